This is an optimization exercise on Yosys and OpenROAD, whose aim is small area, a short achievable clock period and few clock cycles, not a production implementation. The RTL was checked by simulation tests, not by an equivalence proof against the original design. The runs stand in the order in which they began. Some may have run side by side, so a run need not build on the results above it, and the first need not be the original design. Not every run is shown, and edits may drop behaviour that the tests do not exercise.

`design/flow/config.mk`:
```
export PLATFORM = sky130hd
export DESIGN_NAME = loop_chain
export DESIGN_NICKNAME = loop_chain
export VERILOG_FILES = /design/flow/design.v
export SDC_FILE = /design/flow/constraint.sdc
export NUM_CORES = 4
export LEC_CHECK = 0
export CAP_MARGIN = 20
export CELL_PAD_IN_SITES_DETAIL_PLACEMENT = 1
export CELL_PAD_IN_SITES_GLOBAL_PLACEMENT = 2
export CORE_MARGIN = 2
export CORE_UTILIZATION = 25
export PLACE_DENSITY = 0.4
export SLEW_MARGIN = 20
```
`design/flow/constraint.sdc`:
```
create_clock -name core_clock -period 28.0 [get_ports {clk}]
set_input_delay 5.6000 -clock core_clock [delete_from_list [all_inputs] [get_ports {clk}]]
set_output_delay 5.6000 -clock core_clock [all_outputs]
set_load 0.01 [all_outputs]
```
`design/flow/design.v`:
```
module lc_term (
    input  wire signed [31:0] coef,
    input  wire signed [31:0] x,
    input  wire        [2:0]  lsh,
    input  wire        [4:0]  rsh,
    input  wire               first,
    input  wire signed [63:0] acc_in,
    output reg  signed [63:0] acc_out,
    output reg  signed [31:0] sum32
);
    localparam signed [71:0] MAX64 = 72'sh00_7FFF_FFFF_FFFF_FFFF;
    localparam signed [71:0] MIN64 = -72'sh00_8000_0000_0000_0000;
    reg signed [63:0] prod;
    reg signed [71:0] shl;
    reg signed [63:0] shl_sat;
    reg signed [64:0] rnd_add;
    reg signed [64:0] shr;
    reg signed [63:0] t;
    reg signed [64:0] a;
    reg signed [64:0] s;
    always @* begin
        prod = coef * x;
        shl = {{8{prod[63]}}, prod} <<< lsh;
        if (shl > MAX64)
            shl_sat = MAX64[63:0];
        else if (shl < MIN64)
            shl_sat = MIN64[63:0];
        else
            shl_sat = shl[63:0];
        if (rsh == 5'd0) begin
            rnd_add = 65'sd0;
        end else begin
            rnd_add = (65'sd1 <<< (rsh - 5'd1));
            if (shl_sat < 0)
                rnd_add = rnd_add - 65'sd1;
        end
        shr = ($signed({shl_sat[63], shl_sat}) + rnd_add) >>> rsh;
        t   = shr[63:0];
        a = first ? 65'sd0 : $signed({acc_in[63], acc_in});
        s = a + $signed({t[63], t});
        if (s > $signed(MAX64[64:0]))
            acc_out = MAX64[63:0];
        else if (s < $signed(MIN64[64:0]))
            acc_out = MIN64[63:0];
        else
            acc_out = s[63:0];
        if (acc_out > 64'sh0000_0000_7FFF_FFFF)
            sum32 = 32'sh7FFF_FFFF;
        else if (acc_out < -64'sh0000_0000_8000_0000)
            sum32 = 32'sh8000_0000;
        else
            sum32 = acc_out[31:0];
    end
endmodule
module loop_chain (
    input  wire        clk,
    input  wire        rst,         
    input  wire        cfg_we,
    input  wire [5:0]  cfg_addr,
    input  wire [31:0] cfg_data,
    input  wire        start,
    input  wire [31:0] in0,         
    input  wire [31:0] in1,         
    input  wire [31:0] in2,         
    output wire        ready,
    output reg         done,
    output reg  [31:0] y,
    output reg         limited,
    input  wire [3:0]  st_sel,
    output wire [31:0] st_q
);
    reg signed [31:0] coef [0:15];
    reg        [2:0]  lsh  [0:15];
    reg        [4:0]  rsh  [0:15];
    reg               b1_en, b2_en, aw_mode, wrap_en;
    reg signed [31:0] umin, umax, imin, imax;
    reg        [31:0] rate;
    reg signed [31:0] s [0:15];
    assign st_q = s[st_sel];
    localparam [4:0] ST_IDLE = 5'd0,
                     ST_E    = 5'd1,
                     ST_B1_0 = 5'd2,
                     ST_B1_1 = 5'd3,
                     ST_B1_2 = 5'd4,
                     ST_B1_3 = 5'd5,
                     ST_B1_4 = 5'd6,
                     ST_P    = 5'd7,
                     ST_D0   = 5'd8,
                     ST_D1   = 5'd9,
                     ST_I0   = 5'd10,
                     ST_I1   = 5'd11,
                     ST_I    = 5'd12,
                     ST_FF   = 5'd13,
                     ST_U1   = 5'd14,
                     ST_B2_0 = 5'd15,
                     ST_B2_1 = 5'd16,
                     ST_B2_2 = 5'd17,
                     ST_B2_3 = 5'd18,
                     ST_B2_4 = 5'd19,
                     ST_FIN  = 5'd20;
    reg [4:0] state;
    reg signed [31:0] in0_r, in1_r, in2_r;
    reg signed [31:0] e_r, ef_r, p_r, d_r, di_r, i_r, ff_r, u1_r, u2_r;
    reg signed [63:0] acc;
    assign ready = (state == ST_IDLE);
    function signed [31:0] sat32;
        input signed [35:0] v;
        begin
            if (v > 36'sh0_7FFF_FFFF)
                sat32 = 32'sh7FFF_FFFF;
            else if (v < -36'sh0_8000_0000)
                sat32 = 32'sh8000_0000;
            else
                sat32 = v[31:0];
        end
    endfunction
    function signed [31:0] clamp;
        input signed [31:0] v;
        input signed [31:0] lo;
        input signed [31:0] hi;
        begin
            if (v < lo)
                clamp = lo;
            else if (v > hi)
                clamp = hi;
            else
                clamp = v;
        end
    endfunction
    wire signed [35:0] e_full = {{4{in0_r[31]}}, in0_r} - {{4{in1_r[31]}}, in1_r};
    wire signed [31:0] e_val  = wrap_en ? e_full[31:0] : sat32(e_full);
    wire signed [35:0] efd_full = {{4{ef_r[31]}}, ef_r} - {{4{s[0][31]}}, s[0]};
    wire signed [31:0] efd      = sat32(efd_full);
    wire signed [35:0] i_full = {{4{s[2][31]}}, s[2]} + {{4{di_r[31]}}, di_r};
    wire signed [31:0] i_val  = clamp(sat32(i_full), imin, imax);
    wire signed [35:0] u1_full = {{4{p_r[31]}}, p_r} + {{4{i_r[31]}}, i_r}
                               + {{4{d_r[31]}}, d_r} + {{4{ff_r[31]}}, ff_r};
    wire signed [31:0] u1_val  = sat32(u1_full);
    wire signed [31:0] u_lim  = clamp(u2_r, umin, umax);
    wire signed [35:0] r_lo   = {{4{s[3][31]}}, s[3]} - {4'b0, rate};
    wire signed [35:0] r_hi   = {{4{s[3][31]}}, s[3]} + {4'b0, rate};
    wire signed [35:0] u_lim36 = {{4{u_lim[31]}}, u_lim};
    reg  signed [31:0] u_val;
    always @* begin
        u_val = u_lim;
        if (rate != 32'd0) begin
            if (u_lim36 < r_lo)
                u_val = r_lo[31:0];
            else if (u_lim36 > r_hi)
                u_val = r_hi[31:0];
        end
    end
    wire signed [35:0] s4_full = {{4{u_val[31]}}, u_val} - {{4{u2_r[31]}}, u2_r};
    reg [3:0]         tsel;       
    reg signed [31:0] opnd;       
    reg               tfirst;     
    always @* begin
        tsel   = 4'd0;
        opnd   = 32'sd0;
        tfirst = 1'b0;
        case (state)
            ST_B1_0: begin tsel = 4'd0;  opnd = e_r;  tfirst = 1'b1; end
            ST_B1_1: begin tsel = 4'd1;  opnd = s[5]; end
            ST_B1_2: begin tsel = 4'd2;  opnd = s[6]; end
            ST_B1_3: begin tsel = 4'd3;  opnd = s[7]; end
            ST_B1_4: begin tsel = 4'd4;  opnd = s[8]; end
            ST_P:    begin tsel = 4'd5;  opnd = ef_r; tfirst = 1'b1; end
            ST_D0:   begin tsel = 4'd8;  opnd = s[1]; tfirst = 1'b1; end
            ST_D1:   begin tsel = 4'd7;  opnd = efd;  end
            ST_I0:   begin tsel = 4'd6;  opnd = ef_r; tfirst = 1'b1; end
            ST_I1:   begin tsel = 4'd10; opnd = s[4]; end
            ST_FF:   begin tsel = 4'd9;  opnd = in2_r; tfirst = 1'b1; end
            ST_B2_0: begin tsel = 4'd11; opnd = u1_r; tfirst = 1'b1; end
            ST_B2_1: begin tsel = 4'd12; opnd = s[9]; end
            ST_B2_2: begin tsel = 4'd13; opnd = s[10]; end
            ST_B2_3: begin tsel = 4'd14; opnd = s[11]; end
            ST_B2_4: begin tsel = 4'd15; opnd = s[12]; end
            default: ;
        endcase
    end
    wire signed [63:0] acc_next;
    wire signed [31:0] sum32;
    lc_term u_term (
        .coef    (coef[tsel]),
        .x       (opnd),
        .lsh     (lsh[tsel]),
        .rsh     (rsh[tsel]),
        .first   (tfirst),
        .acc_in  (acc),
        .acc_out (acc_next),
        .sum32   (sum32)
    );
    wire aw_hold = (s[14] > 0 && ef_r > 0) || (s[14] < 0 && ef_r < 0);
    integer k;
    always @(posedge clk) begin
        if (rst) begin
            state   <= ST_IDLE;
            done    <= 1'b0;
            y       <= 32'd0;
            limited <= 1'b0;
            acc     <= 64'sd0;
            in0_r   <= 32'sd0;
            in1_r   <= 32'sd0;
            in2_r   <= 32'sd0;
            e_r     <= 32'sd0;
            ef_r    <= 32'sd0;
            p_r     <= 32'sd0;
            d_r     <= 32'sd0;
            di_r    <= 32'sd0;
            i_r     <= 32'sd0;
            ff_r    <= 32'sd0;
            u1_r    <= 32'sd0;
            u2_r    <= 32'sd0;
            b1_en   <= 1'b0;
            b2_en   <= 1'b0;
            aw_mode <= 1'b0;
            wrap_en <= 1'b0;
            umin    <= 32'sd0;
            umax    <= 32'sd0;
            imin    <= 32'sd0;
            imax    <= 32'sd0;
            rate    <= 32'd0;
            for (k = 0; k < 16; k = k + 1) begin
                coef[k] <= 32'sd0;
                lsh[k]  <= 3'd0;
                rsh[k]  <= 5'd0;
                s[k]    <= 32'sd0;
            end
        end else begin
            done <= 1'b0;
            acc  <= acc_next;
            case (state)
                ST_IDLE: begin
                    if (start) begin
                        in0_r <= in0;
                        in1_r <= in1;
                        in2_r <= in2;
                        state <= ST_E;
                    end else if (cfg_we) begin
                        case (cfg_addr[5:4])
                            2'd0: coef[cfg_addr[3:0]] <= cfg_data;
                            2'd1: begin
                                rsh[cfg_addr[3:0]] <= cfg_data[4:0];
                                lsh[cfg_addr[3:0]] <= cfg_data[7:5];
                            end
                            2'd2: case (cfg_addr[3:0])
                                4'd0: begin
                                    b1_en   <= cfg_data[0];
                                    b2_en   <= cfg_data[1];
                                    aw_mode <= cfg_data[2];
                                    wrap_en <= cfg_data[3];
                                end
                                4'd1: umin <= cfg_data;
                                4'd2: umax <= cfg_data;
                                4'd3: rate <= cfg_data;
                                4'd4: imin <= cfg_data;
                                4'd5: imax <= cfg_data;
                                default: ;
                            endcase
                            2'd3: s[cfg_addr[3:0]] <= cfg_data;
                        endcase
                    end
                end
                ST_E: begin
                    e_r <= e_val;
                    if (b1_en) begin
                        state <= ST_B1_0;
                    end else begin
                        ef_r  <= e_val;
                        state <= ST_P;
                    end
                end
                ST_B1_0: state <= ST_B1_1;
                ST_B1_1: state <= ST_B1_2;
                ST_B1_2: state <= ST_B1_3;
                ST_B1_3: state <= ST_B1_4;
                ST_B1_4: begin
                    ef_r  <= sum32;
                    s[6]  <= s[5];
                    s[5]  <= e_r;
                    s[8]  <= s[7];
                    s[7]  <= sum32;
                    state <= ST_P;
                end
                ST_P: begin
                    p_r   <= sum32;
                    state <= ST_D0;
                end
                ST_D0: state <= ST_D1;
                ST_D1: begin
                    d_r   <= sum32;
                    state <= ST_I0;
                end
                ST_I0: begin
                    if (aw_mode) begin
                        state <= ST_I1;
                    end else begin
                        di_r  <= aw_hold ? 32'sd0 : sum32;
                        state <= ST_I;
                    end
                end
                ST_I1: begin
                    di_r  <= sum32;
                    state <= ST_I;
                end
                ST_I: begin
                    i_r   <= i_val;
                    state <= ST_FF;
                end
                ST_FF: begin
                    ff_r  <= sum32;
                    state <= ST_U1;
                end
                ST_U1: begin
                    u1_r <= u1_val;
                    if (b2_en) begin
                        state <= ST_B2_0;
                    end else begin
                        u2_r  <= u1_val;
                        state <= ST_FIN;
                    end
                end
                ST_B2_0: state <= ST_B2_1;
                ST_B2_1: state <= ST_B2_2;
                ST_B2_2: state <= ST_B2_3;
                ST_B2_3: state <= ST_B2_4;
                ST_B2_4: begin
                    u2_r  <= sum32;
                    s[10] <= s[9];
                    s[9]  <= u1_r;
                    s[12] <= s[11];
                    s[11] <= sum32;
                    state <= ST_FIN;
                end
                ST_FIN: begin
                    s[14]   <= (u_val < u2_r) ? 32'sd1 :
                               (u_val > u2_r) ? -32'sd1 : 32'sd0;
                    s[4]    <= sat32(s4_full);
                    s[0]    <= ef_r;
                    s[1]    <= d_r;
                    s[2]    <= i_r;
                    s[3]    <= u_val;
                    y       <= u_val;
                    limited <= (u_val != u2_r);
                    done    <= 1'b1;
                    state   <= ST_IDLE;
                end
                default: state <= ST_IDLE;
            endcase
        end
    end
endmodule
```
`design/flow/run.sh`:
```
#!/bin/bash
# synth_recipe.tcl (not shown) runs the flow's synth.tcl, then flattens the netlist and writes it again
# the make line also repeats each setting of config.mk as NAME=value (left out here)
make -C /OpenROAD-flow-scripts/flow DESIGN_CONFIG=/design/flow/config.mk WORK_HOME=/design/flow/orfs CLKGATE_MAP_FILE= SYNTH_SCRIPT=/design/flow/synth_recipe.tcl finish
```
==> results of run 1 <==
cells by family (layout without fill, tap and decap cells):
family                     after synthesis  in the layout  synth area share, %
buffers and inverters                 2633           2629                6.561
and+or+nand+nor                       5845           5845                17.91
DFF                                   1803           1803                31.26
muxes                                  490            490                4.598
AOI/OAI and AO/OA                     3698           3698                16.30
adders and majority gates             1896           1896                21.27
xor gates and xnor gates               365            365                2.098
other                                    1             75             0.002462
registers in the layout, indices dropped and copies added (netlist names), 48 cells and up:
name  cells
s       512
lsh      48
coef    512
rsh      80
acc      64
synth_stat cells (178+ instances only):
cell type	n	area, sq um
a211oi_1	243	1824
a21o_1	274	2057
a21oi_1	999	5000
a22o_1	288	2522
a22oi_1	178	1336
and2_1	775	4848
clkbuf_1	1007	3780
dfxtp_1	651	13030
edfxtp_1	1152	34590
fa_1	1156	23140
ha_1	738	9234
inv_1	1423	5341
mux2i_1	252	2522
nand2_1	2308	8663
nand2b_1	264	1652
nand3_1	330	1652
nor2_1	1223	4591
nor2b_1	227	1420
o21ai_0	581	2908
xnor2_1	238	2085
worst max path at each step:
stage	startpoint	to
global placement	ef_r[0]	ef_r[25]
finish	ef_r[0]	s[11][10]
CTS	ef_r[0]	s[11][25]
global route	ef_r[0]	ef_r[25]
detailed placement	ef_r[0]	s[11][25]
floorplan	ef_r[0]	s[11][10]
worst reg2reg max path, delay by kind of cell, from the launching register on:
kind / cells / cell delay (ns)
compound gates: 29 / 10.58
mux: 2 / 0.70
xor+xnor: 1 / 0.54
buf+inv: 9 / 2.85
simple gates: 17 / 4.88
flops: 1 / 0.40
fa+ha+maj: 13 / 6.25
cell type report:
cell class	count	area (sq um)	area share (%)
clock buffers	332	6810	3.914
inverters	1427	5366	3.084
repair buffers	740	6136	3.526
flip-flops and latches	1803	47630	27.37
multi-input cells	12310	96440	55.42
well taps	8064	10090	5.799
clock inverters	130	1374	0.7896
diodes	63	157.7	0.09061
layer usage:
metal | part of all wire, % | GRT usage, % | wire length [um]
met5 | 0.019 | 0 | 179
met4 | 5.1 | 12.79 | 48090
met3 | 5.2 | 4.394 | 48490
met2 | 47 | 49.31 | 436800
met1 | 43 | 38.90 | 405300
cells in the final DEF (no fill, tap or decap), drive strengths merged, types with 333 or more instances in the layout:
master	n
and2	776
ha	738
dfxtp	651
fa	1156
o21ai	597
a21oi	999
inv	1430
nor2	1225
nand2	2308
buf	568
edfxtp	1152
clkbuf	333
stage by stage:
step	hold slack [ns]	cells	utilization [%]
floorplan	0.4319	16740	-
global placement	0.4502	24340	27.27
detailed placement	0.4539	24340	27.29
CTS	0.4625	24800	28.64
global route	0.4738	24810	28.65
finish	0.4588	24870	28.67
what timing repair did:
| item | in CTS | in global routing |
|---|---|---|
| gates resized for setup | 0 | 2 |
| hold buffers | 0 | 0 |
| setup endpoints to repair | 0 | 142 |
==> results.json, run 1 <==
{
  "area_delta_synth_final_pct": 14.22,
  "worstHoldPathType": "register to register",
  "drive_gt1_share_pct": 9.093,
  "hp-start": "in1_r[17]",
  "layout_setup_ws_ns": 1.443,
  "num_vias": 133900,
  "r2r_slack_ns": 1.44,
  "maxSlewHeadroom_pct": 12.39,
  "clk_latency_ns": 1.11,
  "yosys.cell_types.count": 98,
  "reg2reg_depth": 71,
  "cts_made_buffers": 245,
  "grt_pass1_vias": 140500,
  "initial_utilization_pct": 25.10,
  "regToRegEndpoint": "s[11][10]",
  "clk_pin_slew_ns": 0.06,
  "hold_end": "in1_r[17]",
  "synth_edf_count": 1152,
  "postCtsSetupBuffers": 0,
  "final.setup.tns_ns": 0,
  "crit_path_start_kind": "register",
  "final.fill_count": 69250,
  "cp.buffers_inverters": 9,
  "min_path_cells": 2,
  "root_buffer": "clkbuf_16",
  "path_max_fanout": 53,
  "detail_route.vias_per_cell": 5.385,
  "grt_pass1_wl_um": 1266000,
  "die_w_um": 784.6,
  "cp-end-kind": "register",
  "ant_nets": 0,
  "die_area_sq_um": 615600,
  "slew_violations": 0,
  "ys_warn_count": 2,
  "drtIter0Drc": 11850,
  "grt_overflow": 0,
  "die_h_um": 784.6,
  "crit_top_cell": "fa_1",
  "first_pass_iters": 8,
  "drc": 0,
  "placed_area_sq_um": 165600,
  "fmax_mhz": 37.65,
  "synth_area_sq_um": 152300,
  "postSynthCellCount": 16730,
  "cts_tree": "built",
  "cts_max_path_buffers": 4,
  "layout_min_cycle_time_ns": 26.56,
  "io_pins": 209,
  "synth-main-ff-cell": "edfxtp_1",
  "wire_per_inst_um": 37.76,
  "synthArstFlopShare_pct": 0,
  "hold_violations": 0,
  "rows": 286,
  "required_ns": 28.75,
  "fin_crit_sh_pct": 94.85,
  "globalRouteTotalUtil_pct": 29.87,
  "io_buffers": 208,
  "final_area_sq_um": 174000,
  "final_nets": 18560,
  "tightest_slew_ns": 1.314,
  "maxCapViolCount": 0,
  "setup_viol": 0,
  "dp_hpwl_um": 735500,
  "gp_congestion": 0.9389,
  "yosysSeqAreaShare_pct": 31.26,
  "core_sq_um": 606900,
  "worst-path-stages": 71,
  "grt_start_max_net_pins": 129,
  "place_worst_setup_slack_ns": 1.775,
  "rsz0062_at_grt": "no",
  "htree_num_levels": 4,
  "wl_um": 938900,
  "status": "finished clean",
  "finalClockSkew_ns": 0.1732,
  "arrival_ns": 27.31,
  "synth-seq-cells": 1803,
  "antenna_found_initial": 143,
  "r2r-start": "ef_r[0]",
  "clock_sinks": 1803,
  "crit_slowest_cell": "o21ai_0",
  "syn_avg_cell_area_sq_um": 9.105,
  "critPathKind": "register to register",
  "cpLargestDelayFamily": "compound AO/OA/AOI/OAI gates",
  "cp_slowest_stage_delay_ns": 0.91
}
Testbench counts, summed over its fixed seeds: cycles 31,424.
Power of run 1 is not shown: default switching activity piles up to over one toggle a cycle in this logic, so the estimate is an artifact.
==> run 2: changes to the inputs <==
==> design/flow/design.v (replaced) <==
module lc_term (
    input  wire [31:0] c,
    input  wire [31:0] x,
    input  wire [2:0]  l,
    input  wire [4:0]  r,
    input  wire [5:0]  sh,
    input  wire [63:0] acc_in,
    output wire [63:0] acc_out,
    output wire [31:0] sum32,
    output wire [31:0] t32
);
    wire neg_p = c[31] ^ x[31];
    wire [63:0] row [0:15];
    wire [15:0] bneg;
    genvar j;
    generate
        for (j = 0; j < 16; j = j + 1) begin : g_booth
            wire xm1 = (j == 0) ? 1'b0 : x[2*j-1];
            wire x0  = x[2*j];
            wire x1  = x[2*j+1];
            wire one = x0 ^ xm1;
            wire two = (x1 & ~x0 & ~xm1) | (~x1 & x0 & xm1);
            wire [32:0] m  = ({33{one}} & {c[31], c}) | ({33{two}} & {c, 1'b0});
            wire [32:0] pp = m ^ {33{x1}};
            wire [63:0] base = {31'd0, ~pp[32], pp[31:0]} << (2*j);
            if (j == 0) begin : g_r0
                assign row[j] = base;
            end else begin : g_rn
                assign row[j] = base | ({63'd0, bneg[j-1]} << (2*j-2));
            end
            assign bneg[j] = x1;
        end
    endgenerate
    wire        rnd_on = (sh >= 6'd8);
    wire [4:0]  rpos   = sh[4:0] - 5'd8;           
    wire [31:0] hbit   = rnd_on ? (32'd1 << rpos) : 32'd0;
    wire [31:0] lmask  = rnd_on ? (hbit - 32'd1) : 32'd0;
    wire [63:0] rnd    = {32'd0, lmask};
    wire [63:0] kconst = 64'hAAAA_AAAB_0000_0000 | ({63'd0, bneg[15]} << 30) |
                         {63'd0, rnd_on & ~neg_p};
    function [127:0] csa;
        input [63:0] a, b, d;
        begin
            csa[63:0]   = a ^ b ^ d;
            csa[127:64] = {((a & b) | (a & d) | (b & d)), 1'b0};
        end
    endfunction
    wire [127:0] l1a = csa(row[0],  row[1],  row[2]);
    wire [127:0] l1b = csa(row[3],  row[4],  row[5]);
    wire [127:0] l1c = csa(row[6],  row[7],  row[8]);
    wire [127:0] l1d = csa(row[9],  row[10], row[11]);
    wire [127:0] l1e = csa(row[12], row[13], row[14]);
    wire [127:0] l1f = csa(row[15], rnd,     kconst);
    wire [127:0] l2a = csa(l1a[63:0],   l1a[127:64], l1b[63:0]);
    wire [127:0] l2b = csa(l1b[127:64], l1c[63:0],   l1c[127:64]);
    wire [127:0] l2c = csa(l1d[63:0],   l1d[127:64], l1e[63:0]);
    wire [127:0] l2d = csa(l1e[127:64], l1f[63:0],   l1f[127:64]);
    wire [127:0] l3a = csa(l2a[63:0],   l2a[127:64], l2b[63:0]);
    wire [127:0] l3b = csa(l2b[127:64], l2c[63:0],   l2c[127:64]);
    wire [127:0] l4a = csa(l3a[63:0],   l3a[127:64], l3b[63:0]);
    wire [127:0] l4b = csa(l3b[127:64], l2d[63:0],   l2d[127:64]);
    wire [127:0] l5a = csa(l4a[63:0],   l4a[127:64], l4b[63:0]);
    wire [127:0] l6a = csa(l5a[63:0],   l5a[127:64], l4b[127:64]);
    wire [63:0] p = l6a[63:0] + l6a[127:64];
    wire [70:0] v   = {p, 7'd0};
    wire [70:0] vs  = $signed(v) >>> sh;
    wire [63:0] shifted = vs[63:0];
    wire [7:1] eqv;
    genvar q;
    generate
        for (q = 1; q <= 7; q = q + 1) begin : g_eq
            assign eqv[q] = ~(p[63] ^ p[63-q]);
        end
    endgenerate
    reg ovf;
    always @* begin
        case (l)
            3'd0: ovf = 1'b0;
            3'd1: ovf = ~eqv[1];
            3'd2: ovf = ~&eqv[2:1];
            3'd3: ovf = ~&eqv[3:1];
            3'd4: ovf = ~&eqv[4:1];
            3'd5: ovf = ~&eqv[5:1];
            3'd6: ovf = ~&eqv[6:1];
            default: ovf = ~&eqv[7:1];
        endcase
    end
    wire [63:0] sbit = 64'h8000_0000_0000_0000 >> r;
    wire [63:0] satp = (r == 5'd0) ? 64'h7FFF_FFFF_FFFF_FFFF : sbit;
    wire [63:0] satn = $signed(64'h8000_0000_0000_0000) >>> r;
    wire [63:0] t = ovf ? (neg_p ? satn : satp) : shifted;
    wire [64:0] s = {acc_in[63], acc_in} + {t[63], t};
    assign acc_out = (s[64] != s[63]) ? (s[64] ? 64'h8000_0000_0000_0000
                                               : 64'h7FFF_FFFF_FFFF_FFFF)
                                      : s[63:0];
    wire s_fit = (s[64:31] == {34{1'b0}}) | (s[64:31] == {34{1'b1}});
    assign sum32 = s_fit ? s[31:0] : (s[64] ? 32'h8000_0000 : 32'h7FFF_FFFF);
    wire t_fit = (t[63:31] == {33{1'b0}}) | (t[63:31] == {33{1'b1}});
    assign t32 = t_fit ? t[31:0] : (t[63] ? 32'h8000_0000 : 32'h7FFF_FFFF);
endmodule
module loop_chain (
    input  wire        clk,
    input  wire        rst,         
    input  wire        cfg_we,
    input  wire [5:0]  cfg_addr,
    input  wire [31:0] cfg_data,
    input  wire        start,
    input  wire [31:0] in0,         
    input  wire [31:0] in1,         
    input  wire [31:0] in2,         
    output wire        ready,
    output reg         done,
    output wire [31:0] y,
    output wire        limited,
    input  wire [3:0]  st_sel,
    output wire [31:0] st_q
);
    reg [31:0] coef [0:15];
    reg [2:0]  lsh  [0:15];
    reg [4:0]  rsh  [0:15];
    reg        b1_en, b2_en, aw_mode, wrap_en;
    reg [31:0] umin, umax, imin, imax;
    reg [31:0] rate;
    reg [31:0] s [0:15];
    localparam [3:0] ST_IDLE = 4'd0,
                     ST_B1_0 = 4'd1,
                     ST_B1_1 = 4'd2,
                     ST_B1_2 = 4'd3,
                     ST_B1_3 = 4'd4,
                     ST_B1_4 = 4'd5,
                     ST_I0   = 4'd6,
                     ST_I1   = 4'd7,
                     ST_P    = 4'd8,
                     ST_D    = 4'd9,
                     ST_F    = 4'd10,
                     ST_B2_0 = 4'd11,
                     ST_B2_1 = 4'd12,
                     ST_B2_2 = 4'd13,
                     ST_B2_3 = 4'd14,
                     ST_B2_4 = 4'd15;
    reg [3:0] state;
    assign ready = (state == ST_IDLE);
    wire go = ready & start;
    wire wr = ready & cfg_we & ~start;
    reg [31:0] c_r, x_r;
    reg [2:0]  l_r;
    reg [4:0]  r_r;
    reg [5:0]  sh_r;
    reg [63:0] acc, dacc;
    reg [31:0] ef_r, p_r, in2_r, u2_r;
    function [31:0] sat32;
        input [33:0] v;
        begin
            if (v[33:31] == 3'b000 || v[33:31] == 3'b111)
                sat32 = v[31:0];
            else
                sat32 = v[33] ? 32'h8000_0000 : 32'h7FFF_FFFF;
        end
    endfunction
    function [33:0] sx;
        input [31:0] v;
        begin
            sx = {{2{v[31]}}, v};
        end
    endfunction
    function [31:0] clamp;
        input [31:0] v;
        input [31:0] lo;
        input [31:0] hi;
        begin
            if ($signed(v) < $signed(lo))
                clamp = lo;
            else if ($signed(v) > $signed(hi))
                clamp = hi;
            else
                clamp = v;
        end
    endfunction
    wire first = (state == ST_IDLE) | (state == ST_B1_0) | (state == ST_I0) |
                 (state == ST_P) | (state == ST_F) | (state == ST_B2_0);
    wire [63:0] acc_in = first ? 64'd0 : ((state == ST_D) ? dacc : acc);
    wire [63:0] acc_out;
    wire [31:0] sum32, t32;
    lc_term u_term (
        .c       (c_r),
        .x       (x_r),
        .l       (l_r),
        .r       (r_r),
        .sh      (sh_r),
        .acc_in  (acc_in),
        .acc_out (acc_out),
        .sum32   (sum32),
        .t32     (t32)
    );
    wire [33:0] e_full = sx(in0) - sx(in1);
    wire [31:0] e_val  = wrap_en ? e_full[31:0] : sat32(e_full);
    wire [31:0] efd = sat32(sx(ef_r) - sx(s[0]));
    wire ef_pos  = ~ef_r[31] & (|ef_r);
    wire s14_pos = ~s[14][31] & (|s[14]);
    wire aw_hold = (s14_pos & ef_pos) | (s[14][31] & ef_r[31]);
    wire        di_fit = (acc[63:31] == {33{1'b0}}) | (acc[63:31] == {33{1'b1}});
    wire [31:0] di     = di_fit ? acc[31:0] : (acc[63] ? 32'h8000_0000 : 32'h7FFF_FFFF);
    wire [31:0] i_val = clamp(sat32(sx(s[2]) + sx(di)), imin, imax);
    wire [33:0] pid   = sx(p_r) + sx(s[2]) + sx(s[1]);
    wire [31:0] u1    = sat32(pid + sx(t32));
    wire [31:0] u_lim = clamp(u2_r, umin, umax);
    wire [33:0] r_lo  = sx(s[3]) - {2'b00, rate};
    wire [33:0] r_hi  = sx(s[3]) + {2'b00, rate};
    wire        below = $signed(sx(u_lim)) < $signed(r_lo);
    wire        above = $signed(sx(u_lim)) > $signed(r_hi);
    wire        rt_on = |rate;
    wire [31:0] u_val = (rt_on & below) ? r_lo[31:0] :
                        (rt_on & above) ? r_hi[31:0] : u_lim;
    wire        u_lt  = $signed(u_val) < $signed(u2_r);
    wire        u_gt  = $signed(u_val) > $signed(u2_r);
    wire [31:0] s14_val = u_lt ? 32'd1 : (u_gt ? 32'hFFFF_FFFF : 32'd0);
    wire [31:0] s4_val  = sat32(sx(u_val) - sx(u2_r));
    assign y       = u_val;
    assign limited = u_lt | u_gt;
    wire [31:0] s3_q  = done ? u_val   : s[3];
    wire [31:0] s4_q  = done ? s4_val  : s[4];
    wire [31:0] s14_q = done ? s14_val : s[14];
    reg  [31:0] stq;
    always @* begin
        case (st_sel)
            4'd3:    stq = s3_q;
            4'd4:    stq = s4_q;
            4'd14:   stq = s14_q;
            default: stq = s[st_sel];
        endcase
    end
    assign st_q = stq;
    reg [3:0] nstate;
    always @* begin
        nstate = state;
        case (state)
            ST_IDLE: if (go) nstate = b1_en ? ST_B1_0 : ST_I0;
            ST_B1_0: nstate = ST_B1_1;
            ST_B1_1: nstate = ST_B1_2;
            ST_B1_2: nstate = ST_B1_3;
            ST_B1_3: nstate = ST_B1_4;
            ST_B1_4: nstate = ST_I0;
            ST_I0:   nstate = aw_mode ? ST_I1 : ST_P;
            ST_I1:   nstate = ST_P;
            ST_P:    nstate = ST_D;
            ST_D:    nstate = ST_F;
            ST_F:    nstate = b2_en ? ST_B2_0 : ST_IDLE;
            ST_B2_0: nstate = ST_B2_1;
            ST_B2_1: nstate = ST_B2_2;
            ST_B2_2: nstate = ST_B2_3;
            ST_B2_3: nstate = ST_B2_4;
            default: nstate = ST_IDLE;
        endcase
    end
    reg [3:0] tn;
    always @* begin
        case (nstate)
            ST_B1_0: tn = 4'd0;
            ST_B1_1: tn = 4'd1;
            ST_B1_2: tn = 4'd2;
            ST_B1_3: tn = 4'd3;
            ST_B1_4: tn = 4'd4;
            ST_I0:   tn = 4'd6;
            ST_I1:   tn = 4'd10;
            ST_P:    tn = 4'd5;
            ST_D:    tn = 4'd7;
            ST_F:    tn = 4'd9;
            ST_B2_0: tn = 4'd11;
            ST_B2_1: tn = 4'd12;
            ST_B2_2: tn = 4'd13;
            ST_B2_3: tn = 4'd14;
            ST_B2_4: tn = 4'd15;
            default: tn = 4'd8;
        endcase
    end
    wire fw_c = wr & (cfg_addr == 6'h08);
    wire fw_s = wr & (cfg_addr == 6'h18);
    wire fw_x = wr & (cfg_addr == 6'h31);
    wire [31:0] c_nx = fw_c ? cfg_data      : coef[tn];
    wire [2:0]  l_nx = fw_s ? cfg_data[7:5] : lsh[tn];
    wire [4:0]  r_nx = fw_s ? cfg_data[4:0] : rsh[tn];
    reg [31:0] x_nx;
    always @* begin
        case (state)
            ST_IDLE: x_nx = go ? e_val : (fw_x ? cfg_data : s[1]);
            ST_B1_0: x_nx = s[5];
            ST_B1_1: x_nx = s[6];
            ST_B1_2: x_nx = s[7];
            ST_B1_3: x_nx = s[8];
            ST_B1_4: x_nx = sum32;
            ST_I0:   x_nx = aw_mode ? s[4] : ef_r;
            ST_I1:   x_nx = ef_r;
            ST_P:    x_nx = efd;
            ST_D:    x_nx = in2_r;
            ST_F:    x_nx = b2_en ? u1 : s[1];
            ST_B2_0: x_nx = s[9];
            ST_B2_1: x_nx = s[10];
            ST_B2_2: x_nx = s[11];
            ST_B2_3: x_nx = s[12];
            default: x_nx = s[1];
        endcase
    end
    integer k;
    always @(posedge clk) begin
        if (rst) begin
            state <= ST_IDLE;
            done  <= 1'b0;
        end else begin
            state <= nstate;
            done  <= ((state == ST_F) & ~b2_en) | (state == ST_B2_4);
        end
    end
    always @(posedge clk) begin
        c_r  <= c_nx;
        l_r  <= l_nx;
        r_r  <= r_nx;
        sh_r <= {1'b0, r_nx} - {3'b000, l_nx} + 6'd7;
        x_r  <= x_nx;
        if (state == ST_IDLE)
            dacc <= acc_out;
        if (state == ST_I0 && !aw_mode && aw_hold)
            acc <= 64'd0;
        else
            acc <= acc_out;
        if (go && !b1_en)
            ef_r <= e_val;
        if (state == ST_B1_4)
            ef_r <= sum32;
        if (go)
            in2_r <= in2;
        if (state == ST_P)
            p_r <= sum32;
        if (state == ST_F)
            u2_r <= u1;
        if (state == ST_B2_4)
            u2_r <= sum32;
    end
    always @(posedge clk) begin
        if (wr) begin
            case (cfg_addr[5:4])
                2'd0: coef[cfg_addr[3:0]] <= cfg_data;
                2'd1: begin
                    rsh[cfg_addr[3:0]] <= cfg_data[4:0];
                    lsh[cfg_addr[3:0]] <= cfg_data[7:5];
                end
                2'd2: case (cfg_addr[3:0])
                    4'd0: begin
                        b1_en   <= cfg_data[0];
                        b2_en   <= cfg_data[1];
                        aw_mode <= cfg_data[2];
                        wrap_en <= cfg_data[3];
                    end
                    4'd1: umin <= cfg_data;
                    4'd2: umax <= cfg_data;
                    4'd3: rate <= cfg_data;
                    4'd4: imin <= cfg_data;
                    4'd5: imax <= cfg_data;
                    default: ;
                endcase
                default: ;
            endcase
        end
    end
    wire swr = wr & (cfg_addr[5:4] == 2'd3);
    always @(posedge clk) begin
        if (rst) begin
            for (k = 0; k < 16; k = k + 1)
                s[k] <= 32'd0;
        end else begin
            case (state)
                ST_B1_0: s[5] <= x_r;             
                ST_B1_1: s[6] <= x_r;             
                ST_B1_3: s[8] <= x_r;             
                ST_B1_4: s[7] <= sum32;           
                ST_P: begin
                    s[0] <= ef_r;
                    s[2] <= i_val;
                end
                ST_D:    s[1] <= sum32;           
                ST_B2_0: s[9]  <= x_r;            
                ST_B2_1: s[10] <= x_r;            
                ST_B2_3: s[12] <= x_r;            
                ST_B2_4: s[11] <= sum32;          
                default: ;
            endcase
            if (done) begin
                s[3]  <= u_val;
                s[4]  <= s4_val;
                s[14] <= s14_val;
            end
            if (swr)
                s[cfg_addr[3:0]] <= cfg_data;
        end
    end
endmodule
==> run 2 against run 1 <==
  * Critical path depth down 9
  * Clock skew decreased by 0.055 ns
  * First-iteration DRC count up 18%
  * Core utilization shrank 0.30 points
  * Non-clock buffer count decreased by 23
  * Hold slack improved by 0.17 ns
  * Routed wire length decreased by 7.6%
  * Global-route usage hardly changed
  * Register-to-register slack improved by 2.0 ns
  * Synthesized area shrank 8.9%
  * Die area shrank 8.9%
  * Highest routed layer unchanged
==> results.json, run 2 <==
{
  "status": "finished clean",
  "syn_avg_cell_area_sq_um": 9.008,
  "r2r_slack_ns": 3.48,
  "path_max_fanout": 63,
  "final.fill_count": 62890,
  "synthArstFlopShare_pct": 0,
  "num_vias": 129700,
  "core_sq_um": 552700,
  "worstHoldPathType": "register to register",
  "ant_nets": 0,
  "regToRegEndpoint": "s[7][13]",
  "postSynthCellCount": 15400,
  "netlist.area_leader.share_pct": 32.64,
  "initial_utilization_pct": 25.10,
  "dp_hpwl_um": 645400,
  "globalRouteTotalUtil_pct": 29.89,
  "cts_tree": "built",
  "setup_viol": 0,
  "synthTopCellsByCount": "1734 x nand2_1, 1508 x edfxtp_1, 1357 x a21oi_1, 1133 x nor2_1, 1126 x clkbuf_1",
  "final.setup.tns_ns": 0,
  "yosys.cell_types.count": 118,
  "most-common-layout-cells": "1723 x nand2_1, 1508 x edfxtp_1, 1351 x a21oi_1",
  "cts_max_path_buffers": 4,
  "first_pass_iters": 7,
  "clk_pin_slew_ns": 0.06,
  "crit_top_cell": "a21o_1",
  "cts_made_buffers": 219,
  "clk_latency_ns": 1.02,
  "cp-startpoint": "u2_r[1]",
  "crit_slowest_cell": "a2111oi_0",
  "fin_util_pct": 28.37,
  "drc": 0,
  "yosysSeqAreaShare_pct": 34.76,
  "fmax_mhz": 40.01,
  "drtIter0Drc": 13970,
  "grt_start_max_net_pins": 157,
  "rows": 273,
  "ys_top_cells_by_area": "edfxtp_1 33%, fa_1 7.7%, ha_1 6.2%, a21oi_1 4.9%, nand2_1 4.7%",
  "io_pins": 209,
  "tightest_slew_ns": 1.345,
  "ff_latch_area_sq_um": 48420,
  "endpoint": "st_q[4]",
  "root_buffer": "clkbuf_16",
  "synth_edf_count": 1508,
  "required_ns": 22.40,
  "io_buffers": 208,
  "antenna_found_initial": 129,
  "multi_input_area_sq_um": 82300,
  "grt_overflow": 0,
  "cp_slowest_stage_delay_ns": 1.09,
  "r2r-start": "x_r[26]",
  "cts_hold_buffers": 0,
  "synth_area_sq_um": 138700,
  "synth-main-ff-cell": "edfxtp_1",
  "layout_commonest_cell": "nand2_1",
  "finalClockSkew_ns": 0.1177,
  "wl_um": 867100,
  "cp-end-kind": "primary output",
  "die_h_um": 748.9,
  "hold_violations": 0,
  "arrival_ns": 19.39,
  "post-synth-top-count-cell": "nand2_1",
  "critPathKind": "register to primary output",
  "synth-seq-cells": 1655,
  "drive_gt1_share_pct": 9.205,
  "maxCapViolCount": 0,
  "fin_crit_sh_pct": 89.27,
  "grt_pass1_vias": 129600,
  "rsz0062_at_grt": "no",
  "die_area_sq_um": 560900,
  "postCtsSetupBuffers": 0,
  "htree_num_levels": 4,
  "cts_resized": 0,
  "crit_path_start_kind": "register",
  "layout_min_cycle_time_ns": 24.99,
  "reg2reg_depth": 68,
  "clock_sinks": 1655,
  "yosys.area.top_type": "edfxtp_1",
  "ys_warn_count": 2,
  "detail_route.vias_per_cell": 5.764,
  "slew_violations": 0,
  "gp_congestion": 0.9538,
  "die_w_um": 748.9,
  "maxSlewHeadroom_pct": 9.526,
  "grt_pass1_wl_um": 1168000,
  "area_delta_synth_final_pct": 13.01,
  "wire_per_inst_um": 38.55,
  "final_nets": 16300
}
==> run 2: changes by cell type in the layout (fill, tap and decap cells not counted), moves of 113 or more <==
cell | before | now
nor2b_1 | 226 | 113
o21ai_0 | 540 | 979
a22oi_1 | 177 | 342
a221oi_1 | 65 | 211
and2_1 | 770 | 273
nand2b_1 | 262 | 140
o22ai_1 | 68 | 257
a21oi_1 | 986 | 1351
dfxtp_1 | 650 | 84
fa_1 | 1155 | 536
nand2_1 | 2299 | 1723
inv_1 | 1421 | 1030
edfxtp_1 | 1152 | 1508
nand3_1 | 325 | 170
==> run 2: cell type report <==
type                            instances  area share [%]
Multi-Input combinational cell      11290           52.49
Sequential cell                      1655           30.88
Tap cell                             7287           5.815
Timing Repair Buffer                  717           3.742
Clock buffer                          288           3.699
Inverter                             1040           2.492
Clock inverter                        118          0.7246
Antenna cell                           96          0.1532
==> run 2: how the worst min path moves through the flow <==
stage	startpoint	end	slack, ns	cells after the start
4_1_cts	x_r[24]	s[9][24]	0.61	1
2_1_floorplan	s[1][15]	x_r[15]	0.52	2
5_1_grt	x_r[24]	s[6][24]	0.63	1
3_3_place_gp	x_r[3]	s[6][3]	0.64	1
3_5_place_dp	x_r[3]	s[8][3]	0.65	1
6_report	x_r[24]	s[9][24]	0.63	1
==> run 2: worst max-delay path, delay by kind of cell (launching register included) <==
kind                     cells  cell delay [ns]
AO/OA/AOI/OAI               41            12.15
AND/OR/NAND/NOR             11             2.22
buffers and inverters        6             2.21
adder cells (fa/ha/maj)      3             0.97
flip-flops                   1             0.59
multiplexers                 1             0.12
==> run 2: per-layer routing <==
| layer | up-vias | wire (um) | track usage [%] | share of wire [%] |
|---|---|---|---|---|
| li1 | 55430 | - | - | - |
| met1 | 68460 | 403200 | 42.67 | 46 |
| met2 | 4819 | 375900 | 45.54 | 43 |
| met3 | 952 | 57620 | 5.492 | 6.6 |
| met4 | 4 | 30410 | 9.265 | 3.5 |
| met5 | - | 32 | 0 | 0.0037 |
==> run 2: logic make-up (layout without fill, tap and decap cells) <==
group	count (synthesis)	count (layout)	share of synthesized area [%]
simple gates	4179	4179	13.49
xor+xnor	331	331	2.090
buf+inv	2453	2163	6.706
fa+ha+maj	1259	1259	14.20
compound gates	5065	5065	24.02
flops	1655	1655	34.76
mux	458	458	4.733
other cells	1	97	0.002703
==> run 2: through the flow <==
step / cell area (sq um) / instances / hold WS [ns] / setup WS [ns]
floorplan: 138700 / 15400 / 0.5216 / 9.214
global placement: 149400 / 21990 / 0.6371 / 4.004
detailed placement: 149500 / 21990 / 0.6490 / 4.344
CTS: 156500 / 22400 / 0.6133 / 3.304
global route: 156700 / 22450 / 0.6268 / 2.293
finish: 156800 / 22490 / 0.6306 / 3.005
Testbench counts for the RTL of run 2, summed over its fixed seeds: cycles 21,824.
Power of run 2 is left out for the same reason.
==> run 3: changes to the inputs <==
--- a/design/flow/design.v
+++ b/design/flow/design.v
@@ -7,11 +7,15 @@
     input  wire [63:0] acc_in,
     output wire [63:0] acc_out,
     output wire [31:0] sum32,
-    output wire [31:0] t32
+    output wire [31:0] t32,
+    output wire        t_fit,
+    output wire        t_neg
 );
     wire neg_p = c[31] ^ x[31];
-    wire [63:0] row [0:15];
     wire [15:0] bneg;
+    wire [32:0] row0, row1, row2, row3, row4, row5, row6, row7,
+                row8, row9, row10, row11, row12, row13, row14, row15;
+    wire [32:0] rows [0:15];
     genvar j;
     generate
         for (j = 0; j < 16; j = j + 1) begin : g_booth
@@ -22,46 +26,1049 @@
             wire two = (x1 & ~x0 & ~xm1) | (~x1 & x0 & xm1);
             wire [32:0] m  = ({33{one}} & {c[31], c}) | ({33{two}} & {c, 1'b0});
             wire [32:0] pp = m ^ {33{x1}};
-            wire [63:0] base = {31'd0, ~pp[32], pp[31:0]} << (2*j);
-            if (j == 0) begin : g_r0
-                assign row[j] = base;
-            end else begin : g_rn
-                assign row[j] = base | ({63'd0, bneg[j-1]} << (2*j-2));
-            end
+            assign rows[j] = {~pp[32], pp[31:0]};
             assign bneg[j] = x1;
         end
     endgenerate
+    assign row0 = rows[0];   assign row1 = rows[1];   assign row2 = rows[2];
+    assign row3 = rows[3];   assign row4 = rows[4];   assign row5 = rows[5];
+    assign row6 = rows[6];   assign row7 = rows[7];   assign row8 = rows[8];
+    assign row9 = rows[9];   assign row10 = rows[10]; assign row11 = rows[11];
+    assign row12 = rows[12]; assign row13 = rows[13]; assign row14 = rows[14];
+    assign row15 = rows[15];
     wire        rnd_on = (sh >= 6'd8);
     wire [4:0]  rpos   = sh[4:0] - 5'd8;           
     wire [31:0] hbit   = rnd_on ? (32'd1 << rpos) : 32'd0;
     wire [31:0] lmask  = rnd_on ? (hbit - 32'd1) : 32'd0;
-    wire [63:0] rnd    = {32'd0, lmask};
-    wire [63:0] kconst = 64'hAAAA_AAAB_0000_0000 | ({63'd0, bneg[15]} << 30) |
-                         {63'd0, rnd_on & ~neg_p};
-    function [127:0] csa;
-        input [63:0] a, b, d;
-        begin
-            csa[63:0]   = a ^ b ^ d;
-            csa[127:64] = {((a & b) | (a & d) | (b & d)), 1'b0};
-        end
-    endfunction
-    wire [127:0] l1a = csa(row[0],  row[1],  row[2]);
-    wire [127:0] l1b = csa(row[3],  row[4],  row[5]);
-    wire [127:0] l1c = csa(row[6],  row[7],  row[8]);
-    wire [127:0] l1d = csa(row[9],  row[10], row[11]);
-    wire [127:0] l1e = csa(row[12], row[13], row[14]);
-    wire [127:0] l1f = csa(row[15], rnd,     kconst);
-    wire [127:0] l2a = csa(l1a[63:0],   l1a[127:64], l1b[63:0]);
-    wire [127:0] l2b = csa(l1b[127:64], l1c[63:0],   l1c[127:64]);
-    wire [127:0] l2c = csa(l1d[63:0],   l1d[127:64], l1e[63:0]);
-    wire [127:0] l2d = csa(l1e[127:64], l1f[63:0],   l1f[127:64]);
-    wire [127:0] l3a = csa(l2a[63:0],   l2a[127:64], l2b[63:0]);
-    wire [127:0] l3b = csa(l2b[127:64], l2c[63:0],   l2c[127:64]);
-    wire [127:0] l4a = csa(l3a[63:0],   l3a[127:64], l3b[63:0]);
-    wire [127:0] l4b = csa(l3b[127:64], l2d[63:0],   l2d[127:64]);
-    wire [127:0] l5a = csa(l4a[63:0],   l4a[127:64], l4b[63:0]);
-    wire [127:0] l6a = csa(l5a[63:0],   l5a[127:64], l4b[127:64]);
-    wire [63:0] p = l6a[63:0] + l6a[127:64];
+    wire [30:0] rnd     = lmask[30:0];
+    wire        rnd_pos = rnd_on & ~neg_p;
+    wire hs0 = bneg[11] ^ row0[22];
+    wire hc0 = bneg[11] & row0[22];
+    wire hs1 = row0[23] ^ row1[21];
+    wire hc1 = row0[23] & row1[21];
+    wire fs0 = bneg[12] ^ row0[24] ^ row1[22];
+    wire fc0 = (bneg[12] & row0[24]) | (bneg[12] & row1[22]) | (row0[24] & row1[22]);
+    wire hs2 = row2[20] ^ row3[18];
+    wire hc2 = row2[20] & row3[18];
+    wire fs1 = row0[25] ^ row1[23] ^ row2[21];
+    wire fc1 = (row0[25] & row1[23]) | (row0[25] & row2[21]) | (row1[23] & row2[21]);
+    wire hs3 = row3[19] ^ row4[17];
+    wire hc3 = row3[19] & row4[17];
+    wire fs2 = bneg[13] ^ row0[26] ^ row1[24];
+    wire fc2 = (bneg[13] & row0[26]) | (bneg[13] & row1[24]) | (row0[26] & row1[24]);
+    wire fs3 = row2[22] ^ row3[20] ^ row4[18];
+    wire fc3 = (row2[22] & row3[20]) | (row2[22] & row4[18]) | (row3[20] & row4[18]);
+    wire hs4 = row5[16] ^ row6[14];
+    wire hc4 = row5[16] & row6[14];
+    wire fs4 = row0[27] ^ row1[25] ^ row2[23];
+    wire fc4 = (row0[27] & row1[25]) | (row0[27] & row2[23]) | (row1[25] & row2[23]);
+    wire fs5 = row3[21] ^ row4[19] ^ row5[17];
+    wire fc5 = (row3[21] & row4[19]) | (row3[21] & row5[17]) | (row4[19] & row5[17]);
+    wire hs5 = row6[15] ^ row7[13];
+    wire hc5 = row6[15] & row7[13];
+    wire fs6 = bneg[14] ^ row0[28] ^ row1[26];
+    wire fc6 = (bneg[14] & row0[28]) | (bneg[14] & row1[26]) | (row0[28] & row1[26]);
+    wire fs7 = row2[24] ^ row3[22] ^ row4[20];
+    wire fc7 = (row2[24] & row3[22]) | (row2[24] & row4[20]) | (row3[22] & row4[20]);
+    wire fs8 = row5[18] ^ row6[16] ^ row7[14];
+    wire fc8 = (row5[18] & row6[16]) | (row5[18] & row7[14]) | (row6[16] & row7[14]);
+    wire hs6 = row8[12] ^ row9[10];
+    wire hc6 = row8[12] & row9[10];
+    wire fs9 = row0[29] ^ row1[27] ^ row2[25];
+    wire fc9 = (row0[29] & row1[27]) | (row0[29] & row2[25]) | (row1[27] & row2[25]);
+    wire fs10 = row3[23] ^ row4[21] ^ row5[19];
+    wire fc10 = (row3[23] & row4[21]) | (row3[23] & row5[19]) | (row4[21] & row5[19]);
+    wire fs11 = row6[17] ^ row7[15] ^ row8[13];
+    wire fc11 = (row6[17] & row7[15]) | (row6[17] & row8[13]) | (row7[15] & row8[13]);
+    wire hs7 = row9[11] ^ row10[9];
+    wire hc7 = row9[11] & row10[9];
+    wire fs12 = bneg[15] ^ row0[30] ^ row1[28];
+    wire fc12 = (bneg[15] & row0[30]) | (bneg[15] & row1[28]) | (row0[30] & row1[28]);
+    wire fs13 = row2[26] ^ row3[24] ^ row4[22];
+    wire fc13 = (row2[26] & row3[24]) | (row2[26] & row4[22]) | (row3[24] & row4[22]);
+    wire fs14 = row5[20] ^ row6[18] ^ row7[16];
+    wire fc14 = (row5[20] & row6[18]) | (row5[20] & row7[16]) | (row6[18] & row7[16]);
+    wire fs15 = row8[14] ^ row9[12] ^ row10[10];
+    wire fc15 = (row8[14] & row9[12]) | (row8[14] & row10[10]) | (row9[12] & row10[10]);
+    wire hs8 = row11[8] ^ row12[6];
+    wire hc8 = row11[8] & row12[6];
+    wire fs16 = row0[31] ^ row1[29] ^ row2[27];
+    wire fc16 = (row0[31] & row1[29]) | (row0[31] & row2[27]) | (row1[29] & row2[27]);
+    wire fs17 = row3[25] ^ row4[23] ^ row5[21];
+    wire fc17 = (row3[25] & row4[23]) | (row3[25] & row5[21]) | (row4[23] & row5[21]);
+    wire fs18 = row6[19] ^ row7[17] ^ row8[15];
+    wire fc18 = (row6[19] & row7[17]) | (row6[19] & row8[15]) | (row7[17] & row8[15]);
+    wire fs19 = row9[13] ^ row10[11] ^ row11[9];
+    wire fc19 = (row9[13] & row10[11]) | (row9[13] & row11[9]) | (row10[11] & row11[9]);
+    wire fs20 = 1'b1 ^ row0[32] ^ row1[30];
+    wire fc20 = (1'b1 & row0[32]) | (1'b1 & row1[30]) | (row0[32] & row1[30]);
+    wire fs21 = row2[28] ^ row3[26] ^ row4[24];
+    wire fc21 = (row2[28] & row3[26]) | (row2[28] & row4[24]) | (row3[26] & row4[24]);
+    wire fs22 = row5[22] ^ row6[20] ^ row7[18];
+    wire fc22 = (row5[22] & row6[20]) | (row5[22] & row7[18]) | (row6[20] & row7[18]);
+    wire fs23 = row8[16] ^ row9[14] ^ row10[12];
+    wire fc23 = (row8[16] & row9[14]) | (row8[16] & row10[12]) | (row9[14] & row10[12]);
+    wire fs24 = 1'b1 ^ row1[31] ^ row2[29];
+    wire fc24 = (1'b1 & row1[31]) | (1'b1 & row2[29]) | (row1[31] & row2[29]);
+    wire fs25 = row3[27] ^ row4[25] ^ row5[23];
+    wire fc25 = (row3[27] & row4[25]) | (row3[27] & row5[23]) | (row4[25] & row5[23]);
+    wire fs26 = row6[21] ^ row7[19] ^ row8[17];
+    wire fc26 = (row6[21] & row7[19]) | (row6[21] & row8[17]) | (row7[19] & row8[17]);
+    wire hs9 = row9[15] ^ row10[13];
+    wire hc9 = row9[15] & row10[13];
+    wire fs27 = row1[32] ^ row2[30] ^ row3[28];
+    wire fc27 = (row1[32] & row2[30]) | (row1[32] & row3[28]) | (row2[30] & row3[28]);
+    wire fs28 = row4[26] ^ row5[24] ^ row6[22];
+    wire fc28 = (row4[26] & row5[24]) | (row4[26] & row6[22]) | (row5[24] & row6[22]);
+    wire fs29 = row7[20] ^ row8[18] ^ row9[16];
+    wire fc29 = (row7[20] & row8[18]) | (row7[20] & row9[16]) | (row8[18] & row9[16]);
+    wire fs30 = 1'b1 ^ row2[31] ^ row3[29];
+    wire fc30 = (1'b1 & row2[31]) | (1'b1 & row3[29]) | (row2[31] & row3[29]);
+    wire fs31 = row4[27] ^ row5[25] ^ row6[23];
+    wire fc31 = (row4[27] & row5[25]) | (row4[27] & row6[23]) | (row5[25] & row6[23]);
+    wire hs10 = row7[21] ^ row8[19];
+    wire hc10 = row7[21] & row8[19];
+    wire fs32 = row2[32] ^ row3[30] ^ row4[28];
+    wire fc32 = (row2[32] & row3[30]) | (row2[32] & row4[28]) | (row3[30] & row4[28]);
+    wire fs33 = row5[26] ^ row6[24] ^ row7[22];
+    wire fc33 = (row5[26] & row6[24]) | (row5[26] & row7[22]) | (row6[24] & row7[22]);
+    wire fs34 = 1'b1 ^ row3[31] ^ row4[29];
+    wire fc34 = (1'b1 & row3[31]) | (1'b1 & row4[29]) | (row3[31] & row4[29]);
+    wire hs11 = row5[27] ^ row6[25];
+    wire hc11 = row5[27] & row6[25];
+    wire fs35 = row3[32] ^ row4[30] ^ row5[28];
+    wire fc35 = (row3[32] & row4[30]) | (row3[32] & row5[28]) | (row4[30] & row5[28]);
+    wire hs12 = 1'b1 ^ row4[31];
+    wire hc12 = 1'b1 & row4[31];
+    wire hs13 = bneg[7] ^ row0[14];
+    wire hc13 = bneg[7] & row0[14];
+    wire hs14 = row0[15] ^ row1[13];
+    wire hc14 = row0[15] & row1[13];
+    wire fs36 = bneg[8] ^ row0[16] ^ row1[14];
+    wire fc36 = (bneg[8] & row0[16]) | (bneg[8] & row1[14]) | (row0[16] & row1[14]);
+    wire hs15 = row2[12] ^ row3[10];
+    wire hc15 = row2[12] & row3[10];
+    wire fs37 = row0[17] ^ row1[15] ^ row2[13];
+    wire fc37 = (row0[17] & row1[15]) | (row0[17] & row2[13]) | (row1[15] & row2[13]);
+    wire hs16 = row3[11] ^ row4[9];
+    wire hc16 = row3[11] & row4[9];
+    wire fs38 = bneg[9] ^ row0[18] ^ row1[16];
+    wire fc38 = (bneg[9] & row0[18]) | (bneg[9] & row1[16]) | (row0[18] & row1[16]);
+    wire fs39 = row2[14] ^ row3[12] ^ row4[10];
+    wire fc39 = (row2[14] & row3[12]) | (row2[14] & row4[10]) | (row3[12] & row4[10]);
+    wire hs17 = row5[8] ^ row6[6];
+    wire hc17 = row5[8] & row6[6];
+    wire fs40 = row0[19] ^ row1[17] ^ row2[15];
+    wire fc40 = (row0[19] & row1[17]) | (row0[19] & row2[15]) | (row1[17] & row2[15]);
+    wire fs41 = row3[13] ^ row4[11] ^ row5[9];
+    wire fc41 = (row3[13] & row4[11]) | (row3[13] & row5[9]) | (row4[11] & row5[9]);
+    wire hs18 = row6[7] ^ row7[5];
+    wire hc18 = row6[7] & row7[5];
+    wire fs42 = bneg[10] ^ row0[20] ^ row1[18];
+    wire fc42 = (bneg[10] & row0[20]) | (bneg[10] & row1[18]) | (row0[20] & row1[18]);
+    wire fs43 = row2[16] ^ row3[14] ^ row4[12];
+    wire fc43 = (row2[16] & row3[14]) | (row2[16] & row4[12]) | (row3[14] & row4[12]);
+    wire fs44 = row5[10] ^ row6[8] ^ row7[6];
+    wire fc44 = (row5[10] & row6[8]) | (row5[10] & row7[6]) | (row6[8] & row7[6]);
+    wire hs19 = row8[4] ^ row9[2];
+    wire hc19 = row8[4] & row9[2];
+    wire fs45 = row0[21] ^ row1[19] ^ row2[17];
+    wire fc45 = (row0[21] & row1[19]) | (row0[21] & row2[17]) | (row1[19] & row2[17]);
+    wire fs46 = row3[15] ^ row4[13] ^ row5[11];
+    wire fc46 = (row3[15] & row4[13]) | (row3[15] & row5[11]) | (row4[13] & row5[11]);
+    wire fs47 = row6[9] ^ row7[7] ^ row8[5];
+    wire fc47 = (row6[9] & row7[7]) | (row6[9] & row8[5]) | (row7[7] & row8[5]);
+    wire hs20 = row9[3] ^ row10[1];
+    wire hc20 = row9[3] & row10[1];
+    wire fs48 = row1[20] ^ row2[18] ^ row3[16];
+    wire fc48 = (row1[20] & row2[18]) | (row1[20] & row3[16]) | (row2[18] & row3[16]);
+    wire fs49 = row4[14] ^ row5[12] ^ row6[10];
+    wire fc49 = (row4[14] & row5[12]) | (row4[14] & row6[10]) | (row5[12] & row6[10]);
+    wire fs50 = row7[8] ^ row8[6] ^ row9[4];
+    wire fc50 = (row7[8] & row8[6]) | (row7[8] & row9[4]) | (row8[6] & row9[4]);
+    wire fs51 = row10[2] ^ row11[0] ^ hs0;
+    wire fc51 = (row10[2] & row11[0]) | (row10[2] & hs0) | (row11[0] & hs0);
+    wire fs52 = row2[19] ^ row3[17] ^ row4[15];
+    wire fc52 = (row2[19] & row3[17]) | (row2[19] & row4[15]) | (row3[17] & row4[15]);
+    wire fs53 = row5[13] ^ row6[11] ^ row7[9];
+    wire fc53 = (row5[13] & row6[11]) | (row5[13] & row7[9]) | (row6[11] & row7[9]);
+    wire fs54 = row8[7] ^ row9[5] ^ row10[3];
+    wire fc54 = (row8[7] & row9[5]) | (row8[7] & row10[3]) | (row9[5] & row10[3]);
+    wire fs55 = row11[1] ^ hc0 ^ hs1;
+    wire fc55 = (row11[1] & hc0) | (row11[1] & hs1) | (hc0 & hs1);
+    wire fs56 = row4[16] ^ row5[14] ^ row6[12];
+    wire fc56 = (row4[16] & row5[14]) | (row4[16] & row6[12]) | (row5[14] & row6[12]);
+    wire fs57 = row7[10] ^ row8[8] ^ row9[6];
+    wire fc57 = (row7[10] & row8[8]) | (row7[10] & row9[6]) | (row8[8] & row9[6]);
+    wire fs58 = row10[4] ^ row11[2] ^ row12[0];
+    wire fc58 = (row10[4] & row11[2]) | (row10[4] & row12[0]) | (row11[2] & row12[0]);
+    wire fs59 = hc1 ^ hs2 ^ fs0;
+    wire fc59 = (hc1 & hs2) | (hc1 & fs0) | (hs2 & fs0);
+    wire fs60 = row5[15] ^ row6[13] ^ row7[11];
+    wire fc60 = (row5[15] & row6[13]) | (row5[15] & row7[11]) | (row6[13] & row7[11]);
+    wire fs61 = row8[9] ^ row9[7] ^ row10[5];
+    wire fc61 = (row8[9] & row9[7]) | (row8[9] & row10[5]) | (row9[7] & row10[5]);
+    wire fs62 = row11[3] ^ row12[1] ^ hc2;
+    wire fc62 = (row11[3] & row12[1]) | (row11[3] & hc2) | (row12[1] & hc2);
+    wire fs63 = hs3 ^ fc0 ^ fs1;
+    wire fc63 = (hs3 & fc0) | (hs3 & fs1) | (fc0 & fs1);
+    wire fs64 = row7[12] ^ row8[10] ^ row9[8];
+    wire fc64 = (row7[12] & row8[10]) | (row7[12] & row9[8]) | (row8[10] & row9[8]);
+    wire fs65 = row10[6] ^ row11[4] ^ row12[2];
+    wire fc65 = (row10[6] & row11[4]) | (row10[6] & row12[2]) | (row11[4] & row12[2]);
+    wire fs66 = row13[0] ^ hc3 ^ hs4;
+    wire fc66 = (row13[0] & hc3) | (row13[0] & hs4) | (hc3 & hs4);
+    wire fs67 = fc1 ^ fs2 ^ fs3;
+    wire fc67 = (fc1 & fs2) | (fc1 & fs3) | (fs2 & fs3);
+    wire fs68 = row8[11] ^ row9[9] ^ row10[7];
+    wire fc68 = (row8[11] & row9[9]) | (row8[11] & row10[7]) | (row9[9] & row10[7]);
+    wire fs69 = row11[5] ^ row12[3] ^ row13[1];
+    wire fc69 = (row11[5] & row12[3]) | (row11[5] & row13[1]) | (row12[3] & row13[1]);
+    wire fs70 = hc4 ^ hs5 ^ fc2;
+    wire fc70 = (hc4 & hs5) | (hc4 & fc2) | (hs5 & fc2);
+    wire fs71 = fc3 ^ fs4 ^ fs5;
+    wire fc71 = (fc3 & fs4) | (fc3 & fs5) | (fs4 & fs5);
+    wire fs72 = row10[8] ^ row11[6] ^ row12[4];
+    wire fc72 = (row10[8] & row11[6]) | (row10[8] & row12[4]) | (row11[6] & row12[4]);
+    wire fs73 = row13[2] ^ row14[0] ^ hc5;
+    wire fc73 = (row13[2] & row14[0]) | (row13[2] & hc5) | (row14[0] & hc5);
+    wire fs74 = hs6 ^ fc4 ^ fc5;
+    wire fc74 = (hs6 & fc4) | (hs6 & fc5) | (fc4 & fc5);
+    wire fs75 = fs6 ^ fs7 ^ fs8;
+    wire fc75 = (fs6 & fs7) | (fs6 & fs8) | (fs7 & fs8);
+    wire fs76 = row11[7] ^ row12[5] ^ row13[3];
+    wire fc76 = (row11[7] & row12[5]) | (row11[7] & row13[3]) | (row12[5] & row13[3]);
+    wire fs77 = row14[1] ^ hc6 ^ hs7;
+    wire fc77 = (row14[1] & hc6) | (row14[1] & hs7) | (hc6 & hs7);
+    wire fs78 = fc6 ^ fc7 ^ fc8;
+    wire fc78 = (fc6 & fc7) | (fc6 & fc8) | (fc7 & fc8);
+    wire fs79 = fs9 ^ fs10 ^ fs11;
+    wire fc79 = (fs9 & fs10) | (fs9 & fs11) | (fs10 & fs11);
+    wire fs80 = row13[4] ^ row14[2] ^ row15[0];
+    wire fc80 = (row13[4] & row14[2]) | (row13[4] & row15[0]) | (row14[2] & row15[0]);
+    wire fs81 = hc7 ^ hs8 ^ fc9;
+    wire fc81 = (hc7 & hs8) | (hc7 & fc9) | (hs8 & fc9);
+    wire fs82 = fc10 ^ fc11 ^ fs12;
+    wire fc82 = (fc10 & fc11) | (fc10 & fs12) | (fc11 & fs12);
+    wire fs83 = fs13 ^ fs14 ^ fs15;
+    wire fc83 = (fs13 & fs14) | (fs13 & fs15) | (fs14 & fs15);
+    wire fs84 = row12[7] ^ row13[5] ^ row14[3];
+    wire fc84 = (row12[7] & row13[5]) | (row12[7] & row14[3]) | (row13[5] & row14[3]);
+    wire fs85 = row15[1] ^ hc8 ^ fc12;
+    wire fc85 = (row15[1] & hc8) | (row15[1] & fc12) | (hc8 & fc12);
+    wire fs86 = fc13 ^ fc14 ^ fc15;
+    wire fc86 = (fc13 & fc14) | (fc13 & fc15) | (fc14 & fc15);
+    wire fs87 = fs16 ^ fs17 ^ fs18;
+    wire fc87 = (fs16 & fs17) | (fs16 & fs18) | (fs17 & fs18);
+    wire fs88 = row11[10] ^ row12[8] ^ row13[6];
+    wire fc88 = (row11[10] & row12[8]) | (row11[10] & row13[6]) | (row12[8] & row13[6]);
+    wire fs89 = row14[4] ^ row15[2] ^ fc16;
+    wire fc89 = (row14[4] & row15[2]) | (row14[4] & fc16) | (row15[2] & fc16);
+    wire fs90 = fc17 ^ fc18 ^ fc19;
+    wire fc90 = (fc17 & fc18) | (fc17 & fc19) | (fc18 & fc19);
+    wire fs91 = fs20 ^ fs21 ^ fs22;
+    wire fc91 = (fs20 & fs21) | (fs20 & fs22) | (fs21 & fs22);
+    wire fs92 = row11[11] ^ row12[9] ^ row13[7];
+    wire fc92 = (row11[11] & row12[9]) | (row11[11] & row13[7]) | (row12[9] & row13[7]);
+    wire fs93 = row14[5] ^ row15[3] ^ hs9;
+    wire fc93 = (row14[5] & row15[3]) | (row14[5] & hs9) | (row15[3] & hs9);
+    wire fs94 = fc20 ^ fc21 ^ fc22;
+    wire fc94 = (fc20 & fc21) | (fc20 & fc22) | (fc21 & fc22);
+    wire fs95 = fc23 ^ fs24 ^ fs25;
+    wire fc95 = (fc23 & fs24) | (fc23 & fs25) | (fs24 & fs25);
+    wire fs96 = row10[14] ^ row11[12] ^ row12[10];
+    wire fc96 = (row10[14] & row11[12]) | (row10[14] & row12[10]) | (row11[12] & row12[10]);
+    wire fs97 = row13[8] ^ row14[6] ^ row15[4];
+    wire fc97 = (row13[8] & row14[6]) | (row13[8] & row15[4]) | (row14[6] & row15[4]);
+    wire fs98 = hc9 ^ fc24 ^ fc25;
+    wire fc98 = (hc9 & fc24) | (hc9 & fc25) | (fc24 & fc25);
+    wire fs99 = fc26 ^ fs27 ^ fs28;
+    wire fc99 = (fc26 & fs27) | (fc26 & fs28) | (fs27 & fs28);
+    wire fs100 = row9[17] ^ row10[15] ^ row11[13];
+    wire fc100 = (row9[17] & row10[15]) | (row9[17] & row11[13]) | (row10[15] & row11[13]);
+    wire fs101 = row12[11] ^ row13[9] ^ row14[7];
+    wire fc101 = (row12[11] & row13[9]) | (row12[11] & row14[7]) | (row13[9] & row14[7]);
+    wire fs102 = row15[5] ^ hs10 ^ fc27;
+    wire fc102 = (row15[5] & hs10) | (row15[5] & fc27) | (hs10 & fc27);
+    wire fs103 = fc28 ^ fc29 ^ fs30;
+    wire fc103 = (fc28 & fc29) | (fc28 & fs30) | (fc29 & fs30);
+    wire fs104 = row8[20] ^ row9[18] ^ row10[16];
+    wire fc104 = (row8[20] & row9[18]) | (row8[20] & row10[16]) | (row9[18] & row10[16]);
+    wire fs105 = row11[14] ^ row12[12] ^ row13[10];
+    wire fc105 = (row11[14] & row12[12]) | (row11[14] & row13[10]) | (row12[12] & row13[10]);
+    wire fs106 = row14[8] ^ row15[6] ^ hc10;
+    wire fc106 = (row14[8] & row15[6]) | (row14[8] & hc10) | (row15[6] & hc10);
+    wire fs107 = fc30 ^ fc31 ^ fs32;
+    wire fc107 = (fc30 & fc31) | (fc30 & fs32) | (fc31 & fs32);
+    wire fs108 = row7[23] ^ row8[21] ^ row9[19];
+    wire fc108 = (row7[23] & row8[21]) | (row7[23] & row9[19]) | (row8[21] & row9[19]);
+    wire fs109 = row10[17] ^ row11[15] ^ row12[13];
+    wire fc109 = (row10[17] & row11[15]) | (row10[17] & row12[13]) | (row11[15] & row12[13]);
+    wire fs110 = row13[11] ^ row14[9] ^ row15[7];
+    wire fc110 = (row13[11] & row14[9]) | (row13[11] & row15[7]) | (row14[9] & row15[7]);
+    wire fs111 = hs11 ^ fc32 ^ fc33;
+    wire fc111 = (hs11 & fc32) | (hs11 & fc33) | (fc32 & fc33);
+    wire fs112 = row6[26] ^ row7[24] ^ row8[22];
+    wire fc112 = (row6[26] & row7[24]) | (row6[26] & row8[22]) | (row7[24] & row8[22]);
+    wire fs113 = row9[20] ^ row10[18] ^ row11[16];
+    wire fc113 = (row9[20] & row10[18]) | (row9[20] & row11[16]) | (row10[18] & row11[16]);
+    wire fs114 = row12[14] ^ row13[12] ^ row14[10];
+    wire fc114 = (row12[14] & row13[12]) | (row12[14] & row14[10]) | (row13[12] & row14[10]);
+    wire fs115 = row15[8] ^ hc11 ^ fc34;
+    wire fc115 = (row15[8] & hc11) | (row15[8] & fc34) | (hc11 & fc34);
+    wire fs116 = row5[29] ^ row6[27] ^ row7[25];
+    wire fc116 = (row5[29] & row6[27]) | (row5[29] & row7[25]) | (row6[27] & row7[25]);
+    wire fs117 = row8[23] ^ row9[21] ^ row10[19];
+    wire fc117 = (row8[23] & row9[21]) | (row8[23] & row10[19]) | (row9[21] & row10[19]);
+    wire fs118 = row11[17] ^ row12[15] ^ row13[13];
+    wire fc118 = (row11[17] & row12[15]) | (row11[17] & row13[13]) | (row12[15] & row13[13]);
+    wire fs119 = row14[11] ^ row15[9] ^ hs12;
+    wire fc119 = (row14[11] & row15[9]) | (row14[11] & hs12) | (row15[9] & hs12);
+    wire fs120 = row4[32] ^ row5[30] ^ row6[28];
+    wire fc120 = (row4[32] & row5[30]) | (row4[32] & row6[28]) | (row5[30] & row6[28]);
+    wire fs121 = row7[26] ^ row8[24] ^ row9[22];
+    wire fc121 = (row7[26] & row8[24]) | (row7[26] & row9[22]) | (row8[24] & row9[22]);
+    wire fs122 = row10[20] ^ row11[18] ^ row12[16];
+    wire fc122 = (row10[20] & row11[18]) | (row10[20] & row12[16]) | (row11[18] & row12[16]);
+    wire fs123 = row13[14] ^ row14[12] ^ row15[10];
+    wire fc123 = (row13[14] & row14[12]) | (row13[14] & row15[10]) | (row14[12] & row15[10]);
+    wire fs124 = 1'b1 ^ row5[31] ^ row6[29];
+    wire fc124 = (1'b1 & row5[31]) | (1'b1 & row6[29]) | (row5[31] & row6[29]);
+    wire fs125 = row7[27] ^ row8[25] ^ row9[23];
+    wire fc125 = (row7[27] & row8[25]) | (row7[27] & row9[23]) | (row8[25] & row9[23]);
+    wire fs126 = row10[21] ^ row11[19] ^ row12[17];
+    wire fc126 = (row10[21] & row11[19]) | (row10[21] & row12[17]) | (row11[19] & row12[17]);
+    wire hs21 = row13[15] ^ row14[13];
+    wire hc21 = row13[15] & row14[13];
+    wire fs127 = row5[32] ^ row6[30] ^ row7[28];
+    wire fc127 = (row5[32] & row6[30]) | (row5[32] & row7[28]) | (row6[30] & row7[28]);
+    wire fs128 = row8[26] ^ row9[24] ^ row10[22];
+    wire fc128 = (row8[26] & row9[24]) | (row8[26] & row10[22]) | (row9[24] & row10[22]);
+    wire fs129 = row11[20] ^ row12[18] ^ row13[16];
+    wire fc129 = (row11[20] & row12[18]) | (row11[20] & row13[16]) | (row12[18] & row13[16]);
+    wire fs130 = 1'b1 ^ row6[31] ^ row7[29];
+    wire fc130 = (1'b1 & row6[31]) | (1'b1 & row7[29]) | (row6[31] & row7[29]);
+    wire fs131 = row8[27] ^ row9[25] ^ row10[23];
+    wire fc131 = (row8[27] & row9[25]) | (row8[27] & row10[23]) | (row9[25] & row10[23]);
+    wire hs22 = row11[21] ^ row12[19];
+    wire hc22 = row11[21] & row12[19];
+    wire fs132 = row6[32] ^ row7[30] ^ row8[28];
+    wire fc132 = (row6[32] & row7[30]) | (row6[32] & row8[28]) | (row7[30] & row8[28]);
+    wire fs133 = row9[26] ^ row10[24] ^ row11[22];
+    wire fc133 = (row9[26] & row10[24]) | (row9[26] & row11[22]) | (row10[24] & row11[22]);
+    wire fs134 = 1'b1 ^ row7[31] ^ row8[29];
+    wire fc134 = (1'b1 & row7[31]) | (1'b1 & row8[29]) | (row7[31] & row8[29]);
+    wire hs23 = row9[27] ^ row10[25];
+    wire hc23 = row9[27] & row10[25];
+    wire fs135 = row7[32] ^ row8[30] ^ row9[28];
+    wire fc135 = (row7[32] & row8[30]) | (row7[32] & row9[28]) | (row8[30] & row9[28]);
+    wire hs24 = 1'b1 ^ row8[31];
+    wire hc24 = 1'b1 & row8[31];
+    wire hs25 = bneg[4] ^ row0[8];
+    wire hc25 = bneg[4] & row0[8];
+    wire hs26 = row0[9] ^ row1[7];
+    wire hc26 = row0[9] & row1[7];
+    wire fs136 = bneg[5] ^ row0[10] ^ row1[8];
+    wire fc136 = (bneg[5] & row0[10]) | (bneg[5] & row1[8]) | (row0[10] & row1[8]);
+    wire hs27 = row2[6] ^ row3[4];
+    wire hc27 = row2[6] & row3[4];
+    wire fs137 = row0[11] ^ row1[9] ^ row2[7];
+    wire fc137 = (row0[11] & row1[9]) | (row0[11] & row2[7]) | (row1[9] & row2[7]);
+    wire hs28 = row3[5] ^ row4[3];
+    wire hc28 = row3[5] & row4[3];
+    wire fs138 = bneg[6] ^ row0[12] ^ row1[10];
+    wire fc138 = (bneg[6] & row0[12]) | (bneg[6] & row1[10]) | (row0[12] & row1[10]);
+    wire fs139 = row2[8] ^ row3[6] ^ row4[4];
+    wire fc139 = (row2[8] & row3[6]) | (row2[8] & row4[4]) | (row3[6] & row4[4]);
+    wire hs29 = row5[2] ^ row6[0];
+    wire hc29 = row5[2] & row6[0];
+    wire fs140 = row0[13] ^ row1[11] ^ row2[9];
+    wire fc140 = (row0[13] & row1[11]) | (row0[13] & row2[9]) | (row1[11] & row2[9]);
+    wire fs141 = row3[7] ^ row4[5] ^ row5[3];
+    wire fc141 = (row3[7] & row4[5]) | (row3[7] & row5[3]) | (row4[5] & row5[3]);
+    wire hs30 = row6[1] ^ rnd[13];
+    wire hc30 = row6[1] & rnd[13];
+    wire fs142 = row1[12] ^ row2[10] ^ row3[8];
+    wire fc142 = (row1[12] & row2[10]) | (row1[12] & row3[8]) | (row2[10] & row3[8]);
+    wire fs143 = row4[6] ^ row5[4] ^ row6[2];
+    wire fc143 = (row4[6] & row5[4]) | (row4[6] & row6[2]) | (row5[4] & row6[2]);
+    wire fs144 = row7[0] ^ hs13 ^ rnd[14];
+    wire fc144 = (row7[0] & hs13) | (row7[0] & rnd[14]) | (hs13 & rnd[14]);
+    wire fs145 = row2[11] ^ row3[9] ^ row4[7];
+    wire fc145 = (row2[11] & row3[9]) | (row2[11] & row4[7]) | (row3[9] & row4[7]);
+    wire fs146 = row5[5] ^ row6[3] ^ row7[1];
+    wire fc146 = (row5[5] & row6[3]) | (row5[5] & row7[1]) | (row6[3] & row7[1]);
+    wire fs147 = hc13 ^ hs14 ^ rnd[15];
+    wire fc147 = (hc13 & hs14) | (hc13 & rnd[15]) | (hs14 & rnd[15]);
+    wire fs148 = row4[8] ^ row5[6] ^ row6[4];
+    wire fc148 = (row4[8] & row5[6]) | (row4[8] & row6[4]) | (row5[6] & row6[4]);
+    wire fs149 = row7[2] ^ row8[0] ^ hc14;
+    wire fc149 = (row7[2] & row8[0]) | (row7[2] & hc14) | (row8[0] & hc14);
+    wire fs150 = hs15 ^ fs36 ^ rnd[16];
+    wire fc150 = (hs15 & fs36) | (hs15 & rnd[16]) | (fs36 & rnd[16]);
+    wire fs151 = row5[7] ^ row6[5] ^ row7[3];
+    wire fc151 = (row5[7] & row6[5]) | (row5[7] & row7[3]) | (row6[5] & row7[3]);
+    wire fs152 = row8[1] ^ hc15 ^ hs16;
+    wire fc152 = (row8[1] & hc15) | (row8[1] & hs16) | (hc15 & hs16);
+    wire fs153 = fc36 ^ fs37 ^ rnd[17];
+    wire fc153 = (fc36 & fs37) | (fc36 & rnd[17]) | (fs37 & rnd[17]);
+    wire fs154 = row7[4] ^ row8[2] ^ row9[0];
+    wire fc154 = (row7[4] & row8[2]) | (row7[4] & row9[0]) | (row8[2] & row9[0]);
+    wire fs155 = hc16 ^ hs17 ^ fc37;
+    wire fc155 = (hc16 & hs17) | (hc16 & fc37) | (hs17 & fc37);
+    wire fs156 = fs38 ^ fs39 ^ rnd[18];
+    wire fc156 = (fs38 & fs39) | (fs38 & rnd[18]) | (fs39 & rnd[18]);
+    wire fs157 = row8[3] ^ row9[1] ^ hc17;
+    wire fc157 = (row8[3] & row9[1]) | (row8[3] & hc17) | (row9[1] & hc17);
+    wire fs158 = hs18 ^ fc38 ^ fc39;
+    wire fc158 = (hs18 & fc38) | (hs18 & fc39) | (fc38 & fc39);
+    wire fs159 = fs40 ^ fs41 ^ rnd[19];
+    wire fc159 = (fs40 & fs41) | (fs40 & rnd[19]) | (fs41 & rnd[19]);
+    wire fs160 = row10[0] ^ hc18 ^ hs19;
+    wire fc160 = (row10[0] & hc18) | (row10[0] & hs19) | (hc18 & hs19);
+    wire fs161 = fc40 ^ fc41 ^ fs42;
+    wire fc161 = (fc40 & fc41) | (fc40 & fs42) | (fc41 & fs42);
+    wire fs162 = fs43 ^ fs44 ^ rnd[20];
+    wire fc162 = (fs43 & fs44) | (fs43 & rnd[20]) | (fs44 & rnd[20]);
+    wire fs163 = hc19 ^ hs20 ^ fc42;
+    wire fc163 = (hc19 & hs20) | (hc19 & fc42) | (hs20 & fc42);
+    wire fs164 = fc43 ^ fc44 ^ fs45;
+    wire fc164 = (fc43 & fc44) | (fc43 & fs45) | (fc44 & fs45);
+    wire fs165 = fs46 ^ fs47 ^ rnd[21];
+    wire fc165 = (fs46 & fs47) | (fs46 & rnd[21]) | (fs47 & rnd[21]);
+    wire fs166 = hc20 ^ fc45 ^ fc46;
+    wire fc166 = (hc20 & fc45) | (hc20 & fc46) | (fc45 & fc46);
+    wire fs167 = fc47 ^ fs48 ^ fs49;
+    wire fc167 = (fc47 & fs48) | (fc47 & fs49) | (fs48 & fs49);
+    wire fs168 = fs50 ^ rnd[22] ^ fs51;
+    wire fc168 = (fs50 & rnd[22]) | (fs50 & fs51) | (rnd[22] & fs51);
+    wire fs169 = fc48 ^ fc49 ^ fc50;
+    wire fc169 = (fc48 & fc49) | (fc48 & fc50) | (fc49 & fc50);
+    wire fs170 = fs52 ^ fs53 ^ fs54;
+    wire fc170 = (fs52 & fs53) | (fs52 & fs54) | (fs53 & fs54);
+    wire fs171 = fc51 ^ rnd[23] ^ fs55;
+    wire fc171 = (fc51 & rnd[23]) | (fc51 & fs55) | (rnd[23] & fs55);
+    wire fs172 = fc52 ^ fc53 ^ fc54;
+    wire fc172 = (fc52 & fc53) | (fc52 & fc54) | (fc53 & fc54);
+    wire fs173 = fs56 ^ fs57 ^ fs58;
+    wire fc173 = (fs56 & fs57) | (fs56 & fs58) | (fs57 & fs58);
+    wire fs174 = fc55 ^ rnd[24] ^ fs59;
+    wire fc174 = (fc55 & rnd[24]) | (fc55 & fs59) | (rnd[24] & fs59);
+    wire fs175 = fc56 ^ fc57 ^ fc58;
+    wire fc175 = (fc56 & fc57) | (fc56 & fc58) | (fc57 & fc58);
+    wire fs176 = fs60 ^ fs61 ^ fs62;
+    wire fc176 = (fs60 & fs61) | (fs60 & fs62) | (fs61 & fs62);
+    wire fs177 = rnd[25] ^ fc59 ^ fs63;
+    wire fc177 = (rnd[25] & fc59) | (rnd[25] & fs63) | (fc59 & fs63);
+    wire fs178 = fc60 ^ fc61 ^ fs64;
+    wire fc178 = (fc60 & fc61) | (fc60 & fs64) | (fc61 & fs64);
+    wire fs179 = fs65 ^ fc62 ^ rnd[26];
+    wire fc179 = (fs65 & fc62) | (fs65 & rnd[26]) | (fc62 & rnd[26]);
+    wire fs180 = fs66 ^ fc63 ^ fs67;
+    wire fc180 = (fs66 & fc63) | (fs66 & fs67) | (fc63 & fs67);
+    wire fs181 = fc64 ^ fc65 ^ fs68;
+    wire fc181 = (fc64 & fc65) | (fc64 & fs68) | (fc65 & fs68);
+    wire fs182 = fs69 ^ fc66 ^ rnd[27];
+    wire fc182 = (fs69 & fc66) | (fs69 & rnd[27]) | (fc66 & rnd[27]);
+    wire fs183 = fc67 ^ fs70 ^ fs71;
+    wire fc183 = (fc67 & fs70) | (fc67 & fs71) | (fs70 & fs71);
+    wire fs184 = fc68 ^ fc69 ^ fs72;
+    wire fc184 = (fc68 & fc69) | (fc68 & fs72) | (fc69 & fs72);
+    wire fs185 = fs73 ^ fc70 ^ rnd[28];
+    wire fc185 = (fs73 & fc70) | (fs73 & rnd[28]) | (fc70 & rnd[28]);
+    wire fs186 = fc71 ^ fs74 ^ fs75;
+    wire fc186 = (fc71 & fs74) | (fc71 & fs75) | (fs74 & fs75);
+    wire fs187 = fc72 ^ fs76 ^ fc73;
+    wire fc187 = (fc72 & fs76) | (fc72 & fc73) | (fs76 & fc73);
+    wire fs188 = fc74 ^ rnd[29] ^ fs77;
+    wire fc188 = (fc74 & rnd[29]) | (fc74 & fs77) | (rnd[29] & fs77);
+    wire fs189 = fc75 ^ fs78 ^ fs79;
+    wire fc189 = (fc75 & fs78) | (fc75 & fs79) | (fs78 & fs79);
+    wire fs190 = fc76 ^ fs80 ^ fc77;
+    wire fc190 = (fc76 & fs80) | (fc76 & fc77) | (fs80 & fc77);
+    wire fs191 = fc78 ^ rnd[30] ^ fc79;
+    wire fc191 = (fc78 & rnd[30]) | (fc78 & fc79) | (rnd[30] & fc79);
+    wire fs192 = fs81 ^ fs82 ^ fs83;
+    wire fc192 = (fs81 & fs82) | (fs81 & fs83) | (fs82 & fs83);
+    wire fs193 = fc80 ^ fs84 ^ fs19;
+    wire fc193 = (fc80 & fs84) | (fc80 & fs19) | (fs84 & fs19);
+    wire fs194 = fc81 ^ fc82 ^ fc83;
+    wire fc194 = (fc81 & fc82) | (fc81 & fc83) | (fc82 & fc83);
+    wire fs195 = fs85 ^ fs86 ^ fs87;
+    wire fc195 = (fs85 & fs86) | (fs85 & fs87) | (fs86 & fs87);
+    wire fs196 = fc84 ^ fs88 ^ fs23;
+    wire fc196 = (fc84 & fs88) | (fc84 & fs23) | (fs88 & fs23);
+    wire fs197 = fc85 ^ fc86 ^ fc87;
+    wire fc197 = (fc85 & fc86) | (fc85 & fc87) | (fc86 & fc87);
+    wire fs198 = fs89 ^ fs90 ^ fs91;
+    wire fc198 = (fs89 & fs90) | (fs89 & fs91) | (fs90 & fs91);
+    wire fs199 = fc88 ^ fs92 ^ fs26;
+    wire fc199 = (fc88 & fs92) | (fc88 & fs26) | (fs92 & fs26);
+    wire fs200 = fc89 ^ fc90 ^ fs93;
+    wire fc200 = (fc89 & fc90) | (fc89 & fs93) | (fc90 & fs93);
+    wire fs201 = fc91 ^ fs94 ^ fs95;
+    wire fc201 = (fc91 & fs94) | (fc91 & fs95) | (fs94 & fs95);
+    wire fs202 = fc92 ^ fs96 ^ fs97;
+    wire fc202 = (fc92 & fs96) | (fc92 & fs97) | (fs96 & fs97);
+    wire fs203 = fs29 ^ fc93 ^ fc94;
+    wire fc203 = (fs29 & fc93) | (fs29 & fc94) | (fc93 & fc94);
+    wire fs204 = fc95 ^ fs98 ^ fs99;
+    wire fc204 = (fc95 & fs98) | (fc95 & fs99) | (fs98 & fs99);
+    wire fs205 = fc96 ^ fc97 ^ fs100;
+    wire fc205 = (fc96 & fc97) | (fc96 & fs100) | (fc97 & fs100);
+    wire fs206 = fs101 ^ fs31 ^ fc98;
+    wire fc206 = (fs101 & fs31) | (fs101 & fc98) | (fs31 & fc98);
+    wire fs207 = fc99 ^ fs102 ^ fs103;
+    wire fc207 = (fc99 & fs102) | (fc99 & fs103) | (fs102 & fs103);
+    wire fs208 = fc100 ^ fc101 ^ fs104;
+    wire fc208 = (fc100 & fc101) | (fc100 & fs104) | (fc101 & fs104);
+    wire fs209 = fs105 ^ fs33 ^ fs106;
+    wire fc209 = (fs105 & fs33) | (fs105 & fs106) | (fs33 & fs106);
+    wire fs210 = fc102 ^ fc103 ^ fs107;
+    wire fc210 = (fc102 & fc103) | (fc102 & fs107) | (fc103 & fs107);
+    wire fs211 = fc104 ^ fc105 ^ fs108;
+    wire fc211 = (fc104 & fc105) | (fc104 & fs108) | (fc105 & fs108);
+    wire fs212 = fs109 ^ fs110 ^ fs34;
+    wire fc212 = (fs109 & fs110) | (fs109 & fs34) | (fs110 & fs34);
+    wire fs213 = fc106 ^ fc107 ^ fs111;
+    wire fc213 = (fc106 & fc107) | (fc106 & fs111) | (fc107 & fs111);
+    wire fs214 = fc108 ^ fc109 ^ fc110;
+    wire fc214 = (fc108 & fc109) | (fc108 & fc110) | (fc109 & fc110);
+    wire fs215 = fs112 ^ fs113 ^ fs114;
+    wire fc215 = (fs112 & fs113) | (fs112 & fs114) | (fs113 & fs114);
+    wire fs216 = fs35 ^ fc111 ^ fs115;
+    wire fc216 = (fs35 & fc111) | (fs35 & fs115) | (fc111 & fs115);
+    wire fs217 = fc112 ^ fc113 ^ fc114;
+    wire fc217 = (fc112 & fc113) | (fc112 & fc114) | (fc113 & fc114);
+    wire fs218 = fc35 ^ fs116 ^ fs117;
+    wire fc218 = (fc35 & fs116) | (fc35 & fs117) | (fs116 & fs117);
+    wire fs219 = fs118 ^ fc115 ^ fs119;
+    wire fc219 = (fs118 & fc115) | (fs118 & fs119) | (fc115 & fs119);
+    wire fs220 = hc12 ^ fc116 ^ fc117;
+    wire fc220 = (hc12 & fc116) | (hc12 & fc117) | (fc116 & fc117);
+    wire fs221 = fc118 ^ fs120 ^ fs121;
+    wire fc221 = (fc118 & fs120) | (fc118 & fs121) | (fs120 & fs121);
+    wire fs222 = fs122 ^ fs123 ^ fc119;
+    wire fc222 = (fs122 & fs123) | (fs122 & fc119) | (fs123 & fc119);
+    wire fs223 = row15[11] ^ hs21 ^ fc120;
+    wire fc223 = (row15[11] & hs21) | (row15[11] & fc120) | (hs21 & fc120);
+    wire fs224 = fc121 ^ fc122 ^ fc123;
+    wire fc224 = (fc121 & fc122) | (fc121 & fc123) | (fc122 & fc123);
+    wire fs225 = fs124 ^ fs125 ^ fs126;
+    wire fc225 = (fs124 & fs125) | (fs124 & fs126) | (fs125 & fs126);
+    wire fs226 = row14[14] ^ row15[12] ^ hc21;
+    wire fc226 = (row14[14] & row15[12]) | (row14[14] & hc21) | (row15[12] & hc21);
+    wire fs227 = fc124 ^ fc125 ^ fc126;
+    wire fc227 = (fc124 & fc125) | (fc124 & fc126) | (fc125 & fc126);
+    wire fs228 = fs127 ^ fs128 ^ fs129;
+    wire fc228 = (fs127 & fs128) | (fs127 & fs129) | (fs128 & fs129);
+    wire fs229 = row13[17] ^ row14[15] ^ row15[13];
+    wire fc229 = (row13[17] & row14[15]) | (row13[17] & row15[13]) | (row14[15] & row15[13]);
+    wire fs230 = hs22 ^ fc127 ^ fc128;
+    wire fc230 = (hs22 & fc127) | (hs22 & fc128) | (fc127 & fc128);
+    wire fs231 = fc129 ^ fs130 ^ fs131;
+    wire fc231 = (fc129 & fs130) | (fc129 & fs131) | (fs130 & fs131);
+    wire fs232 = row12[20] ^ row13[18] ^ row14[16];
+    wire fc232 = (row12[20] & row13[18]) | (row12[20] & row14[16]) | (row13[18] & row14[16]);
+    wire fs233 = row15[14] ^ hc22 ^ fc130;
+    wire fc233 = (row15[14] & hc22) | (row15[14] & fc130) | (hc22 & fc130);
+    wire fs234 = fc131 ^ fs132 ^ fs133;
+    wire fc234 = (fc131 & fs132) | (fc131 & fs133) | (fs132 & fs133);
+    wire fs235 = row11[23] ^ row12[21] ^ row13[19];
+    wire fc235 = (row11[23] & row12[21]) | (row11[23] & row13[19]) | (row12[21] & row13[19]);
+    wire fs236 = row14[17] ^ row15[15] ^ hs23;
+    wire fc236 = (row14[17] & row15[15]) | (row14[17] & hs23) | (row15[15] & hs23);
+    wire fs237 = fc132 ^ fc133 ^ fs134;
+    wire fc237 = (fc132 & fc133) | (fc132 & fs134) | (fc133 & fs134);
+    wire fs238 = row10[26] ^ row11[24] ^ row12[22];
+    wire fc238 = (row10[26] & row11[24]) | (row10[26] & row12[22]) | (row11[24] & row12[22]);
+    wire fs239 = row13[20] ^ row14[18] ^ row15[16];
+    wire fc239 = (row13[20] & row14[18]) | (row13[20] & row15[16]) | (row14[18] & row15[16]);
+    wire fs240 = hc23 ^ fc134 ^ fs135;
+    wire fc240 = (hc23 & fc134) | (hc23 & fs135) | (fc134 & fs135);
+    wire fs241 = row9[29] ^ row10[27] ^ row11[25];
+    wire fc241 = (row9[29] & row10[27]) | (row9[29] & row11[25]) | (row10[27] & row11[25]);
+    wire fs242 = row12[23] ^ row13[21] ^ row14[19];
+    wire fc242 = (row12[23] & row13[21]) | (row12[23] & row14[19]) | (row13[21] & row14[19]);
+    wire fs243 = row15[17] ^ hs24 ^ fc135;
+    wire fc243 = (row15[17] & hs24) | (row15[17] & fc135) | (hs24 & fc135);
+    wire fs244 = row8[32] ^ row9[30] ^ row10[28];
+    wire fc244 = (row8[32] & row9[30]) | (row8[32] & row10[28]) | (row9[30] & row10[28]);
+    wire fs245 = row11[26] ^ row12[24] ^ row13[22];
+    wire fc245 = (row11[26] & row12[24]) | (row11[26] & row13[22]) | (row12[24] & row13[22]);
+    wire fs246 = row14[20] ^ row15[18] ^ hc24;
+    wire fc246 = (row14[20] & row15[18]) | (row14[20] & hc24) | (row15[18] & hc24);
+    wire fs247 = 1'b1 ^ row9[31] ^ row10[29];
+    wire fc247 = (1'b1 & row9[31]) | (1'b1 & row10[29]) | (row9[31] & row10[29]);
+    wire fs248 = row11[27] ^ row12[25] ^ row13[23];
+    wire fc248 = (row11[27] & row12[25]) | (row11[27] & row13[23]) | (row12[25] & row13[23]);
+    wire hs31 = row14[21] ^ row15[19];
+    wire hc31 = row14[21] & row15[19];
+    wire fs249 = row9[32] ^ row10[30] ^ row11[28];
+    wire fc249 = (row9[32] & row10[30]) | (row9[32] & row11[28]) | (row10[30] & row11[28]);
+    wire fs250 = row12[26] ^ row13[24] ^ row14[22];
+    wire fc250 = (row12[26] & row13[24]) | (row12[26] & row14[22]) | (row13[24] & row14[22]);
+    wire fs251 = 1'b1 ^ row10[31] ^ row11[29];
+    wire fc251 = (1'b1 & row10[31]) | (1'b1 & row11[29]) | (row10[31] & row11[29]);
+    wire hs32 = row12[27] ^ row13[25];
+    wire hc32 = row12[27] & row13[25];
+    wire fs252 = row10[32] ^ row11[30] ^ row12[28];
+    wire fc252 = (row10[32] & row11[30]) | (row10[32] & row12[28]) | (row11[30] & row12[28]);
+    wire hs33 = 1'b1 ^ row11[31];
+    wire hc33 = 1'b1 & row11[31];
+    wire hs34 = bneg[2] ^ row0[4];
+    wire hc34 = bneg[2] & row0[4];
+    wire hs35 = row0[5] ^ row1[3];
+    wire hc35 = row0[5] & row1[3];
+    wire fs253 = bneg[3] ^ row0[6] ^ row1[4];
+    wire fc253 = (bneg[3] & row0[6]) | (bneg[3] & row1[4]) | (row0[6] & row1[4]);
+    wire hs36 = row2[2] ^ row3[0];
+    wire hc36 = row2[2] & row3[0];
+    wire fs254 = row0[7] ^ row1[5] ^ row2[3];
+    wire fc254 = (row0[7] & row1[5]) | (row0[7] & row2[3]) | (row1[5] & row2[3]);
+    wire hs37 = row3[1] ^ rnd[7];
+    wire hc37 = row3[1] & rnd[7];
+    wire fs255 = row1[6] ^ row2[4] ^ row3[2];
+    wire fc255 = (row1[6] & row2[4]) | (row1[6] & row3[2]) | (row2[4] & row3[2]);
+    wire fs256 = row4[0] ^ hs25 ^ rnd[8];
+    wire fc256 = (row4[0] & hs25) | (row4[0] & rnd[8]) | (hs25 & rnd[8]);
+    wire fs257 = row2[5] ^ row3[3] ^ row4[1];
+    wire fc257 = (row2[5] & row3[3]) | (row2[5] & row4[1]) | (row3[3] & row4[1]);
+    wire fs258 = hc25 ^ hs26 ^ rnd[9];
+    wire fc258 = (hc25 & hs26) | (hc25 & rnd[9]) | (hs26 & rnd[9]);
+    wire fs259 = row4[2] ^ row5[0] ^ hc26;
+    wire fc259 = (row4[2] & row5[0]) | (row4[2] & hc26) | (row5[0] & hc26);
+    wire fs260 = hs27 ^ fs136 ^ rnd[10];
+    wire fc260 = (hs27 & fs136) | (hs27 & rnd[10]) | (fs136 & rnd[10]);
+    wire fs261 = row5[1] ^ hc27 ^ hs28;
+    wire fc261 = (row5[1] & hc27) | (row5[1] & hs28) | (hc27 & hs28);
+    wire fs262 = fc136 ^ fs137 ^ rnd[11];
+    wire fc262 = (fc136 & fs137) | (fc136 & rnd[11]) | (fs137 & rnd[11]);
+    wire fs263 = hc28 ^ hs29 ^ fc137;
+    wire fc263 = (hc28 & hs29) | (hc28 & fc137) | (hs29 & fc137);
+    wire fs264 = fs138 ^ fs139 ^ rnd[12];
+    wire fc264 = (fs138 & fs139) | (fs138 & rnd[12]) | (fs139 & rnd[12]);
+    wire fs265 = hc29 ^ fc138 ^ fc139;
+    wire fc265 = (hc29 & fc138) | (hc29 & fc139) | (fc138 & fc139);
+    wire fs266 = fs140 ^ fs141 ^ hs30;
+    wire fc266 = (fs140 & fs141) | (fs140 & hs30) | (fs141 & hs30);
+    wire fs267 = fc140 ^ fc141 ^ fs142;
+    wire fc267 = (fc140 & fc141) | (fc140 & fs142) | (fc141 & fs142);
+    wire fs268 = fs143 ^ hc30 ^ fs144;
+    wire fc268 = (fs143 & hc30) | (fs143 & fs144) | (hc30 & fs144);
+    wire fs269 = fc142 ^ fc143 ^ fs145;
+    wire fc269 = (fc142 & fc143) | (fc142 & fs145) | (fc143 & fs145);
+    wire fs270 = fs146 ^ fc144 ^ fs147;
+    wire fc270 = (fs146 & fc144) | (fs146 & fs147) | (fc144 & fs147);
+    wire fs271 = fc145 ^ fc146 ^ fs148;
+    wire fc271 = (fc145 & fc146) | (fc145 & fs148) | (fc146 & fs148);
+    wire fs272 = fs149 ^ fc147 ^ fs150;
+    wire fc272 = (fs149 & fc147) | (fs149 & fs150) | (fc147 & fs150);
+    wire fs273 = fc148 ^ fs151 ^ fc149;
+    wire fc273 = (fc148 & fs151) | (fc148 & fc149) | (fs151 & fc149);
+    wire fs274 = fs152 ^ fc150 ^ fs153;
+    wire fc274 = (fs152 & fc150) | (fs152 & fs153) | (fc150 & fs153);
+    wire fs275 = fc151 ^ fs154 ^ fc152;
+    wire fc275 = (fc151 & fs154) | (fc151 & fc152) | (fs154 & fc152);
+    wire fs276 = fs155 ^ fc153 ^ fs156;
+    wire fc276 = (fs155 & fc153) | (fs155 & fs156) | (fc153 & fs156);
+    wire fs277 = fc154 ^ fs157 ^ fc155;
+    wire fc277 = (fc154 & fs157) | (fc154 & fc155) | (fs157 & fc155);
+    wire fs278 = fs158 ^ fc156 ^ fs159;
+    wire fc278 = (fs158 & fc156) | (fs158 & fs159) | (fc156 & fs159);
+    wire fs279 = fc157 ^ fc158 ^ fs160;
+    wire fc279 = (fc157 & fc158) | (fc157 & fs160) | (fc158 & fs160);
+    wire fs280 = fs161 ^ fc159 ^ fs162;
+    wire fc280 = (fs161 & fc159) | (fs161 & fs162) | (fc159 & fs162);
+    wire fs281 = fc160 ^ fc161 ^ fs163;
+    wire fc281 = (fc160 & fc161) | (fc160 & fs163) | (fc161 & fs163);
+    wire fs282 = fs164 ^ fc162 ^ fs165;
+    wire fc282 = (fs164 & fc162) | (fs164 & fs165) | (fc162 & fs165);
+    wire fs283 = fc163 ^ fc164 ^ fs166;
+    wire fc283 = (fc163 & fc164) | (fc163 & fs166) | (fc164 & fs166);
+    wire fs284 = fs167 ^ fc165 ^ fs168;
+    wire fc284 = (fs167 & fc165) | (fs167 & fs168) | (fc165 & fs168);
+    wire fs285 = fc166 ^ fc167 ^ fs169;
+    wire fc285 = (fc166 & fc167) | (fc166 & fs169) | (fc167 & fs169);
+    wire fs286 = fs170 ^ fc168 ^ fs171;
+    wire fc286 = (fs170 & fc168) | (fs170 & fs171) | (fc168 & fs171);
+    wire fs287 = fc169 ^ fc170 ^ fs172;
+    wire fc287 = (fc169 & fc170) | (fc169 & fs172) | (fc170 & fs172);
+    wire fs288 = fs173 ^ fc171 ^ fs174;
+    wire fc288 = (fs173 & fc171) | (fs173 & fs174) | (fc171 & fs174);
+    wire fs289 = fc172 ^ fc173 ^ fs175;
+    wire fc289 = (fc172 & fc173) | (fc172 & fs175) | (fc173 & fs175);
+    wire fs290 = fs176 ^ fc174 ^ fs177;
+    wire fc290 = (fs176 & fc174) | (fs176 & fs177) | (fc174 & fs177);
+    wire fs291 = fc175 ^ fs178 ^ fc176;
+    wire fc291 = (fc175 & fs178) | (fc175 & fc176) | (fs178 & fc176);
+    wire fs292 = fs179 ^ fc177 ^ fs180;
+    wire fc292 = (fs179 & fc177) | (fs179 & fs180) | (fc177 & fs180);
+    wire fs293 = fc178 ^ fs181 ^ fc179;
+    wire fc293 = (fc178 & fs181) | (fc178 & fc179) | (fs181 & fc179);
+    wire fs294 = fs182 ^ fc180 ^ fs183;
+    wire fc294 = (fs182 & fc180) | (fs182 & fs183) | (fc180 & fs183);
+    wire fs295 = fc181 ^ fs184 ^ fc182;
+    wire fc295 = (fc181 & fs184) | (fc181 & fc182) | (fs184 & fc182);
+    wire fs296 = fs185 ^ fc183 ^ fs186;
+    wire fc296 = (fs185 & fc183) | (fs185 & fs186) | (fc183 & fs186);
+    wire fs297 = fc184 ^ fs187 ^ fc185;
+    wire fc297 = (fc184 & fs187) | (fc184 & fc185) | (fs187 & fc185);
+    wire fs298 = fs188 ^ fc186 ^ fs189;
+    wire fc298 = (fs188 & fc186) | (fs188 & fs189) | (fc186 & fs189);
+    wire fs299 = fc187 ^ fc188 ^ fs190;
+    wire fc299 = (fc187 & fc188) | (fc187 & fs190) | (fc188 & fs190);
+    wire fs300 = fc189 ^ fs191 ^ fs192;
+    wire fc300 = (fc189 & fs191) | (fc189 & fs192) | (fs191 & fs192);
+    wire fs301 = fs193 ^ fc190 ^ fc191;
+    wire fc301 = (fs193 & fc190) | (fs193 & fc191) | (fc190 & fc191);
+    wire fs302 = fc192 ^ fs194 ^ fs195;
+    wire fc302 = (fc192 & fs194) | (fc192 & fs195) | (fs194 & fs195);
+    wire fs303 = fc193 ^ fs196 ^ fc194;
+    wire fc303 = (fc193 & fs196) | (fc193 & fc194) | (fs196 & fc194);
+    wire fs304 = fc195 ^ fs197 ^ fs198;
+    wire fc304 = (fc195 & fs197) | (fc195 & fs198) | (fs197 & fs198);
+    wire fs305 = fc196 ^ fs199 ^ fc197;
+    wire fc305 = (fc196 & fs199) | (fc196 & fc197) | (fs199 & fc197);
+    wire fs306 = fs200 ^ fc198 ^ fs201;
+    wire fc306 = (fs200 & fc198) | (fs200 & fs201) | (fc198 & fs201);
+    wire fs307 = fc199 ^ fs202 ^ fc200;
+    wire fc307 = (fc199 & fs202) | (fc199 & fc200) | (fs202 & fc200);
+    wire fs308 = fs203 ^ fc201 ^ fs204;
+    wire fc308 = (fs203 & fc201) | (fs203 & fs204) | (fc201 & fs204);
+    wire fs309 = fc202 ^ fs205 ^ fc203;
+    wire fc309 = (fc202 & fs205) | (fc202 & fc203) | (fs205 & fc203);
+    wire fs310 = fs206 ^ fc204 ^ fs207;
+    wire fc310 = (fs206 & fc204) | (fs206 & fs207) | (fc204 & fs207);
+    wire fs311 = fc205 ^ fs208 ^ fc206;
+    wire fc311 = (fc205 & fs208) | (fc205 & fc206) | (fs208 & fc206);
+    wire fs312 = fs209 ^ fc207 ^ fs210;
+    wire fc312 = (fs209 & fc207) | (fs209 & fs210) | (fc207 & fs210);
+    wire fs313 = fc208 ^ fs211 ^ fs212;
+    wire fc313 = (fc208 & fs211) | (fc208 & fs212) | (fs211 & fs212);
+    wire fs314 = fc209 ^ fc210 ^ fs213;
+    wire fc314 = (fc209 & fc210) | (fc209 & fs213) | (fc210 & fs213);
+    wire fs315 = fc211 ^ fc212 ^ fs214;
+    wire fc315 = (fc211 & fc212) | (fc211 & fs214) | (fc212 & fs214);
+    wire fs316 = fs215 ^ fc213 ^ fs216;
+    wire fc316 = (fs215 & fc213) | (fs215 & fs216) | (fc213 & fs216);
+    wire fs317 = fc214 ^ fc215 ^ fs217;
+    wire fc317 = (fc214 & fc215) | (fc214 & fs217) | (fc215 & fs217);
+    wire fs318 = fs218 ^ fc216 ^ fs219;
+    wire fc318 = (fs218 & fc216) | (fs218 & fs219) | (fc216 & fs219);
+    wire fs319 = fc217 ^ fc218 ^ fs220;
+    wire fc319 = (fc217 & fc218) | (fc217 & fs220) | (fc218 & fs220);
+    wire fs320 = fs221 ^ fc219 ^ fs222;
+    wire fc320 = (fs221 & fc219) | (fs221 & fs222) | (fc219 & fs222);
+    wire fs321 = fc220 ^ fc221 ^ fs223;
+    wire fc321 = (fc220 & fc221) | (fc220 & fs223) | (fc221 & fs223);
+    wire fs322 = fs224 ^ fs225 ^ fc222;
+    wire fc322 = (fs224 & fs225) | (fs224 & fc222) | (fs225 & fc222);
+    wire fs323 = fs226 ^ fc223 ^ fc224;
+    wire fc323 = (fs226 & fc223) | (fs226 & fc224) | (fc223 & fc224);
+    wire fs324 = fc225 ^ fs227 ^ fs228;
+    wire fc324 = (fc225 & fs227) | (fc225 & fs228) | (fs227 & fs228);
+    wire fs325 = fs229 ^ fc226 ^ fc227;
+    wire fc325 = (fs229 & fc226) | (fs229 & fc227) | (fc226 & fc227);
+    wire fs326 = fc228 ^ fs230 ^ fs231;
+    wire fc326 = (fc228 & fs230) | (fc228 & fs231) | (fs230 & fs231);
+    wire fs327 = fc229 ^ fs232 ^ fc230;
+    wire fc327 = (fc229 & fs232) | (fc229 & fc230) | (fs232 & fc230);
+    wire fs328 = fc231 ^ fs233 ^ fs234;
+    wire fc328 = (fc231 & fs233) | (fc231 & fs234) | (fs233 & fs234);
+    wire fs329 = fc232 ^ fs235 ^ fc233;
+    wire fc329 = (fc232 & fs235) | (fc232 & fc233) | (fs235 & fc233);
+    wire fs330 = fs236 ^ fc234 ^ fs237;
+    wire fc330 = (fs236 & fc234) | (fs236 & fs237) | (fc234 & fs237);
+    wire fs331 = fc235 ^ fs238 ^ fs239;
+    wire fc331 = (fc235 & fs238) | (fc235 & fs239) | (fs238 & fs239);
+    wire fs332 = fc236 ^ fc237 ^ fs240;
+    wire fc332 = (fc236 & fc237) | (fc236 & fs240) | (fc237 & fs240);
+    wire fs333 = fc238 ^ fc239 ^ fs241;
+    wire fc333 = (fc238 & fc239) | (fc238 & fs241) | (fc239 & fs241);
+    wire fs334 = fs242 ^ fc240 ^ fs243;
+    wire fc334 = (fs242 & fc240) | (fs242 & fs243) | (fc240 & fs243);
+    wire fs335 = fc241 ^ fc242 ^ fs244;
+    wire fc335 = (fc241 & fc242) | (fc241 & fs244) | (fc242 & fs244);
+    wire fs336 = fs245 ^ fs246 ^ fc243;
+    wire fc336 = (fs245 & fs246) | (fs245 & fc243) | (fs246 & fc243);
+    wire fs337 = hs31 ^ fc244 ^ fc245;
+    wire fc337 = (hs31 & fc244) | (hs31 & fc245) | (fc244 & fc245);
+    wire fs338 = fs247 ^ fs248 ^ fc246;
+    wire fc338 = (fs247 & fs248) | (fs247 & fc246) | (fs248 & fc246);
+    wire fs339 = row15[20] ^ hc31 ^ fc247;
+    wire fc339 = (row15[20] & hc31) | (row15[20] & fc247) | (hc31 & fc247);
+    wire fs340 = fc248 ^ fs249 ^ fs250;
+    wire fc340 = (fc248 & fs249) | (fc248 & fs250) | (fs249 & fs250);
+    wire fs341 = row14[23] ^ row15[21] ^ hs32;
+    wire fc341 = (row14[23] & row15[21]) | (row14[23] & hs32) | (row15[21] & hs32);
+    wire fs342 = fc249 ^ fc250 ^ fs251;
+    wire fc342 = (fc249 & fc250) | (fc249 & fs251) | (fc250 & fs251);
+    wire fs343 = row13[26] ^ row14[24] ^ row15[22];
+    wire fc343 = (row13[26] & row14[24]) | (row13[26] & row15[22]) | (row14[24] & row15[22]);
+    wire fs344 = hc32 ^ fc251 ^ fs252;
+    wire fc344 = (hc32 & fc251) | (hc32 & fs252) | (fc251 & fs252);
+    wire fs345 = row12[29] ^ row13[27] ^ row14[25];
+    wire fc345 = (row12[29] & row13[27]) | (row12[29] & row14[25]) | (row13[27] & row14[25]);
+    wire fs346 = row15[23] ^ hs33 ^ fc252;
+    wire fc346 = (row15[23] & hs33) | (row15[23] & fc252) | (hs33 & fc252);
+    wire fs347 = row11[32] ^ row12[30] ^ row13[28];
+    wire fc347 = (row11[32] & row12[30]) | (row11[32] & row13[28]) | (row12[30] & row13[28]);
+    wire fs348 = row14[26] ^ row15[24] ^ hc33;
+    wire fc348 = (row14[26] & row15[24]) | (row14[26] & hc33) | (row15[24] & hc33);
+    wire fs349 = 1'b1 ^ row12[31] ^ row13[29];
+    wire fc349 = (1'b1 & row12[31]) | (1'b1 & row13[29]) | (row12[31] & row13[29]);
+    wire hs38 = row14[27] ^ row15[25];
+    wire hc38 = row14[27] & row15[25];
+    wire fs350 = row12[32] ^ row13[30] ^ row14[28];
+    wire fc350 = (row12[32] & row13[30]) | (row12[32] & row14[28]) | (row13[30] & row14[28]);
+    wire hs39 = 1'b1 ^ row13[31];
+    wire hc39 = 1'b1 & row13[31];
+    wire hs40 = bneg[0] ^ rnd_pos;
+    wire hc40 = bneg[0] & rnd_pos;
+    wire hs41 = bneg[1] ^ row0[2];
+    wire hc41 = bneg[1] & row0[2];
+    wire hs42 = row0[3] ^ row1[1];
+    wire hc42 = row0[3] & row1[1];
+    wire fs351 = row1[2] ^ row2[0] ^ hs34;
+    wire fc351 = (row1[2] & row2[0]) | (row1[2] & hs34) | (row2[0] & hs34);
+    wire fs352 = row2[1] ^ hc34 ^ hs35;
+    wire fc352 = (row2[1] & hc34) | (row2[1] & hs35) | (hc34 & hs35);
+    wire fs353 = hc35 ^ hs36 ^ fs253;
+    wire fc353 = (hc35 & hs36) | (hc35 & fs253) | (hs36 & fs253);
+    wire fs354 = hc36 ^ fc253 ^ fs254;
+    wire fc354 = (hc36 & fc253) | (hc36 & fs254) | (fc253 & fs254);
+    wire fs355 = fc254 ^ fs255 ^ hc37;
+    wire fc355 = (fc254 & fs255) | (fc254 & hc37) | (fs255 & hc37);
+    wire fs356 = fc255 ^ fs257 ^ fc256;
+    wire fc356 = (fc255 & fs257) | (fc255 & fc256) | (fs257 & fc256);
+    wire fs357 = fc257 ^ fs259 ^ fc258;
+    wire fc357 = (fc257 & fs259) | (fc257 & fc258) | (fs259 & fc258);
+    wire fs358 = fc259 ^ fs261 ^ fc260;
+    wire fc358 = (fc259 & fs261) | (fc259 & fc260) | (fs261 & fc260);
+    wire fs359 = fc261 ^ fs263 ^ fc262;
+    wire fc359 = (fc261 & fs263) | (fc261 & fc262) | (fs263 & fc262);
+    wire fs360 = fc263 ^ fs265 ^ fc264;
+    wire fc360 = (fc263 & fs265) | (fc263 & fc264) | (fs265 & fc264);
+    wire fs361 = fc265 ^ fs267 ^ fc266;
+    wire fc361 = (fc265 & fs267) | (fc265 & fc266) | (fs267 & fc266);
+    wire fs362 = fc267 ^ fs269 ^ fc268;
+    wire fc362 = (fc267 & fs269) | (fc267 & fc268) | (fs269 & fc268);
+    wire fs363 = fc269 ^ fs271 ^ fc270;
+    wire fc363 = (fc269 & fs271) | (fc269 & fc270) | (fs271 & fc270);
+    wire fs364 = fc271 ^ fs273 ^ fc272;
+    wire fc364 = (fc271 & fs273) | (fc271 & fc272) | (fs273 & fc272);
+    wire fs365 = fc273 ^ fs275 ^ fc274;
+    wire fc365 = (fc273 & fs275) | (fc273 & fc274) | (fs275 & fc274);
+    wire fs366 = fc275 ^ fs277 ^ fc276;
+    wire fc366 = (fc275 & fs277) | (fc275 & fc276) | (fs277 & fc276);
+    wire fs367 = fc277 ^ fs279 ^ fc278;
+    wire fc367 = (fc277 & fs279) | (fc277 & fc278) | (fs279 & fc278);
+    wire fs368 = fc279 ^ fs281 ^ fc280;
+    wire fc368 = (fc279 & fs281) | (fc279 & fc280) | (fs281 & fc280);
+    wire fs369 = fc281 ^ fs283 ^ fc282;
+    wire fc369 = (fc281 & fs283) | (fc281 & fc282) | (fs283 & fc282);
+    wire fs370 = fc283 ^ fs285 ^ fc284;
+    wire fc370 = (fc283 & fs285) | (fc283 & fc284) | (fs285 & fc284);
+    wire fs371 = fc285 ^ fs287 ^ fc286;
+    wire fc371 = (fc285 & fs287) | (fc285 & fc286) | (fs287 & fc286);
+    wire fs372 = fc287 ^ fs289 ^ fc288;
+    wire fc372 = (fc287 & fs289) | (fc287 & fc288) | (fs289 & fc288);
+    wire fs373 = fc289 ^ fs291 ^ fc290;
+    wire fc373 = (fc289 & fs291) | (fc289 & fc290) | (fs291 & fc290);
+    wire fs374 = fc291 ^ fs293 ^ fc292;
+    wire fc374 = (fc291 & fs293) | (fc291 & fc292) | (fs293 & fc292);
+    wire fs375 = fc293 ^ fs295 ^ fc294;
+    wire fc375 = (fc293 & fs295) | (fc293 & fc294) | (fs295 & fc294);
+    wire fs376 = fc295 ^ fs297 ^ fc296;
+    wire fc376 = (fc295 & fs297) | (fc295 & fc296) | (fs297 & fc296);
+    wire fs377 = fc297 ^ fs299 ^ fc298;
+    wire fc377 = (fc297 & fs299) | (fc297 & fc298) | (fs299 & fc298);
+    wire fs378 = fc299 ^ fs301 ^ fc300;
+    wire fc378 = (fc299 & fs301) | (fc299 & fc300) | (fs301 & fc300);
+    wire fs379 = fc301 ^ fs303 ^ fc302;
+    wire fc379 = (fc301 & fs303) | (fc301 & fc302) | (fs303 & fc302);
+    wire fs380 = fc303 ^ fs305 ^ fc304;
+    wire fc380 = (fc303 & fs305) | (fc303 & fc304) | (fs305 & fc304);
+    wire fs381 = fc305 ^ fs307 ^ fc306;
+    wire fc381 = (fc305 & fs307) | (fc305 & fc306) | (fs307 & fc306);
+    wire fs382 = fc307 ^ fs309 ^ fc308;
+    wire fc382 = (fc307 & fs309) | (fc307 & fc308) | (fs309 & fc308);
+    wire fs383 = fc309 ^ fs311 ^ fc310;
+    wire fc383 = (fc309 & fs311) | (fc309 & fc310) | (fs311 & fc310);
+    wire fs384 = fs313 ^ fc311 ^ fc312;
+    wire fc384 = (fs313 & fc311) | (fs313 & fc312) | (fc311 & fc312);
+    wire fs385 = fc313 ^ fs315 ^ fc314;
+    wire fc385 = (fc313 & fs315) | (fc313 & fc314) | (fs315 & fc314);
+    wire fs386 = fc315 ^ fs317 ^ fc316;
+    wire fc386 = (fc315 & fs317) | (fc315 & fc316) | (fs317 & fc316);
+    wire fs387 = fc317 ^ fs319 ^ fc318;
+    wire fc387 = (fc317 & fs319) | (fc317 & fc318) | (fs319 & fc318);
+    wire fs388 = fc319 ^ fs321 ^ fc320;
+    wire fc388 = (fc319 & fs321) | (fc319 & fc320) | (fs321 & fc320);
+    wire fs389 = fc321 ^ fs323 ^ fs324;
+    wire fc389 = (fc321 & fs323) | (fc321 & fs324) | (fs323 & fs324);
+    wire fs390 = fc323 ^ fs325 ^ fc324;
+    wire fc390 = (fc323 & fs325) | (fc323 & fc324) | (fs325 & fc324);
+    wire fs391 = fc325 ^ fs327 ^ fc326;
+    wire fc391 = (fc325 & fs327) | (fc325 & fc326) | (fs327 & fc326);
+    wire fs392 = fc327 ^ fs329 ^ fc328;
+    wire fc392 = (fc327 & fs329) | (fc327 & fc328) | (fs329 & fc328);
+    wire fs393 = fs331 ^ fc329 ^ fc330;
+    wire fc393 = (fs331 & fc329) | (fs331 & fc330) | (fc329 & fc330);
+    wire fs394 = fc331 ^ fs333 ^ fc332;
+    wire fc394 = (fc331 & fs333) | (fc331 & fc332) | (fs333 & fc332);
+    wire fs395 = fc333 ^ fs335 ^ fc334;
+    wire fc395 = (fc333 & fs335) | (fc333 & fc334) | (fs335 & fc334);
+    wire fs396 = fc335 ^ fs337 ^ fs338;
+    wire fc396 = (fc335 & fs337) | (fc335 & fs338) | (fs337 & fs338);
+    wire fs397 = fc337 ^ fs339 ^ fs340;
+    wire fc397 = (fc337 & fs339) | (fc337 & fs340) | (fs339 & fs340);
+    wire fs398 = fc339 ^ fs341 ^ fc340;
+    wire fc398 = (fc339 & fs341) | (fc339 & fc340) | (fs341 & fc340);
+    wire fs399 = fs343 ^ fc341 ^ fc342;
+    wire fc399 = (fs343 & fc341) | (fs343 & fc342) | (fc341 & fc342);
+    wire fs400 = fc343 ^ fs345 ^ fc344;
+    wire fc400 = (fc343 & fs345) | (fc343 & fc344) | (fs345 & fc344);
+    wire fs401 = fc345 ^ fs347 ^ fs348;
+    wire fc401 = (fc345 & fs347) | (fc345 & fs348) | (fs347 & fs348);
+    wire fs402 = hs38 ^ fc347 ^ fs349;
+    wire fc402 = (hs38 & fc347) | (hs38 & fs349) | (fc347 & fs349);
+    wire fs403 = row15[26] ^ hc38 ^ fc349;
+    wire fc403 = (row15[26] & hc38) | (row15[26] & fc349) | (hc38 & fc349);
+    wire fs404 = row14[29] ^ row15[27] ^ hs39;
+    wire fc404 = (row14[29] & row15[27]) | (row14[29] & hs39) | (row15[27] & hs39);
+    wire fs405 = row13[32] ^ row14[30] ^ row15[28];
+    wire fc405 = (row13[32] & row14[30]) | (row13[32] & row15[28]) | (row14[30] & row15[28]);
+    wire hs43 = 1'b1 ^ row14[31];
+    wire hc43 = 1'b1 & row14[31];
+    wire hs44 = hs40 ^ row0[0];
+    wire hc44 = hs40 & row0[0];
+    wire fs406 = hc40 ^ row0[1] ^ rnd[1];
+    wire fc406 = (hc40 & row0[1]) | (hc40 & rnd[1]) | (row0[1] & rnd[1]);
+    wire fs407 = row1[0] ^ hs41 ^ rnd[2];
+    wire fc407 = (row1[0] & hs41) | (row1[0] & rnd[2]) | (hs41 & rnd[2]);
+    wire fs408 = hc41 ^ hs42 ^ rnd[3];
+    wire fc408 = (hc41 & hs42) | (hc41 & rnd[3]) | (hs42 & rnd[3]);
+    wire fs409 = hc42 ^ rnd[4] ^ fs351;
+    wire fc409 = (hc42 & rnd[4]) | (hc42 & fs351) | (rnd[4] & fs351);
+    wire fs410 = fc351 ^ rnd[5] ^ fs352;
+    wire fc410 = (fc351 & rnd[5]) | (fc351 & fs352) | (rnd[5] & fs352);
+    wire fs411 = fc352 ^ rnd[6] ^ fs353;
+    wire fc411 = (fc352 & rnd[6]) | (fc352 & fs353) | (rnd[6] & fs353);
+    wire fs412 = fc353 ^ fs354 ^ hs37;
+    wire fc412 = (fc353 & fs354) | (fc353 & hs37) | (fs354 & hs37);
+    wire fs413 = fc354 ^ fs256 ^ fs355;
+    wire fc413 = (fc354 & fs256) | (fc354 & fs355) | (fs256 & fs355);
+    wire fs414 = fs258 ^ fc355 ^ fs356;
+    wire fc414 = (fs258 & fc355) | (fs258 & fs356) | (fc355 & fs356);
+    wire fs415 = fs260 ^ fc356 ^ fs357;
+    wire fc415 = (fs260 & fc356) | (fs260 & fs357) | (fc356 & fs357);
+    wire fs416 = fs262 ^ fc357 ^ fs358;
+    wire fc416 = (fs262 & fc357) | (fs262 & fs358) | (fc357 & fs358);
+    wire fs417 = fs264 ^ fc358 ^ fs359;
+    wire fc417 = (fs264 & fc358) | (fs264 & fs359) | (fc358 & fs359);
+    wire fs418 = fc359 ^ fs266 ^ fs360;
+    wire fc418 = (fc359 & fs266) | (fc359 & fs360) | (fs266 & fs360);
+    wire fs419 = fc360 ^ fs268 ^ fs361;
+    wire fc419 = (fc360 & fs268) | (fc360 & fs361) | (fs268 & fs361);
+    wire fs420 = fs270 ^ fc361 ^ fs362;
+    wire fc420 = (fs270 & fc361) | (fs270 & fs362) | (fc361 & fs362);
+    wire fs421 = fs272 ^ fc362 ^ fs363;
+    wire fc421 = (fs272 & fc362) | (fs272 & fs363) | (fc362 & fs363);
+    wire fs422 = fs274 ^ fc363 ^ fs364;
+    wire fc422 = (fs274 & fc363) | (fs274 & fs364) | (fc363 & fs364);
+    wire fs423 = fs276 ^ fc364 ^ fs365;
+    wire fc423 = (fs276 & fc364) | (fs276 & fs365) | (fc364 & fs365);
+    wire fs424 = fs278 ^ fc365 ^ fs366;
+    wire fc424 = (fs278 & fc365) | (fs278 & fs366) | (fc365 & fs366);
+    wire fs425 = fs280 ^ fc366 ^ fs367;
+    wire fc425 = (fs280 & fc366) | (fs280 & fs367) | (fc366 & fs367);
+    wire fs426 = fs282 ^ fc367 ^ fs368;
+    wire fc426 = (fs282 & fc367) | (fs282 & fs368) | (fc367 & fs368);
+    wire fs427 = fs284 ^ fc368 ^ fs369;
+    wire fc427 = (fs284 & fc368) | (fs284 & fs369) | (fc368 & fs369);
+    wire fs428 = fs286 ^ fc369 ^ fs370;
+    wire fc428 = (fs286 & fc369) | (fs286 & fs370) | (fc369 & fs370);
+    wire fs429 = fs288 ^ fc370 ^ fs371;
+    wire fc429 = (fs288 & fc370) | (fs288 & fs371) | (fc370 & fs371);
+    wire fs430 = fs290 ^ fc371 ^ fs372;
+    wire fc430 = (fs290 & fc371) | (fs290 & fs372) | (fc371 & fs372);
+    wire fs431 = fs292 ^ fc372 ^ fs373;
+    wire fc431 = (fs292 & fc372) | (fs292 & fs373) | (fc372 & fs373);
+    wire fs432 = fs294 ^ fc373 ^ fs374;
+    wire fc432 = (fs294 & fc373) | (fs294 & fs374) | (fc373 & fs374);
+    wire fs433 = fs296 ^ fc374 ^ fs375;
+    wire fc433 = (fs296 & fc374) | (fs296 & fs375) | (fc374 & fs375);
+    wire fs434 = fs298 ^ fc375 ^ fs376;
+    wire fc434 = (fs298 & fc375) | (fs298 & fs376) | (fc375 & fs376);
+    wire fs435 = fs300 ^ fc376 ^ fs377;
+    wire fc435 = (fs300 & fc376) | (fs300 & fs377) | (fc376 & fs377);
+    wire fs436 = fs302 ^ fc377 ^ fs378;
+    wire fc436 = (fs302 & fc377) | (fs302 & fs378) | (fc377 & fs378);
+    wire fs437 = fs304 ^ fc378 ^ fs379;
+    wire fc437 = (fs304 & fc378) | (fs304 & fs379) | (fc378 & fs379);
+    wire fs438 = fs306 ^ fc379 ^ fs380;
+    wire fc438 = (fs306 & fc379) | (fs306 & fs380) | (fc379 & fs380);
+    wire fs439 = fs308 ^ fc380 ^ fs381;
+    wire fc439 = (fs308 & fc380) | (fs308 & fs381) | (fc380 & fs381);
+    wire fs440 = fs310 ^ fc381 ^ fs382;
+    wire fc440 = (fs310 & fc381) | (fs310 & fs382) | (fc381 & fs382);
+    wire fs441 = fs312 ^ fc382 ^ fs383;
+    wire fc441 = (fs312 & fc382) | (fs312 & fs383) | (fc382 & fs383);
+    wire fs442 = fs314 ^ fc383 ^ fs384;
+    wire fc442 = (fs314 & fc383) | (fs314 & fs384) | (fc383 & fs384);
+    wire fs443 = fs316 ^ fc384 ^ fs385;
+    wire fc443 = (fs316 & fc384) | (fs316 & fs385) | (fc384 & fs385);
+    wire fs444 = fs318 ^ fc385 ^ fs386;
+    wire fc444 = (fs318 & fc385) | (fs318 & fs386) | (fc385 & fs386);
+    wire fs445 = fs320 ^ fc386 ^ fs387;
+    wire fc445 = (fs320 & fc386) | (fs320 & fs387) | (fc386 & fs387);
+    wire fs446 = fs322 ^ fc387 ^ fs388;
+    wire fc446 = (fs322 & fc387) | (fs322 & fs388) | (fc387 & fs388);
+    wire fs447 = fc322 ^ fs389 ^ fc388;
+    wire fc447 = (fc322 & fs389) | (fc322 & fc388) | (fs389 & fc388);
+    wire fs448 = fs326 ^ fc389 ^ fs390;
+    wire fc448 = (fs326 & fc389) | (fs326 & fs390) | (fc389 & fs390);
+    wire fs449 = fs328 ^ fc390 ^ fs391;
+    wire fc449 = (fs328 & fc390) | (fs328 & fs391) | (fc390 & fs391);
+    wire fs450 = fs330 ^ fc391 ^ fs392;
+    wire fc450 = (fs330 & fc391) | (fs330 & fs392) | (fc391 & fs392);
+    wire fs451 = fs332 ^ fc392 ^ fs393;
+    wire fc451 = (fs332 & fc392) | (fs332 & fs393) | (fc392 & fs393);
+    wire fs452 = fs334 ^ fc393 ^ fs394;
+    wire fc452 = (fs334 & fc393) | (fs334 & fs394) | (fc393 & fs394);
+    wire fs453 = fs336 ^ fc394 ^ fs395;
+    wire fc453 = (fs336 & fc394) | (fs336 & fs395) | (fc394 & fs395);
+    wire fs454 = fc336 ^ fs396 ^ fc395;
+    wire fc454 = (fc336 & fs396) | (fc336 & fc395) | (fs396 & fc395);
+    wire fs455 = fc338 ^ fs397 ^ fc396;
+    wire fc455 = (fc338 & fs397) | (fc338 & fc396) | (fs397 & fc396);
+    wire fs456 = fs342 ^ fc397 ^ fs398;
+    wire fc456 = (fs342 & fc397) | (fs342 & fs398) | (fc397 & fs398);
+    wire fs457 = fs344 ^ fc398 ^ fs399;
+    wire fc457 = (fs344 & fc398) | (fs344 & fs399) | (fc398 & fs399);
+    wire fs458 = fs346 ^ fc399 ^ fs400;
+    wire fc458 = (fs346 & fc399) | (fs346 & fs400) | (fc399 & fs400);
+    wire fs459 = fc346 ^ fs401 ^ fc400;
+    wire fc459 = (fc346 & fs401) | (fc346 & fc400) | (fs401 & fc400);
+    wire fs460 = fc348 ^ fs402 ^ fc401;
+    wire fc460 = (fc348 & fs402) | (fc348 & fc401) | (fs402 & fc401);
+    wire fs461 = fs350 ^ fc402 ^ fs403;
+    wire fc461 = (fs350 & fc402) | (fs350 & fs403) | (fc402 & fs403);
+    wire fs462 = fc350 ^ fc403 ^ fs404;
+    wire fc462 = (fc350 & fc403) | (fc350 & fs404) | (fc403 & fs404);
+    wire fs463 = hc39 ^ fs405 ^ fc404;
+    wire fc463 = (hc39 & fs405) | (hc39 & fc404) | (fs405 & fc404);
+    wire fs464 = row15[29] ^ hs43 ^ fc405;
+    wire fc464 = (row15[29] & hs43) | (row15[29] & fc405) | (hs43 & fc405);
+    wire fs465 = row14[32] ^ row15[30] ^ hc43;
+    wire fc465 = (row14[32] & row15[30]) | (row14[32] & hc43) | (row15[30] & hc43);
+    wire hs45 = 1'b1 ^ row15[31];
+    wire hc45 = 1'b1 & row15[31];
+    wire [63:0] tree_a = {1'b1, hc45, fc465, fc464, fc463, fc462, fc461, fc460, fc459, fc458, fc457, fc456, fc455, fc454, fc453, fc452, fc451, fc450, fc449, fc448, fc447, fc446, fc445, fc444, fc443, fc442, fc441, fc440, fc439, fc438, fc437, fc436, fc435, fc434, fc433, fc432, fc431, fc430, fc429, fc428, fc427, fc426, fc425, fc424, fc423, fc422, fc421, fc420, fc419, fc418, fc417, fc416, fc415, fc414, fc413, fc412, fc411, fc410, fc409, fc408, fc407, fc406, hc44, hs44};
+    wire [63:0] tree_b = {1'b0, row15[32], hs45, fs465, fs464, fs463, fs462, fs461, fs460, fs459, fs458, fs457, fs456, fs455, fs454, fs453, fs452, fs451, fs450, fs449, fs448, fs447, fs446, fs445, fs444, fs443, fs442, fs441, fs440, fs439, fs438, fs437, fs436, fs435, fs434, fs433, fs432, fs431, fs430, fs429, fs428, fs427, fs426, fs425, fs424, fs423, fs422, fs421, fs420, fs419, fs418, fs417, fs416, fs415, fs414, fs413, fs412, fs411, fs410, fs409, fs408, fs407, fs406, rnd[0]};
+    wire [63:0] p = tree_a + tree_b;
     wire [70:0] v   = {p, 7'd0};
     wire [70:0] vs  = $signed(v) >>> sh;
     wire [63:0] shifted = vs[63:0];
@@ -95,8 +1102,9 @@
                                       : s[63:0];
     wire s_fit = (s[64:31] == {34{1'b0}}) | (s[64:31] == {34{1'b1}});
     assign sum32 = s_fit ? s[31:0] : (s[64] ? 32'h8000_0000 : 32'h7FFF_FFFF);
-    wire t_fit = (t[63:31] == {33{1'b0}}) | (t[63:31] == {33{1'b1}});
-    assign t32 = t_fit ? t[31:0] : (t[63] ? 32'h8000_0000 : 32'h7FFF_FFFF);
+    assign t_fit = (t[63:31] == {33{1'b0}}) | (t[63:31] == {33{1'b1}});
+    assign t_neg = t[63];
+    assign t32   = t[31:0];
 endmodule
 module loop_chain (
     input  wire        clk,
@@ -181,6 +1189,7 @@
     wire [63:0] acc_in = first ? 64'd0 : ((state == ST_D) ? dacc : acc);
     wire [63:0] acc_out;
     wire [31:0] sum32, t32;
+    wire        t_fit, t_neg;
     lc_term u_term (
         .c       (c_r),
         .x       (x_r),
@@ -190,7 +1199,9 @@
         .acc_in  (acc_in),
         .acc_out (acc_out),
         .sum32   (sum32),
-        .t32     (t32)
+        .t32     (t32),
+        .t_fit   (t_fit),
+        .t_neg   (t_neg)
     );
     wire [33:0] e_full = sx(in0) - sx(in1);
     wire [31:0] e_val  = wrap_en ? e_full[31:0] : sat32(e_full);
@@ -201,22 +1212,28 @@
     wire        di_fit = (acc[63:31] == {33{1'b0}}) | (acc[63:31] == {33{1'b1}});
     wire [31:0] di     = di_fit ? acc[31:0] : (acc[63] ? 32'h8000_0000 : 32'h7FFF_FFFF);
     wire [31:0] i_val = clamp(sat32(sx(s[2]) + sx(di)), imin, imax);
-    wire [33:0] pid   = sx(p_r) + sx(s[2]) + sx(s[1]);
-    wire [31:0] u1    = sat32(pid + sx(t32));
-    wire [31:0] u_lim = clamp(u2_r, umin, umax);
-    wire [33:0] r_lo  = sx(s[3]) - {2'b00, rate};
-    wire [33:0] r_hi  = sx(s[3]) + {2'b00, rate};
+    wire [33:0] pid    = sx(p_r) + sx(s[2]) + sx(s[1]);
+    wire [31:0] ff     = t_fit ? t32 : (t_neg ? 32'h8000_0000 : 32'h7FFF_FFFF);
+    wire [31:0] u1     = sat32(pid + sx(ff));
+    reg  [33:0] r_lo, r_hi;
+    always @(posedge clk) begin
+        r_lo <= sx(s[3]) - {2'b00, rate};
+        r_hi <= sx(s[3]) + {2'b00, rate};
+    end
+    wire        c_lo  = $signed(u2_r) < $signed(umin);
+    wire        c_hi  = $signed(u2_r) > $signed(umax);
+    wire [31:0] u_lim = c_lo ? umin : (c_hi ? umax : u2_r);
+    wire        rt_on = |rate;
     wire        below = $signed(sx(u_lim)) < $signed(r_lo);
     wire        above = $signed(sx(u_lim)) > $signed(r_hi);
-    wire        rt_on = |rate;
     wire [31:0] u_val = (rt_on & below) ? r_lo[31:0] :
                         (rt_on & above) ? r_hi[31:0] : u_lim;
-    wire        u_lt  = $signed(u_val) < $signed(u2_r);
-    wire        u_gt  = $signed(u_val) > $signed(u2_r);
-    wire [31:0] s14_val = u_lt ? 32'd1 : (u_gt ? 32'hFFFF_FFFF : 32'd0);
-    wire [31:0] s4_val  = sat32(sx(u_val) - sx(u2_r));
+    wire [33:0] du    = sx(u_val) - sx(u2_r);            
+    wire        du_nz = |du;
+    wire [31:0] s14_val = ~du_nz ? 32'd0 : (du[33] ? 32'd1 : 32'hFFFF_FFFF);
+    wire [31:0] s4_val  = sat32(du);
     assign y       = u_val;
-    assign limited = u_lt | u_gt;
+    assign limited = du_nz;
     wire [31:0] s3_q  = done ? u_val   : s[3];
     wire [31:0] s4_q  = done ? s4_val  : s[4];
     wire [31:0] s14_q = done ? s14_val : s[14];
@@ -234,15 +1251,15 @@
     always @* begin
         nstate = state;
         case (state)
-            ST_IDLE: if (go) nstate = b1_en ? ST_B1_0 : ST_I0;
+            ST_IDLE: if (go) nstate = b1_en ? ST_B1_0 : ST_P;
             ST_B1_0: nstate = ST_B1_1;
             ST_B1_1: nstate = ST_B1_2;
             ST_B1_2: nstate = ST_B1_3;
             ST_B1_3: nstate = ST_B1_4;
-            ST_B1_4: nstate = ST_I0;
-            ST_I0:   nstate = aw_mode ? ST_I1 : ST_P;
-            ST_I1:   nstate = ST_P;
-            ST_P:    nstate = ST_D;
+            ST_B1_4: nstate = ST_P;
+            ST_P:    nstate = (aw_mode | ~aw_hold) ? ST_I0 : ST_D;
+            ST_I0:   nstate = aw_mode ? ST_I1 : ST_D;
+            ST_I1:   nstate = ST_D;
             ST_D:    nstate = ST_F;
             ST_F:    nstate = b2_en ? ST_B2_0 : ST_IDLE;
             ST_B2_0: nstate = ST_B2_1;
@@ -254,49 +1271,58 @@
     end
     reg [3:0] tn;
     always @* begin
-        case (nstate)
-            ST_B1_0: tn = 4'd0;
-            ST_B1_1: tn = 4'd1;
-            ST_B1_2: tn = 4'd2;
-            ST_B1_3: tn = 4'd3;
-            ST_B1_4: tn = 4'd4;
-            ST_I0:   tn = 4'd6;
-            ST_I1:   tn = 4'd10;
-            ST_P:    tn = 4'd5;
-            ST_D:    tn = 4'd7;
-            ST_F:    tn = 4'd9;
-            ST_B2_0: tn = 4'd11;
-            ST_B2_1: tn = 4'd12;
-            ST_B2_2: tn = 4'd13;
-            ST_B2_3: tn = 4'd14;
-            ST_B2_4: tn = 4'd15;
+        case (state)
+            ST_IDLE: tn = b1_en ? 4'd0 : 4'd5;
+            ST_B1_0: tn = 4'd1;
+            ST_B1_1: tn = 4'd2;
+            ST_B1_2: tn = 4'd3;
+            ST_B1_3: tn = 4'd4;
+            ST_B1_4: tn = 4'd5;
+            ST_P:    tn = (aw_mode | ~aw_hold) ? 4'd6 : 4'd7;
+            ST_I0:   tn = aw_mode ? 4'd10 : 4'd7;
+            ST_I1:   tn = 4'd7;
+            ST_D:    tn = 4'd9;
+            ST_F:    tn = b2_en ? 4'd11 : 4'd8;
+            ST_B2_0: tn = 4'd12;
+            ST_B2_1: tn = 4'd13;
+            ST_B2_2: tn = 4'd14;
+            ST_B2_3: tn = 4'd15;
             default: tn = 4'd8;
         endcase
     end
     wire fw_c = wr & (cfg_addr == 6'h08);
     wire fw_s = wr & (cfg_addr == 6'h18);
     wire fw_x = wr & (cfg_addr == 6'h31);
-    wire [31:0] c_nx = fw_c ? cfg_data      : coef[tn];
-    wire [2:0]  l_nx = fw_s ? cfg_data[7:5] : lsh[tn];
-    wire [4:0]  r_nx = fw_s ? cfg_data[4:0] : rsh[tn];
+    wire        hold_t8 = ready & ~start;
+    wire [31:0] c_t8  = fw_c ? cfg_data      : coef[8];
+    wire [2:0]  l_t8  = fw_s ? cfg_data[7:5] : lsh[8];
+    wire [4:0]  r_t8  = fw_s ? cfg_data[4:0] : rsh[8];
+    wire [5:0]  sh_t8 = {1'b0, r_t8} - {3'b000, l_t8} + 6'd7;
+    wire [2:0]  l_tn  = lsh[tn];
+    wire [4:0]  r_tn  = rsh[tn];
+    wire [5:0]  sh_tn = {1'b0, r_tn} - {3'b000, l_tn} + 6'd7;
+    wire [31:0] c_nx  = hold_t8 ? c_t8  : coef[tn];
+    wire [2:0]  l_nx  = hold_t8 ? l_t8  : l_tn;
+    wire [4:0]  r_nx  = hold_t8 ? r_t8  : r_tn;
+    wire [5:0]  sh_nx = hold_t8 ? sh_t8 : sh_tn;
     reg [31:0] x_nx;
     always @* begin
         case (state)
             ST_IDLE: x_nx = go ? e_val : (fw_x ? cfg_data : s[1]);
             ST_B1_0: x_nx = s[5];
-            ST_B1_1: x_nx = s[6];
-            ST_B1_2: x_nx = s[7];
-            ST_B1_3: x_nx = s[8];
+            ST_B1_1: x_nx = s[5];
+            ST_B1_2: x_nx = s[5];
+            ST_B1_3: x_nx = s[5];
             ST_B1_4: x_nx = sum32;
-            ST_I0:   x_nx = aw_mode ? s[4] : ef_r;
-            ST_I1:   x_nx = ef_r;
-            ST_P:    x_nx = efd;
+            ST_P:    x_nx = (aw_mode | ~aw_hold) ? ef_r : efd;
+            ST_I0:   x_nx = aw_mode ? s[4] : efd;
+            ST_I1:   x_nx = efd;
             ST_D:    x_nx = in2_r;
             ST_F:    x_nx = b2_en ? u1 : s[1];
             ST_B2_0: x_nx = s[9];
-            ST_B2_1: x_nx = s[10];
-            ST_B2_2: x_nx = s[11];
-            ST_B2_3: x_nx = s[12];
+            ST_B2_1: x_nx = s[9];
+            ST_B2_2: x_nx = s[9];
+            ST_B2_3: x_nx = s[9];
             default: x_nx = s[1];
         endcase
     end
@@ -314,12 +1340,12 @@
         c_r  <= c_nx;
         l_r  <= l_nx;
         r_r  <= r_nx;
-        sh_r <= {1'b0, r_nx} - {3'b000, l_nx} + 6'd7;
+        sh_r <= sh_nx;
         x_r  <= x_nx;
         if (state == ST_IDLE)
             dacc <= acc_out;
-        if (state == ST_I0 && !aw_mode && aw_hold)
-            acc <= 64'd0;
+        if (state == ST_P && !aw_mode && aw_hold)
+            acc <= 64'd0;                        
         else
             acc <= acc_out;
         if (go && !b1_en)
@@ -368,21 +1394,28 @@
                 s[k] <= 32'd0;
         end else begin
             case (state)
-                ST_B1_0: s[5] <= x_r;             
-                ST_B1_1: s[6] <= x_r;             
-                ST_B1_3: s[8] <= x_r;             
+                ST_B1_0, ST_B1_1, ST_B1_2, ST_B1_3: begin
+                    s[5] <= s[6];
+                    s[6] <= s[7];
+                    s[7] <= s[8];
+                    s[8] <= x_r;
+                end
                 ST_B1_4: s[7] <= sum32;           
-                ST_P: begin
-                    s[0] <= ef_r;
+                ST_D: begin
+                    s[1] <= sum32;                
                     s[2] <= i_val;
                 end
-                ST_D:    s[1] <= sum32;           
-                ST_B2_0: s[9]  <= x_r;            
-                ST_B2_1: s[10] <= x_r;            
-                ST_B2_3: s[12] <= x_r;            
+                ST_B2_0, ST_B2_1, ST_B2_2, ST_B2_3: begin
+                    s[9]  <= s[10];
+                    s[10] <= s[11];
+                    s[11] <= s[12];
+                    s[12] <= x_r;
+                end
                 ST_B2_4: s[11] <= sum32;          
                 default: ;
             endcase
+            if (nstate == ST_D && state != ST_D)
+                s[0] <= ef_r;                     
             if (done) begin
                 s[3]  <= u_val;
                 s[4]  <= s4_val;
--- a/design/flow/config.mk
+++ b/design/flow/config.mk
@@ -5,6 +5,7 @@
 export SDC_FILE = /design/flow/constraint.sdc
 export NUM_CORES = 4
 export LEC_CHECK = 0
+export ABC_AREA = 1
 export CAP_MARGIN = 20
 export CELL_PAD_IN_SITES_DETAIL_PLACEMENT = 1
 export CELL_PAD_IN_SITES_GLOBAL_PLACEMENT = 2
==> run 3 against run 2 <==
  * Highest routed layer unchanged
  * Critical path type unchanged
  * Flip-flop and latch count is 67 higher
  * Critical path depth fell by 7
  * Final area fell by 1.6%
==> results.json, run 3 <==
{
  "status": "finished clean",
  "required_ns": 22.40,
  "core_sq_um": 539800,
  "synthTopCellsByCount": "3094 x nand2_1, 2230 x inv_1, 1508 x edfxtp_1, 1353 x o21ai_0, 1126 x nor2_1",
  "rows": 270,
  "post-synth-top-count-cell": "nand2_1",
  "maxSlewHeadroom_pct": 15.05,
  "cts_tree": "built",
  "cts_max_path_buffers": 4,
  "crit_top_cell": "nand2_1",
  "rsz0062_at_grt": "no",
  "synth_area_sq_um": 135300,
  "dp_hpwl_um": 678200,
  "initial_utilization_pct": 25.06,
  "most-common-layout-cells": "3080 x nand2_1, 2178 x inv_1, 1508 x edfxtp_1",
  "antenna_found_initial": 119,
  "synth-main-ff-cell": "edfxtp_1",
  "slew_violations": 0,
  "syn_avg_cell_area_sq_um": 8.101,
  "grt_overflow": 0,
  "grt_start_max_net_pins": 137,
  "layout_min_cycle_time_ns": 19.36,
  "gp_congestion": 0.9238,
  "fin_crit_sh_pct": 69.16,
  "synthArstFlopShare_pct": 0,
  "grt_pass1_vias": 130100,
  "layout_commonest_cell": "nand2_1",
  "netlist.area_leader.share_pct": 33.47,
  "die_area_sq_um": 547100,
  "yosys.area.top_type": "edfxtp_1",
  "path_max_fanout": 48,
  "cts_resized": 0,
  "cpLargestDelayFamily": "simple AND/OR/NAND/NOR gates",
  "cts_made_buffers": 230,
  "finalClockSkew_ns": 0.1417,
  "clock_sinks": 1722,
  "die_w_um": 739.7,
  "root_buffer": "clkbuf_16",
  "hold_violations": 0,
  "tightest_slew_ns": 1.261,
  "critPathKind": "register to primary output",
  "ys_warn_count": 2,
  "drtIter0Drc": 12010,
  "fin_util_pct": 28.59,
  "drive_gt1_share_pct": 8.075,
  "yosysSeqAreaShare_pct": 36.63,
  "drc": 0,
  "area_delta_synth_final_pct": 14.06,
  "wl_um": 889800,
  "num_vias": 128300,
  "arrival_ns": 13.76,
  "detail_route.vias_per_cell": 5.326,
  "postSynthCellCount": 16700,
  "synth-seq-cells": 1722,
  "yosys.cell_types.count": 76,
  "wire_per_inst_um": 36.95,
  "globalRouteTotalUtil_pct": 31.48,
  "cp_slowest_stage_delay_ns": 0.81,
  "io_pins": 209,
  "clk_latency_ns": 1.04,
  "htree_num_levels": 4,
  "final_nets": 17890,
  "cp-end-kind": "primary output",
  "grt_pass1_wl_um": 1190000,
  "postCtsSetupBuffers": 0,
  "io_buffers": 208,
  "worstHoldPathType": "register to register",
  "crit_path_start_kind": "register",
  "cp.buffers_inverters": 9,
  "clk_pin_slew_ns": 0.06,
  "fmax_mhz": 51.64,
  "first_pass_iters": 5,
  "crit_slowest_cell": "nand2_1",
  "cts_hold_buffers": 0,
  "ant_nets": 0,
  "final.fill_count": 63660,
  "ys_top_cells_by_area": "edfxtp_1 33%, nand2_1 8.6%, fa_1 7.9%, inv_1 6.2%, ha_1 5.6%",
  "synth_edf_count": 1508,
  "final.setup.tns_ns": 0,
  "setup_viol": 0,
  "maxCapViolCount": 0,
  "die_h_um": 739.7
}
## run 3: changes by cell type after synthesis, sizes merged, moves of 208 or more
cell / previous run / this run
a211oi: 324 / 70
a21o: 258 / 50
a21oi: 1360 / 897
a22o: 276 / 4
a22oi: 342 / 104
and2: 283 / 5
clkbuf: 1127 / 803
inv: 1038 / 2264
mux2i: 260 / 6
nand2: 1736 / 3124
nand3: 175 / 1086
o21ai: 1005 / 1376
o22ai: 260 / 630
xor2: 114 / 714
## run 3: final cells by class
| cell class | instances | area (sq um) | share of cell area, % |
|---|---|---|---|
| diodes | 69 | 172.7 | 0.1119 |
| clock buffers | 292 | 6221 | 4.031 |
| clock inverters | 136 | 1430 | 0.9267 |
| inverters | 2284 | 8596 | 5.570 |
| multi-input cells | 11710 | 73830 | 47.84 |
| flip-flops and latches | 1722 | 49590 | 32.14 |
| well taps | 7208 | 9019 | 5.844 |
| repair buffers | 663 | 5464 | 3.541 |
## run 3: cell families (layout without fill, tap and decap cells)
group,after synthesis,after routing,share of synthesized area (%)
xor gates and xnor gates,810,810,5.243
and+or+nand+nor,5921,5921,18.58
adders and majority gates,1142,1142,13.51
other,0,69,0
DFF,1722,1722,36.63
AOI/OAI and AO/OA,3828,3828,16.76
buffers and inverters,3273,3375,9.232
muxes,6,6,0.04439
## run 3: final timing paths
check	cells after the start	start	to	slack, ns
max reg2reg	69	x_r[5]	u2_r[7]	9.88
min reg2reg	2	coef[8][25]	c_r[25]	0.55
max	55	u2_r[31]	st_q[1]	8.64
min	2	coef[8][25]	c_r[25]	0.55
## run 3: per-stage QoR
step / std cells / worst slack, ns / hold slack, ns / instance area, sq um
floorplan: 16700 / 14.70 / 0.4782 / 135300
global placement: 23570 / 8.989 / 0.5375 / 146300
detailed placement: 23580 / 9.901 / 0.5486 / 146500
CTS: 24010 / 8.731 / 0.5344 / 154100
global route: 24040 / 7.672 / 0.5783 / 154200
finish: 24080 / 8.636 / 0.5507 / 154300
## run 3: routing by layer
metal | GRT usage [%] | routed length (um)
met1 | 43.83 | 408400
met2 | 50.33 | 401300
met3 | 3.681 | 44220
met4 | 10.99 | 35740
met5 | 0 | 164
## run 3: worst register-to-register path: cells and delay by family, from the launching register on
family	cells	cell delay [ns]
buf+inv	17	3.35
xor+xnor	2	0.46
fa+ha+maj	11	5.08
flops	1	0.31
simple gates	29	4.44
compound gates	10	4.14
Testbench counts for the RTL of run 3, summed over its fixed seeds: cycles 21,338.
Power of run 3 is left out for the same reason.
==> run 4: changes to the inputs <==
--- a/design/flow/design.v
+++ b/design/flow/design.v
@@ -37,10 +37,13 @@
     assign row12 = rows[12]; assign row13 = rows[13]; assign row14 = rows[14];
     assign row15 = rows[15];
     wire        rnd_on = (sh >= 6'd8);
-    wire [4:0]  rpos   = sh[4:0] - 5'd8;           
-    wire [31:0] hbit   = rnd_on ? (32'd1 << rpos) : 32'd0;
-    wire [31:0] lmask  = rnd_on ? (hbit - 32'd1) : 32'd0;
-    wire [30:0] rnd     = lmask[30:0];
+    wire [30:0] rnd;
+    genvar ri;
+    generate
+        for (ri = 0; ri < 31; ri = ri + 1) begin : g_rnd
+            assign rnd[ri] = (sh >= ri + 9);
+        end
+    endgenerate
     wire        rnd_pos = rnd_on & ~neg_p;
     wire hs0 = bneg[11] ^ row0[22];
     wire hc0 = bneg[11] & row0[22];
@@ -1155,7 +1158,7 @@
     reg [4:0]  r_r;
     reg [5:0]  sh_r;
     reg [63:0] acc, dacc;
-    reg [31:0] ef_r, p_r, in2_r, u2_r;
+    reg [31:0] ef_r, p_r, in2_r;
     function [31:0] sat32;
         input [33:0] v;
         begin
@@ -1215,6 +1218,7 @@
     wire [33:0] pid    = sx(p_r) + sx(s[2]) + sx(s[1]);
     wire [31:0] ff     = t_fit ? t32 : (t_neg ? 32'h8000_0000 : 32'h7FFF_FFFF);
     wire [31:0] u1     = sat32(pid + sx(ff));
+    wire [31:0] u2_r = s[4];
     reg  [33:0] r_lo, r_hi;
     always @(posedge clk) begin
         r_lo <= sx(s[3]) - {2'b00, rate};
@@ -1313,12 +1317,12 @@
             ST_B1_1: x_nx = s[5];
             ST_B1_2: x_nx = s[5];
             ST_B1_3: x_nx = s[5];
-            ST_B1_4: x_nx = sum32;
+            ST_B1_4: x_nx = s[1];                 
             ST_P:    x_nx = (aw_mode | ~aw_hold) ? ef_r : efd;
             ST_I0:   x_nx = aw_mode ? s[4] : efd;
             ST_I1:   x_nx = efd;
             ST_D:    x_nx = in2_r;
-            ST_F:    x_nx = b2_en ? u1 : s[1];
+            ST_F:    x_nx = s[1];                 
             ST_B2_0: x_nx = s[9];
             ST_B2_1: x_nx = s[9];
             ST_B2_2: x_nx = s[9];
@@ -1326,6 +1330,8 @@
             default: x_nx = s[1];
         endcase
     end
+    wire        x_late = (state == ST_B1_4) | ((state == ST_F) & b2_en);
+    wire [31:0] x_lv   = (state == ST_F) ? u1 : sum32;
     integer k;
     always @(posedge clk) begin
         if (rst) begin
@@ -1341,7 +1347,7 @@
         l_r  <= l_nx;
         r_r  <= r_nx;
         sh_r <= sh_nx;
-        x_r  <= x_nx;
+        x_r  <= x_late ? x_lv : x_nx;
         if (state == ST_IDLE)
             dacc <= acc_out;
         if (state == ST_P && !aw_mode && aw_hold)
@@ -1356,10 +1362,6 @@
             in2_r <= in2;
         if (state == ST_P)
             p_r <= sum32;
-        if (state == ST_F)
-            u2_r <= u1;
-        if (state == ST_B2_4)
-            u2_r <= sum32;
     end
     always @(posedge clk) begin
         if (wr) begin
@@ -1411,7 +1413,11 @@
                     s[11] <= s[12];
                     s[12] <= x_r;
                 end
-                ST_B2_4: s[11] <= sum32;          
+                ST_B2_4: begin
+                    s[11] <= sum32;               
+                    s[4]  <= sum32;               
+                end
+                ST_F:    if (!b2_en) s[4] <= u1;  
                 default: ;
             endcase
             if (nstate == ST_D && state != ST_D)
==> design/flow/flow/run.sh (new file) <==
#!/bin/bash
# Standard layout (standard.sh: ORFS synthesis to finish), with the
# timing repair after floorplan, CTS and global routing told to keep a setup
# margin, so that it works on paths well inside the clock period too. The
# clock period and constraints are the standard flow's, unchanged.
set -e
cp standard.sh standard.sh.txt
export SETUP_SLACK_MARGIN=13.5
bash standard.sh > standard.log 2>&1
==> design/flow/standard.sh (new file) <==
#!/bin/bash
# synth_recipe.tcl (not shown) runs the flow's synth.tcl, then flattens the netlist and writes it again
# the make line also repeats each setting of config.mk as NAME=value (left out here)
make -C /OpenROAD-flow-scripts/flow DESIGN_CONFIG=/design/flow/config.mk WORK_HOME=/design/flow/orfs CLKGATE_MAP_FILE= SYNTH_SCRIPT=/design/flow/synth_recipe.tcl "${@:-finish}"
==> design/flow/config.mk (replaced) <==
export PLATFORM = sky130hd
export DESIGN_NAME = loop_chain
export DESIGN_NICKNAME = loop_chain
export VERILOG_FILES = /design/flow/design.v
export SDC_FILE = /design/flow/constraint.sdc
export NUM_CORES = 4
export LEC_CHECK = 0
export ABC_AREA = 1
export CAP_MARGIN = 30
export CELL_PAD_IN_SITES_DETAIL_PLACEMENT = 1
export CELL_PAD_IN_SITES_GLOBAL_PLACEMENT = 2
export CORE_MARGIN = 2
export CORE_UTILIZATION = 35
export CTS_CLUSTER_DIAMETER = 100
export CTS_CLUSTER_SIZE = 30
export PLACE_DENSITY = 0.5
export SLEW_MARGIN = 30
removed: design/flow/run.sh
==> run 4 against run 3 <==
  * Synthesized cell count is 1.8% higher
  * Final area is 1.6% lower
  * Maximum frequency is 29% higher
==> results.json, run 4 <==
{
  "status": "finished clean",
  "post-synth-top-count-cell": "nand2_1",
  "fin_crit_sh_pct": 53.67,
  "clock_sinks": 1690,
  "drive_gt1_share_pct": 9.735,
  "synth-main-ff-cell": "edfxtp_1",
  "layout_commonest_cell": "nand2_1",
  "grt_start_max_net_pins": 167,
  "syn_avg_cell_area_sq_um": 7.937,
  "tightest_slew_ns": 1.091,
  "maxSlewHeadroom_pct": 26.50,
  "io_buffers": 208,
  "detail_route.vias_per_cell": 5.945,
  "yosys.area.top_type": "edfxtp_1",
  "grt_pass1_vias": 128500,
  "io_pins": 209,
  "cts_hold_buffers": 0,
  "rows": 227,
  "crit_path_start_kind": "register",
  "area_delta_synth_final_pct": 12.56,
  "arrival_ns": 9.43,
  "critPathKind": "register to primary output",
  "yosys.cell_types.count": 70,
  "wire_per_inst_um": 35.02,
  "synth_edf_count": 1476,
  "globalRouteTotalUtil_pct": 38.39,
  "grt_overflow": 0,
  "slew_violations": 0,
  "die_h_um": 624.8,
  "htree_num_levels": 3,
  "ys_warn_count": 2,
  "antenna_found_initial": 83,
  "hold_violations": 0,
  "clk_pin_slew_ns": 0.12,
  "final.setup.tns_ns": 0,
  "clk_latency_ns": 0.97,
  "synthArstFlopShare_pct": 0,
  "drtIter0Drc": 15420,
  "die_w_um": 624.8,
  "cts_made_buffers": 110,
  "synth-seq-cells": 1690,
  "synth_area_sq_um": 134900,
  "root_buffer": "clkbuf_16",
  "crit_slowest_cell": "edfxtp_1",
  "gp_congestion": 0.9608,
  "initial_utilization_pct": 35.23,
  "path_max_fanout": 8,
  "cts_tree": "built",
  "finalClockSkew_ns": 0.08745,
  "setup_viol": 0,
  "die_area_sq_um": 390400,
  "first_pass_iters": 6,
  "synthTopCellsByCount": "3354 x nand2_1, 2366 x inv_1, 1476 x edfxtp_1, 1288 x nor2_1, 1249 x o21ai_0",
  "ant_nets": 0,
  "ys_top_cells_by_area": "edfxtp_1 33%, nand2_1 9.3%, fa_1 7.9%, inv_1 6.6%, ha_1 5.7%",
  "drc": 0,
  "final.fill_count": 45480,
  "num_vias": 131300,
  "maxCapViolCount": 0,
  "cp_slowest_stage_delay_ns": 0.50,
  "core_sq_um": 382900,
  "final_nets": 18190,
  "grt_pass1_wl_um": 1055000,
  "crit_top_cell": "nand2_1",
  "worstHoldPathType": "register to register",
  "netlist.area_leader.share_pct": 32.86,
  "rsz0062_at_grt": "yes",
  "cts_max_path_buffers": 4,
  "yosysSeqAreaShare_pct": 36.03,
  "postSynthCellCount": 17000,
  "required_ns": 22.40,
  "layout_min_cycle_time_ns": 15.03,
  "fmax_mhz": 66.54,
  "cp-end-kind": "primary output",
  "most-common-layout-cells": "3243 x nand2_1, 2316 x inv_1, 1476 x edfxtp_1",
  "dp_hpwl_um": 565300,
  "wl_um": 773200
}
[run 4: cell types whose count changed after synthesis, sizes merged, moves of 66 or more]
cell / before / now
nand3: 1086 / 1005
o21ai: 1376 / 1310
or2: 215 / 95
inv: 2264 / 2401
nand2: 3124 / 3372
nor2: 1152 / 1292
[run 4: routing by layer]
layer	wire (um)	track usage, %	up-vias	share of wire, %
met5	144	0	-	0.019
met4	44800	18.71	22	5.8
met3	58720	5.780	1256	7.6
met2	336900	59.02	5824	44
met1	332600	52.65	67050	43
li1	-	-	57110	-
[run 4: cells by family (layout without fill, tap and decap cells)]
group	count (synthesis)	in the layout	synth area share, %
other	0	40	0
and+or+nand+nor	6100	6105	18.75
buffers and inverters	3447	3446	9.716
xor gates and xnor gates	803	803	5.213
DFF	1690	1690	36.03
muxes	3	3	0.02226
AOI/OAI and AO/OA	3813	3813	16.73
adders and majority gates	1141	1141	13.54
[run 4: final timing paths]
kind              cells after the start      from  slack, ns  endpoint
hold reg to reg                       2   s[7][8]       0.52   s[6][8]
setup reg to reg                     68   x_r[13]      13.87    x_r[6]
setup / recovery                     54  s[4][19]      12.97  st_q[29]
hold / removal                        2   s[7][8]       0.52   s[6][8]
[run 4: area by class of cell]
class	count	area (sq um)	share of cell area (%)
Multi-Input combinational cell	11870	76310	50.25
Clock inverter	76	885.9	0.5834
Sequential cell	1690	48660	32.04
Antenna cell	40	100.1	0.06592
Inverter	2425	9165	6.036
Clock buffer	126	2844	1.873
Tap cell	5038	6304	4.151
Timing Repair Buffer	819	7582	4.993
[run 4: repair_timing]
action                                  CTS  global route
endpoints found under the setup margin  410           382
endpoints found under the hold margin     0             0
gates cloned                             18             8
resized for setup                       652           296
setup buffers                           122            70
pin swaps                                97            88
[run 4: through the flow]
step	hold WS (ns)	setup WS, ns	area, sq um	instances	utilization, %
finish	0.5203	12.97	151800	22080	39.66
global route	0.5233	12.72	151800	22060	39.65
CTS	0.4873	13.15	149900	21960	39.14
detailed placement	0.5492	9.962	142800	21620	37.31
global placement	0.5390	9.665	142700	21610	37.27
floorplan	0.5226	14.55	134900	17000	-
[run 4: critical path: cells and delay by family, from the launching register on]
family / cells / cell delay, ns
AO/OA/AOI/OAI: 15 / 2.19
XOR/XNOR: 1 / 0.13
adder cells (fa/ha/maj): 3 / 0.92
buffers and inverters: 11 / 1.74
flip-flops: 1 / 0.50
AND/OR/NAND/NOR: 24 / 2.95
Testbench counts for the RTL of run 4, summed over its fixed seeds: cycles 21,338.
Power of run 4 is left out for the same reason.
==> run 5: changes to the inputs <==
--- a/design/flow/design.v
+++ b/design/flow/design.v
@@ -1226,12 +1226,21 @@
     end
     wire        c_lo  = $signed(u2_r) < $signed(umin);
     wire        c_hi  = $signed(u2_r) > $signed(umax);
-    wire [31:0] u_lim = c_lo ? umin : (c_hi ? umax : u2_r);
+    wire        a_lo  = $signed(sx(u2_r)) < $signed(r_lo);
+    wire        a_hi  = $signed(sx(u2_r)) > $signed(r_hi);
+    wire        mn_lo = $signed(sx(umin)) < $signed(r_lo);
+    wire        mn_hi = $signed(sx(umin)) > $signed(r_hi);
+    wire        mx_lo = $signed(sx(umax)) < $signed(r_lo);
+    wire        mx_hi = $signed(sx(umax)) > $signed(r_hi);
+    wire        sel_mn = c_lo;
+    wire        sel_mx = ~c_lo & c_hi;
+    wire        below = sel_mn ? mn_lo : (sel_mx ? mx_lo : a_lo);
+    wire        above = sel_mn ? mn_hi : (sel_mx ? mx_hi : a_hi);
     wire        rt_on = |rate;
-    wire        below = $signed(sx(u_lim)) < $signed(r_lo);
-    wire        above = $signed(sx(u_lim)) > $signed(r_hi);
-    wire [31:0] u_val = (rt_on & below) ? r_lo[31:0] :
-                        (rt_on & above) ? r_hi[31:0] : u_lim;
+    wire        tk_lo = rt_on & below;
+    wire        tk_hi = rt_on & ~below & above;
+    wire [31:0] u_val = tk_lo ? r_lo[31:0] : tk_hi ? r_hi[31:0] :
+                        sel_mn ? umin : sel_mx ? umax : u2_r;
     wire [33:0] du    = sx(u_val) - sx(u2_r);            
     wire        du_nz = |du;
     wire [31:0] s14_val = ~du_nz ? 32'd0 : (du[33] ? 32'd1 : 32'hFFFF_FFFF);
@@ -1241,16 +1250,9 @@
     wire [31:0] s3_q  = done ? u_val   : s[3];
     wire [31:0] s4_q  = done ? s4_val  : s[4];
     wire [31:0] s14_q = done ? s14_val : s[14];
-    reg  [31:0] stq;
-    always @* begin
-        case (st_sel)
-            4'd3:    stq = s3_q;
-            4'd4:    stq = s4_q;
-            4'd14:   stq = s14_q;
-            default: stq = s[st_sel];
-        endcase
-    end
-    assign st_q = stq;
+    wire [511:0] stv = {s[15], s14_q, s[13], s[12], s[11], s[10], s[9], s[8],
+                        s[7], s[6], s[5], s4_q, s3_q, s[2], s[1], s[0]};
+    assign st_q = stv[{st_sel, 5'd0} +: 32];
     reg [3:0] nstate;
     always @* begin
         nstate = state;
==> run 5 against run 4 <==
  * Still clean
  * Cell count is 3.6% higher
  * Non-clock buffer count shrank 91
  * Clock skew shrank 0.0049 ns
  * Count of clock-buffer cells in the layout is the same
==> results.json, run 5 <==
{
  "status": "finished clean",
  "gr-max-usage-layer": "met2",
  "io_pins": 209,
  "grt_overflow": 0,
  "dp_hpwl_um": 576200,
  "r2r-start": "x_r[15]",
  "finalClockSkew_ns": 0.08251,
  "tightest_slew_ns": 1.304,
  "slew_violations": 0,
  "htree_num_levels": 3,
  "synth-seq-cells": 1690,
  "synthArstFlopShare_pct": 0,
  "final_nets": 18920,
  "cp-end-kind": "primary output",
  "layout_commonest_cell": "nand2_1",
  "setup_viol": 0,
  "crit_path_start_kind": "input port",
  "cts_made_buffers": 106,
  "maxSlewHeadroom_pct": 12.78,
  "netlist.area_leader.share_pct": 32.08,
  "rows": 230,
  "postSynthCellCount": 17680,
  "crit_top_cell": "nand2_1",
  "root_buffer": "clkbuf_16",
  "yosys.area.top_type": "edfxtp_1",
  "post-synth-top-count-cell": "nand2_1",
  "antenna_found_initial": 69,
  "drc": 0,
  "synthTopCellsByCount": "3616 x nand2_1, 2337 x inv_1, 1679 x nor2_1, 1476 x edfxtp_1, 1105 x o21ai_0",
  "fmax_mhz": 69.35,
  "synth_area_sq_um": 138200,
  "arrival_ns": 8.82,
  "initial_utilization_pct": 35.17,
  "fin_crit_sh_pct": 51.50,
  "cts_tree": "built",
  "ys_top_cells_by_area": "edfxtp_1 32%, nand2_1 9.8%, fa_1 7.7%, ha_1 6.7%, inv_1 6.3%",
  "drtIter0Drc": 14820,
  "hp-start": "s[6][7]",
  "grt_pass1_wl_um": 1067000,
  "cts_max_path_buffers": 4,
  "place_worst_setup_slack_ns": 9.921,
  "path_cells": "clkbuf_8 > inv_8 > buf_6 > buf_4 > o21ai_0 > nand3_1 > nand2_1 > inv_1 > nand2_1 > nand2_2 > clkdlybuf4s50_1",
  "cp_slowest_stage_delay_ns": 0.58,
  "maxCapViolCount": 0,
  "clk_latency_ns": 0.98,
  "path_max_fanout": 87,
  "cpLargestDelayFamily": "buffers and inverters",
  "detail_route.vias_per_cell": 5.842,
  "synth-main-ff-cell": "edfxtp_1",
  "fin_util_pct": 39.12,
  "die_h_um": 632.3,
  "die_area_sq_um": 399800,
  "cp.buffers_inverters": 6,
  "core_sq_um": 392800,
  "area_delta_synth_final_pct": 11.22,
  "most-common-layout-cells": "3528 x nand2_1, 2292 x inv_1, 1612 x nor2_1",
  "hold_violations": 0,
  "die_w_um": 632.3,
  "placed_cells": 22470,
  "layout_setup_ws_ns": 13.58,
  "globalRouteTotalUtil_pct": 37.86,
  "cp-startpoint": "st_sel[0]",
  "met1_usage_pct": 52.05,
  "final_cells": 22870,
  "layout_min_cycle_time_ns": 14.42,
  "grt_start_max_net_pins": 173,
  "rsz0062_at_grt": "yes",
  "syn_avg_cell_area_sq_um": 7.815,
  "gp_congestion": 0.9906,
  "critPathKind": "input port to primary output",
  "final.setup.tns_ns": 0,
  "num_vias": 133600,
  "yosys.cell_types.count": 70,
  "grt_pass1_vias": 131000,
  "wl_um": 777100,
  "clk_pin_slew_ns": 0.11,
  "clock_sinks": 1690,
  "met3_usage_pct": 5.823,
  "synth_edf_count": 1476,
  "first_pass_iters": 6,
  "io_buffers": 208,
  "ant_nets": 0,
  "met2_usage_pct": 57.25,
  "ys_warn_count": 2,
  "drive_gt1_share_pct": 7.501,
  "yosysSeqAreaShare_pct": 35.18,
  "required_ns": 22.40,
  "worstHoldPathType": "register to register",
  "wire_per_inst_um": 33.98,
  "crit_slowest_cell": "clkdlybuf4s50_1"
}
==> run 5: changes by cell type after synthesis, moves of 112 or more <==
cell,change
a21oi_1,+112
ha_1,+134
nand2_1,+262
nor2_1,+391
o211ai_1,-118
o21ai_0,-144
==> run 5: stage by stage <==
| step | instance area [sq um] | hold WS [ns] |
|---|---|---|
| finish | 153700 | 0.5112 |
| global route | 153600 | 0.5403 |
| CTS | 152000 | 0.4925 |
| detailed placement | 146000 | 0.5392 |
| global placement | 145900 | 0.5326 |
| floorplan | 138200 | 0.5008 |
==> run 5: timing repair <==
action	in CTS	in global routing
gates cloned	10	5
endpoints found under the setup margin	384	368
setup buffers	72	53
hold buffers	0	0
gates resized for setup	289	269
pin swaps	23	32
==> run 5: area by class of cell <==
type,count,area (sq um)
fill,47150,239200
multi-input combinational,12570,78560
sequential,1690,48650
inverter,2404,9124
timing repair buffer,728,6777
tap,5220,6531
clock buffer,126,2759
clock inverter,68,1100
antenna,64,160.2
==> run 5: kinds of logic after synthesis <==
| group | share of synthesized area (%) |
|---|---|
| DFF | 35.18 |
| and+or+nand+nor | 20.26 |
| muxes | 0.05796 |
| adders and majority gates | 14.43 |
| buffers and inverters | 9.466 |
| xor gates and xnor gates | 5.103 |
| AOI/OAI and AO/OA | 15.50 |
==> run 5: final timing paths <==
| path | cells after the start | endpoint | slack, ns |
|---|---|---|---|
| setup / recovery | 11 | st_q[14] | 13.58 |
| hold reg to reg | 2 | s[5][7] | 0.51 |
| hold / removal | 2 | s[5][7] | 0.51 |
| setup reg to reg | 59 | s[4][28] | 13.87 |
==> run 5: routing by layer <==
| layer | vias to the layer above | share of wire (%) |
|---|---|---|
| met2 | 5829 | 43 |
| met4 | 26 | 6.4 |
| met1 | 67570 | 43 |
| met3 | 1350 | 7.6 |
| met5 | - | 0.054 |
| li1 | 58820 | - |
==> run 5: worst register-to-register path: cells and delay by family, from the launching register on <==
family | cells | cell delay (ns)
adders and majority gates | 10 | 4.86
and+or+nand+nor | 24 | 3.75
AOI/OAI and AO/OA | 11 | 2.35
buffers and inverters | 12 | 1.94
DFF | 1 | 0.50
xor gates and xnor gates | 2 | 0.47
Testbench counts for the RTL of run 5, summed over its fixed seeds: cycles 21,338.
Power of run 5 is left out for the same reason.
==> run 6: changes to the inputs <==
--- a/design/flow/design.v
+++ b/design/flow/design.v
@@ -1187,9 +1187,12 @@
                 clamp = v;
         end
     endfunction
+    wire [33:0] pid;
     wire first = (state == ST_IDLE) | (state == ST_B1_0) | (state == ST_I0) |
-                 (state == ST_P) | (state == ST_F) | (state == ST_B2_0);
-    wire [63:0] acc_in = first ? 64'd0 : ((state == ST_D) ? dacc : acc);
+                 (state == ST_P) | (state == ST_B2_0);
+    wire [63:0] acc_in = (state == ST_D) ? dacc :
+                         (state == ST_F) ? {{30{pid[33]}}, pid} :
+                         (first ? 64'd0 : acc);
     wire [63:0] acc_out;
     wire [31:0] sum32, t32;
     wire        t_fit, t_neg;
@@ -1215,9 +1218,10 @@
     wire        di_fit = (acc[63:31] == {33{1'b0}}) | (acc[63:31] == {33{1'b1}});
     wire [31:0] di     = di_fit ? acc[31:0] : (acc[63] ? 32'h8000_0000 : 32'h7FFF_FFFF);
     wire [31:0] i_val = clamp(sat32(sx(s[2]) + sx(di)), imin, imax);
-    wire [33:0] pid    = sx(p_r) + sx(s[2]) + sx(s[1]);
-    wire [31:0] ff     = t_fit ? t32 : (t_neg ? 32'h8000_0000 : 32'h7FFF_FFFF);
-    wire [31:0] u1     = sat32(pid + sx(ff));
+    assign pid = sx(p_r) + sx(s[2]) + sx(s[1]);
+    wire [31:0] u1_max = sat32(pid + 34'h0_7FFF_FFFF);
+    wire [31:0] u1_min = sat32(pid + 34'h3_8000_0000);
+    wire [31:0] u1     = t_fit ? sum32 : (t_neg ? u1_min : u1_max);
     wire [31:0] u2_r = s[4];
     reg  [33:0] r_lo, r_hi;
     always @(posedge clk) begin
--- a/design/flow/flow/run.sh
+++ b/design/flow/flow/run.sh
@@ -5,5 +5,5 @@
 # clock period and constraints are the standard flow's, unchanged.
 set -e
 cp standard.sh standard.sh.txt
-export SETUP_SLACK_MARGIN=13.5
+export SETUP_SLACK_MARGIN=14.5
 bash standard.sh > standard.log 2>&1
--- a/design/flow/config.mk
+++ b/design/flow/config.mk
@@ -12,6 +12,6 @@
 export CORE_MARGIN = 2
 export CORE_UTILIZATION = 35
 export CTS_CLUSTER_DIAMETER = 100
-export CTS_CLUSTER_SIZE = 30
+export CTS_CLUSTER_SIZE = 20
 export PLACE_DENSITY = 0.5
 export SLEW_MARGIN = 30
==> run 6 against run 5 <==
  * Still clean
  * Via count rose by 1.7%
  * Hold slack improved by 0.026 ns
  * Register-to-register slack improved by 1.1 ns
  * Worst setup slack improved by 0.49 ns
  * Sequential share of layout area is 0.25 points lower
  * Non-clock buffer count is 65 higher
  * Die area down 0.57%
  * Routed wire length up 4.8%
  * Count of clock-buffer cells in the layout is 38 higher
  * Synthesized cell count decreased by 0.66%
  * Maximum frequency is 3.5% higher
  * Clock skew increased by 0.074 ns
==> results.json, run 6 <==
{
  "dp_hpwl_um": 596100,
  "maxCapViolCount": 0,
  "clk_pin_slew_ns": 0.11,
  "rsz0062_at_grt": "yes",
  "crit_slowest_cell": "nor2_1",
  "wl_um": 814100,
  "path_cells": "buf_16 > inv_16 > buf_16 > buf_16 > buf_12 > nor2_1 > nand2_4 > nand2_1 > nand2_1 > nand2_1 > nand2_2 > nand2_1 > buf_6",
  "io_buffers": 208,
  "final.fill_count": 46810,
  "synth-main-ff-cell": "edfxtp_1",
  "path_max_fanout": 64,
  "cts_tree": "built",
  "finalClockSkew_ns": 0.1565,
  "crit_path_start_kind": "input port",
  "grt_overflow": 0,
  "drc": 0,
  "cp_slowest_stage_delay_ns": 0.36,
  "required_ns": 22.40,
  "synth_area_sq_um": 137400,
  "layout_min_cycle_time_ns": 13.93,
  "syn_avg_cell_area_sq_um": 7.822,
  "postSynthCellCount": 17560,
  "detail_route.vias_per_cell": 5.962,
  "die_area_sq_um": 397500,
  "antenna_found_initial": 93,
  "cpLargestDelayFamily": "simple AND/OR/NAND/NOR gates",
  "gp_congestion": 1.043,
  "crit_top_cell": "nand2_1",
  "clock_sinks": 1690,
  "placed_area_sq_um": 145600,
  "core_sq_um": 391700,
  "multi_input_area_sq_um": 79070,
  "num_vias": 135900,
  "critPathKind": "input port to primary output",
  "synth-seq-cells": 1690,
  "slew_violations": 0,
  "tightest_slew_ns": 1.211,
  "ff_latch_area_sq_um": 48690,
  "drtIter0Drc": 16010,
  "clk_latency_ns": 1.02,
  "ys_warn_count": 2,
  "die_w_um": 630.5,
  "grt_pass1_vias": 132400,
  "synthArstFlopShare_pct": 0,
  "status": "finished clean",
  "maxSlewHeadroom_pct": 18.44,
  "netlist.area_leader.share_pct": 32.27,
  "arrival_ns": 8.33,
  "die_h_um": 630.5,
  "grt_pass1_wl_um": 1101000,
  "yosys.area.top_type": "edfxtp_1",
  "ys_top_cells_by_area": "edfxtp_1 32%, nand2_1 9.2%, fa_1 7.3%, ha_1 6.8%, inv_1 6.3%",
  "final_area_sq_um": 155000,
  "final.setup.tns_ns": 0,
  "yosys.cell_types.count": 66,
  "rows": 230,
  "most-common-layout-cells": "3200 x nand2_1, 2256 x inv_1, 1476 x nor2_1, 1476 x edfxtp_1, 1225 x o21ai_0",
  "globalRouteTotalUtil_pct": 39.52,
  "final_nets": 18850,
  "grt_start_max_net_pins": 180,
  "area_delta_synth_final_pct": 12.85,
  "worstHoldPathType": "register to register",
  "initial_utilization_pct": 35.07,
  "wire_per_inst_um": 35.71,
  "root_buffer": "clkbuf_16",
  "fmax_mhz": 71.77,
  "yosysSeqAreaShare_pct": 35.39,
  "drive_gt1_share_pct": 8.906,
  "synth_edf_count": 1476,
  "io_pins": 209,
  "cts_hold_buffers": 0,
  "cts_max_path_buffers": 4,
  "layout_commonest_cell": "nand2_1",
  "setup_viol": 0,
  "first_pass_iters": 6,
  "cp-end-kind": "primary output",
  "synthTopCellsByCount": "3362 x nand2_1, 2313 x inv_1, 1549 x nor2_1, 1476 x edfxtp_1, 1319 x o21ai_0",
  "htree_num_levels": 3,
  "ant_nets": 0,
  "cts_made_buffers": 119,
  "hold_violations": 0,
  "fin_crit_sh_pct": 49.76,
  "cp.buffers_inverters": 6,
  "post-synth-top-count-cell": "nand2_1"
}
## run 6: cell count changes after synthesis, moves of 38 or more
cell	before	now
nand2_1	3616	3362
o21ai_0	1105	1319
a21oi_1	1034	1195
nor2_1	1679	1549
nor3_1	82	133
o21ai_1	52	6
nand4_1	156	194
## run 6: stage by stage
step,utilization [%],std cells,setup WS [ns],hold WS (ns)
after CTS,39.01,22710,14.25,0.5369
after global routing,39.57,22790,13.92,0.5667
final,39.58,22800,14.07,0.5372
after floorplan,-,17560,15.48,0.5008
after detailed placement,37.18,22380,10.32,0.5424
after global placement,37.14,22380,10.22,0.5351
## run 6: cell type report
class                      count  share of cell area [%]
antenna                       26                 0.04197
clock buffer                 164                   2.101
clock inverter                45                  0.4302
inverter                    2360                   5.804
multi-input combinational  12500                   51.01
sequential                  1690                   31.41
tap                         5220                   4.213
timing repair buffer         793                   4.976
timing repair inverter         2                 0.01130
## run 6: layer usage
layer / up-vias / track usage [%] / part of all wire (%)
met4: 50 / 18.53 / 5.8
li1: 58940 / - / -
met3: 1303 / 11.24 / 11
met5: - / 0.4710 / 0.078
met1: 69190 / 53.65 / 42
met2: 6429 / 57.69 / 41
## run 6: cell families after synthesis
group                      count (synthesis)  share of synthesized area, %
muxes                                      4                       0.02915
adders and majority gates               1243                         14.05
buffers and inverters                   3378                         9.354
DFF                                     1690                         35.39
and+or+nand+nor                         6491                         19.55
AOI/OAI and AO/OA                       3922                         16.32
xor gates and xnor gates                 833                         5.311
## run 6: worst paths after layout
path	slack, ns	cells after the start	to	from
worst min register to register	0.54	2	s[6][2]	s[7][2]
worst min-delay path	0.54	2	s[6][2]	s[7][2]
worst max-delay path	14.07	13	st_q[11]	st_sel[0]
worst max register to register	14.96	63	s[4][7]	x_r[24]
## run 6: what timing repair did
action,4_1_cts,5_1_grt
pin swaps,115,145
setup buffers,101,53
setup endpoints to repair,400,352
cloned,16,12
gates resized for setup,717,380
## run 6: worst register-to-register path, delay by kind of cell (launching register included)
kind	cells	cell delay, ns
AOI/OAI and AO/OA	7	1.30
DFF	1	0.83
and+or+nand+nor	33	4.34
adders and majority gates	9	4.00
xor gates and xnor gates	2	0.47
buffers and inverters	12	1.85
Testbench counts for the RTL of run 6, summed over its fixed seeds: cycles 21,338.
Power of run 6 is left out for the same reason.
==> run 7: changes to the inputs <==
--- a/design/flow/design.v
+++ b/design/flow/design.v
@@ -1256,7 +1256,15 @@
     wire [31:0] s14_q = done ? s14_val : s[14];
     wire [511:0] stv = {s[15], s14_q, s[13], s[12], s[11], s[10], s[9], s[8],
                         s[7], s[6], s[5], s4_q, s3_q, s[2], s[1], s[0]};
-    assign st_q = stv[{st_sel, 5'd0} +: 32];
+    wire [15:0] st_oh = 16'd1 << st_sel;
+    reg  [31:0] stq;
+    integer n;
+    always @* begin
+        stq = 32'd0;
+        for (n = 0; n < 16; n = n + 1)
+            stq = stq | ({32{st_oh[n]}} & stv[32*n +: 32]);
+    end
+    assign st_q = stq;
     reg [3:0] nstate;
     always @* begin
         nstate = state;
==> run 7 against run 6 <==
  * Largest cell class unchanged
  * Die area down 1.8%
  * Flip-flop and latch count unchanged
  * Core utilization up 0.59 points
  * Via count up 0.45%
  * Maximum frequency up 1.2%
  * Count of clock-buffer cells in the layout up 6
  * Critical endpoint is now st_q[30]
  * Cell count down 3.6%
  * Routed wire length up 2.9%
  * Sequential share of layout area up 0.22 points
  * Synthesized area down 1.8%
  * First-iteration DRC count up 7.0%
  * Synthesized cell count down 4.5%
==> results.json, run 7 <==
{
  "crit_slowest_cell": "nor3_1",
  "maxCapViolCount": 0,
  "clock_sinks": 1690,
  "detail_route.vias_per_cell": 6.210,
  "most-common-layout-cells": "2874 x nand2_1, 2262 x inv_1, 1476 x edfxtp_1",
  "postSynthCellCount": 16770,
  "critPathKind": "register to primary output",
  "io_pins": 209,
  "yosysSeqAreaShare_pct": 36.04,
  "final.fill_count": 45210,
  "wl_um": 838000,
  "slew_violations": 0,
  "clk_latency_ns": 1.00,
  "cts_max_path_buffers": 4,
  "dp_hpwl_um": 622400,
  "grt_start_max_net_pins": 153,
  "hold_end": "s[6][29]",
  "rsz0062_at_grt": "yes",
  "cts_made_buffers": 114,
  "rows": 227,
  "cp_slowest_stage_delay_ns": 0.69,
  "regToRegEndpoint": "s[4][3]",
  "synth_area_sq_um": 134900,
  "layout_setup_ws_ns": 14.23,
  "r2r_slack_ns": 14.77,
  "setup_viol": 0,
  "cts_tree": "built",
  "hp-start": "s[7][29]",
  "cts_hold_buffers": 0,
  "status": "finished clean",
  "yosys.area.top_type": "edfxtp_1",
  "synthTopCellsByCount": "3008 x nand2_1, 2311 x inv_1, 1476 x edfxtp_1, 1460 x nor2_1, 1072 x o21ai_0",
  "core_sq_um": 382900,
  "fin_util_pct": 40.17,
  "ant_nets": 0,
  "area_delta_synth_final_pct": 14.04,
  "layout_min_cycle_time_ns": 13.77,
  "drtIter0Drc": 17130,
  "cp-startpoint": "umax[17]",
  "globalRouteTotalUtil_pct": 41.68,
  "die_h_um": 624.7,
  "post-synth-top-count-cell": "nand2_1",
  "drive_gt1_share_pct": 10.05,
  "finalClockSkew_ns": 0.1181,
  "fin_crit_sh_pct": 49.19,
  "cp-end-kind": "primary output",
  "required_ns": 22.40,
  "final_nets": 18160,
  "hold_violations": 0,
  "ys_warn_count": 2,
  "htree_num_levels": 3,
  "grt_pass1_vias": 135600,
  "r2r-start": "x_r[3]",
  "netlist.area_leader.share_pct": 32.87,
  "die_w_um": 624.7,
  "die_area_sq_um": 390300,
  "yosys.cell_types.count": 68,
  "tightest_slew_ns": 1.148,
  "first_pass_iters": 6,
  "antenna_found_initial": 98,
  "crit_path_start_kind": "register",
  "path_max_fanout": 8,
  "initial_utilization_pct": 35.22,
  "maxSlewHeadroom_pct": 23.19,
  "wire_per_inst_um": 38.12,
  "clk_pin_slew_ns": 0.10,
  "arrival_ns": 8.17,
  "final_cells": 21980,
  "fmax_mhz": 72.60,
  "gp_congestion": 1.037,
  "syn_avg_cell_area_sq_um": 8.043,
  "synth-main-ff-cell": "edfxtp_1",
  "grt_overflow": 0,
  "worstHoldPathType": "register to register",
  "final.setup.tns_ns": 0,
  "place_worst_setup_slack_ns": 11.26,
  "min_path_cells": 2,
  "grt_pass1_wl_um": 1134000,
  "synthArstFlopShare_pct": 0,
  "ys_top_cells_by_area": "edfxtp_1 33%, nand2_1 8.4%, fa_1 7.4%, ha_1 6.9%, inv_1 6.4%",
  "synth_edf_count": 1476,
  "reg2reg_depth": 54,
  "synth-seq-cells": 1690,
  "layout_commonest_cell": "nand2_1",
  "drc": 0,
  "root_buffer": "clkbuf_16",
  "io_buffers": 208,
  "num_vias": 136500,
  "placed_cells": 21490
}
==> run 7: metal layers <==
layer | GRT usage, % | vias up | wire, um
met5 | 0 | - | 310
met4 | 28.37 | 46 | 69930
met3 | 11.63 | 2064 | 89100
met1 | 52.53 | 69510 | 326300
met2 | 61.89 | 7892 | 352400
li1 | - | 57020 | -
==> run 7: kinds of logic after synthesis <==
family,count (synthesis),synth area share (%)
compound gates,3770,16.69
buf+inv,3309,9.294
simple gates,5910,18.17
flops,1690,36.04
fa+ha+maj,1243,14.31
mux,4,0.02969
xor+xnor,842,5.468
==> run 7: what timing repair did <==
item / in CTS / in global routing
setup buffers: 112 / 59
hold endpoints to repair: 0 / 0
setup endpoints to repair: 385 / 383
pin swaps: 110 / 138
cloned: 24 / 7
gates resized for setup: 836 / 359
==> run 7: how the worst max path moves through the flow <==
stage                to  slack, ns  depth (start not counted)
2_1_floorplan  st_q[16]      15.12                          9
3_3_place_gp    s[4][5]      11.38                         67
3_5_place_dp    s[4][5]      11.26                         67
4_1_cts        st_q[13]      14.37                         47
5_1_grt         st_q[1]      14.02                         43
6_report       st_q[30]      14.23                         42
==> run 7: area by class of cell <==
class	count	area [sq um]	area share, %
clock inverter	39	462.9	0.3010
timing repair buffer	839	8341	5.423
inverter	2360	8986	5.843
clock buffer	170	3157	2.053
tap	5038	6304	4.099
sequential	1690	48640	31.63
multi-input combinational	11770	77710	50.53
antenna	76	190.2	0.1237
==> run 7: critical path: cells and delay by family (launching register included) <==
kind,cells,cell delay (ns)
adder cells (fa/ha/maj),2,0.63
AO/OA/AOI/OAI,9,1.68
buffers and inverters,10,1.19
AND/OR/NAND/NOR,19,2.81
XOR/XNOR,2,0.36
flip-flops,1,0.55
==> run 7: through the flow <==
step | hold slack [ns] | area (sq um)
after floorplan | 0.5008 | 134900
after global placement | 0.5399 | 143100
after detailed placement | 0.5479 | 143300
after CTS | 0.5718 | 151400
after global routing | 0.5943 | 153600
final | 0.5758 | 153800
Testbench counts for the RTL of run 7, summed over its fixed seeds: cycles 21,338.
Power of run 7 is left out for the same reason.
==> run 8: changes to the inputs <==
--- a/design/flow/design.v
+++ b/design/flow/design.v
@@ -1316,10 +1316,23 @@
     wire [2:0]  l_t8  = fw_s ? cfg_data[7:5] : lsh[8];
     wire [4:0]  r_t8  = fw_s ? cfg_data[4:0] : rsh[8];
     wire [5:0]  sh_t8 = {1'b0, r_t8} - {3'b000, l_t8} + 6'd7;
-    wire [2:0]  l_tn  = lsh[tn];
-    wire [4:0]  r_tn  = rsh[tn];
+    wire [15:0] tn_oh = 16'd1 << tn;
+    reg  [31:0] c_tn;
+    reg  [2:0]  l_tn;
+    reg  [4:0]  r_tn;
+    integer m;
+    always @* begin
+        c_tn = 32'd0;
+        l_tn = 3'd0;
+        r_tn = 5'd0;
+        for (m = 0; m < 16; m = m + 1) begin
+            c_tn = c_tn | ({32{tn_oh[m]}} & coef[m]);
+            l_tn = l_tn | ({3{tn_oh[m]}} & lsh[m]);
+            r_tn = r_tn | ({5{tn_oh[m]}} & rsh[m]);
+        end
+    end
     wire [5:0]  sh_tn = {1'b0, r_tn} - {3'b000, l_tn} + 6'd7;
-    wire [31:0] c_nx  = hold_t8 ? c_t8  : coef[tn];
+    wire [31:0] c_nx  = hold_t8 ? c_t8  : c_tn;
     wire [2:0]  l_nx  = hold_t8 ? l_t8  : l_tn;
     wire [4:0]  r_nx  = hold_t8 ? r_t8  : r_tn;
     wire [5:0]  sh_nx = hold_t8 ? sh_t8 : sh_tn;
==> run 8 against run 7 <==
  * Non-clock buffer count is 124 higher
  * Global-route usage is 0.96 points higher
  * Clock skew is 0.027 ns lower
  * Highest routed layer unchanged
==> results.json, run 8 <==
{
  "status": "finished clean",
  "tightest_slew_ns": 1.153,
  "drc": 0,
  "io_buffers": 208,
  "ys_warn_count": 2,
  "fin_crit_sh_pct": 50.32,
  "ant_nets": 0,
  "slew_violations": 0,
  "wl_um": 857900,
  "area_delta_synth_final_pct": 16.56,
  "rows": 226,
  "min_path_cells": 2,
  "die_w_um": 621.4,
  "detail_route.vias_per_cell": 6.231,
  "hold_violations": 0,
  "htree_num_levels": 3,
  "maxSlewHeadroom_pct": 22.74,
  "die_area_sq_um": 386100,
  "grt_pass1_vias": 134800,
  "synthTopCellsByCount": "3668 x nand2_1, 2214 x inv_1, 1476 x edfxtp_1, 1197 x nand3_1, 991 x nor2_1",
  "layout_setup_ws_ns": 13.91,
  "syn_avg_cell_area_sq_um": 8.049,
  "globalRouteTotalUtil_pct": 42.64,
  "ys_top_cells_by_area": "edfxtp_1 33%, nand2_1 10%, fa_1 7.5%, ha_1 7.0%, inv_1 6.2%",
  "netlist.area_leader.share_pct": 33.23,
  "first_pass_iters": 6,
  "initial_utilization_pct": 35.18,
  "clk_pin_slew_ns": 0.10,
  "drive_gt1_share_pct": 11.85,
  "r2r_slack_ns": 14.57,
  "core_sq_um": 379200,
  "post-synth-top-count-cell": "nand2_1",
  "synthArstFlopShare_pct": 0,
  "wire_per_inst_um": 39.03,
  "grt_pass1_wl_um": 1143000,
  "drtIter0Drc": 17360,
  "yosys.cell_types.count": 76,
  "cts_hold_buffers": 0,
  "synth_edf_count": 1476,
  "required_ns": 22.40,
  "rsz0062_at_grt": "yes",
  "r2r-start": "x_r[1]",
  "synth-main-ff-cell": "edfxtp_1",
  "final_nets": 18150,
  "cts_tree": "built",
  "grt_start_max_net_pins": 70,
  "cts_made_buffers": 116,
  "gp_congestion": 1.055,
  "final.setup.tns_ns": 0,
  "regToRegEndpoint": "x_r[23]",
  "num_vias": 137000,
  "fmax_mhz": 70.97,
  "place_worst_setup_slack_ns": 10.83,
  "finalClockSkew_ns": 0.09131,
  "cts_max_path_buffers": 4,
  "critPathKind": "input port to primary output",
  "die_h_um": 621.4,
  "cp-end-kind": "primary output",
  "path_max_fanout": 27,
  "hold_end": "state[0]",
  "grt_overflow": 0,
  "hp-start": "b1_en",
  "arrival_ns": 8.49,
  "synth-seq-cells": 1690,
  "yosys.area.top_type": "edfxtp_1",
  "setup_viol": 0,
  "clock_sinks": 1690,
  "postSynthCellCount": 16570,
  "maxCapViolCount": 0,
  "yosysSeqAreaShare_pct": 36.44,
  "io_pins": 209,
  "worstHoldPathType": "register to register",
  "antenna_found_initial": 104,
  "layout_commonest_cell": "nand2_1",
  "root_buffer": "clkbuf_16",
  "layout_min_cycle_time_ns": 14.09,
  "dp_hpwl_um": 629500,
  "synth_area_sq_um": 133400,
  "most-common-layout-cells": "3471 x nand2_1, 2133 x inv_1, 1476 x edfxtp_1",
  "clk_latency_ns": 0.99,
  "crit_path_start_kind": "input port",
  "reg2reg_depth": 47
}
-- run 8: how the worst max path moves through the flow --
stage	endpoint	startpoint	slack (ns)	cells past startpoint
3_3_place_gp	st_q[14]	s[4][0]	10.04	39
5_1_grt	st_q[10]	r_lo[1]	13.81	46
4_1_cts	st_q[10]	r_hi[5]	13.96	46
6_report	st_q[18]	st_sel[0]	13.91	14
3_5_place_dp	st_q[20]	s[4][0]	10.83	47
2_1_floorplan	st_q[0]	st_sel[3]	15.15	9
-- run 8: cell families (layout without fill, tap and decap cells) --
| logic type | after synthesis | in the layout | share of synthesized area [%] |
|---|---|---|---|
| buffers and inverters | 3157 | 3434 | 8.961 |
| AO/OA/AOI/OAI | 3285 | 3285 | 14.66 |
| XOR/XNOR | 838 | 838 | 5.502 |
| AND/OR/NAND/NOR | 6354 | 6367 | 19.93 |
| multiplexers | 5 | 5 | 0.03752 |
| other | 0 | 101 | 0 |
| flip-flops | 1690 | 1690 | 36.44 |
| adder cells (fa/ha/maj) | 1243 | 1243 | 14.47 |
-- run 8: worst max-delay path: stages --
cell and delay (ns):
clkdlybuf4s15_2 0.26, inv_1 0.12, nor2_1 0.07, nand2_1 0.13, nor2_2 0.05, buf_6 0.20
clkinvlp_4 0.29, buf_4 0.19, o22ai_1 0.08, a221oi_2 0.51, nand4_1 0.40, a21oi_1 0.24
nand3_1 0.10, buf_2 0.15
-- run 8: cell type report --
type                    instances  area [sq um]
well taps                    5016          6276
multi-input cells           11740         78510
inverters                    2255          8642
repair buffers                963          9299
diodes                        101         252.7
flip-flops and latches       1690         48680
clock inverters                47         638.1
clock buffers                 167          3171
repair inverters                2         13.76
fillers                     44470        223700
-- run 8: repair_timing --
action / CTS / global route
pin swaps: 139 / 196
setup buffers: 171 / 144
gates resized for setup: 892 / 607
hold endpoints to repair: 0 / 0
setup endpoints to repair: 385 / 383
cloned: 31 / 13
-- run 8: per-layer routing --
metal | global-route usage, % | share of wire (%)
met1 | 52.91 | 38
met2 | 64.44 | 43
met3 | 10.90 | 10
met4 | 30.51 | 8.5
met5 | 0 | 0.045
-- run 8: through the flow --
step                utilization, %  instance area [sq um]  hold WS (ns)  std cells
CTS                          39.81                 151000        0.5551      21720
global route                 40.95                 155300        0.6151      21900
floorplan                        -                 133400        0.4952      16570
finish                       41.00                 155500        0.5718      21980
global placement             37.34                 141600        0.5383      21280
detailed placement           37.44                 142000        0.5463      21300
Testbench counts for the RTL of run 8, summed over its fixed seeds: cycles 21,338.
Power of run 8 is left out for the same reason.

afterwards: timing with drivers on the ports:
In the flow no input, the clock included, has a driving cell. The finished layouts below were timed again as built, in two steps.
Step 1 sets driving cells, clkbuf_16 on the clock port and buf_2 on the other inputs (assumed; they add their load-dependent delay and slew).
Step 2 moves the port delays by t, midway between the first and last clock arrival at a register: inputs arrive t later, outputs are due t later. That takes back most of the time a late clock gives input paths.
Slacks: no drivers / after step 1 / after step 2; pairs: no drivers / after step 1.
run	t, ns	setup slack, ns	worst setup path after step 2
run 1	1.145	1.443 / 1.443 / 1.443	register to register
run 2	1.091	3.005 / 2.877 / 3.481	register to register
run 3	1.098	8.636 / 8.507 / 9.605	register to output
run 4	1.058	12.973 / 12.844 / 12.851	input to output
run 5	1.058	13.580 / 13.550 / 13.550	input to output
run 6	1.067	14.067 / 13.950 / 13.950	input to output
run 7	1.071	14.226 / 14.097 / 14.205	input to output
run 8	1.067	13.910 / 13.794 / 13.884	input to output
After both steps every run listed still meets setup and hold. For run 4, which loses most, drivers alone change the setup slack by -0.129 ns; drivers and shift together by -0.122 ns.
